Background: an optimization exercise with open tools, aiming at small area, a short achievable clock period and few clock cycles per item. Do not read the settings as production practice.
The RTL was checked by simulation tests, not by an equivalence proof against the original design.
Runs are listed by start time; runs that overlapped did not see each other's results, and the first one shown may already differ from the original design.
The series may have gaps, and a smaller design here may also do less where the tests do not look.

==> design.v <==
module sward_mul16 (
    input  wire [15:0] a,
    input  wire [15:0] b,
    output wire [15:0] y
);
    wire [31:0] p = a * b + 32'd32767;
    wire [32:0] s = {1'b0, p} + {17'd0, p[31:16]} + 33'd1;
    assign y = s[31:16];
endmodule
module sward_layer (
    input  wire [15:0] d_in,      
    input  wire        en,        
    input  wire [15:0] lin,       
    input  wire [15:0] alpha,     
    input  wire [7:0]  opacity,   
    input  wire [2:0]  blend,     
    output reg  [15:0] d_out
);
    localparam OVER = 3'd0, MULT = 3'd1, MAX = 3'd2, MIN = 3'd3, ADD = 3'd4;
    wire [15:0] lin_lim = (lin < alpha) ? lin : alpha;
    wire [15:0] op = {opacity, opacity};
    wire [15:0] s;
    wire [15:0] a;
    sward_mul16 u_op_s (.a(lin_lim), .b(op), .y(s));
    sward_mul16 u_op_a (.a(alpha),   .b(op), .y(a));
    wire [15:0] inv_a = 16'hFFFF - a;
    wire [15:0] s_inv = s + inv_a;           
    wire [15:0] over_m;
    wire [15:0] mult_m;
    sward_mul16 u_over (.a(d_in), .b(inv_a), .y(over_m));
    sward_mul16 u_mult (.a(d_in), .b(s_inv), .y(mult_m));
    wire [16:0] add_s = {1'b0, d_in} + {1'b0, s};
    always @(*) begin
        if (!en)
            d_out = d_in;
        else begin
            case (blend)
                OVER:    d_out = s + over_m;
                MULT:    d_out = mult_m;
                MAX:     d_out = (d_in > s) ? d_in : s;
                MIN:     d_out = (d_in < s_inv) ? d_in : s_inv;
                ADD:     d_out = add_s[16] ? 16'hFFFF : add_s[15:0];
                default: d_out = s;            
            endcase
        end
    end
endmodule
module sward_pixel_backend (
    input  wire        clk,
    input  wire        rst,           
    input  wire        in_valid,
    output wire        in_ready,
    input  wire [3:0]  l_en,          
    input  wire [63:0] l_lin,         
    input  wire [63:0] l_alpha,       
    input  wire [31:0] l_opacity,     
    input  wire [11:0] l_blend,       
    input  wire [15:0] stamp_t,       
    input  wire [15:0] calword,       
    input  wire [15:0] gov_g,         
    input  wire [3:0]  frame,         
    input  wire [1:0]  px_x,          
    input  wire [1:0]  px_y,          
    input  wire [1:0]  dither_mode,   
    output wire        out_valid,
    input  wire        out_ready,
    output wire [7:0]  h_code,
    output wire [7:0]  l_code,
    output wire        clamp          
);
    localparam NL = 4;
    localparam O_MODE = 0;
    localparam O_Y    = 2;
    localparam O_X    = 4;
    localparam O_FR   = 6;
    localparam O_G    = 10;
    localparam O_CAL  = 26;
    localparam O_T    = 42;
    localparam O_BOP  = 58;
    localparam O_OPA  = 70;
    localparam O_ALP  = 102;
    localparam O_LIN  = 166;
    localparam O_EN   = 230;
    localparam BW     = 234;
    wire advance = out_ready || !out_valid;
    assign in_ready = advance;
    wire [BW-1:0] in_bundle = {l_en, l_lin, l_alpha, l_opacity, l_blend, stamp_t,
                               calword, gov_g, frame, px_x, px_y, dither_mode};
    reg  [BW*NL-1:0] bun_r;
    reg  [16*NL-1:0] dacc_r;
    reg  [NL-1:0]    vld_r;
    wire [BW*(NL+1)-1:0] bun  = {bun_r, in_bundle};
    wire [16*(NL+1)-1:0] dacc = {dacc_r, 16'd0};
    wire [NL:0]          vld  = {vld_r, in_valid};
    genvar i;
    generate
        for (i = 0; i < NL; i = i + 1) begin : g_layer
            wire [BW-1:0] b    = bun[BW*i +: BW];
            wire [3:0]    en   = b[O_EN +: 4];
            wire [63:0]   lin  = b[O_LIN +: 64];
            wire [63:0]   alp  = b[O_ALP +: 64];
            wire [31:0]   opa  = b[O_OPA +: 32];
            wire [11:0]   bop  = b[O_BOP +: 12];
            wire [15:0]   dnext;
            sward_layer u_layer (
                .d_in   (dacc[16*i +: 16]),
                .en     (en[i]),
                .lin    (lin[16*i +: 16]),
                .alpha  (alp[16*i +: 16]),
                .opacity(opa[8*i +: 8]),
                .blend  (bop[3*i +: 3]),
                .d_out  (dnext)
            );
            always @(posedge clk) begin
                if (rst)
                    vld_r[i] <= 1'b0;
                else if (advance)
                    vld_r[i] <= vld[i];
                if (advance) begin
                    bun_r[BW*i +: BW]  <= b;
                    dacc_r[16*i +: 16] <= dnext;
                end
            end
        end
    endgenerate
    wire [BW-1:0] bl = bun[BW*NL +: BW];
    wire [15:0] t_f    = bl[O_T +: 16];
    wire [15:0] cal_f  = bl[O_CAL +: 16];
    wire [15:0] g_f    = bl[O_G +: 16];
    wire [3:0]  fr_f   = bl[O_FR +: 4];
    wire [1:0]  x_f    = bl[O_X +: 2];
    wire [1:0]  y_f    = bl[O_Y +: 2];
    wire [1:0]  mode_f = bl[O_MODE +: 2];
    wire [15:0] w;
    sward_mul16 u_stamp (.a(dacc[16*NL +: 16]), .b(t_f), .y(w));
    wire [27:0] wg  = w * cal_f[15:4];
    wire [27:0] wgr = wg + 28'd1024;
    wire [16:0] p   = wgr[27:11];
    reg        v5;
    reg [16:0] p5;
    reg [3:0]  fs5;
    reg [15:0] g5;
    reg [3:0]  k5;
    reg [1:0]  mode5;
    always @(posedge clk) begin
        if (rst)
            v5 <= 1'b0;
        else if (advance)
            v5 <= vld[NL];
        if (advance) begin
            p5    <= p;
            fs5   <= cal_f[3:0];
            g5    <= g_f;
            k5    <= fr_f + {y_f, 2'b00} + {2'b00, x_f};
            mode5 <= mode_f;
        end
    end
    wire [33:0] pg  = p5 * g5;
    wire [33:0] pgr = pg + 34'd16384;
    wire [17:0] q   = pgr[32:15];
    wire        forced = (fs5 > 4'd2);
    wire [17:0] limit  = (fs5 == 4'd0) ? 18'd65535 : 18'd69360;
    wire        over   = (q > limit);
    wire [16:0] dval   = over ? limit[16:0] : q[16:0];
    wire [12:0] v  = dval[16:4];
    wire [3:0]  f  = dval[3:0];
    wire [7:0]  h  = (v[12]) ? 8'd255 : v[11:4];
    reg [3:0] dseq;
    always @(*) begin
        case (k5)
            4'd0:  dseq = 4'd0;   4'd1:  dseq = 4'd8;
            4'd2:  dseq = 4'd4;   4'd3:  dseq = 4'd12;
            4'd4:  dseq = 4'd2;   4'd5:  dseq = 4'd10;
            4'd6:  dseq = 4'd6;   4'd7:  dseq = 4'd14;
            4'd8:  dseq = 4'd1;   4'd9:  dseq = 4'd9;
            4'd10: dseq = 4'd5;   4'd11: dseq = 4'd13;
            4'd12: dseq = 4'd3;   4'd13: dseq = 4'd11;
            4'd14: dseq = 4'd7;   default: dseq = 4'd15;
        endcase
    end
    reg t;
    always @(*) begin
        case (mode5)
            2'd0:    t = (f > dseq);
            2'd1:    t = (f >= 4'd8);
            default: t = 1'b0;
        endcase
    end
    wire [12:0] l_full = v - {1'b0, h, 4'b0000} + {12'd0, t};
    reg       v6;
    reg [7:0] h6, l6;
    reg       c6;
    always @(posedge clk) begin
        if (rst)
            v6 <= 1'b0;
        else if (advance)
            v6 <= v5;
        if (advance) begin
            h6 <= forced ? 8'd0 : h;
            l6 <= forced ? 8'd0 : l_full[7:0];
            c6 <= !forced && over;
        end
    end
    assign out_valid = v6;
    assign h_code    = h6;
    assign l_code    = l6;
    assign clamp     = c6;
endmodule
==> run.sh <==
#!/bin/bash
# synth_recipe.tcl (not shown) runs the flow's synth.tcl, then flattens the netlist and writes it again
# the make line also repeats each setting of config.mk as NAME=value (left out here)
make -C /OpenROAD-flow-scripts/flow DESIGN_CONFIG=/design/flow/config.mk WORK_HOME=/design/flow/orfs CLKGATE_MAP_FILE= SYNTH_SCRIPT=/design/flow/synth_recipe.tcl finish
==> config.mk <==
export PLATFORM = sky130hd
export DESIGN_NAME = sward_pixel_backend
export DESIGN_NICKNAME = sward_pixel_backend
export VERILOG_FILES = /design/flow/design.v
export SDC_FILE = /design/flow/constraint.sdc
export NUM_CORES = 4
export LEC_CHECK = 0
export CAP_MARGIN = 20
export CORE_MARGIN = 2
export CORE_UTILIZATION = 40
export PLACE_DENSITY = 0.6
export SLEW_MARGIN = 20
==> constraint.sdc <==
create_clock -name core_clock -period 25.0 [get_ports {clk}]
set_input_delay 5.0000 -clock core_clock [delete_from_list [all_inputs] [get_ports {clk}]]
set_output_delay 5.0000 -clock core_clock [all_outputs]
set_load 0.01 [all_outputs]
==> results of run 1 <==
==> sequential cells by signal, indices dropped and copies added, names as in the netlist, 2 cells and up <==
name / count
p5: 17
vld_r: 4
fs5: 4
l6: 8
mode5: 2
dseq: 4
g5: 16
bl: 58
h6: 8
g_layer.b: 438
dacc_r: 64
k5: 4
==> cells in the final DEF (no fill, tap or decap), types with 270 or more instances in the layout <==
cell and count:
sky130_fd_sc_hd__a21oi_1 634, sky130_fd_sc_hd__and2_1 1118, sky130_fd_sc_hd__buf_4 270, sky130_fd_sc_hd__edfxtp_1 620, sky130_fd_sc_hd__fa_1 3106, sky130_fd_sc_hd__ha_1 2074, sky130_fd_sc_hd__inv_1 4017, sky130_fd_sc_hd__nand2_1 2221
sky130_fd_sc_hd__nor2_1 673, sky130_fd_sc_hd__o21ai_0 375, sky130_fd_sc_hd__xnor2_1 464
==> cell type report <==
| cell class | count | share of cell area, % |
|---|---|---|
| antenna | 5 | 0.00681 |
| clock buffer | 97 | 1.15 |
| clock inverter | 47 | 0.246 |
| inverter | 4037 | 8.25 |
| multi-input combinational | 13400 | 73.7 |
| sequential | 630 | 10.2 |
| tap | 5687 | 3.87 |
| timing repair buffer | 526 | 2.50 |
==> worst paths after layout <==
kind,end,slack [ns],cells after the start
hold / removal,g_layer[3].b[52],0.35,0
hold reg to reg,g_layer[3].b[52],0.35,0
setup / recovery,dacc_r[40],1.36,80
setup reg to reg,dacc_r[40],1.36,80
==> synth_stat cells (all sizes together) (22+ instances only) <==
cell     number  area share (%)
a2111oi      30            0.16
a211o        44            0.22
a211oi      106            0.47
a21boi       30            0.13
a21o        218            0.95
a21oi       638             1.9
a221oi       34            0.17
a31oi        78            0.28
and2       1119             4.1
and3         79            0.29
and4         34            0.17
clkbuf      612             1.3
edfxtp      620              11
fa         3106              36
ha         2074              15
inv        4021             8.8
mux2         42            0.28
mux2i        57            0.33
nand2      2221             4.9
nand2b      143            0.52
nand3       179            0.52
nand3b       26            0.11
nand4        77            0.28
nor2        675             1.5
nor2b       217            0.79
nor3        151            0.44
nor3b        33            0.15
nor4         39            0.16
o2111ai      33            0.17
o211ai       62            0.28
o21a        118            0.52
o21ai       411             1.2
o21bai      108            0.47
o221ai       22            0.11
o22ai        42            0.15
o311ai       23            0.13
o31a         31            0.16
o31ai        38            0.17
or2          51            0.19
or3          55            0.20
xnor2       486             2.5
xor2        189            0.97
==> per-layer routing <==
layer	wire, µm	track usage (%)	part of all wire (%)
met4	13700	5.77	3.0
met2	222000	37.2	49
met1	193000	27.9	43
met5	37	0	0.0082
met3	23200	2.08	5.1
==> metrics by stage <==
step	hold WS (ns)	instances	instance area [µm²]
6_report	0.351	24400	184000
5_1_grt	0.348	24400	184000
4_1_cts	0.342	24400	184000
3_5_place_dp	0.405	24300	181000
3_3_place_gp	0.400	24300	181000
2_1_floorplan	0.400	18700	172000
==> logic make-up (layout without fill, tap and decap cells) <==
logic type | count (synthesis) | in the layout | share of synthesized area [%]
compound gates | 2239 | 2239 | 8.57
xor+xnor | 682 | 682 | 3.56
fa+ha+maj | 5182 | 5182 | 51.4
buf+inv | 4668 | 4707 | 10.2
flops | 630 | 630 | 11.0
mux | 99 | 99 | 0.608
other cells | 1 | 7 | 0.00219
simple gates | 5178 | 5178 | 14.7
==> impl_results.md, run 1 <==
* Class of the most critical hold timing path: reg -> reg
* Final-report hold violation count at 0
* Pre-Repair DR Iteration Count at 6
* Width of the die at 659 µm
* Outcome: timing/DRC/antenna clean
* Final RePlAce weighted congestion at 0.926
* Fin. max-slew vios at 0
* Inserted Clock Buffers at 82
* Initial antenna violation count at 8
* Pin count of the biggest net entering global routing at 171
* Layout cell share with drive strength beyond 1 at 3.16%
* Area of the multi-input gates at 135000 µm²
* Clock Tree Buf Depth at 4
* Critical register-to-register path startpoint: g_layer[2].b[135]
* Worst Setup Slack, final at 1.36 ns
* Worst path max stage delay at 0.71 ns
* Count of pins on the block boundary at 257
* Nets at 24100
* Count of routing violations after the opening detailed-route iteration at 7531
* Core outline area at 427000 µm²
* CTS tree: built
* Quantity of gates resized following cts at 0
* Buffering stage count on the worst path with inverters included at 11
* Area enclosed by the die boundary at 434000 µm²
* Max-capacitance violation count at 0
* Number of fill cells in the layout at 42100
* Clock latency reported for the late side of the worst-skew pair at 0.91 ns
* Largest delay contributor family on the critical path: compound AO/OA/AOI/OAI gates
* Row Count at 240
* Total setup violations reported at the end of the flow at 0
* Total via count in the routed design at 126000
* Count of state elements after synthesis at 630
* FF/Latch Area at 18800 µm²
* Cell area after synthesis at 172000 µm²
* WP data required at 25.66 ns
* Clock tree root buffer cell: sky130_fd_sc_hd__clkbuf_16
* Number of post-CTS setup repair buffers at 0
* Path type of the worst setup path: reg -> reg
* Worst-path maximum fanout at 19
* Starting utilization of the core area at 40.2%
* Number of global-route vias before repair at 133000
* Total routing resource utilization after global routing at 21.2%
* Count of flip-flops with a built-in enable after synthesis at 620
* Hold buffers post-CTS at 0
* Clock net sink count at 630
* DRT antenna net count at 0
* Slowest library cell on the worst path: sky130_fd_sc_hd__a2111oi_1
* Setup repair after global routing missed its margin: no
* Setup crit start kind: flip-flop
* Wire length of the first global-routing pass at 734 mm
* Setup TNS after final layout at 0 ns
* FFs w/ async S/R, synth at 0%
* Period Utilization, post-route at 94.6%
* Worst rel slew slack at 24.8%
* Worst hold path startpoint: g_layer[2].b[52]
* Average footprint of a synthesized cell at 9.18 µm²
* Detailed Route WL at 452 mm
* Distinct cell type count after synthesis at 114
* Skew final at 0.149 ns
* Sequential share of the synthesized area at 11.0%
* Vias/cell at 5.18
* PortBufs at 255
* Drc violations at 0
* Leading register cell type out of synthesis: sky130_fd_sc_hd__edfxtp_1
* CP Capture Type: flip-flop
* Startpoint of the most critical setup path: g_layer[2].b[135]
* Number of warnings reported in the yosys synthesis log at 2
* Post-Syn Instances at 18700
* Highest Clock Rate at 42.3 MHz
* Dpl hpwl at 366 mm
* Final cell utilization of the core at 43.0%
* Synth-to-layout area growth at 7.12%
* Shortest period the worst path allows at 23.64 ns
* Worst slack, placed at 0.863 ns
* Grt total ovfl at 0
* Actual slew at the worst max-slew pin at 1.12 ns
* Vertical extent of the die at 659 µm
* Data arrival time at the worst-slack endpoint at 24.30 ns
* Critical path's most frequent cell: sky130_fd_sc_hd__fa_1
* Post-detailed-route wirelength per cell at 18.5 µm
* Clock edge transition at the registers on the reported setup and hold paths at 0.06 ns
* H-tree depth reported by CTS at 3
Testbench counts, summed over its fixed seeds: cycles 6,448, items 6,400.
Power of run 1 is not shown: default switching activity piles up to over one toggle a cycle in this logic, so the estimate is an artifact.
==> run 2: changes to the inputs <==
==> design.v (replaced) <==
module sw_benc #(parameter BW = 16, parameter ND = BW/2 + 1) (
    input  wire [BW-1:0]   m,
    output wire [3*ND-1:0] e
);
    wire [2*ND:0] mx = {{(2*ND-BW){1'b0}}, m, 1'b0};
    genvar j;
    generate
        for (j = 0; j < ND; j = j + 1) begin : g
            wire b0 = mx[2*j], b1 = mx[2*j+1], b2 = mx[2*j+2];
            assign e[3*j]   = b1 ^ b0;                              
            assign e[3*j+1] = (b2 & ~b1 & ~b0) | (~b2 & b1 & b0);   
            assign e[3*j+2] = b2 & ~(b1 & b0);                      
        end
    endgenerate
endmodule
module sw_bmul #(parameter AW = 16, parameter ND = 9, parameter PW = 34,
                 parameter [PW-1:0] K = 0) (
    input  wire [AW-1:0]   a,
    input  wire [3*ND-1:0] e,
    output wire [PW-1:0]   p
);
    function [PW-1:0] corr;
        input integer nd;
        integer k;
        begin
            corr = 0;
            for (k = 0; k < nd; k = k + 1)
                corr = corr - ({{(PW-1){1'b0}}, 1'b1} << (AW + 1 + 2*k));
        end
    endfunction
    localparam [PW-1:0] CORR = corr(ND) + K;
    wire [PW*ND-1:0] rows;
    wire [PW*ND-1:0] negs;
    genvar j;
    generate
        for (j = 0; j < ND; j = j + 1) begin : g
            wire one = e[3*j], two = e[3*j+1], neg = e[3*j+2];
            wire [AW:0] sel = ({AW+1{one}} & {1'b0, a}) | ({AW+1{two}} & {a, 1'b0});
            wire [AW:0] r = sel ^ {AW+1{neg}};
            wire [AW+1:0] row = {~neg, r};
            assign rows[PW*j +: PW] = {{PW{1'b0}}, row} << (2*j);
            assign negs[PW*j +: PW] = {{PW{1'b0}}, neg} << (2*j);
        end
    endgenerate
    integer i;
    reg [PW-1:0] acc;
    always @(*) begin
        acc = CORR;
        for (i = 0; i < ND; i = i + 1)
            acc = acc + rows[PW*i +: PW] + negs[PW*i +: PW];
    end
    assign p = acc;
endmodule
module sward_mul16 (
    input  wire [15:0] a,
    input  wire [15:0] b,
    output wire [15:0] y
);
    wire [31:0] p = a * b + 32'd32767;
    wire [32:0] s = {1'b0, p} + {17'd0, p[31:16]} + 33'd1;
    assign y = s[31:16];
endmodule
module sward_layer_prod #(parameter WITH_A = 1) (
    input  wire [15:0] lin,
    input  wire [15:0] alpha,
    input  wire [7:0]  opacity,
    output wire [23:0] ts,
    output wire [23:0] ta
);
    wire [15:0] lin_lim = (lin < alpha) ? lin : alpha;
    wire [14:0] oe;
    sw_benc #(.BW(8)) u_enc (.m(opacity), .e(oe));
    sw_bmul #(.AW(16), .ND(5), .PW(24), .K(24'd128)) u_s (.a(lin_lim), .e(oe), .p(ts));
    generate
        if (WITH_A) begin : g_a
            sw_bmul #(.AW(16), .ND(5), .PW(24), .K(24'd128)) u_a (.a(alpha), .e(oe), .p(ta));
        end else begin : g_na
            assign ta = 24'd0;
        end
    endgenerate
endmodule
module sward_rnd255 (
    input  wire [23:0] t,
    output wire [15:0] q
);
    wire [31:0] u  = {t, 8'd0} + {8'd0, t};
    wire [15:0] h  = u[31:16];
    wire [16:0] lh = {1'b0, u[15:0]} + {1'b0, h};
    assign q = h + {15'd0, lh[16]};
endmodule
module sward_layer_ops (
    input  wire [23:0] ts,
    input  wire [23:0] ta,
    input  wire        en,
    input  wire [2:0]  blend,
    output reg  [15:0] m,
    output reg  [15:0] x,
    output reg         cz,
    output reg  [1:0]  sel
);
    wire [15:0] s, a;
    sward_rnd255 u_s (.t(ts), .q(s));
    sward_rnd255 u_a (.t(ta), .q(a));
    wire [15:0] inv_a = ~a;
    wire [15:0] s_inv = s + inv_a;           
    always @(*) begin
        m = 16'hFFFF; x = s; cz = 1'b0; sel = 2'd0;
        if (en) begin
            case (blend)
                3'd0: begin m = inv_a; cz = 1'b1; end           
                3'd1: begin m = s_inv; end                      
                3'd2: begin sel = 2'd1; end                     
                3'd3: begin sel = 2'd2; x = s_inv; end          
                3'd4: begin sel = 2'd3; end                     
                default: begin m = 16'd0; cz = 1'b1; end        
            endcase
        end
    end
endmodule
module sward_dstep_a (
    input  wire [15:0] d,
    input  wire [26:0] me,
    output wire [31:0] n
);
    wire [33:0] p;
    sw_bmul #(.AW(16), .ND(9), .PW(34), .K(34'd32768)) u_m (.a(d), .e(me), .p(p));
    assign n = p[31:0];
endmodule
module sward_dstep_b (
    input  wire [31:0] n,
    input  wire [15:0] d,
    input  wire [15:0] x,
    input  wire        cz,
    input  wire [1:0]  sel,
    output reg  [15:0] d_out
);
    wire [15:0] h  = n[31:16];
    wire [16:0] lh = {1'b0, n[15:0]} + {1'b0, h};
    wire [15:0] c  = cz ? x : 16'd0;
    wire [15:0] y  = h + c + {15'd0, lh[16]};
    wire [16:0] ad = {1'b0, d} + {1'b0, x};
    always @(*) begin
        case (sel)
            2'd0: d_out = y;
            2'd1: d_out = (d > x) ? d : x;
            2'd2: d_out = (d < x) ? d : x;
            default: d_out = ad[16] ? 16'hFFFF : ad[15:0];
        endcase
    end
endmodule
module sward_pixel_backend (
    input  wire        clk,
    input  wire        rst,           
    input  wire        in_valid,
    output wire        in_ready,
    input  wire [3:0]  l_en,
    input  wire [63:0] l_lin,
    input  wire [63:0] l_alpha,
    input  wire [31:0] l_opacity,
    input  wire [11:0] l_blend,
    input  wire [15:0] stamp_t,
    input  wire [15:0] calword,
    input  wire [15:0] gov_g,
    input  wire [3:0]  frame,
    input  wire [1:0]  px_x,
    input  wire [1:0]  px_y,
    input  wire [1:0]  dither_mode,
    output wire        out_valid,
    input  wire        out_ready,
    output wire [7:0]  h_code,
    output wire [7:0]  l_code,
    output wire        clamp
);
    localparam NS  = 13;            
    localparam CAP = NS + 2;        
    localparam QD  = CAP - 1;       
    reg        rdy_r;
    reg  [4:0] cnt;
    reg        ov_r;
    wire       acc  = in_valid & rdy_r & ~rst;
    wire       take = ov_r & out_ready;
    wire [4:0] cnt_n = cnt + {4'd0, acc} - {4'd0, take};
    always @(posedge clk) begin
        if (rst) begin
            cnt   <= 5'd0;
            rdy_r <= 1'b1;
        end else begin
            cnt   <= cnt_n;
            rdy_r <= (cnt_n < CAP);
        end
    end
    assign in_ready = rdy_r;
    reg [NS-1:0] v;
    always @(posedge clk) begin
        if (rst) v <= {NS{1'b0}};
        else     v <= {v[NS-2:0], acc};
    end
    reg [3:0]  en0;
    reg [63:0] lin0, alp0;
    reg [31:0] opa0;
    reg [11:0] bop0;
    reg [15:0] t0, cal0, g0;
    reg [3:0]  fr0;
    reg [1:0]  x0, y0, md0;
    always @(posedge clk) begin
        en0 <= l_en; lin0 <= l_lin; alp0 <= l_alpha; opa0 <= l_opacity; bop0 <= l_blend;
        t0 <= stamp_t; cal0 <= calword; g0 <= gov_g;
        fr0 <= frame; x0 <= px_x; y0 <= px_y; md0 <= dither_mode;
    end
    wire [24*4-1:0] ts1_n, ta1_n;
    genvar i;
    generate
        for (i = 0; i < 4; i = i + 1) begin : g_prod
            sward_layer_prod #(.WITH_A(i != 0)) u_prod (
                .lin(lin0[16*i +: 16]), .alpha(alp0[16*i +: 16]), .opacity(opa0[8*i +: 8]),
                .ts(ts1_n[24*i +: 24]), .ta(ta1_n[24*i +: 24]));
        end
    endgenerate
    wire [3:0] k0 = fr0 + {y0, 2'b00} + {2'b00, x0};
    reg  [3:0] dseq;
    always @(*) begin
        case (k0)
            4'd0:  dseq = 4'd0;   4'd1:  dseq = 4'd8;
            4'd2:  dseq = 4'd4;   4'd3:  dseq = 4'd12;
            4'd4:  dseq = 4'd2;   4'd5:  dseq = 4'd10;
            4'd6:  dseq = 4'd6;   4'd7:  dseq = 4'd14;
            4'd8:  dseq = 4'd1;   4'd9:  dseq = 4'd9;
            4'd10: dseq = 4'd5;   4'd11: dseq = 4'd13;
            4'd12: dseq = 4'd3;   4'd13: dseq = 4'd11;
            4'd14: dseq = 4'd7;   default: dseq = 4'd15;
        endcase
    end
    wire [3:0] thr0 = (md0 == 2'd0) ? dseq : (md0 == 2'd1) ? 4'd7 : 4'd15;
    wire       frc0 = (cal0[3:0] > 4'd2);       
    wire       lz0  = (cal0[3:0] == 4'd0);      
    reg [24*4-1:0] ts1, ta1;
    reg [3:0]      en1;
    reg [11:0]     bop1;
    always @(posedge clk) begin
        ts1 <= ts1_n; ta1 <= ta1_n; en1 <= en0; bop1 <= bop0;
    end
    reg [16*8-1:0]  tp;      
    reg [12*10-1:0] gnp;     
    reg [16*11-1:0] gp;      
    reg [6*12-1:0]  fp;      
    always @(posedge clk) begin
        tp  <= {tp[16*7-1:0], t0};
        gnp <= {gnp[12*9-1:0], cal0[15:4]};
        gp  <= {gp[16*10-1:0], g0};
        fp  <= {fp[6*11-1:0], thr0, lz0, frc0};
    end
    wire [15:0] t_r7  = tp[16*6 +: 16];
    wire [11:0] gn_r9 = gnp[12*8 +: 12];
    wire [15:0] g_r10 = gp[16*9 +: 16];
    wire [5:0]  f_r12 = fp[6*11 +: 6];
    wire [15:0] m2_n [1:3];
    wire [15:0] x2_n [1:3];
    wire        cz2_n [1:3];
    wire [1:0]  sel2_n [1:3];
    generate
        for (i = 1; i < 4; i = i + 1) begin : g_ops
            sward_layer_ops u_ops (
                .ts(ts1[24*i +: 24]), .ta(ta1[24*i +: 24]), .en(en1[i]), .blend(bop1[3*i +: 3]),
                .m(m2_n[i]), .x(x2_n[i]), .cz(cz2_n[i]), .sel(sel2_n[i]));
        end
    endgenerate
    wire [15:0] s0;
    sward_rnd255 u_s0 (.t(ts1[23:0]), .q(s0));
    wire        z0 = !en1[0] || (bop1[2:0] == 3'd1) || (bop1[2:0] == 3'd3);
    wire [15:0] d1_n = z0 ? 16'd0 : s0;
    wire [26:0] m1e_n;
    sw_benc #(.BW(16)) u_e1 (.m(m2_n[1]), .e(m1e_n));
    reg [15:0] d2;                        
    reg [26:0] m1e2;
    reg [15:0] x1_2, m2_2, x2_2, m3_2, x3_2;
    reg        cz1_2, cz2_2, cz3_2;
    reg [1:0]  sel1_2, sel2_2, sel3_2;
    always @(posedge clk) begin
        d2 <= d1_n; m1e2 <= m1e_n;
        x1_2 <= x2_n[1]; cz1_2 <= cz2_n[1]; sel1_2 <= sel2_n[1];
        m2_2 <= m2_n[2]; x2_2 <= x2_n[2]; cz2_2 <= cz2_n[2]; sel2_2 <= sel2_n[2];
        m3_2 <= m2_n[3]; x3_2 <= x2_n[3]; cz3_2 <= cz2_n[3]; sel3_2 <= sel2_n[3];
    end
    wire [31:0] n1_n;
    sward_dstep_a u_a1 (.d(d2), .me(m1e2), .n(n1_n));
    wire [26:0] m2e_n;
    sw_benc #(.BW(16)) u_e2 (.m(m2_2), .e(m2e_n));
    reg [31:0] n1_3;
    reg [15:0] d3, x1_3, x2_3, m3_3, x3_3;
    reg [26:0] m2e3;
    reg        cz1_3, cz2_3, cz3_3;
    reg [1:0]  sel1_3, sel2_3, sel3_3;
    always @(posedge clk) begin
        n1_3 <= n1_n; d3 <= d2; x1_3 <= x1_2; cz1_3 <= cz1_2; sel1_3 <= sel1_2;
        m2e3 <= m2e_n; x2_3 <= x2_2; cz2_3 <= cz2_2; sel2_3 <= sel2_2;
        m3_3 <= m3_2; x3_3 <= x3_2; cz3_3 <= cz3_2; sel3_3 <= sel3_2;
    end
    wire [15:0] d4_n;
    sward_dstep_b u_b1 (.n(n1_3), .d(d3), .x(x1_3), .cz(cz1_3), .sel(sel1_3), .d_out(d4_n));
    reg [15:0] d4, x2_4, m3_4, x3_4;
    reg [26:0] m2e4;
    reg        cz2_4, cz3_4;
    reg [1:0]  sel2_4, sel3_4;
    always @(posedge clk) begin
        d4 <= d4_n;
        m2e4 <= m2e3; x2_4 <= x2_3; cz2_4 <= cz2_3; sel2_4 <= sel2_3;
        m3_4 <= m3_3; x3_4 <= x3_3; cz3_4 <= cz3_3; sel3_4 <= sel3_3;
    end
    wire [31:0] n2_n;
    sward_dstep_a u_a2 (.d(d4), .me(m2e4), .n(n2_n));
    wire [26:0] m3e_n;
    sw_benc #(.BW(16)) u_e3 (.m(m3_4), .e(m3e_n));
    reg [31:0] n2_5;
    reg [15:0] d5, x2_5, x3_5;
    reg [26:0] m3e5;
    reg        cz2_5, cz3_5;
    reg [1:0]  sel2_5, sel3_5;
    always @(posedge clk) begin
        n2_5 <= n2_n; d5 <= d4; x2_5 <= x2_4; cz2_5 <= cz2_4; sel2_5 <= sel2_4;
        m3e5 <= m3e_n; x3_5 <= x3_4; cz3_5 <= cz3_4; sel3_5 <= sel3_4;
    end
    wire [15:0] d6_n;
    sward_dstep_b u_b2 (.n(n2_5), .d(d5), .x(x2_5), .cz(cz2_5), .sel(sel2_5), .d_out(d6_n));
    reg [15:0] d6, x3_6;
    reg [26:0] m3e6;
    reg        cz3_6;
    reg [1:0]  sel3_6;
    always @(posedge clk) begin
        d6 <= d6_n; m3e6 <= m3e5; x3_6 <= x3_5; cz3_6 <= cz3_5; sel3_6 <= sel3_5;
    end
    wire [31:0] n3_n;
    sward_dstep_a u_a3 (.d(d6), .me(m3e6), .n(n3_n));
    reg [31:0] n3_7;
    reg [15:0] d7, x3_7;
    reg        cz3_7;
    reg [1:0]  sel3_7;
    always @(posedge clk) begin
        n3_7 <= n3_n; d7 <= d6; x3_7 <= x3_6; cz3_7 <= cz3_6; sel3_7 <= sel3_6;
    end
    wire [15:0] d8_n;
    sward_dstep_b u_b3 (.n(n3_7), .d(d7), .x(x3_7), .cz(cz3_7), .sel(sel3_7), .d_out(d8_n));
    wire [26:0] te_n;
    sw_benc #(.BW(16)) u_et (.m(t_r7), .e(te_n));
    reg [15:0] d8;
    reg [26:0] te8;
    always @(posedge clk) begin
        d8 <= d8_n; te8 <= te_n;
    end
    wire [31:0] nw_n;
    sward_dstep_a u_aw (.d(d8), .me(te8), .n(nw_n));
    reg [31:0] nw9;
    always @(posedge clk) nw9 <= nw_n;
    wire [15:0] hw  = nw9[31:16];
    wire [16:0] lhw = {1'b0, nw9[15:0]} + {1'b0, hw};
    wire [15:0] w_n = hw + {15'd0, lhw[16]};
    wire [20:0] gne_n;
    sw_benc #(.BW(12)) u_eg (.m(gn_r9), .e(gne_n));
    reg [15:0] w10;
    reg [20:0] gne10;
    always @(posedge clk) begin
        w10 <= w_n; gne10 <= gne_n;
    end
    wire [29:0] pw;
    sw_bmul #(.AW(16), .ND(7), .PW(30), .K(30'd1024)) u_gain (.a(w10), .e(gne10), .p(pw));
    wire [26:0] ge_n;
    sw_benc #(.BW(16)) u_eG (.m(g_r10), .e(ge_n));
    reg [16:0] p11;
    reg [26:0] ge11;
    always @(posedge clk) begin
        p11 <= pw[27:11]; ge11 <= ge_n;
    end
    wire [34:0] pq;
    sw_bmul #(.AW(17), .ND(9), .PW(35), .K(35'd16384)) u_gov (.a(p11), .e(ge11), .p(pq));
    reg [17:0] q12;
    always @(posedge clk) q12 <= pq[32:15];
    wire        frc  = f_r12[0];
    wire        lz   = f_r12[1];
    wire [3:0]  thr  = f_r12[5:2];
    wire [17:0] lim  = lz ? 18'd65535 : 18'd69360;
    wire        over = (q12 > lim);
    wire [16:0] dval = over ? lim[16:0] : q12[16:0];
    wire [12:0] vv   = dval[16:4];
    wire [3:0]  ff   = dval[3:0];
    wire [7:0]  hh   = vv[12] ? 8'd255 : vv[11:4];
    wire        tt   = (ff > thr);
    wire [12:0] lf   = vv - {1'b0, hh, 4'b0000} + {12'd0, tt};
    wire [16:0] res  = frc ? 17'd0 : {hh, lf[7:0], over};
    wire        res_v = v[NS-1];
    reg [16:0]     head;
    reg [17*QD-1:0] qmem;
    reg [3:0]      rp, wp, qn;
    wire head_free = !ov_r || out_ready;
    wire q_empty   = (qn == 4'd0);
    wire q_pop     = head_free && !q_empty;
    wire q_push    = res_v && !(head_free && q_empty);
    wire [16:0] q_front = qmem[17*rp +: 17];
    always @(posedge clk) begin
        if (rst) begin
            ov_r <= 1'b0;
            rp <= 4'd0; wp <= 4'd0; qn <= 4'd0;
        end else begin
            if (head_free)
                ov_r <= !q_empty || res_v;
            if (q_pop)  rp <= (rp == QD - 1) ? 4'd0 : rp + 4'd1;
            if (q_push) wp <= (wp == QD - 1) ? 4'd0 : wp + 4'd1;
            qn <= qn + {3'd0, q_push} - {3'd0, q_pop};
        end
        if (head_free)
            head <= q_empty ? res : q_front;
        if (q_push)
            qmem[17*wp +: 17] <= res;
    end
    assign out_valid = ov_r;
    assign h_code    = head[16:9];
    assign l_code    = head[8:1];
    assign clamp     = head[0];
endmodule
==> impl_results.md, run 2 <==
* Outcome: timing/DRC/antenna clean (unchanged)
* CP Capture Type: flip-flop (unchanged)
* Core outline area at 346000 µm² (was 427000 µm²)
* Shortest period the worst path allows at 8.55 ns (was 23.64 ns)
* Data arrival time at the worst-slack endpoint at 9.33 ns (was 24.30 ns)
* Commonest cells post-synth: sky130_fd_sc_hd__dfxtp_1 (1677), sky130_fd_sc_hd__ha_1 (1541), sky130_fd_sc_hd__xnor2_1 (1353), sky130_fd_sc_hd__inv_1 (1294), sky130_fd_sc_hd__a22oi_1 (1034) (was sky130_fd_sc_hd__inv_1 (4018), sky130_fd_sc_hd__fa_1 (3106), sky130_fd_sc_hd__nand2_1 (2221), sky130_fd_sc_hd__ha_1 (2074), sky130_fd_sc_hd__and2_1 (1118))
* Setup TNS after final layout at 0 ns (unchanged)
* Routed length on met1 at 155 mm (was 193 mm)
* CTS tree: built (unchanged)
* Clock Tree Buf Depth at 4 (unchanged)
* Number of cells on the worst hold path at 0 (unchanged)
* Post-Syn Instances at 14100 (was 18700)
* Initial antenna violation count at 8 (unchanged)
* Clock tree root buffer cell: sky130_fd_sc_hd__clkbuf_16 (unchanged)
* Leading register cell type out of synthesis: sky130_fd_sc_hd__dfxtp_1 (was sky130_fd_sc_hd__edfxtp_1)
* Quantity of gates resized following cts at 0 (unchanged)
* Max-capacitance violation count at 0 (unchanged)
* Worst rel slew slack at 21.0% (was 24.8%)
* Max reg flops at 238 (was 438)
* Grt total ovfl at 0 (unchanged)
* Cell area after synthesis at 139000 µm² (was 172000 µm²)
* Synth-to-layout area growth at 9.94% (was 7.12%)
* Number of post-CTS setup repair buffers at 0 (unchanged)
* Setup crit start kind: flip-flop (unchanged)
* Clock latency reported for the late side of the worst-skew pair at 0.95 ns (was 0.91 ns)
* Count of routing violations after the opening detailed-route iteration at 6849 (was 7531)
* Row Count at 216 (was 240)
* Layout cell share with drive strength beyond 1 at 5.55% (was 3.16%)
* Clock net sink count at 1932 (was 630)
* Final-report hold violation count at 0 (unchanged)
* Path type of the worst setup path: reg -> reg (unchanged)
* Top layer used by detailed routing: met5 (unchanged)
* Highest Clock Rate at 117 MHz (was 42.3 MHz)
* Count of pins on the block boundary at 257 (unchanged)
* Class of the most critical hold timing path: reg -> reg (unchanged)
* Area fraction of the dominant cell type after synthesis at 24.2% (was 36.3%)
* DRT antenna net count at 0 (unchanged)
* Distinct cell type count after synthesis at 110 (was 114)
* Total setup violations reported at the end of the flow at 0 (unchanged)
* Count of flip-flops with a built-in enable after synthesis at 255 (was 620)
* Skew final at 0.0867 ns (was 0.149 ns)
* Average footprint of a synthesized cell at 9.82 µm² (was 9.18 µm²)
* Area enclosed by the die boundary at 351000 µm² (was 434000 µm²)
* WP data required at 25.78 ns (was 25.66 ns)
* Count of state elements after synthesis at 1932 (was 630)
* Fin. max-slew vios at 0 (unchanged)
* Drc violations at 0 (unchanged)
* Most frequent cell after synthesis: sky130_fd_sc_hd__dfxtp_1 (was sky130_fd_sc_hd__inv_1)
* Post-detailed-route wirelength per cell at 17.9 µm (was 18.5 µm)
* PortBufs at 255 (unchanged)
* Worst path max stage delay at 0.55 ns (was 0.71 ns)
* Starting utilization of the core area at 40.1% (was 40.2%)
* Path depth of the worst reg2reg path at 33 (was 80)
* Number of warnings reported in the yosys synthesis log at 7 (was 2)
* Final RePlAce weighted congestion at 0.864 (was 0.926)
* Critical path's most frequent cell: sky130_fd_sc_hd__a21o_1 (was sky130_fd_sc_hd__fa_1)
* Period Utilization, post-route at 34.2% (was 94.6%)
* Detailed Route WL at 334 mm (was 452 mm)
* Pin count of the biggest net entering global routing at 95 (was 171)
* Wire length of the first global-routing pass at 539 mm (was 734 mm)
* Detailed-routed wire length on met2 at 151 mm (was 222 mm)
* Vias/cell at 5.28 (was 5.18)
* Pre-Repair DR Iteration Count at 6 (unchanged)
* Width of the die at 593 µm (was 659 µm)
* Sequential share of the synthesized area at 29.7% (was 11.0%)
* Worst slack, placed at 16.52 ns (was 0.863 ns)
* H-tree depth reported by CTS at 4 (was 3)
* Met3 WL post-DR at 19.0 mm (was 23.2 mm)
* Dpl hpwl at 243 mm (was 366 mm)
* Worst Setup Slack, final at 16.45 ns (was 1.36 ns)
* Commonest cells after routing, fill and taps aside: sky130_fd_sc_hd__dfxtp_1 (1670), sky130_fd_sc_hd__ha_1 (1541), sky130_fd_sc_hd__xnor2_1 (1353), sky130_fd_sc_hd__inv_1 (1293), sky130_fd_sc_hd__a22oi_1 (1034) (was sky130_fd_sc_hd__inv_1 (4017), sky130_fd_sc_hd__fa_1 (3106), sky130_fd_sc_hd__nand2_1 (2221), sky130_fd_sc_hd__ha_1 (2074), sky130_fd_sc_hd__and2_1 (1118))
* Area contributors post-synth: sky130_fd_sc_hd__dfxtp_1 (24%), sky130_fd_sc_hd__ha_1 (14%), sky130_fd_sc_hd__fa_1 (13%) (was sky130_fd_sc_hd__fa_1 (36%), sky130_fd_sc_hd__ha_1 (15%), sky130_fd_sc_hd__edfxtp_1 (11%))
* Final cell utilization of the core at 44.1% (was 43.0%)
* Actual slew at the worst max-slew pin at 1.18 ns (was 1.12 ns)
* Total routing resource utilization after global routing at 18.8% (was 21.2%)
* Hold buffers post-CTS at 0 (unchanged)
* Total via count in the routed design at 98700 (was 126000)
* Setup repair after global routing missed its margin: no (unchanged)
* Slowest library cell on the worst path: sky130_fd_sc_hd__xor2_1 (was sky130_fd_sc_hd__a2111oi_1)
* FFs w/ async S/R, synth at 0% (unchanged)
* Vertical extent of the die at 593 µm (was 659 µm)
* Number of global-route vias before repair at 98000 (was 133000)
* Nets at 16600 (was 24100)
* Cell accounting for the most synthesized area: sky130_fd_sc_hd__dfxtp_1 (was sky130_fd_sc_hd__fa_1)
* Worst-path maximum fanout at 6 (was 19)
* Inserted Clock Buffers at 211 (was 82)
* Most common library cell in the layout ignoring fill and taps: sky130_fd_sc_hd__dfxtp_1 (was sky130_fd_sc_hd__inv_1)
* Clock edge transition at the registers on the reported setup and hold paths at 0.06 ns (about the same)
run 2: cell types whose count changed in the layout (fill, tap and decap cells not counted), moves of 184 or more:
cell,change
sky130_fd_sc_hd__a22oi_1,+1024
sky130_fd_sc_hd__and2_1,-862
sky130_fd_sc_hd__dfxtp_1,+1660
sky130_fd_sc_hd__edfxtp_1,-365
sky130_fd_sc_hd__fa_1,-2183
sky130_fd_sc_hd__ha_1,-533
sky130_fd_sc_hd__inv_1,-2724
sky130_fd_sc_hd__nand2_1,-1366
sky130_fd_sc_hd__nor2_1,-224
sky130_fd_sc_hd__o21ai_0,+184
sky130_fd_sc_hd__xnor2_1,+889
sky130_fd_sc_hd__xor2_1,+365
run 2: stage by stage:
step,instance area [µm²],hold WS (ns),instances
final,152000,0.271,18700
after global routing,152000,0.275,18700
after CTS,152000,0.261,18700
after detailed placement,145000,0.312,18300
after global placement,145000,0.309,18300
after floorplan,139000,0.310,14100
run 2: path summary, 6_finish.rpt:
path,start,endpoint,slack (ns)
max,ts1[24],m1e2[15],16.45
min,x3_4[9],x3_5[9],0.27
max reg2reg,ts1[24],m1e2[15],16.45
min reg2reg,x3_4[9],x3_5[9],0.27
run 2: critical path: cells and delay by family, from the launching register on:
family	cells	cell delay [ns]
xor gates and xnor gates	2	0.84
AOI/OAI and AO/OA	21	4.42
and+or+nand+nor	3	0.49
DFF	1	0.31
adders and majority gates	7	2.39
run 2: logic make-up after synthesis:
kind of cell | after synthesis | synth area share [%]
AND/OR/NAND/NOR | 2430 | 8.53
XOR/XNOR | 1905 | 12.1
flip-flops | 1932 | 29.7
AO/OA/AOI/OAI | 3067 | 14.7
multiplexers | 187 | 1.88
adder cells (fa/ha/maj) | 2464 | 27.2
buffers and inverters | 2140 | 5.83
run 2: area by class of cell:
type | count | area, µm²
multi-input cells | 10100 | 89400
clock buffers | 264 | 5940
inverters | 1320 | 4960
well taps | 4578 | 5730
repair buffers | 409 | 3710
flip-flops and latches | 1932 | 41200
fillers | 33000 | 193000
diodes | 1 | 2.50
clock inverters | 123 | 1410
run 2: metal layers:
| layer | vias to the layer above | track usage [%] |
|---|---|---|
| li1 | 47700 | - |
| met1 | 47800 | 26.2 |
| met2 | 2715 | 30.3 |
| met3 | 514 | 2.52 |
| met4 | 2 | 5.47 |
| met5 | - | 0 |
Testbench counts for the RTL of run 2, summed over its fixed seeds: cycles 6,512, items 6,400.
Power of run 2 is left out for the same reason.
==> run 3: changes to the inputs <==
==> flow/run.sh (new file) <==
#!/bin/bash
# Standard layout, with timing repair asked to leave 18 ns of setup slack at
# the design's 25 ns clock (paths of at most 7 ns).
set -euo pipefail
bash standard.sh SETUP_SLACK_MARGIN=18 finish > make_finish.log 2>&1
==> standard.sh (new file) <==
#!/bin/bash
# synth_recipe.tcl (not shown) runs the flow's synth.tcl, then flattens the netlist and writes it again
# the make line also repeats each setting of config.mk as NAME=value (left out here)
make -C /OpenROAD-flow-scripts/flow DESIGN_CONFIG=/design/flow/config.mk WORK_HOME=/design/flow/orfs CLKGATE_MAP_FILE= SYNTH_SCRIPT=/design/flow/synth_recipe.tcl "${@:-finish}"
removed: run.sh
==> impl_results.md, run 3 <==
* Area after detailed placement at 145000 µm² (about the same)
* Sequential share of the synthesized area at 29.7% (unchanged)
* Max reg flops at 238 (unchanged)
* Worst slack, placed at 15.62 ns (was 16.52 ns)
* DRT antenna net count at 0 (unchanged)
* Wire length of the first global-routing pass at 546 mm (was 539 mm)
* Vertical extent of the die at 593 µm (unchanged)
* Pre-Repair DR Iteration Count at 7 (was 6)
* Starting utilization of the core area at 40.1% (unchanged)
* Layout cell share with drive strength beyond 1 at 11.0% (was 5.55%)
* Final RePlAce weighted congestion at 0.874 (was 0.864)
* Actual slew at the worst max-slew pin at 1.16 ns (was 1.18 ns)
* Count of routing violations after the opening detailed-route iteration at 7313 (was 6849)
* Count of flip-flops with a built-in enable after synthesis at 255 (unchanged)
* Inserted Clock Buffers at 214 (was 211)
* Setup repair after global routing missed its margin: yes (was no)
* FFs w/ async S/R, synth at 0% (unchanged)
* Clock latency reported for the late side of the worst-skew pair at 0.92 ns (was 0.95 ns)
* Leading register cell type out of synthesis: sky130_fd_sc_hd__dfxtp_1 (unchanged)
* Hold buffers post-CTS at 0 (unchanged)
* Shortest period the worst path allows at 7.13 ns (was 8.55 ns)
* Worst rel slew slack at 22.8% (was 21.0%)
* Outcome: timing/DRC/antenna clean (unchanged)
* Period Utilization, post-route at 28.5% (was 34.2%)
* Most frequent cell after synthesis: sky130_fd_sc_hd__dfxtp_1 (unchanged)
* Cell accounting for the most synthesized area: sky130_fd_sc_hd__dfxtp_1 (unchanged)
* Count of pins on the block boundary at 257 (unchanged)
* CP Capture Type: flip-flop (unchanged)
* Pin count of the biggest net entering global routing at 83 (was 95)
* Register-to-register setup slack at 17.87 ns (was 16.45 ns)
* Area enclosed by the die boundary at 351000 µm² (unchanged)
* WP data required at 25.81 ns (was 25.78 ns)
* Final cell utilization of the core at 45.7% (was 44.1%)
* Max-capacitance violation count at 0 (unchanged)
* Commonest cells post-synth: sky130_fd_sc_hd__dfxtp_1 (1677), sky130_fd_sc_hd__ha_1 (1541), sky130_fd_sc_hd__xnor2_1 (1353), sky130_fd_sc_hd__inv_1 (1294), sky130_fd_sc_hd__a22oi_1 (1034) (unchanged)
* Detailed Route WL at 343 mm (was 334 mm)
* Setup TNS after final layout at 0 ns (unchanged)
* Vias/cell at 5.28 (about the same)
* Buffering stage count on the worst path with inverters included at 3 (was 0)
* Data arrival time at the worst-slack endpoint at 7.93 ns (was 9.33 ns)
* Commonest cells after routing, fill and taps aside: sky130_fd_sc_hd__dfxtp_1 (1571), sky130_fd_sc_hd__ha_1 (1476), sky130_fd_sc_hd__xnor2_1 (1316), sky130_fd_sc_hd__inv_1 (1275), sky130_fd_sc_hd__a22oi_1 (1007) (was sky130_fd_sc_hd__dfxtp_1 (1670), sky130_fd_sc_hd__ha_1 (1541), sky130_fd_sc_hd__xnor2_1 (1353), sky130_fd_sc_hd__inv_1 (1293), sky130_fd_sc_hd__a22oi_1 (1034))
* Clock net sink count at 1932 (unchanged)
* Initial antenna violation count at 8 (unchanged)
* Clock edge transition at the registers on the reported setup and hold paths at 0.06 ns (about the same)
* Area of the multi-input gates at 92300 µm² (was 89400 µm²)
* Area contributors post-synth: sky130_fd_sc_hd__dfxtp_1 (24%), sky130_fd_sc_hd__ha_1 (14%), sky130_fd_sc_hd__fa_1 (13%) (unchanged)
* Number of fill cells in the layout at 32500 (was 33000)
* Post-Syn Instances at 14100 (unchanged)
* Worst-path maximum fanout at 3 (was 6)
* Class of the most critical hold timing path: reg -> reg (unchanged)
* Fin. max-slew vios at 0 (unchanged)
* Setup crit start kind: flip-flop (unchanged)
* Nets at 16900 (was 16600)
* Total routing resource utilization after global routing at 19.1% (was 18.8%)
* Count of state elements after synthesis at 1932 (unchanged)
* Highest Clock Rate at 140 MHz (was 117 MHz)
* Skew final at 0.0596 ns (was 0.0867 ns)
* Drc violations at 0 (unchanged)
* Clock Tree Buf Depth at 4 (unchanged)
* Total setup violations reported at the end of the flow at 0 (unchanged)
* Average footprint of a synthesized cell at 9.82 µm² (unchanged)
* CTS tree: built (unchanged)
* Distinct cell type count after synthesis at 110 (unchanged)
* Synth-to-layout area growth at 13.9% (was 9.94%)
* Number of warnings reported in the yosys synthesis log at 7 (unchanged)
* Post-detailed-route wirelength per cell at 18.1 µm (was 17.9 µm)
* Row Count at 216 (unchanged)
* Number of global-route vias before repair at 99200 (was 98000)
* Dpl hpwl at 244 mm (was 243 mm)
* Critical path's most frequent cell: sky130_fd_sc_hd__a21o_1 (unchanged)
* Path type of the worst setup path: reg -> reg (unchanged)
* Largest delay contributor family on the critical path: compound AO/OA/AOI/OAI gates (unchanged)
* Area fraction of the dominant cell type after synthesis at 24.2% (unchanged)
* Final-report hold violation count at 0 (unchanged)
* Core outline area at 346000 µm² (unchanged)
* Cell area after synthesis at 139000 µm² (unchanged)
* Width of the die at 593 µm (unchanged)
* H-tree depth reported by CTS at 4 (unchanged)
* FF/Latch Area at 41400 µm² (was 41200 µm²)
* PortBufs at 255 (unchanged)
* Cell area after layout at 158000 µm² (was 152000 µm²)
* Most common library cell in the layout ignoring fill and taps: sky130_fd_sc_hd__dfxtp_1 (unchanged)
* Worst path max stage delay at 0.39 ns (was 0.55 ns)
* Grt total ovfl at 0 (unchanged)
* Total via count in the routed design at 100000 (was 98700)
* Slowest library cell on the worst path: sky130_fd_sc_hd__fa_2 (was sky130_fd_sc_hd__xor2_1)
* Worst Setup Slack, final at 17.87 ns (was 16.45 ns)
* Clock tree root buffer cell: sky130_fd_sc_hd__clkbuf_16 (unchanged)
[run 3: final cells by class]
cell class / count / share of cell area, %
multi-input combinational: 10100 / 58.4
sequential: 1932 / 26.2
clock buffer: 281 / 3.89
timing repair buffer: 673 / 3.79
tap: 4578 / 3.63
inverter: 1320 / 3.15
clock inverter: 113 / 0.877
antenna: 2 / 0.00317
[run 3: worst paths after layout]
check                           startpoint  endpoint  cells past startpoint
worst max-delay path               ts1[32]  m1e2[21]                     34
worst min register to register     m3_2[4]   m3_3[4]                      0
worst min-delay path               m3_2[4]   m3_3[4]                      0
worst max register to register     ts1[32]  m1e2[21]                     34
[run 3: cell families after synthesis]
kind of cell / Yosys count / synth area share, %
AOI/OAI and AO/OA: 3067 / 14.7
adders and majority gates: 2464 / 27.2
and+or+nand+nor: 2430 / 8.53
buffers and inverters: 2140 / 5.83
DFF: 1932 / 29.7
xor gates and xnor gates: 1905 / 12.1
muxes: 187 / 1.88
[run 3: metal layers]
layer / global-route usage [%] / vias to the layer above / part of all wire (%)
li1: - / 48200 / -
met1: 26.9 / 48400 / 47
met2: 30.4 / 2846 / 45
met3: 2.46 / 536 / 5.9
met4: 5.48 / 2 / 2.7
met5: 0 / - / 0.0038
[run 3: stage by stage]
stage / hold WS (ns) / instances
3_3_place_gp: 0.310 / 18300
2_1_floorplan: 0.310 / 14100
5_1_grt: 0.282 / 19000
3_5_place_dp: 0.312 / 18300
6_report: 0.290 / 19000
4_1_cts: 0.274 / 18800
[run 3: timing repair]
action	CTS	global route
gates cloned	4	4
pin swaps	188	300
setup buffers	146	121
endpoints found under the setup margin	274	188
resized for setup	331	406
[run 3: worst register-to-register path, delay by kind of cell (launching register included)]
family,cells,cell delay (ns)
adders and majority gates,6,1.63
xor gates and xnor gates,1,0.24
buffers and inverters,3,0.49
muxes,1,0.21
and+or+nand+nor,3,0.53
AOI/OAI and AO/OA,20,3.59
DFF,1,0.35
Power of run 3 is left out for the same reason.
==> run 4: changes to the inputs <==
==> design.v (replaced) <==
module sw_benc #(parameter BW = 16, parameter ND = BW/2 + 1) (
    input  wire [BW-1:0]   m,
    output wire [3*ND-1:0] e,
    output wire [3*ND-1:0] eb
);
    wire [2*ND:0] mx = {{(2*ND-BW){1'b0}}, m, 1'b0};
    genvar j;
    generate
        for (j = 0; j < ND; j = j + 1) begin : g
            wire b0 = mx[2*j], b1 = mx[2*j+1], b2 = mx[2*j+2];
            assign e[3*j]   = b1 ^ b0;                              
            assign e[3*j+1] = (b2 & ~b1 & ~b0) | (~b2 & b1 & b0);   
            assign e[3*j+2] = b2 & ~(b1 & b0);                      
        end
    endgenerate
    assign eb = ~e;
endmodule
module sw_bmul #(parameter AW = 16, parameter ND = 9, parameter PW = 32,
                 parameter [PW-1:0] K = 0) (
    input  wire [AW-1:0]   a,
    input  wire [AW-1:0]   an,
    input  wire [3*ND-1:0] e,
    input  wire [3*ND-1:0] eb,
    output wire [PW-1:0]   p
);
    localparam RW = AW + 4 + 2*ND;
    function [PW-1:0] zero_rows;
        input integer dummy;
        integer j;
        reg [RW-1:0] r;
        begin
            r = 0; r[AW+3] = 1'b1;
            zero_rows = r[PW-1:0];
            for (j = 1; j < ND - 1; j = j + 1) begin
                r = 0; r[2*j+AW+1] = 1'b1;
                zero_rows = zero_rows + r[PW-1:0];
            end
        end
    endfunction
    localparam [PW-1:0] KC = K - zero_rows(0);
    localparam HB = AW / 2;
    wire [RW*ND-1:0] rows;
    wire [ND-1:0] neg;
    genvar j, k;
    generate
        for (j = 0; j < ND; j = j + 1) begin : g
            wire [AW-1:0] aa = (j < ND / 2) ? a : ~an;
            wire [AW+1:0] ax = {1'b0, aa, 1'b0};
            wire [AW:0] r;
            assign neg[j] = e[3*j+2];
            for (k = 0; k <= AW; k = k + 1) begin : b
                wire one = (k < HB) ? e[3*j]   : ~eb[3*j];
                wire two = (k < HB) ? e[3*j+1] : ~eb[3*j+1];
                wire ng  = (k < HB) ? e[3*j+2] : ~eb[3*j+2];
                assign r[k] = ((one & ax[k+1]) | (two & ax[k])) ^ ng;
            end
            if (j == 0) begin : r0
                assign rows[RW*j +: RW] = {{(RW-AW-4){1'b0}}, ~neg[0], neg[0], neg[0], r};
            end else if (j < ND - 1) begin : rm
                wire [RW-1:0] v = {{(RW-AW-2){1'b0}}, ~neg[j], r, 1'b0, neg[j-1]};
                assign rows[RW*j +: RW] = v << (2*j - 2);
            end else begin : rl
                wire [RW-1:0] v = {{(RW-AW-2){1'b0}}, r[AW-1:0], 1'b0, neg[j-1]};
                assign rows[RW*j +: RW] = v << (2*j - 2);
            end
        end
    endgenerate
    integer i;
    reg [PW-1:0] acc;
    always @(*) begin
        acc = KC;
        for (i = 0; i < ND; i = i + 1)
            acc = acc + rows[RW*i +: PW];
    end
    assign p = acc;
endmodule
module sward_mul16 (
    input  wire [15:0] a,
    input  wire [15:0] b,
    output wire [15:0] y
);
    wire [31:0] p = a * b + 32'd32767;
    wire [32:0] s = {1'b0, p} + {17'd0, p[31:16]} + 33'd1;
    assign y = s[31:16];
endmodule
module sward_layer_prod #(parameter WITH_A = 1) (
    input  wire [15:0] lin,
    input  wire [15:0] alpha,
    input  wire        lt,
    input  wire [14:0] oe,
    input  wire [14:0] oeb,
    output wire [23:0] ts,
    output wire [23:0] ta
);
    wire [15:0] lin_lim = lt ? lin : alpha;
    sw_bmul #(.AW(16), .ND(5), .PW(24), .K(24'd128)) u_s (
        .a(lin_lim), .an(~lin_lim), .e(oe), .eb(oeb), .p(ts));
    generate
        if (WITH_A) begin : g_a
            sw_bmul #(.AW(16), .ND(5), .PW(24), .K(24'd128)) u_a (
                .a(alpha), .an(~alpha), .e(oe), .eb(oeb), .p(ta));
        end else begin : g_na
            assign ta = 24'd0;
        end
    endgenerate
endmodule
module sward_rnd255 (
    input  wire [23:0] t,
    output wire [15:0] q
);
    wire [31:0] u  = {t, 8'd0} + {8'd0, t};
    wire [15:0] h  = u[31:16];
    wire        cy = (u[15:0] > ~h);
    assign q = h + {15'd0, cy};
endmodule
module sward_layer_ops (
    input  wire [23:0] ts,
    input  wire [23:0] ta,
    input  wire        en,
    input  wire [2:0]  blend,
    output reg  [15:0] m,
    output reg  [15:0] x,
    output reg         cz,
    output reg  [1:0]  sel
);
    wire [15:0] s, a;
    sward_rnd255 u_s (.t(ts), .q(s));
    sward_rnd255 u_a (.t(ta), .q(a));
    wire [15:0] inv_a = ~a;
    wire [15:0] s_inv = s + inv_a;           
    always @(*) begin
        m = 16'hFFFF; x = s; cz = 1'b0; sel = 2'd0;
        if (en) begin
            case (blend)
                3'd0: begin m = inv_a; cz = 1'b1; end           
                3'd1: begin m = s_inv; end                      
                3'd2: begin sel = 2'd1; end                     
                3'd3: begin sel = 2'd2; x = s_inv; end          
                3'd4: begin sel = 2'd3; end                     
                default: begin m = 16'd0; cz = 1'b1; end        
            endcase
        end
    end
endmodule
module sward_dstep_b (
    input  wire [31:0] n,
    input  wire [15:0] d,
    input  wire [15:0] x,
    input  wire        cz,
    input  wire [1:0]  sel,
    output reg  [15:0] d_out
);
    wire [15:0] h  = n[31:16];
    wire        cy = (n[15:0] > ~h);
    wire [15:0] c  = cz ? x : 16'd0;
    wire [15:0] y  = h + c + {15'd0, cy};
    wire [16:0] ad = {1'b0, d} + {1'b0, x};
    always @(*) begin
        case (sel)
            2'd0: d_out = y;
            2'd1: d_out = (d > x) ? d : x;
            2'd2: d_out = (d < x) ? d : x;
            default: d_out = ad[16] ? 16'hFFFF : ad[15:0];
        endcase
    end
endmodule
module sward_pixel_backend (
    input  wire        clk,
    input  wire        rst,           
    input  wire        in_valid,
    output wire        in_ready,
    input  wire [3:0]  l_en,
    input  wire [63:0] l_lin,
    input  wire [63:0] l_alpha,
    input  wire [31:0] l_opacity,
    input  wire [11:0] l_blend,
    input  wire [15:0] stamp_t,
    input  wire [15:0] calword,
    input  wire [15:0] gov_g,
    input  wire [3:0]  frame,
    input  wire [1:0]  px_x,
    input  wire [1:0]  px_y,
    input  wire [1:0]  dither_mode,
    output wire        out_valid,
    input  wire        out_ready,
    output wire [7:0]  h_code,
    output wire [7:0]  l_code,
    output wire        clamp
);
    localparam NS  = 13;            
    localparam CAP = NS + 2;        
    localparam QD  = CAP - 1;       
    reg        rdy_r;
    reg  [4:0] cnt;
    reg        ov_r;
    wire       acc  = in_valid & rdy_r & ~rst;
    wire       take = ov_r & out_ready;
    wire [4:0] cnt_n = cnt + {4'd0, acc} - {4'd0, take};
    always @(posedge clk) begin
        if (rst) begin
            cnt   <= 5'd0;
            rdy_r <= 1'b1;
        end else begin
            cnt   <= cnt_n;
            rdy_r <= (cnt_n < CAP);
        end
    end
    assign in_ready = rdy_r;
    reg [NS-1:0] v;
    always @(posedge clk) begin
        if (rst) v <= {NS{1'b0}};
        else     v <= {v[NS-2:0], acc};
    end
    wire [59:0] oe_in, oeb_in;
    wire [3:0]  lt_in;
    genvar i;
    generate
        for (i = 0; i < 4; i = i + 1) begin : g_in
            sw_benc #(.BW(8)) u_oe (.m(l_opacity[8*i +: 8]), .e(oe_in[15*i +: 15]), .eb(oeb_in[15*i +: 15]));
            assign lt_in[i] = (l_lin[16*i +: 16] < l_alpha[16*i +: 16]);
        end
    endgenerate
    wire [3:0] k_in = frame + {px_y, 2'b00} + {2'b00, px_x};
    reg  [3:0] dseq;
    always @(*) begin
        case (k_in)
            4'd0:  dseq = 4'd0;   4'd1:  dseq = 4'd8;
            4'd2:  dseq = 4'd4;   4'd3:  dseq = 4'd12;
            4'd4:  dseq = 4'd2;   4'd5:  dseq = 4'd10;
            4'd6:  dseq = 4'd6;   4'd7:  dseq = 4'd14;
            4'd8:  dseq = 4'd1;   4'd9:  dseq = 4'd9;
            4'd10: dseq = 4'd5;   4'd11: dseq = 4'd13;
            4'd12: dseq = 4'd3;   4'd13: dseq = 4'd11;
            4'd14: dseq = 4'd7;   default: dseq = 4'd15;
        endcase
    end
    wire [3:0] thr_in = (dither_mode == 2'd0) ? dseq : (dither_mode == 2'd1) ? 4'd7 : 4'd15;
    wire       frc_in = (calword[3:0] > 4'd2);      
    wire       lz_in  = (calword[3:0] == 4'd0);     
    reg [3:0]  en0, lt0;
    reg [63:0] lin0, alp0;
    reg [59:0] oe0, oeb0;
    reg [11:0] bop0;
    reg [15:0] t0, g0;
    reg [11:0] gn0;
    reg [5:0]  f0;
    always @(posedge clk) begin
        en0 <= l_en; lt0 <= lt_in; lin0 <= l_lin; alp0 <= l_alpha;
        oe0 <= oe_in; oeb0 <= oeb_in; bop0 <= l_blend;
        t0 <= stamp_t; gn0 <= calword[15:4]; g0 <= gov_g;
        f0 <= {thr_in, lz_in, frc_in};
    end
    wire [24*4-1:0] ts1_n, ta1_n;
    generate
        for (i = 0; i < 4; i = i + 1) begin : g_prod
            sward_layer_prod #(.WITH_A(i != 0)) u_prod (
                .lin(lin0[16*i +: 16]), .alpha(alp0[16*i +: 16]), .lt(lt0[i]),
                .oe(oe0[15*i +: 15]), .oeb(oeb0[15*i +: 15]),
                .ts(ts1_n[24*i +: 24]), .ta(ta1_n[24*i +: 24]));
        end
    endgenerate
    reg [24*4-1:0] ts1, ta1;
    reg [3:0]      en1;
    reg [11:0]     bop1;
    always @(posedge clk) begin
        ts1 <= ts1_n; ta1 <= ta1_n; en1 <= en0; bop1 <= bop0;
    end
    reg [16*8-1:0]  tp;      
    reg [12*10-1:0] gnp;
    reg [16*11-1:0] gp;
    reg [6*12-1:0]  fp;
    always @(posedge clk) begin
        tp  <= {tp[16*7-1:0], t0};
        gnp <= {gnp[12*9-1:0], gn0};
        gp  <= {gp[16*10-1:0], g0};
        fp  <= {fp[6*11-1:0], f0};
    end
    wire [15:0] t_r7  = tp[16*6 +: 16];
    wire [11:0] gn_r9 = gnp[12*8 +: 12];
    wire [15:0] g_r10 = gp[16*9 +: 16];
    wire [5:0]  f_r12 = fp[6*11 +: 6];
    wire [15:0] m2_n [1:3];
    wire [15:0] x2_n [1:3];
    wire        cz2_n [1:3];
    wire [1:0]  sel2_n [1:3];
    generate
        for (i = 1; i < 4; i = i + 1) begin : g_ops
            sward_layer_ops u_ops (
                .ts(ts1[24*i +: 24]), .ta(ta1[24*i +: 24]), .en(en1[i]), .blend(bop1[3*i +: 3]),
                .m(m2_n[i]), .x(x2_n[i]), .cz(cz2_n[i]), .sel(sel2_n[i]));
        end
    endgenerate
    wire [15:0] s0;
    sward_rnd255 u_s0 (.t(ts1[23:0]), .q(s0));
    wire        z0 = !en1[0] || (bop1[2:0] == 3'd1) || (bop1[2:0] == 3'd3);
    wire [15:0] d1_n = z0 ? 16'd0 : s0;
    wire [26:0] d1e_n, d1eb_n;
    sw_benc #(.BW(16)) u_ed1 (.m(d1_n), .e(d1e_n), .eb(d1eb_n));
    reg [15:0] d2;                        
    reg [26:0] d1e2, d1eb2;
    reg [15:0] m1_2, m1n_2;
    reg [15:0] x1_2, m2_2, x2_2, m3_2, x3_2;
    reg        cz1_2, cz2_2, cz3_2;
    reg [1:0]  sel1_2, sel2_2, sel3_2;
    always @(posedge clk) begin
        d2 <= d1_n; d1e2 <= d1e_n; d1eb2 <= d1eb_n;
        m1_2 <= m2_n[1]; m1n_2 <= ~m2_n[1];
        x1_2 <= x2_n[1]; cz1_2 <= cz2_n[1]; sel1_2 <= sel2_n[1];
        m2_2 <= m2_n[2]; x2_2 <= x2_n[2]; cz2_2 <= cz2_n[2]; sel2_2 <= sel2_n[2];
        m3_2 <= m2_n[3]; x3_2 <= x2_n[3]; cz3_2 <= cz2_n[3]; sel3_2 <= sel2_n[3];
    end
    wire [31:0] n1_n;
    sw_bmul #(.AW(16), .ND(9), .PW(32), .K(32'd32768)) u_a1 (
        .a(m1_2), .an(m1n_2), .e(d1e2), .eb(d1eb2), .p(n1_n));
    wire [26:0] m2e_n, m2eb_n;
    sw_benc #(.BW(16)) u_e2 (.m(m2_2), .e(m2e_n), .eb(m2eb_n));
    reg [31:0] n1_3;
    reg [15:0] d3, x1_3, x2_3, m3_3, x3_3;
    reg [26:0] m2e3, m2eb3;
    reg        cz1_3, cz2_3, cz3_3;
    reg [1:0]  sel1_3, sel2_3, sel3_3;
    always @(posedge clk) begin
        n1_3 <= n1_n; d3 <= d2; x1_3 <= x1_2; cz1_3 <= cz1_2; sel1_3 <= sel1_2;
        m2e3 <= m2e_n; m2eb3 <= m2eb_n; x2_3 <= x2_2; cz2_3 <= cz2_2; sel2_3 <= sel2_2;
        m3_3 <= m3_2; x3_3 <= x3_2; cz3_3 <= cz3_2; sel3_3 <= sel3_2;
    end
    wire [15:0] d4_n;
    sward_dstep_b u_b1 (.n(n1_3), .d(d3), .x(x1_3), .cz(cz1_3), .sel(sel1_3), .d_out(d4_n));
    reg [15:0] d4, d4n, x2_4, m3_4, x3_4;
    reg [26:0] m2e4, m2eb4;
    reg        cz2_4, cz3_4;
    reg [1:0]  sel2_4, sel3_4;
    always @(posedge clk) begin
        d4 <= d4_n; d4n <= ~d4_n;
        m2e4 <= m2e3; m2eb4 <= m2eb3; x2_4 <= x2_3; cz2_4 <= cz2_3; sel2_4 <= sel2_3;
        m3_4 <= m3_3; x3_4 <= x3_3; cz3_4 <= cz3_3; sel3_4 <= sel3_3;
    end
    wire [31:0] n2_n;
    sw_bmul #(.AW(16), .ND(9), .PW(32), .K(32'd32768)) u_a2 (
        .a(d4), .an(d4n), .e(m2e4), .eb(m2eb4), .p(n2_n));
    wire [26:0] m3e_n, m3eb_n;
    sw_benc #(.BW(16)) u_e3 (.m(m3_4), .e(m3e_n), .eb(m3eb_n));
    reg [31:0] n2_5;
    reg [15:0] d5, x2_5, x3_5;
    reg [26:0] m3e5, m3eb5;
    reg        cz2_5, cz3_5;
    reg [1:0]  sel2_5, sel3_5;
    always @(posedge clk) begin
        n2_5 <= n2_n; d5 <= d4; x2_5 <= x2_4; cz2_5 <= cz2_4; sel2_5 <= sel2_4;
        m3e5 <= m3e_n; m3eb5 <= m3eb_n; x3_5 <= x3_4; cz3_5 <= cz3_4; sel3_5 <= sel3_4;
    end
    wire [15:0] d6_n;
    sward_dstep_b u_b2 (.n(n2_5), .d(d5), .x(x2_5), .cz(cz2_5), .sel(sel2_5), .d_out(d6_n));
    reg [15:0] d6, d6n, x3_6;
    reg [26:0] m3e6, m3eb6;
    reg        cz3_6;
    reg [1:0]  sel3_6;
    always @(posedge clk) begin
        d6 <= d6_n; d6n <= ~d6_n;
        m3e6 <= m3e5; m3eb6 <= m3eb5; x3_6 <= x3_5; cz3_6 <= cz3_5; sel3_6 <= sel3_5;
    end
    wire [31:0] n3_n;
    sw_bmul #(.AW(16), .ND(9), .PW(32), .K(32'd32768)) u_a3 (
        .a(d6), .an(d6n), .e(m3e6), .eb(m3eb6), .p(n3_n));
    reg [31:0] n3_7;
    reg [15:0] d7, x3_7;
    reg        cz3_7;
    reg [1:0]  sel3_7;
    always @(posedge clk) begin
        n3_7 <= n3_n; d7 <= d6; x3_7 <= x3_6; cz3_7 <= cz3_6; sel3_7 <= sel3_6;
    end
    wire [15:0] d8_n;
    sward_dstep_b u_b3 (.n(n3_7), .d(d7), .x(x3_7), .cz(cz3_7), .sel(sel3_7), .d_out(d8_n));
    wire [26:0] te_n, teb_n;
    sw_benc #(.BW(16)) u_et (.m(t_r7), .e(te_n), .eb(teb_n));
    reg [15:0] d8, d8n;
    reg [26:0] te8, teb8;
    always @(posedge clk) begin
        d8 <= d8_n; d8n <= ~d8_n; te8 <= te_n; teb8 <= teb_n;
    end
    wire [31:0] nw_n;
    sw_bmul #(.AW(16), .ND(9), .PW(32), .K(32'd32768)) u_aw (
        .a(d8), .an(d8n), .e(te8), .eb(teb8), .p(nw_n));
    reg [31:0] nw9;
    always @(posedge clk) nw9 <= nw_n;
    wire [15:0] hw  = nw9[31:16];
    wire        cyw = (nw9[15:0] > ~hw);
    wire [15:0] w_n = hw + {15'd0, cyw};
    wire [20:0] gne_n, gneb_n;
    sw_benc #(.BW(12)) u_eg (.m(gn_r9), .e(gne_n), .eb(gneb_n));
    reg [15:0] w10, w10n;
    reg [20:0] gne10, gneb10;
    always @(posedge clk) begin
        w10 <= w_n; w10n <= ~w_n; gne10 <= gne_n; gneb10 <= gneb_n;
    end
    wire [27:0] pw;
    sw_bmul #(.AW(16), .ND(7), .PW(28), .K(28'd1024)) u_gain (
        .a(w10), .an(w10n), .e(gne10), .eb(gneb10), .p(pw));
    wire [26:0] ge_n, geb_n;
    sw_benc #(.BW(16)) u_eG (.m(g_r10), .e(ge_n), .eb(geb_n));
    reg [16:0] p11, p11n;
    reg [26:0] ge11, geb11;
    always @(posedge clk) begin
        p11 <= pw[27:11]; p11n <= ~pw[27:11]; ge11 <= ge_n; geb11 <= geb_n;
    end
    wire [32:0] pq;
    sw_bmul #(.AW(17), .ND(9), .PW(33), .K(33'd16384)) u_gov (
        .a(p11), .an(p11n), .e(ge11), .eb(geb11), .p(pq));
    reg [17:0] q12;
    always @(posedge clk) q12 <= pq[32:15];
    wire        frc  = f_r12[0];
    wire        lz   = f_r12[1];
    wire [3:0]  thr  = f_r12[5:2];
    wire [17:0] lim  = lz ? 18'd65535 : 18'd69360;
    wire        over = (q12 > lim);
    wire [16:0] dval = over ? lim[16:0] : q12[16:0];
    wire [12:0] vv   = dval[16:4];
    wire [3:0]  ff   = dval[3:0];
    wire [7:0]  hh   = vv[12] ? 8'd255 : vv[11:4];
    wire        tt   = (ff > thr);
    wire [12:0] lf   = vv - {1'b0, hh, 4'b0000} + {12'd0, tt};
    wire [16:0] res  = frc ? 17'd0 : {hh, lf[7:0], over};
    wire        res_v = v[NS-1];
    reg [16:0]      head;
    reg [17*QD-1:0] qmem;
    reg [3:0]       rp, wp, qn;
    wire head_free = !ov_r || out_ready;
    wire q_empty   = (qn == 4'd0);
    wire q_pop     = head_free && !q_empty;
    wire q_push    = res_v && !(head_free && q_empty);
    wire [16:0] q_front = qmem[17*rp +: 17];
    always @(posedge clk) begin
        if (rst) begin
            ov_r <= 1'b0;
            rp <= 4'd0; wp <= 4'd0; qn <= 4'd0;
        end else begin
            if (head_free)
                ov_r <= !q_empty || res_v;
            if (q_pop)  rp <= (rp == QD - 1) ? 4'd0 : rp + 4'd1;
            if (q_push) wp <= (wp == QD - 1) ? 4'd0 : wp + 4'd1;
            qn <= qn + {3'd0, q_push} - {3'd0, q_pop};
        end
        if (head_free)
            head <= q_empty ? res : q_front;
        if (res_v)
            qmem[17*wp +: 17] <= res;
    end
    assign out_valid = ov_r;
    assign h_code    = head[16:9];
    assign l_code    = head[8:1];
    assign clamp     = head[0];
endmodule
==> flow/run.sh (replaced) <==
#!/bin/bash
set -euo pipefail
bash standard.sh SETUP_SLACK_MARGIN=18.5 finish > make_finish.log 2>&1
==> impl_results.md, run 4 <==
* H-tree depth reported by CTS at 5 (was 4)
* Clock tree root buffer cell: sky130_fd_sc_hd__clkbuf_16 (unchanged)
* Number of cells on the worst hold path at 0 (unchanged)
* Area contributors post-synth: sky130_fd_sc_hd__dfxtp_1 (28%), sky130_fd_sc_hd__fa_1 (13%), sky130_fd_sc_hd__ha_1 (11%) (was sky130_fd_sc_hd__dfxtp_1 (24%), sky130_fd_sc_hd__ha_1 (14%), sky130_fd_sc_hd__fa_1 (13%))
* Max reg flops at 238 (unchanged)
* Starting utilization of the core area at 40.1% (about the same)
* Path depth of the worst reg2reg path at 39 (was 34)
* Post-Syn Instances at 14900 (was 14100)
* Data arrival time at the worst-slack endpoint at 7.56 ns (was 7.93 ns)
* Outcome: timing/DRC/antenna clean (unchanged)
* Worst path max stage delay at 0.44 ns (was 0.39 ns)
* Initial antenna violation count at 14 (was 8)
* Post-detailed-route wirelength per cell at 17.9 µm (was 18.1 µm)
* Inserted Clock Buffers at 269 (was 214)
* Buffering stage count on the worst path with inverters included at 18 (was 3)
* Clock net sink count at 2304 (was 1932)
* Shortest period the worst path allows at 6.76 ns (was 7.13 ns)
* Actual slew at the worst max-slew pin at 1.15 ns (was 1.16 ns)
* Layout cell share with drive strength beyond 1 at 10.3% (was 11.0%)
* Stages on the worst setup path at 39 (was 34)
* Pin count of the biggest net entering global routing at 189 (was 83)
* Clock Tree Buf Depth at 4 (unchanged)
* Number of global-route vias before repair at 104000 (was 99200)
* Vertical extent of the die at 609 µm (was 593 µm)
* Fin. max-slew vios at 0 (unchanged)
* Count of pins on the block boundary at 257 (unchanged)
* Path type of the worst setup path: reg -> reg (unchanged)
* Cell area after synthesis at 147000 µm² (was 139000 µm²)
* Setup repair after global routing missed its margin: yes (unchanged)
* Average footprint of a synthesized cell at 9.86 µm² (was 9.82 µm²)
* Core outline area at 365000 µm² (was 346000 µm²)
* Slowest library cell on the worst path: sky130_fd_sc_hd__o41a_1 (was sky130_fd_sc_hd__fa_2)
* Worst-path maximum fanout at 4 (was 3)
* Number of warnings reported in the yosys synthesis log at 7 (unchanged)
* Leading register cell type out of synthesis: sky130_fd_sc_hd__dfxtp_1 (unchanged)
* Width of the die at 609 µm (was 593 µm)
* Detailed Route WL at 358 mm (was 343 mm)
* Cell accounting for the most synthesized area: sky130_fd_sc_hd__dfxtp_1 (unchanged)
* Area fraction of the dominant cell type after synthesis at 28.0% (was 24.2%)
* Largest delay contributor family on the critical path: compound AO/OA/AOI/OAI gates (unchanged)
* Drc violations at 0 (unchanged)
* FFs w/ async S/R, synth at 0% (unchanged)
* Area enclosed by the die boundary at 371000 µm² (was 351000 µm²)
* Pre-Repair DR Iteration Count at 6 (was 7)
* Clock edge transition at the registers on the reported setup and hold paths at 0.06 ns (about the same)
* Sequential share of the synthesized area at 33.2% (was 29.7%)
* Most common library cell in the layout ignoring fill and taps: sky130_fd_sc_hd__dfxtp_1 (unchanged)
* Dpl hpwl at 269 mm (was 244 mm)
* Synth-to-layout area growth at 14.3% (was 13.9%)
* Clock latency reported for the late side of the worst-skew pair at 0.93 ns (was 0.92 ns)
* PortBufs at 255 (unchanged)
* Wire length of the first global-routing pass at 569 mm (was 546 mm)
* Critical path's most frequent cell: sky130_fd_sc_hd__buf_4 (was sky130_fd_sc_hd__a21o_1)
* Nets at 17500 (was 16900)
* Setup TNS after final layout at 0 ns (unchanged)
* Skew final at 0.0989 ns (was 0.0596 ns)
* Commonest cells post-synth: sky130_fd_sc_hd__dfxtp_1 (2049), sky130_fd_sc_hd__inv_1 (1695), sky130_fd_sc_hd__ha_1 (1340), sky130_fd_sc_hd__xnor2_1 (1050), sky130_fd_sc_hd__fa_1 (957) (was sky130_fd_sc_hd__dfxtp_1 (1677), sky130_fd_sc_hd__ha_1 (1541), sky130_fd_sc_hd__xnor2_1 (1353), sky130_fd_sc_hd__inv_1 (1294), sky130_fd_sc_hd__a22oi_1 (1034))
* Count of routing violations after the opening detailed-route iteration at 6690 (was 7313)
* Most frequent cell after synthesis: sky130_fd_sc_hd__dfxtp_1 (unchanged)
* Total routing resource utilization after global routing at 18.8% (was 19.1%)
* Commonest cells after routing, fill and taps aside: sky130_fd_sc_hd__dfxtp_1 (1990), sky130_fd_sc_hd__inv_1 (1675), sky130_fd_sc_hd__ha_1 (1250), sky130_fd_sc_hd__xnor2_1 (996), sky130_fd_sc_hd__fa_1 (948) (was sky130_fd_sc_hd__dfxtp_1 (1571), sky130_fd_sc_hd__ha_1 (1476), sky130_fd_sc_hd__xnor2_1 (1316), sky130_fd_sc_hd__inv_1 (1275), sky130_fd_sc_hd__a22oi_1 (1007))
* Count of state elements after synthesis at 2304 (was 1932)
* Total setup violations reported at the end of the flow at 0 (unchanged)
* Class of the most critical hold timing path: reg -> reg (unchanged)
* Final-report hold violation count at 0 (unchanged)
* DRT antenna net count at 0 (unchanged)
* Vias/cell at 5.21 (was 5.28)
* Distinct cell type count after synthesis at 114 (was 110)
* CTS tree: built (unchanged)
* Row Count at 222 (was 216)
* Highest Clock Rate at 148 MHz (was 140 MHz)
* Final RePlAce weighted congestion at 0.887 (was 0.874)
* Grt total ovfl at 0 (unchanged)
* WP data required at 25.80 ns (was 25.81 ns)
* Total via count in the routed design at 104000 (was 100000)
* CP Capture Type: flip-flop (unchanged)
* Max-capacitance violation count at 0 (unchanged)
* Period Utilization, post-route at 27.0% (was 28.5%)
* Worst rel slew slack at 22.8% (about the same)
* Setup crit start kind: flip-flop (unchanged)
* Count of flip-flops with a built-in enable after synthesis at 255 (unchanged)
[run 4: cells by family after synthesis]
group           synth area share (%)
compound gates                  14.3
simple gates                    8.25
flops                           33.2
buf+inv                         6.21
fa+ha+maj                       24.5
xor+xnor                        11.4
mux                             2.16
[run 4: timing repair]
item | 4_1_cts | 5_1_grt
hold buffers | 0 | 0
pin swaps | 213 | 225
resized for setup | 465 | 339
endpoints found under the hold margin | 0 | 0
cloned | 0 | 0
endpoints found under the setup margin | 109 | 163
setup buffers | 149 | 83
[run 4: cell type report]
| cell class | instances | area (µm²) |
|---|---|---|
| Tap cell | 4816 | 6030 |
| Antenna cell | 7 | 17.5 |
| Multi-Input combinational cell | 10100 | 92100 |
| Clock buffer | 336 | 7490 |
| Fill cell | 34300 | 198000 |
| Inverter | 1736 | 6590 |
| Timing Repair Buffer | 548 | 4710 |
| Clock inverter | 152 | 1880 |
| Sequential cell | 2304 | 48800 |
[run 4: per-stage QoR]
step | cells | util [%] | area [µm²] | worst slack [ns] | hold slack [ns]
2_1_floorplan | 14900 | - | 147000 | 18.04 | 0.310
3_3_place_gp | 19300 | 42.0 | 153000 | 17.01 | 0.310
3_5_place_dp | 19300 | 42.0 | 153000 | 16.97 | 0.312
4_1_cts | 19900 | 45.3 | 165000 | 18.31 | 0.279
5_1_grt | 20000 | 45.9 | 168000 | 17.96 | 0.271
6_report | 20000 | 45.9 | 168000 | 18.24 | 0.279
[run 4: worst register-to-register path: cells and delay by family, from the launching register on]
kind            cells  cell delay, ns
flops               1            0.36
buf+inv            18            2.26
fa+ha+maj           2            0.55
xor+xnor            1            0.11
compound gates     11            2.42
simple gates        7            0.99
[run 4: final timing paths]
kind	from	end	slack, ns
max	ts1[87]	m3_2[15]	18.24
min	m3eb5[5]	m3eb6[5]	0.28
max reg2reg	ts1[87]	m3_2[15]	18.24
min reg2reg	m3eb5[5]	m3eb6[5]	0.28
[run 4: metal layers]
layer  wire length, µm  global-route usage, %
met2            165000                   31.1
met3             17900                   2.06
met5                13                      0
met4             11000                   5.58
met1            165000                   25.9
Testbench counts for the RTL of run 4, summed over its fixed seeds: cycles 6,512, items 6,400.
Power of run 4 is left out for the same reason.
==> run 5: changes to the inputs <==
--- a/design.v
+++ b/design.v
@@ -239,14 +239,14 @@
     wire       lz_in  = (calword[3:0] == 4'd0);     
     reg [3:0]  en0, lt0;
     reg [63:0] lin0, alp0;
-    reg [59:0] oe0, oeb0;
+    reg [59:0] oe0;
     reg [11:0] bop0;
     reg [15:0] t0, g0;
     reg [11:0] gn0;
     reg [5:0]  f0;
     always @(posedge clk) begin
         en0 <= l_en; lt0 <= lt_in; lin0 <= l_lin; alp0 <= l_alpha;
-        oe0 <= oe_in; oeb0 <= oeb_in; bop0 <= l_blend;
+        oe0 <= oe_in; bop0 <= l_blend;
         t0 <= stamp_t; gn0 <= calword[15:4]; g0 <= gov_g;
         f0 <= {thr_in, lz_in, frc_in};
     end
@@ -255,7 +255,7 @@
         for (i = 0; i < 4; i = i + 1) begin : g_prod
             sward_layer_prod #(.WITH_A(i != 0)) u_prod (
                 .lin(lin0[16*i +: 16]), .alpha(alp0[16*i +: 16]), .lt(lt0[i]),
-                .oe(oe0[15*i +: 15]), .oeb(oeb0[15*i +: 15]),
+                .oe(oe0[15*i +: 15]), .oeb(~oe0[15*i +: 15]),
                 .ts(ts1_n[24*i +: 24]), .ta(ta1_n[24*i +: 24]));
         end
     endgenerate
@@ -297,71 +297,71 @@
     wire [26:0] d1e_n, d1eb_n;
     sw_benc #(.BW(16)) u_ed1 (.m(d1_n), .e(d1e_n), .eb(d1eb_n));
     reg [15:0] d2;                        
-    reg [26:0] d1e2, d1eb2;
-    reg [15:0] m1_2, m1n_2;
+    reg [26:0] d1e2;
+    reg [15:0] m1_2;
     reg [15:0] x1_2, m2_2, x2_2, m3_2, x3_2;
     reg        cz1_2, cz2_2, cz3_2;
     reg [1:0]  sel1_2, sel2_2, sel3_2;
     always @(posedge clk) begin
-        d2 <= d1_n; d1e2 <= d1e_n; d1eb2 <= d1eb_n;
-        m1_2 <= m2_n[1]; m1n_2 <= ~m2_n[1];
+        d2 <= d1_n; d1e2 <= d1e_n;
+        m1_2 <= m2_n[1];
         x1_2 <= x2_n[1]; cz1_2 <= cz2_n[1]; sel1_2 <= sel2_n[1];
         m2_2 <= m2_n[2]; x2_2 <= x2_n[2]; cz2_2 <= cz2_n[2]; sel2_2 <= sel2_n[2];
         m3_2 <= m2_n[3]; x3_2 <= x2_n[3]; cz3_2 <= cz2_n[3]; sel3_2 <= sel2_n[3];
     end
     wire [31:0] n1_n;
     sw_bmul #(.AW(16), .ND(9), .PW(32), .K(32'd32768)) u_a1 (
-        .a(m1_2), .an(m1n_2), .e(d1e2), .eb(d1eb2), .p(n1_n));
+        .a(m1_2), .an(~m1_2), .e(d1e2), .eb(~d1e2), .p(n1_n));
     wire [26:0] m2e_n, m2eb_n;
     sw_benc #(.BW(16)) u_e2 (.m(m2_2), .e(m2e_n), .eb(m2eb_n));
     reg [31:0] n1_3;
     reg [15:0] d3, x1_3, x2_3, m3_3, x3_3;
-    reg [26:0] m2e3, m2eb3;
+    reg [26:0] m2e3;
     reg        cz1_3, cz2_3, cz3_3;
     reg [1:0]  sel1_3, sel2_3, sel3_3;
     always @(posedge clk) begin
         n1_3 <= n1_n; d3 <= d2; x1_3 <= x1_2; cz1_3 <= cz1_2; sel1_3 <= sel1_2;
-        m2e3 <= m2e_n; m2eb3 <= m2eb_n; x2_3 <= x2_2; cz2_3 <= cz2_2; sel2_3 <= sel2_2;
+        m2e3 <= m2e_n; x2_3 <= x2_2; cz2_3 <= cz2_2; sel2_3 <= sel2_2;
         m3_3 <= m3_2; x3_3 <= x3_2; cz3_3 <= cz3_2; sel3_3 <= sel3_2;
     end
     wire [15:0] d4_n;
     sward_dstep_b u_b1 (.n(n1_3), .d(d3), .x(x1_3), .cz(cz1_3), .sel(sel1_3), .d_out(d4_n));
-    reg [15:0] d4, d4n, x2_4, m3_4, x3_4;
-    reg [26:0] m2e4, m2eb4;
+    reg [15:0] d4, x2_4, m3_4, x3_4;
+    reg [26:0] m2e4;
     reg        cz2_4, cz3_4;
     reg [1:0]  sel2_4, sel3_4;
     always @(posedge clk) begin
-        d4 <= d4_n; d4n <= ~d4_n;
-        m2e4 <= m2e3; m2eb4 <= m2eb3; x2_4 <= x2_3; cz2_4 <= cz2_3; sel2_4 <= sel2_3;
+        d4 <= d4_n;
+        m2e4 <= m2e3; x2_4 <= x2_3; cz2_4 <= cz2_3; sel2_4 <= sel2_3;
         m3_4 <= m3_3; x3_4 <= x3_3; cz3_4 <= cz3_3; sel3_4 <= sel3_3;
     end
     wire [31:0] n2_n;
     sw_bmul #(.AW(16), .ND(9), .PW(32), .K(32'd32768)) u_a2 (
-        .a(d4), .an(d4n), .e(m2e4), .eb(m2eb4), .p(n2_n));
+        .a(d4), .an(~d4), .e(m2e4), .eb(~m2e4), .p(n2_n));
     wire [26:0] m3e_n, m3eb_n;
     sw_benc #(.BW(16)) u_e3 (.m(m3_4), .e(m3e_n), .eb(m3eb_n));
     reg [31:0] n2_5;
     reg [15:0] d5, x2_5, x3_5;
-    reg [26:0] m3e5, m3eb5;
+    reg [26:0] m3e5;
     reg        cz2_5, cz3_5;
     reg [1:0]  sel2_5, sel3_5;
     always @(posedge clk) begin
         n2_5 <= n2_n; d5 <= d4; x2_5 <= x2_4; cz2_5 <= cz2_4; sel2_5 <= sel2_4;
-        m3e5 <= m3e_n; m3eb5 <= m3eb_n; x3_5 <= x3_4; cz3_5 <= cz3_4; sel3_5 <= sel3_4;
+        m3e5 <= m3e_n; x3_5 <= x3_4; cz3_5 <= cz3_4; sel3_5 <= sel3_4;
     end
     wire [15:0] d6_n;
     sward_dstep_b u_b2 (.n(n2_5), .d(d5), .x(x2_5), .cz(cz2_5), .sel(sel2_5), .d_out(d6_n));
-    reg [15:0] d6, d6n, x3_6;
-    reg [26:0] m3e6, m3eb6;
+    reg [15:0] d6, x3_6;
+    reg [26:0] m3e6;
     reg        cz3_6;
     reg [1:0]  sel3_6;
     always @(posedge clk) begin
-        d6 <= d6_n; d6n <= ~d6_n;
-        m3e6 <= m3e5; m3eb6 <= m3eb5; x3_6 <= x3_5; cz3_6 <= cz3_5; sel3_6 <= sel3_5;
+        d6 <= d6_n;
+        m3e6 <= m3e5; x3_6 <= x3_5; cz3_6 <= cz3_5; sel3_6 <= sel3_5;
     end
     wire [31:0] n3_n;
     sw_bmul #(.AW(16), .ND(9), .PW(32), .K(32'd32768)) u_a3 (
-        .a(d6), .an(d6n), .e(m3e6), .eb(m3eb6), .p(n3_n));
+        .a(d6), .an(~d6), .e(m3e6), .eb(~m3e6), .p(n3_n));
     reg [31:0] n3_7;
     reg [15:0] d7, x3_7;
     reg        cz3_7;
@@ -373,14 +373,14 @@
     sward_dstep_b u_b3 (.n(n3_7), .d(d7), .x(x3_7), .cz(cz3_7), .sel(sel3_7), .d_out(d8_n));
     wire [26:0] te_n, teb_n;
     sw_benc #(.BW(16)) u_et (.m(t_r7), .e(te_n), .eb(teb_n));
-    reg [15:0] d8, d8n;
-    reg [26:0] te8, teb8;
+    reg [15:0] d8;
+    reg [26:0] te8;
     always @(posedge clk) begin
-        d8 <= d8_n; d8n <= ~d8_n; te8 <= te_n; teb8 <= teb_n;
+        d8 <= d8_n; te8 <= te_n;
     end
     wire [31:0] nw_n;
     sw_bmul #(.AW(16), .ND(9), .PW(32), .K(32'd32768)) u_aw (
-        .a(d8), .an(d8n), .e(te8), .eb(teb8), .p(nw_n));
+        .a(d8), .an(~d8), .e(te8), .eb(~te8), .p(nw_n));
     reg [31:0] nw9;
     always @(posedge clk) nw9 <= nw_n;
     wire [15:0] hw  = nw9[31:16];
@@ -388,24 +388,24 @@
     wire [15:0] w_n = hw + {15'd0, cyw};
     wire [20:0] gne_n, gneb_n;
     sw_benc #(.BW(12)) u_eg (.m(gn_r9), .e(gne_n), .eb(gneb_n));
-    reg [15:0] w10, w10n;
-    reg [20:0] gne10, gneb10;
+    reg [15:0] w10;
+    reg [20:0] gne10;
     always @(posedge clk) begin
-        w10 <= w_n; w10n <= ~w_n; gne10 <= gne_n; gneb10 <= gneb_n;
+        w10 <= w_n; gne10 <= gne_n;
     end
     wire [27:0] pw;
     sw_bmul #(.AW(16), .ND(7), .PW(28), .K(28'd1024)) u_gain (
-        .a(w10), .an(w10n), .e(gne10), .eb(gneb10), .p(pw));
+        .a(w10), .an(~w10), .e(gne10), .eb(~gne10), .p(pw));
     wire [26:0] ge_n, geb_n;
     sw_benc #(.BW(16)) u_eG (.m(g_r10), .e(ge_n), .eb(geb_n));
-    reg [16:0] p11, p11n;
-    reg [26:0] ge11, geb11;
+    reg [16:0] p11;
+    reg [26:0] ge11;
     always @(posedge clk) begin
-        p11 <= pw[27:11]; p11n <= ~pw[27:11]; ge11 <= ge_n; geb11 <= geb_n;
+        p11 <= pw[27:11]; ge11 <= ge_n;
     end
     wire [32:0] pq;
     sw_bmul #(.AW(17), .ND(9), .PW(33), .K(33'd16384)) u_gov (
-        .a(p11), .an(p11n), .e(ge11), .eb(geb11), .p(pq));
+        .a(p11), .an(~p11), .e(ge11), .eb(~ge11), .p(pq));
     reg [17:0] q12;
     always @(posedge clk) q12 <= pq[32:15];
     wire        frc  = f_r12[0];
--- a/config.mk
+++ b/config.mk
@@ -7,6 +7,6 @@
 export LEC_CHECK = 0
 export CAP_MARGIN = 20
 export CORE_MARGIN = 2
-export CORE_UTILIZATION = 40
-export PLACE_DENSITY = 0.6
+export CORE_UTILIZATION = 60
+export PLACE_DENSITY = 0.75
 export SLEW_MARGIN = 20
==> impl_results.md, run 5 <==
* Area fraction of the dominant cell type after synthesis at 24.6% (was 28.0%)
* Row Count at 176 (was 222)
* Wire length of the first global-routing pass at 554 mm (was 569 mm)
* Setup crit start kind: flip-flop (unchanged)
* Count of routing violations after the opening detailed-route iteration at 9342 (was 6690)
* Pin count of the biggest net entering global routing at 98 (was 189)
* Most frequent cell after synthesis: sky130_fd_sc_hd__dfxtp_1 (unchanged)
* Worst path max stage delay at 0.48 ns (was 0.44 ns)
* Final-report hold violation count at 0 (unchanged)
* Hold buffers post-CTS at 0 (unchanged)
* Clock Tree Buf Depth at 3 (was 4)
* Post-detailed-route wirelength per cell at 20.0 µm (was 17.9 µm)
* Post-Syn Instances at 14100 (was 14900)
* Starting utilization of the core area at 60.3% (was 40.1%)
* Layout cell share with drive strength beyond 1 at 11.7% (was 10.3%)
* Slowest library cell on the worst path: sky130_fd_sc_hd__or4_1 (was sky130_fd_sc_hd__o41a_1)
* Number of global-route vias before repair at 105000 (was 104000)
* Count of pins on the block boundary at 257 (unchanged)
* Commonest cells post-synth: sky130_fd_sc_hd__dfxtp_1 (1706), sky130_fd_sc_hd__ha_1 (1337), sky130_fd_sc_hd__inv_1 (1316), sky130_fd_sc_hd__xnor2_1 (1243), sky130_fd_sc_hd__a22oi_1 (1131) (was sky130_fd_sc_hd__dfxtp_1 (2049), sky130_fd_sc_hd__inv_1 (1695), sky130_fd_sc_hd__ha_1 (1340), sky130_fd_sc_hd__xnor2_1 (1050), sky130_fd_sc_hd__fa_1 (957))
* Buffering stage count on the worst path with inverters included at 3 (was 18)
* Final Non-Filler Cells at 17300 (was 20000)
* Setup TNS after final layout at 0 ns (unchanged)
* Grt total ovfl at 0 (unchanged)
* Area contributors post-synth: sky130_fd_sc_hd__dfxtp_1 (25%), sky130_fd_sc_hd__fa_1 (14%), sky130_fd_sc_hd__ha_1 (12%) (was sky130_fd_sc_hd__dfxtp_1 (28%), sky130_fd_sc_hd__fa_1 (13%), sky130_fd_sc_hd__ha_1 (11%))
* Distinct cell type count after synthesis at 104 (was 114)
* Path type of the worst setup path: reg -> reg (unchanged)
* Data arrival time at the worst-slack endpoint at 7.69 ns (was 7.56 ns)
* Area of the multi-input gates at 92200 µm² (was 92100 µm²)
* Count of flip-flops with a built-in enable after synthesis at 255 (unchanged)
* Capture point of the critical path: m1_2[15] (was m3_2[15])
* Total setup violations reported at the end of the flow at 0 (unchanged)
* Worst rel slew slack at 20.5% (was 22.8%)
* Clock latency reported for the late side of the worst-skew pair at 0.89 ns (was 0.93 ns)
* FF/Latch Area at 42200 µm² (was 48800 µm²)
* Number of warnings reported in the yosys synthesis log at 7 (unchanged)
* Count of state elements after synthesis at 1961 (was 2304)
* Total via count in the routed design at 104000 (about the same)
* Core outline area at 230000 µm² (was 365000 µm²)
* Number of fill cells in the layout at 17400 (was 34300)
* Largest delay contributor family on the critical path: compound AO/OA/AOI/OAI gates (unchanged)
* Path depth of the worst reg2reg path at 34 (was 39)
* Nets at 16600 (was 17500)
* Cell area after layout at 156000 µm² (was 168000 µm²)
* Highest Clock Rate at 143 MHz (was 148 MHz)
* Sequential share of the synthesized area at 30.2% (was 33.2%)
* Skew final at 0.0757 ns (was 0.0989 ns)
* Area after detailed placement at 143000 µm² (was 153000 µm²)
* Detailed Route WL at 345 mm (was 358 mm)
* Clock edge transition at the registers on the reported setup and hold paths at 0.06 ns (about the same)
* Cell accounting for the most synthesized area: sky130_fd_sc_hd__dfxtp_1 (unchanged)
* Vias/cell at 6.00 (was 5.21)
* Setup repair after global routing missed its margin: yes (unchanged)
* Dpl hpwl at 249 mm (was 269 mm)
* Actual slew at the worst max-slew pin at 1.19 ns (was 1.15 ns)
* Commonest cells after routing, fill and taps aside: sky130_fd_sc_hd__dfxtp_1 (1505), sky130_fd_sc_hd__inv_1 (1293), sky130_fd_sc_hd__ha_1 (1245), sky130_fd_sc_hd__xnor2_1 (1177), sky130_fd_sc_hd__a22oi_1 (1131) (was sky130_fd_sc_hd__dfxtp_1 (1990), sky130_fd_sc_hd__inv_1 (1675), sky130_fd_sc_hd__ha_1 (1250), sky130_fd_sc_hd__xnor2_1 (996), sky130_fd_sc_hd__fa_1 (948))
* Fin. max-slew vios at 0 (unchanged)
* Synth-to-layout area growth at 12.5% (was 14.3%)
* Total instance count after detailed placement at 16600 (was 19300)
* Max-capacitance violation count at 0 (unchanged)
* CTS tree: built (unchanged)
* FFs w/ async S/R, synth at 0% (unchanged)
* Cell area after synthesis at 139000 µm² (was 147000 µm²)
* Total routing resource utilization after global routing at 28.6% (was 18.8%)
* Shortest period the worst path allows at 6.99 ns (was 6.76 ns)
* Max reg flops at 238 (unchanged)
* Average footprint of a synthesized cell at 9.85 µm² (was 9.86 µm²)
* Clock tree root buffer cell: sky130_fd_sc_hd__clkbuf_16 (unchanged)
* Class of the most critical hold timing path: reg -> reg (unchanged)
* Critical path's most frequent cell: sky130_fd_sc_hd__ha_4 (was sky130_fd_sc_hd__buf_4)
* PortBufs at 255 (unchanged)
* Area enclosed by the die boundary at 235000 µm² (was 371000 µm²)
* DRT antenna net count at 0 (unchanged)
* Width of the die at 485 µm (was 609 µm)
* Worst-path maximum fanout at 6 (was 4)
* Critical register-to-register path startpoint: ts1[32] (was ts1[87])
* Initial antenna violation count at 6 (was 14)
* H-tree depth reported by CTS at 4 (was 5)
* Final RePlAce weighted congestion at 0.923 (was 0.887)
* CP Capture Type: flip-flop (unchanged)
* Register-to-register setup slack at 18.01 ns (was 18.24 ns)
* FF-to-FF End: m1_2[15] (was m3_2[15])
* Clock net sink count at 1961 (was 2304)
* Startpoint of the most critical setup path: ts1[32] (was ts1[87])
* Drc violations at 0 (unchanged)
* Period Utilization, post-route at 28.0% (was 27.0%)
* Stages on the worst setup path at 34 (was 39)
* Leading register cell type out of synthesis: sky130_fd_sc_hd__dfxtp_1 (unchanged)
* Inserted Clock Buffers at 194 (was 269)
* Vertical extent of the die at 485 µm (was 609 µm)
* Pre-Repair DR Iteration Count at 7 (was 6)
* WP data required at 25.70 ns (was 25.80 ns)
* Most common library cell in the layout ignoring fill and taps: sky130_fd_sc_hd__dfxtp_1 (unchanged)
* Outcome: timing/DRC/antenna clean (unchanged)
==> run 5: changes by cell type after synthesis, moves of 48 or more <==
| cell | change |
|---|---|
| sky130_fd_sc_hd__a22oi_1 | +761 |
| sky130_fd_sc_hd__and2_1 | +119 |
| sky130_fd_sc_hd__clkbuf_1 | +127 |
| sky130_fd_sc_hd__dfxtp_1 | -343 |
| sky130_fd_sc_hd__inv_1 | -379 |
| sky130_fd_sc_hd__nand2_1 | +80 |
| sky130_fd_sc_hd__nand2b_1 | -77 |
| sky130_fd_sc_hd__nor2_1 | -250 |
| sky130_fd_sc_hd__o21ai_0 | +48 |
| sky130_fd_sc_hd__o22ai_1 | -779 |
| sky130_fd_sc_hd__xnor2_1 | +193 |
| sky130_fd_sc_hd__xor2_1 | -182 |
==> run 5: worst reg2reg max path, delay by kind of cell, from the launching register on <==
family,cells,cell delay [ns]
AO/OA/AOI/OAI,13,2.55
XOR/XNOR,2,0.39
adder cells (fa/ha/maj),5,1.30
buffers and inverters,3,0.24
flip-flops,1,0.37
AND/OR/NAND/NOR,11,2.00
==> run 5: per-layer routing <==
layer  part of all wire, %  GRT usage (%)  vias up
li1                      -              -    47900
met1                    42           38.3    50600
met2                    47           47.3     4212
met3                   6.9           3.89      779
met4                   3.7           10.7        2
met5                0.0032              0        -
==> run 5: per-stage QoR <==
step / setup WS [ns] / utilization [%] / hold slack (ns)
floorplan: 17.95 / - / 0.310
global placement: 17.05 / 62.2 / 0.310
detailed placement: 17.01 / 62.2 / 0.312
CTS: 18.08 / 66.8 / 0.251
global route: 17.76 / 67.8 / 0.262
finish: 18.01 / 67.8 / 0.266
==> run 5: how the worst min path moves through the flow <==
stage | end | from | cells after the start
finish | gnp[45] | gnp[33] | 0
global route | gnp[15] | gnp[3] | 0
CTS | x3_6[15] | x3_5[15] | 0
detailed placement | bop1[4] | bop0[4] | 0
global placement | m2e4[2] | m2e3[2] | 0
floorplan | bop1[0] | bop0[0] | 0
==> run 5: logic make-up after synthesis <==
logic type | share of synthesized area (%)
muxes | 2.09
AOI/OAI and AO/OA | 15.3
adders and majority gates | 25.9
buffers and inverters | 5.90
DFF | 30.2
xor gates and xnor gates | 12.1
and+or+nand+nor | 8.51
==> run 5: area by class of cell <==
class                   count  share of cell area, %
inverters                1340                   3.29
well taps                3026                   2.43
clock buffers             256                   3.50
repair buffers            625                   3.45
multi-input cells        9938                   59.1
diodes                      3                0.00482
flip-flops and latches   1961                   27.1
clock inverters           110                   1.10
==> run 5: what timing repair did <==
action                                  in CTS  in global routing
gates resized for setup                    642                416
pin swaps                                  212                232
cloned                                       0                  1
endpoints found under the setup margin     126                124
setup buffers                              179                 88
Testbench counts for the RTL of run 5, summed over its fixed seeds: cycles 6,512, items 6,400.
Power of run 5 is left out for the same reason.
==> run 6: changes to the inputs <==
--- a/design.v
+++ b/design.v
@@ -83,6 +83,211 @@
     wire [32:0] s = {1'b0, p} + {17'd0, p[31:16]} + 33'd1;
     assign y = s[31:16];
 endmodule
+module sw_bmul_o (
+    input  wire [15:0] a,
+    input  wire [14:0] e,
+    output wire [23:0] p
+);
+    wire pp0_0 = (((e[0] & a[0])) ^ e[2]);
+    wire pp0_1 = (((e[0] & a[1]) | (e[1] & a[0])) ^ e[2]);
+    wire pp0_2 = (((e[0] & a[2]) | (e[1] & a[1])) ^ e[2]);
+    wire pp0_3 = (((e[0] & a[3]) | (e[1] & a[2])) ^ e[2]);
+    wire pp0_4 = (((e[0] & a[4]) | (e[1] & a[3])) ^ e[2]);
+    wire pp0_5 = (((e[0] & a[5]) | (e[1] & a[4])) ^ e[2]);
+    wire pp0_6 = (((e[0] & a[6]) | (e[1] & a[5])) ^ e[2]);
+    wire pp0_7 = (((e[0] & a[7]) | (e[1] & a[6])) ^ e[2]);
+    wire pp0_8 = (((e[0] & a[8]) | (e[1] & a[7])) ^ e[2]);
+    wire pp0_9 = (((e[0] & a[9]) | (e[1] & a[8])) ^ e[2]);
+    wire pp0_10 = (((e[0] & a[10]) | (e[1] & a[9])) ^ e[2]);
+    wire pp0_11 = (((e[0] & a[11]) | (e[1] & a[10])) ^ e[2]);
+    wire pp0_12 = (((e[0] & a[12]) | (e[1] & a[11])) ^ e[2]);
+    wire pp0_13 = (((e[0] & a[13]) | (e[1] & a[12])) ^ e[2]);
+    wire pp0_14 = (((e[0] & a[14]) | (e[1] & a[13])) ^ e[2]);
+    wire pp0_15 = (((e[0] & a[15]) | (e[1] & a[14])) ^ e[2]);
+    wire pp0_16 = (((e[1] & a[15])) ^ e[2]);
+    wire pp1_0 = (((e[3] & a[0])) ^ e[5]);
+    wire pp1_1 = (((e[3] & a[1]) | (e[4] & a[0])) ^ e[5]);
+    wire pp1_2 = (((e[3] & a[2]) | (e[4] & a[1])) ^ e[5]);
+    wire pp1_3 = (((e[3] & a[3]) | (e[4] & a[2])) ^ e[5]);
+    wire pp1_4 = (((e[3] & a[4]) | (e[4] & a[3])) ^ e[5]);
+    wire pp1_5 = (((e[3] & a[5]) | (e[4] & a[4])) ^ e[5]);
+    wire pp1_6 = (((e[3] & a[6]) | (e[4] & a[5])) ^ e[5]);
+    wire pp1_7 = (((e[3] & a[7]) | (e[4] & a[6])) ^ e[5]);
+    wire pp1_8 = (((e[3] & a[8]) | (e[4] & a[7])) ^ e[5]);
+    wire pp1_9 = (((e[3] & a[9]) | (e[4] & a[8])) ^ e[5]);
+    wire pp1_10 = (((e[3] & a[10]) | (e[4] & a[9])) ^ e[5]);
+    wire pp1_11 = (((e[3] & a[11]) | (e[4] & a[10])) ^ e[5]);
+    wire pp1_12 = (((e[3] & a[12]) | (e[4] & a[11])) ^ e[5]);
+    wire pp1_13 = (((e[3] & a[13]) | (e[4] & a[12])) ^ e[5]);
+    wire pp1_14 = (((e[3] & a[14]) | (e[4] & a[13])) ^ e[5]);
+    wire pp1_15 = (((e[3] & a[15]) | (e[4] & a[14])) ^ e[5]);
+    wire pp1_16 = (((e[4] & a[15])) ^ e[5]);
+    wire pp2_0 = (((e[6] & a[0])) ^ e[8]);
+    wire pp2_1 = (((e[6] & a[1]) | (e[7] & a[0])) ^ e[8]);
+    wire pp2_2 = (((e[6] & a[2]) | (e[7] & a[1])) ^ e[8]);
+    wire pp2_3 = (((e[6] & a[3]) | (e[7] & a[2])) ^ e[8]);
+    wire pp2_4 = (((e[6] & a[4]) | (e[7] & a[3])) ^ e[8]);
+    wire pp2_5 = (((e[6] & a[5]) | (e[7] & a[4])) ^ e[8]);
+    wire pp2_6 = (((e[6] & a[6]) | (e[7] & a[5])) ^ e[8]);
+    wire pp2_7 = (((e[6] & a[7]) | (e[7] & a[6])) ^ e[8]);
+    wire pp2_8 = (((e[6] & a[8]) | (e[7] & a[7])) ^ e[8]);
+    wire pp2_9 = (((e[6] & a[9]) | (e[7] & a[8])) ^ e[8]);
+    wire pp2_10 = (((e[6] & a[10]) | (e[7] & a[9])) ^ e[8]);
+    wire pp2_11 = (((e[6] & a[11]) | (e[7] & a[10])) ^ e[8]);
+    wire pp2_12 = (((e[6] & a[12]) | (e[7] & a[11])) ^ e[8]);
+    wire pp2_13 = (((e[6] & a[13]) | (e[7] & a[12])) ^ e[8]);
+    wire pp2_14 = (((e[6] & a[14]) | (e[7] & a[13])) ^ e[8]);
+    wire pp2_15 = (((e[6] & a[15]) | (e[7] & a[14])) ^ e[8]);
+    wire pp2_16 = (((e[7] & a[15])) ^ e[8]);
+    wire pp3_0 = (((e[9] & a[0])) ^ e[11]);
+    wire pp3_1 = (((e[9] & a[1]) | (e[10] & a[0])) ^ e[11]);
+    wire pp3_2 = (((e[9] & a[2]) | (e[10] & a[1])) ^ e[11]);
+    wire pp3_3 = (((e[9] & a[3]) | (e[10] & a[2])) ^ e[11]);
+    wire pp3_4 = (((e[9] & a[4]) | (e[10] & a[3])) ^ e[11]);
+    wire pp3_5 = (((e[9] & a[5]) | (e[10] & a[4])) ^ e[11]);
+    wire pp3_6 = (((e[9] & a[6]) | (e[10] & a[5])) ^ e[11]);
+    wire pp3_7 = (((e[9] & a[7]) | (e[10] & a[6])) ^ e[11]);
+    wire pp3_8 = (((e[9] & a[8]) | (e[10] & a[7])) ^ e[11]);
+    wire pp3_9 = (((e[9] & a[9]) | (e[10] & a[8])) ^ e[11]);
+    wire pp3_10 = (((e[9] & a[10]) | (e[10] & a[9])) ^ e[11]);
+    wire pp3_11 = (((e[9] & a[11]) | (e[10] & a[10])) ^ e[11]);
+    wire pp3_12 = (((e[9] & a[12]) | (e[10] & a[11])) ^ e[11]);
+    wire pp3_13 = (((e[9] & a[13]) | (e[10] & a[12])) ^ e[11]);
+    wire pp3_14 = (((e[9] & a[14]) | (e[10] & a[13])) ^ e[11]);
+    wire pp3_15 = (((e[9] & a[15]) | (e[10] & a[14])) ^ e[11]);
+    wire pp3_16 = (((e[10] & a[15])) ^ e[11]);
+    wire pp4_0 = ((e[12] & a[0]));
+    wire pp4_1 = ((e[12] & a[1]));
+    wire pp4_2 = ((e[12] & a[2]));
+    wire pp4_3 = ((e[12] & a[3]));
+    wire pp4_4 = ((e[12] & a[4]));
+    wire pp4_5 = ((e[12] & a[5]));
+    wire pp4_6 = ((e[12] & a[6]));
+    wire pp4_7 = ((e[12] & a[7]));
+    wire pp4_8 = ((e[12] & a[8]));
+    wire pp4_9 = ((e[12] & a[9]));
+    wire pp4_10 = ((e[12] & a[10]));
+    wire pp4_11 = ((e[12] & a[11]));
+    wire pp4_12 = ((e[12] & a[12]));
+    wire pp4_13 = ((e[12] & a[13]));
+    wire pp4_14 = ((e[12] & a[14]));
+    wire pp4_15 = ((e[12] & a[15]));
+    wire s1 = pp0_6 ^ pp1_4;
+    wire c2 = pp0_6 & pp1_4;
+    wire s3 = pp0_7 ^ pp1_5 ^ pp2_3;
+    wire c4 = (pp0_7 & pp1_5) | (pp0_7 & pp2_3) | (pp1_5 & pp2_3);
+    wire s5 = pp0_8 ^ pp1_6 ^ pp2_4;
+    wire c6 = (pp0_8 & pp1_6) | (pp0_8 & pp2_4) | (pp1_6 & pp2_4);
+    wire s7 = pp0_9 ^ pp1_7 ^ pp2_5;
+    wire c8 = (pp0_9 & pp1_7) | (pp0_9 & pp2_5) | (pp1_7 & pp2_5);
+    wire s9 = pp0_10 ^ pp1_8 ^ pp2_6;
+    wire c10 = (pp0_10 & pp1_8) | (pp0_10 & pp2_6) | (pp1_8 & pp2_6);
+    wire s11 = pp0_11 ^ pp1_9 ^ pp2_7;
+    wire c12 = (pp0_11 & pp1_9) | (pp0_11 & pp2_7) | (pp1_9 & pp2_7);
+    wire s13 = pp0_12 ^ pp1_10 ^ pp2_8;
+    wire c14 = (pp0_12 & pp1_10) | (pp0_12 & pp2_8) | (pp1_10 & pp2_8);
+    wire s15 = pp0_13 ^ pp1_11 ^ pp2_9;
+    wire c16 = (pp0_13 & pp1_11) | (pp0_13 & pp2_9) | (pp1_11 & pp2_9);
+    wire s17 = pp0_14 ^ pp1_12 ^ pp2_10;
+    wire c18 = (pp0_14 & pp1_12) | (pp0_14 & pp2_10) | (pp1_12 & pp2_10);
+    wire s19 = pp0_15 ^ pp1_13 ^ pp2_11;
+    wire c20 = (pp0_15 & pp1_13) | (pp0_15 & pp2_11) | (pp1_13 & pp2_11);
+    wire s21 = pp0_16 ^ pp1_14 ^ pp2_12;
+    wire c22 = (pp0_16 & pp1_14) | (pp0_16 & pp2_12) | (pp1_14 & pp2_12);
+    wire s23 = e[2] ^ pp1_15 ^ pp2_13;
+    wire c24 = (e[2] & pp1_15) | (e[2] & pp2_13) | (pp1_15 & pp2_13);
+    wire s25 = e[2] ^ pp1_16 ^ pp2_14;
+    wire c26 = (e[2] & pp1_16) | (e[2] & pp2_14) | (pp1_16 & pp2_14);
+    wire s27 = ~e[2] ^ ~e[5] ^ pp2_15;
+    wire c28 = (~e[2] & ~e[5]) | (~e[2] & pp2_15) | (~e[5] & pp2_15);
+    wire s29 = pp2_16 ^ pp3_14;
+    wire c30 = pp2_16 & pp3_14;
+    wire s31 = pp0_4 ^ pp1_2;
+    wire c32 = pp0_4 & pp1_2;
+    wire s33 = pp0_5 ^ pp1_3;
+    wire c34 = pp0_5 & pp1_3;
+    wire s35 = s1 ^ pp2_2 ^ pp3_0;
+    wire c36 = (s1 & pp2_2) | (s1 & pp3_0) | (pp2_2 & pp3_0);
+    wire s37 = c2 ^ s3 ^ pp3_1;
+    wire c38 = (c2 & s3) | (c2 & pp3_1) | (s3 & pp3_1);
+    wire s39 = c4 ^ s5 ^ pp3_2;
+    wire c40 = (c4 & s5) | (c4 & pp3_2) | (s5 & pp3_2);
+    wire s41 = c6 ^ s7 ^ pp3_3;
+    wire c42 = (c6 & s7) | (c6 & pp3_3) | (s7 & pp3_3);
+    wire s43 = c8 ^ s9 ^ pp3_4;
+    wire c44 = (c8 & s9) | (c8 & pp3_4) | (s9 & pp3_4);
+    wire s45 = c10 ^ s11 ^ pp3_5;
+    wire c46 = (c10 & s11) | (c10 & pp3_5) | (s11 & pp3_5);
+    wire s47 = c12 ^ s13 ^ pp3_6;
+    wire c48 = (c12 & s13) | (c12 & pp3_6) | (s13 & pp3_6);
+    wire s49 = c14 ^ s15 ^ pp3_7;
+    wire c50 = (c14 & s15) | (c14 & pp3_7) | (s15 & pp3_7);
+    wire s51 = c16 ^ s17 ^ pp3_8;
+    wire c52 = (c16 & s17) | (c16 & pp3_8) | (s17 & pp3_8);
+    wire s53 = c18 ^ s19 ^ pp3_9;
+    wire c54 = (c18 & s19) | (c18 & pp3_9) | (s19 & pp3_9);
+    wire s55 = c20 ^ s21 ^ pp3_10;
+    wire c56 = (c20 & s21) | (c20 & pp3_10) | (s21 & pp3_10);
+    wire s57 = c22 ^ s23 ^ pp3_11;
+    wire c58 = (c22 & s23) | (c22 & pp3_11) | (s23 & pp3_11);
+    wire s59 = c24 ^ s25 ^ pp3_12;
+    wire c60 = (c24 & s25) | (c24 & pp3_12) | (s25 & pp3_12);
+    wire s61 = c26 ^ s27 ^ pp3_13;
+    wire c62 = (c26 & s27) | (c26 & pp3_13) | (s27 & pp3_13);
+    wire s63 = c28 ^ s29 ^ pp4_12;
+    wire c64 = (c28 & s29) | (c28 & pp4_12) | (s29 & pp4_12);
+    wire s65 = c30 ^ ~e[8] ^ pp3_15;
+    wire c66 = (c30 & ~e[8]) | (c30 & pp3_15) | (~e[8] & pp3_15);
+    wire s67 = pp3_16 ^ pp4_14;
+    wire c68 = pp3_16 & pp4_14;
+    wire s69 = pp0_2 ^ pp1_0;
+    wire c70 = pp0_2 & pp1_0;
+    wire s71 = pp0_3 ^ pp1_1;
+    wire c72 = pp0_3 & pp1_1;
+    wire s73 = s31 ^ pp2_0 ^ e[8];
+    wire c74 = (s31 & pp2_0) | (s31 & e[8]) | (pp2_0 & e[8]);
+    wire s75 = c32 ^ s33 ^ pp2_1;
+    wire c76 = (c32 & s33) | (c32 & pp2_1) | (s33 & pp2_1);
+    wire s77 = c34 ^ s35 ^ e[11];
+    wire c78 = (c34 & s35) | (c34 & e[11]) | (s35 & e[11]);
+    wire s79 = c36 ^ s37 ^ 1'b1;
+    wire c80 = (c36 & s37) | (c36 & 1'b1) | (s37 & 1'b1);
+    wire s81 = c38 ^ s39 ^ pp4_0;
+    wire c82 = (c38 & s39) | (c38 & pp4_0) | (s39 & pp4_0);
+    wire s83 = c40 ^ s41 ^ pp4_1;
+    wire c84 = (c40 & s41) | (c40 & pp4_1) | (s41 & pp4_1);
+    wire s85 = c42 ^ s43 ^ pp4_2;
+    wire c86 = (c42 & s43) | (c42 & pp4_2) | (s43 & pp4_2);
+    wire s87 = c44 ^ s45 ^ pp4_3;
+    wire c88 = (c44 & s45) | (c44 & pp4_3) | (s45 & pp4_3);
+    wire s89 = c46 ^ s47 ^ pp4_4;
+    wire c90 = (c46 & s47) | (c46 & pp4_4) | (s47 & pp4_4);
+    wire s91 = c48 ^ s49 ^ pp4_5;
+    wire c92 = (c48 & s49) | (c48 & pp4_5) | (s49 & pp4_5);
+    wire s93 = c50 ^ s51 ^ pp4_6;
+    wire c94 = (c50 & s51) | (c50 & pp4_6) | (s51 & pp4_6);
+    wire s95 = c52 ^ s53 ^ pp4_7;
+    wire c96 = (c52 & s53) | (c52 & pp4_7) | (s53 & pp4_7);
+    wire s97 = c54 ^ s55 ^ pp4_8;
+    wire c98 = (c54 & s55) | (c54 & pp4_8) | (s55 & pp4_8);
+    wire s99 = c56 ^ s57 ^ pp4_9;
+    wire c100 = (c56 & s57) | (c56 & pp4_9) | (s57 & pp4_9);
+    wire s101 = c58 ^ s59 ^ pp4_10;
+    wire c102 = (c58 & s59) | (c58 & pp4_10) | (s59 & pp4_10);
+    wire s103 = c60 ^ s61 ^ pp4_11;
+    wire c104 = (c60 & s61) | (c60 & pp4_11) | (s61 & pp4_11);
+    wire s105 = c62 ^ s63 ^ 1'b1;
+    wire c106 = (c62 & s63) | (c62 & 1'b1) | (s63 & 1'b1);
+    wire s107 = c64 ^ s65 ^ pp4_13;
+    wire c108 = (c64 & s65) | (c64 & pp4_13) | (s65 & pp4_13);
+    wire s109 = c66 ^ s67 ^ 1'b1;
+    wire c110 = (c66 & s67) | (c66 & 1'b1) | (s67 & 1'b1);
+    wire s111 = c68 ^ ~e[11] ^ pp4_15;
+    wire c112 = (c68 & ~e[11]) | (c68 & pp4_15) | (~e[11] & pp4_15);
+    wire [23:0] r0 = {c110, c108, c106, c104, c102, c100, c98, c96, c94, c92, c90, c88, c86, c84, c82, c80, c78, c76, c74, c72, c70, s69, pp0_1, pp0_0};
+    wire [23:0] r1 = {s111, s109, s107, s105, s103, s101, s99, s97, s95, s93, s91, s89, s87, s85, s83, s81, s79, s77, s75, s73, s71, e[5], 1'b0, e[2]};
+    assign p = r0 + r1;
+endmodule
 module sward_layer_prod #(parameter WITH_A = 1) (
     input  wire [15:0] lin,
     input  wire [15:0] alpha,
@@ -93,12 +298,10 @@
     output wire [23:0] ta
 );
     wire [15:0] lin_lim = lt ? lin : alpha;
-    sw_bmul #(.AW(16), .ND(5), .PW(24), .K(24'd128)) u_s (
-        .a(lin_lim), .an(~lin_lim), .e(oe), .eb(oeb), .p(ts));
+    sw_bmul_o u_s (.a(lin_lim), .e(oe), .p(ts));
     generate
         if (WITH_A) begin : g_a
-            sw_bmul #(.AW(16), .ND(5), .PW(24), .K(24'd128)) u_a (
-                .a(alpha), .an(~alpha), .e(oe), .eb(oeb), .p(ta));
+            sw_bmul_o u_a (.a(alpha), .e(oe), .p(ta));
         end else begin : g_na
             assign ta = 24'd0;
         end
@@ -106,12 +309,17 @@
 endmodule
 module sward_rnd255 (
     input  wire [23:0] t,
-    output wire [15:0] q
+    output wire [15:0] xs,
+    output wire [1:0]  k2
 );
-    wire [31:0] u  = {t, 8'd0} + {8'd0, t};
-    wire [15:0] h  = u[31:16];
-    wire        cy = (u[15:0] > ~h);
-    assign q = h + {15'd0, cy};
+    wire [15:0] a  = t[23:8];
+    wire [7:0]  ah = t[23:16];
+    wire [7:0]  al = t[15:8];
+    wire [7:0]  b  = t[7:0];
+    assign xs = a + {8'd0, ah};
+    wire [8:0]  z1 = {1'b0, al} + {1'b0, b};
+    wire [10:0] z2 = {1'b0, z1, z1[8]} + {2'b00, ah, z1[8]};
+    assign k2 = z2[10:9];
 endmodule
 module sward_layer_ops (
     input  wire [23:0] ts,
@@ -123,11 +331,16 @@
     output reg         cz,
     output reg  [1:0]  sel
 );
-    wire [15:0] s, a;
-    sward_rnd255 u_s (.t(ts), .q(s));
-    sward_rnd255 u_a (.t(ta), .q(a));
+    wire [15:0] xs_s, xs_a;
+    wire [1:0]  k2_s, k2_a;
+    sward_rnd255 u_s (.t(ts), .xs(xs_s), .k2(k2_s));
+    sward_rnd255 u_a (.t(ta), .xs(xs_a), .k2(k2_a));
+    wire [15:0] s = xs_s + {14'd0, k2_s};
+    wire [15:0] a = xs_a + {14'd0, k2_a};
     wire [15:0] inv_a = ~a;
-    wire [15:0] s_inv = s + inv_a;           
+    wire [15:0] y0 = xs_s + ~xs_a;
+    wire [2:0]  kd = {1'b0, k2_s} - {1'b0, k2_a};
+    wire [15:0] s_inv = y0 + {{13{kd[2]}}, kd};
     always @(*) begin
         m = 16'hFFFF; x = s; cz = 1'b0; sel = 2'd0;
         if (en) begin
@@ -153,13 +366,15 @@
     wire [15:0] h  = n[31:16];
     wire        cy = (n[15:0] > ~h);
     wire [15:0] c  = cz ? x : 16'd0;
-    wire [15:0] y  = h + c + {15'd0, cy};
+    wire [16:0] yc = {h, cy} + {c, cy};
+    wire [15:0] y  = yc[16:1];
     wire [16:0] ad = {1'b0, d} + {1'b0, x};
+    wire        lt = (d < x);
     always @(*) begin
         case (sel)
             2'd0: d_out = y;
-            2'd1: d_out = (d > x) ? d : x;
-            2'd2: d_out = (d < x) ? d : x;
+            2'd1: d_out = lt ? x : d;
+            2'd2: d_out = lt ? d : x;
             default: d_out = ad[16] ? 16'hFFFF : ad[15:0];
         endcase
     end
@@ -290,8 +505,10 @@
                 .m(m2_n[i]), .x(x2_n[i]), .cz(cz2_n[i]), .sel(sel2_n[i]));
         end
     endgenerate
-    wire [15:0] s0;
-    sward_rnd255 u_s0 (.t(ts1[23:0]), .q(s0));
+    wire [15:0] xs0;
+    wire [1:0]  k20;
+    sward_rnd255 u_s0 (.t(ts1[23:0]), .xs(xs0), .k2(k20));
+    wire [15:0] s0 = xs0 + {14'd0, k20};
     wire        z0 = !en1[0] || (bop1[2:0] == 3'd1) || (bop1[2:0] == 3'd3);
     wire [15:0] d1_n = z0 ? 16'd0 : s0;
     wire [26:0] d1e_n, d1eb_n;
==> impl_results.md, run 6 <==
* Startpoint of the most critical setup path: head[3] (was ts1[32])
* Class of the most critical hold timing path: reg -> reg (unchanged)
* Setup repair after global routing missed its margin: yes (unchanged)
* Total setup violations reported at the end of the flow at 0 (unchanged)
* Number of global-route vias before repair at 105000 (about the same)
* Cell area after layout at 150000 µm² (was 156000 µm²)
* Shortest period the worst path allows at 6.48 ns (was 6.99 ns)
* Layout cell share with drive strength beyond 1 at 6.66% (was 11.7%)
* Final-report hold violation count at 0 (unchanged)
* Hold buffers post-CTS at 0 (unchanged)
* Initial antenna violation count at 8 (was 6)
* Grt total ovfl at 0 (unchanged)
* Count of pins on the block boundary at 257 (unchanged)
* PortBufs at 255 (unchanged)
* Drc violations at 0 (unchanged)
* Vias/cell at 5.96 (was 6.00)
* Post-Syn Instances at 14100 (about the same)
* Final RePlAce weighted congestion at 0.923 (about the same)
* Most frequent cell after synthesis: sky130_fd_sc_hd__dfxtp_1 (unchanged)
* Capture point of the critical path: l_code[2] (was m1_2[15])
* Final cell utilization of the core at 65.4% (was 67.8%)
* Clock net sink count at 1961 (unchanged)
* WP data required at 20.00 ns (was 25.70 ns)
* FF/Latch Area at 41900 µm² (was 42200 µm²)
* Buffering stage count on the worst path with inverters included at 1 (was 3)
* Starting utilization of the core area at 60.2% (was 60.3%)
* Cell accounting for the most synthesized area: sky130_fd_sc_hd__dfxtp_1 (unchanged)
* Max reg flops at 238 (unchanged)
* Period Utilization, post-route at 25.9% (was 28.0%)
* Worst-path maximum fanout at 1 (was 6)
* List of cells traversed by the critical path: buf_2
* Fin. max-slew vios at 0 (unchanged)
* Setup crit start kind: flip-flop (unchanged)
* Leading register cell type out of synthesis: sky130_fd_sc_hd__dfxtp_1 (unchanged)
* Stages on the worst setup path at 1 (was 34)
* Inserted Clock Buffers at 198 (was 194)
* Pre-Repair DR Iteration Count at 8 (was 7)
* Number of fill cells in the layout at 17900 (was 17400)
* Area enclosed by the die boundary at 234000 µm² (was 235000 µm²)
* Synth-to-layout area growth at 8.68% (was 12.5%)
* Critical register-to-register path startpoint: ta1[80] (was ts1[32])
* Area fraction of the dominant cell type after synthesis at 24.7% (was 24.6%)
* H-tree depth reported by CTS at 4 (unchanged)
* Path depth of the worst reg2reg path at 33 (was 34)
* Count of flip-flops with a built-in enable after synthesis at 255 (unchanged)
* Distinct cell type count after synthesis at 96 (was 104)
* Row Count at 176 (unchanged)
* Slowest library cell on the worst path: sky130_fd_sc_hd__edfxtp_1 (was sky130_fd_sc_hd__or4_1)
* Clock latency reported for the late side of the worst-skew pair at 0.89 ns (about the same)
* Max-capacitance violation count at 0 (unchanged)
* Clock tree root buffer cell: sky130_fd_sc_hd__clkbuf_16 (unchanged)
* Register-to-register setup slack at 18.55 ns (was 18.01 ns)
* Core outline area at 229000 µm² (was 230000 µm²)
* Commonest cells post-synth: sky130_fd_sc_hd__dfxtp_1 (1706), sky130_fd_sc_hd__xnor2_1 (1476), sky130_fd_sc_hd__inv_1 (1390), sky130_fd_sc_hd__ha_1 (1266), sky130_fd_sc_hd__a22oi_1 (1148) (was sky130_fd_sc_hd__dfxtp_1 (1706), sky130_fd_sc_hd__ha_1 (1337), sky130_fd_sc_hd__inv_1 (1316), sky130_fd_sc_hd__xnor2_1 (1243), sky130_fd_sc_hd__a22oi_1 (1131))
* Sequential share of the synthesized area at 30.3% (was 30.2%)
* Actual slew at the worst max-slew pin at 1.17 ns (was 1.19 ns)
* Number of warnings reported in the yosys synthesis log at 6 (was 7)
* Count of routing violations after the opening detailed-route iteration at 9387 (was 9342)
* CP Capture Type: primary output (was flip-flop)
* CTS tree: built (unchanged)
* Post-detailed-route wirelength per cell at 19.4 µm (was 20.0 µm)
* Average footprint of a synthesized cell at 9.81 µm² (was 9.85 µm²)
* Count of state elements after synthesis at 1961 (unchanged)
* Data arrival time at the worst-slack endpoint at 1.48 ns (was 7.69 ns)
* Nets at 16300 (was 16600)
* Outcome: timing/DRC/antenna clean (unchanged)
* Worst path max stage delay at 0.43 ns (was 0.48 ns)
* Width of the die at 484 µm (was 485 µm)
* Wire length of the first global-routing pass at 540 mm (was 554 mm)
* Detailed Route WL at 331 mm (was 345 mm)
* Cell area after synthesis at 138000 µm² (was 139000 µm²)
* Total via count in the routed design at 102000 (was 104000)
* Commonest cells after routing, fill and taps aside: sky130_fd_sc_hd__dfxtp_1 (1635), sky130_fd_sc_hd__xnor2_1 (1474), sky130_fd_sc_hd__inv_1 (1368), sky130_fd_sc_hd__ha_1 (1248), sky130_fd_sc_hd__a22oi_1 (1148) (was sky130_fd_sc_hd__dfxtp_1 (1505), sky130_fd_sc_hd__inv_1 (1293), sky130_fd_sc_hd__ha_1 (1245), sky130_fd_sc_hd__xnor2_1 (1177), sky130_fd_sc_hd__a22oi_1 (1131))
* Area after detailed placement at 142000 µm² (was 143000 µm²)
* FF-to-FF End: m3_2[15] (was m1_2[15])
* Dpl hpwl at 241 mm (was 249 mm)
* FFs w/ async S/R, synth at 0% (unchanged)
* Pin count of the biggest net entering global routing at 90 (was 98)
* Area contributors post-synth: sky130_fd_sc_hd__dfxtp_1 (25%), sky130_fd_sc_hd__fa_1 (14%), sky130_fd_sc_hd__ha_1 (11%) (was sky130_fd_sc_hd__dfxtp_1 (25%), sky130_fd_sc_hd__fa_1 (14%), sky130_fd_sc_hd__ha_1 (12%))
* Largest delay contributor family on the critical path: flip-flops (was compound AO/OA/AOI/OAI gates)
* Clock edge transition at the registers on the reported setup and hold paths at 0.06 ns (about the same)
* Highest Clock Rate at 154 MHz (was 143 MHz)
* Worst rel slew slack at 22.0% (was 20.5%)
* Setup TNS after final layout at 0 ns (unchanged)
* Path type of the worst setup path: reg -> out (was reg -> reg)
* Vertical extent of the die at 484 µm (was 485 µm)
* Clock Tree Buf Depth at 3 (unchanged)
* Most common library cell in the layout ignoring fill and taps: sky130_fd_sc_hd__dfxtp_1 (unchanged)
* Total routing resource utilization after global routing at 27.8% (was 28.6%)
* DRT antenna net count at 0 (unchanged)
* Area of the multi-input gates at 88400 µm² (was 92200 µm²)
* Skew final at 0.0935 ns (was 0.0757 ns)
[run 6: metal layers]
layer | global-route usage [%] | up-vias | routed length, µm
met5 | 0 | - | 13
met2 | 46.5 | 4177 | 157000
met1 | 36.4 | 49300 | 138000
met4 | 9.88 | 2 | 11200
li1 | - | 47200 | -
met3 | 4.72 | 834 | 25400
[run 6: worst min-delay path by stage]
stage / slack (ns) / to / depth (start not counted) / start
after floorplan: 0.31 / bop1[0] / 0 / bop0[0]
after global placement: 0.31 / gp[148] / 0 / gp[132]
after detailed placement: 0.31 / tp[84] / 0 / tp[68]
after CTS: 0.25 / bop1[4] / 0 / bop0[4]
after global routing: 0.27 / bop1[4] / 0 / bop0[4]
final: 0.27 / gp[146] / 0 / gp[130]
[run 6: final cells by class]
class,instances,area share (%)
antenna,6,0.0100
tap,3026,2.52
multi-input combinational,9854,58.9
sequential,1961,27.9
timing repair buffer,415,2.46
clock inverter,89,0.852
inverter,1418,3.59
clock buffer,273,3.72
[run 6: logic make-up after synthesis]
family          count (synthesis)  share of synthesized area (%)
compound gates               3147                           15.2
simple gates                 2312                           8.17
fa+ha+maj                    2262                           25.9
buf+inv                      2255                           6.15
flops                        1961                           30.3
xor+xnor                     1928                           12.3
mux                           205                           2.04
[run 6: through the flow]
stage	hold slack (ns)	setup slack, ns	cells
after floorplan	0.310	18.27	14100
after detailed placement	0.312	17.24	16600
after global placement	0.310	17.33	16600
after CTS	0.252	18.46	17000
final	0.268	18.52	17000
after global routing	0.271	18.16	17000
[run 6: timing repair]
action / in CTS / in global routing
pin swaps: 56 / 101
setup buffers: 40 / 28
resized for setup: 184 / 138
setup endpoints to repair: 97 / 76
Testbench counts for the RTL of run 6, summed over its fixed seeds: cycles 6,512, items 6,400.
Power of run 6 is left out for the same reason.
==> run 7: changes to the inputs <==
--- a/design.v
+++ b/design.v
@@ -288,6 +288,362 @@
     wire [23:0] r1 = {s111, s109, s107, s105, s103, s101, s99, s97, s95, s93, s91, s89, s87, s85, s83, s81, s79, s77, s75, s73, s71, e[5], 1'b0, e[2]};
     assign p = r0 + r1;
 endmodule
+module sw_bmul_gx (
+    input  wire [15:0] a,
+    input  wire [20:0] e,
+    input  wire [11:0] x0,      
+    output wire [27:0] p
+);
+    wire pp0_0 = (((e[0] & a[0])) ^ e[2]);
+    wire pp0_1 = (((e[0] & a[1]) | (e[1] & a[0])) ^ e[2]);
+    wire pp0_2 = (((e[0] & a[2]) | (e[1] & a[1])) ^ e[2]);
+    wire pp0_3 = (((e[0] & a[3]) | (e[1] & a[2])) ^ e[2]);
+    wire pp0_4 = (((e[0] & a[4]) | (e[1] & a[3])) ^ e[2]);
+    wire pp0_5 = (((e[0] & a[5]) | (e[1] & a[4])) ^ e[2]);
+    wire pp0_6 = (((e[0] & a[6]) | (e[1] & a[5])) ^ e[2]);
+    wire pp0_7 = (((e[0] & a[7]) | (e[1] & a[6])) ^ e[2]);
+    wire pp0_8 = (((e[0] & a[8]) | (e[1] & a[7])) ^ e[2]);
+    wire pp0_9 = (((e[0] & a[9]) | (e[1] & a[8])) ^ e[2]);
+    wire pp0_10 = (((e[0] & a[10]) | (e[1] & a[9])) ^ e[2]);
+    wire pp0_11 = (((e[0] & a[11]) | (e[1] & a[10])) ^ e[2]);
+    wire pp0_12 = (((e[0] & a[12]) | (e[1] & a[11])) ^ e[2]);
+    wire pp0_13 = (((e[0] & a[13]) | (e[1] & a[12])) ^ e[2]);
+    wire pp0_14 = (((e[0] & a[14]) | (e[1] & a[13])) ^ e[2]);
+    wire pp0_15 = (((e[0] & a[15]) | (e[1] & a[14])) ^ e[2]);
+    wire pp0_16 = (((e[1] & a[15])) ^ e[2]);
+    wire pp1_0 = (((e[3] & a[0])) ^ e[5]);
+    wire pp1_1 = (((e[3] & a[1]) | (e[4] & a[0])) ^ e[5]);
+    wire pp1_2 = (((e[3] & a[2]) | (e[4] & a[1])) ^ e[5]);
+    wire pp1_3 = (((e[3] & a[3]) | (e[4] & a[2])) ^ e[5]);
+    wire pp1_4 = (((e[3] & a[4]) | (e[4] & a[3])) ^ e[5]);
+    wire pp1_5 = (((e[3] & a[5]) | (e[4] & a[4])) ^ e[5]);
+    wire pp1_6 = (((e[3] & a[6]) | (e[4] & a[5])) ^ e[5]);
+    wire pp1_7 = (((e[3] & a[7]) | (e[4] & a[6])) ^ e[5]);
+    wire pp1_8 = (((e[3] & a[8]) | (e[4] & a[7])) ^ e[5]);
+    wire pp1_9 = (((e[3] & a[9]) | (e[4] & a[8])) ^ e[5]);
+    wire pp1_10 = (((e[3] & a[10]) | (e[4] & a[9])) ^ e[5]);
+    wire pp1_11 = (((e[3] & a[11]) | (e[4] & a[10])) ^ e[5]);
+    wire pp1_12 = (((e[3] & a[12]) | (e[4] & a[11])) ^ e[5]);
+    wire pp1_13 = (((e[3] & a[13]) | (e[4] & a[12])) ^ e[5]);
+    wire pp1_14 = (((e[3] & a[14]) | (e[4] & a[13])) ^ e[5]);
+    wire pp1_15 = (((e[3] & a[15]) | (e[4] & a[14])) ^ e[5]);
+    wire pp1_16 = (((e[4] & a[15])) ^ e[5]);
+    wire pp2_0 = (((e[6] & a[0])) ^ e[8]);
+    wire pp2_1 = (((e[6] & a[1]) | (e[7] & a[0])) ^ e[8]);
+    wire pp2_2 = (((e[6] & a[2]) | (e[7] & a[1])) ^ e[8]);
+    wire pp2_3 = (((e[6] & a[3]) | (e[7] & a[2])) ^ e[8]);
+    wire pp2_4 = (((e[6] & a[4]) | (e[7] & a[3])) ^ e[8]);
+    wire pp2_5 = (((e[6] & a[5]) | (e[7] & a[4])) ^ e[8]);
+    wire pp2_6 = (((e[6] & a[6]) | (e[7] & a[5])) ^ e[8]);
+    wire pp2_7 = (((e[6] & a[7]) | (e[7] & a[6])) ^ e[8]);
+    wire pp2_8 = (((e[6] & a[8]) | (e[7] & a[7])) ^ e[8]);
+    wire pp2_9 = (((e[6] & a[9]) | (e[7] & a[8])) ^ e[8]);
+    wire pp2_10 = (((e[6] & a[10]) | (e[7] & a[9])) ^ e[8]);
+    wire pp2_11 = (((e[6] & a[11]) | (e[7] & a[10])) ^ e[8]);
+    wire pp2_12 = (((e[6] & a[12]) | (e[7] & a[11])) ^ e[8]);
+    wire pp2_13 = (((e[6] & a[13]) | (e[7] & a[12])) ^ e[8]);
+    wire pp2_14 = (((e[6] & a[14]) | (e[7] & a[13])) ^ e[8]);
+    wire pp2_15 = (((e[6] & a[15]) | (e[7] & a[14])) ^ e[8]);
+    wire pp2_16 = (((e[7] & a[15])) ^ e[8]);
+    wire pp3_0 = (((e[9] & a[0])) ^ e[11]);
+    wire pp3_1 = (((e[9] & a[1]) | (e[10] & a[0])) ^ e[11]);
+    wire pp3_2 = (((e[9] & a[2]) | (e[10] & a[1])) ^ e[11]);
+    wire pp3_3 = (((e[9] & a[3]) | (e[10] & a[2])) ^ e[11]);
+    wire pp3_4 = (((e[9] & a[4]) | (e[10] & a[3])) ^ e[11]);
+    wire pp3_5 = (((e[9] & a[5]) | (e[10] & a[4])) ^ e[11]);
+    wire pp3_6 = (((e[9] & a[6]) | (e[10] & a[5])) ^ e[11]);
+    wire pp3_7 = (((e[9] & a[7]) | (e[10] & a[6])) ^ e[11]);
+    wire pp3_8 = (((e[9] & a[8]) | (e[10] & a[7])) ^ e[11]);
+    wire pp3_9 = (((e[9] & a[9]) | (e[10] & a[8])) ^ e[11]);
+    wire pp3_10 = (((e[9] & a[10]) | (e[10] & a[9])) ^ e[11]);
+    wire pp3_11 = (((e[9] & a[11]) | (e[10] & a[10])) ^ e[11]);
+    wire pp3_12 = (((e[9] & a[12]) | (e[10] & a[11])) ^ e[11]);
+    wire pp3_13 = (((e[9] & a[13]) | (e[10] & a[12])) ^ e[11]);
+    wire pp3_14 = (((e[9] & a[14]) | (e[10] & a[13])) ^ e[11]);
+    wire pp3_15 = (((e[9] & a[15]) | (e[10] & a[14])) ^ e[11]);
+    wire pp3_16 = (((e[10] & a[15])) ^ e[11]);
+    wire pp4_0 = (((e[12] & a[0])) ^ e[14]);
+    wire pp4_1 = (((e[12] & a[1]) | (e[13] & a[0])) ^ e[14]);
+    wire pp4_2 = (((e[12] & a[2]) | (e[13] & a[1])) ^ e[14]);
+    wire pp4_3 = (((e[12] & a[3]) | (e[13] & a[2])) ^ e[14]);
+    wire pp4_4 = (((e[12] & a[4]) | (e[13] & a[3])) ^ e[14]);
+    wire pp4_5 = (((e[12] & a[5]) | (e[13] & a[4])) ^ e[14]);
+    wire pp4_6 = (((e[12] & a[6]) | (e[13] & a[5])) ^ e[14]);
+    wire pp4_7 = (((e[12] & a[7]) | (e[13] & a[6])) ^ e[14]);
+    wire pp4_8 = (((e[12] & a[8]) | (e[13] & a[7])) ^ e[14]);
+    wire pp4_9 = (((e[12] & a[9]) | (e[13] & a[8])) ^ e[14]);
+    wire pp4_10 = (((e[12] & a[10]) | (e[13] & a[9])) ^ e[14]);
+    wire pp4_11 = (((e[12] & a[11]) | (e[13] & a[10])) ^ e[14]);
+    wire pp4_12 = (((e[12] & a[12]) | (e[13] & a[11])) ^ e[14]);
+    wire pp4_13 = (((e[12] & a[13]) | (e[13] & a[12])) ^ e[14]);
+    wire pp4_14 = (((e[12] & a[14]) | (e[13] & a[13])) ^ e[14]);
+    wire pp4_15 = (((e[12] & a[15]) | (e[13] & a[14])) ^ e[14]);
+    wire pp4_16 = (((e[13] & a[15])) ^ e[14]);
+    wire pp5_0 = (((e[15] & a[0])) ^ e[17]);
+    wire pp5_1 = (((e[15] & a[1]) | (e[16] & a[0])) ^ e[17]);
+    wire pp5_2 = (((e[15] & a[2]) | (e[16] & a[1])) ^ e[17]);
+    wire pp5_3 = (((e[15] & a[3]) | (e[16] & a[2])) ^ e[17]);
+    wire pp5_4 = (((e[15] & a[4]) | (e[16] & a[3])) ^ e[17]);
+    wire pp5_5 = (((e[15] & a[5]) | (e[16] & a[4])) ^ e[17]);
+    wire pp5_6 = (((e[15] & a[6]) | (e[16] & a[5])) ^ e[17]);
+    wire pp5_7 = (((e[15] & a[7]) | (e[16] & a[6])) ^ e[17]);
+    wire pp5_8 = (((e[15] & a[8]) | (e[16] & a[7])) ^ e[17]);
+    wire pp5_9 = (((e[15] & a[9]) | (e[16] & a[8])) ^ e[17]);
+    wire pp5_10 = (((e[15] & a[10]) | (e[16] & a[9])) ^ e[17]);
+    wire pp5_11 = (((e[15] & a[11]) | (e[16] & a[10])) ^ e[17]);
+    wire pp5_12 = (((e[15] & a[12]) | (e[16] & a[11])) ^ e[17]);
+    wire pp5_13 = (((e[15] & a[13]) | (e[16] & a[12])) ^ e[17]);
+    wire pp5_14 = (((e[15] & a[14]) | (e[16] & a[13])) ^ e[17]);
+    wire pp5_15 = (((e[15] & a[15]) | (e[16] & a[14])) ^ e[17]);
+    wire pp5_16 = (((e[16] & a[15])) ^ e[17]);
+    wire pp6_0 = ((e[18] & a[0]));
+    wire pp6_1 = ((e[18] & a[1]));
+    wire pp6_2 = ((e[18] & a[2]));
+    wire pp6_3 = ((e[18] & a[3]));
+    wire pp6_4 = ((e[18] & a[4]));
+    wire pp6_5 = ((e[18] & a[5]));
+    wire pp6_6 = ((e[18] & a[6]));
+    wire pp6_7 = ((e[18] & a[7]));
+    wire pp6_8 = ((e[18] & a[8]));
+    wire pp6_9 = ((e[18] & a[9]));
+    wire pp6_10 = ((e[18] & a[10]));
+    wire pp6_11 = ((e[18] & a[11]));
+    wire pp6_12 = ((e[18] & a[12]));
+    wire pp6_13 = ((e[18] & a[13]));
+    wire pp6_14 = ((e[18] & a[14]));
+    wire pp6_15 = ((e[18] & a[15]));
+    wire s1 = pp0_8 ^ pp1_6;
+    wire c2 = pp0_8 & pp1_6;
+    wire s3 = pp0_9 ^ pp1_7;
+    wire c4 = pp0_9 & pp1_7;
+    wire s5 = pp0_10 ^ pp1_8 ^ pp2_6;
+    wire c6 = (pp0_10 & pp1_8) | (pp0_10 & pp2_6) | (pp1_8 & pp2_6);
+    wire s7 = pp3_4 ^ pp4_2 ^ pp5_0;
+    wire c8 = (pp3_4 & pp4_2) | (pp3_4 & pp5_0) | (pp4_2 & pp5_0);
+    wire s9 = pp0_11 ^ pp1_9 ^ pp2_7;
+    wire c10 = (pp0_11 & pp1_9) | (pp0_11 & pp2_7) | (pp1_9 & pp2_7);
+    wire s11 = pp3_5 ^ pp4_3;
+    wire c12 = pp3_5 & pp4_3;
+    wire s13 = pp0_12 ^ pp1_10 ^ pp2_8;
+    wire c14 = (pp0_12 & pp1_10) | (pp0_12 & pp2_8) | (pp1_10 & pp2_8);
+    wire s15 = pp3_6 ^ pp4_4;
+    wire c16 = pp3_6 & pp4_4;
+    wire s17 = pp0_13 ^ pp1_11 ^ pp2_9;
+    wire c18 = (pp0_13 & pp1_11) | (pp0_13 & pp2_9) | (pp1_11 & pp2_9);
+    wire s19 = pp3_7 ^ pp4_5;
+    wire c20 = pp3_7 & pp4_5;
+    wire s21 = pp0_14 ^ pp1_12 ^ pp2_10;
+    wire c22 = (pp0_14 & pp1_12) | (pp0_14 & pp2_10) | (pp1_12 & pp2_10);
+    wire s23 = pp3_8 ^ pp4_6;
+    wire c24 = pp3_8 & pp4_6;
+    wire s25 = pp0_15 ^ pp1_13 ^ pp2_11;
+    wire c26 = (pp0_15 & pp1_13) | (pp0_15 & pp2_11) | (pp1_13 & pp2_11);
+    wire s27 = pp3_9 ^ pp4_7;
+    wire c28 = pp3_9 & pp4_7;
+    wire s29 = pp0_16 ^ pp1_14 ^ pp2_12;
+    wire c30 = (pp0_16 & pp1_14) | (pp0_16 & pp2_12) | (pp1_14 & pp2_12);
+    wire s31 = pp3_10 ^ pp4_8;
+    wire c32 = pp3_10 & pp4_8;
+    wire s33 = e[2] ^ pp1_15 ^ pp2_13;
+    wire c34 = (e[2] & pp1_15) | (e[2] & pp2_13) | (pp1_15 & pp2_13);
+    wire s35 = pp3_11 ^ pp4_9;
+    wire c36 = pp3_11 & pp4_9;
+    wire s37 = e[2] ^ pp1_16 ^ pp2_14;
+    wire c38 = (e[2] & pp1_16) | (e[2] & pp2_14) | (pp1_16 & pp2_14);
+    wire s39 = pp3_12 ^ pp4_10;
+    wire c40 = pp3_12 & pp4_10;
+    wire s41 = ~e[2] ^ ~e[5] ^ pp2_15;
+    wire c42 = (~e[2] & ~e[5]) | (~e[2] & pp2_15) | (~e[5] & pp2_15);
+    wire s43 = pp3_13 ^ pp4_11;
+    wire c44 = pp3_13 & pp4_11;
+    wire s45 = pp2_16 ^ pp3_14 ^ pp4_12;
+    wire c46 = (pp2_16 & pp3_14) | (pp2_16 & pp4_12) | (pp3_14 & pp4_12);
+    wire s47 = pp0_4 ^ pp1_2;
+    wire c48 = pp0_4 & pp1_2;
+    wire s49 = pp0_5 ^ pp1_3;
+    wire c50 = pp0_5 & pp1_3;
+    wire s51 = pp0_6 ^ pp1_4 ^ pp2_2;
+    wire c52 = (pp0_6 & pp1_4) | (pp0_6 & pp2_2) | (pp1_4 & pp2_2);
+    wire s53 = pp3_0 ^ e[11];
+    wire c54 = pp3_0 & e[11];
+    wire s55 = pp0_7 ^ pp1_5 ^ pp2_3;
+    wire c56 = (pp0_7 & pp1_5) | (pp0_7 & pp2_3) | (pp1_5 & pp2_3);
+    wire s57 = pp3_1 ^ x0[7];
+    wire c58 = pp3_1 & x0[7];
+    wire s59 = s1 ^ pp2_4 ^ pp3_2;
+    wire c60 = (s1 & pp2_4) | (s1 & pp3_2) | (pp2_4 & pp3_2);
+    wire s61 = pp4_0 ^ e[14] ^ x0[8];
+    wire c62 = (pp4_0 & e[14]) | (pp4_0 & x0[8]) | (e[14] & x0[8]);
+    wire s63 = c2 ^ s3 ^ pp2_5;
+    wire c64 = (c2 & s3) | (c2 & pp2_5) | (s3 & pp2_5);
+    wire s65 = pp3_3 ^ pp4_1 ^ x0[9];
+    wire c66 = (pp3_3 & pp4_1) | (pp3_3 & x0[9]) | (pp4_1 & x0[9]);
+    wire s67 = c4 ^ s5 ^ s7;
+    wire c68 = (c4 & s5) | (c4 & s7) | (s5 & s7);
+    wire s69 = e[17] ^ x0[10] ^ 1'b1;
+    wire c70 = (e[17] & x0[10]) | (e[17] & 1'b1) | (x0[10] & 1'b1);
+    wire s71 = c6 ^ c8 ^ s9;
+    wire c72 = (c6 & c8) | (c6 & s9) | (c8 & s9);
+    wire s73 = s11 ^ pp5_1 ^ x0[11];
+    wire c74 = (s11 & pp5_1) | (s11 & x0[11]) | (pp5_1 & x0[11]);
+    wire s75 = c10 ^ c12 ^ s13;
+    wire c76 = (c10 & c12) | (c10 & s13) | (c12 & s13);
+    wire s77 = s15 ^ pp5_2 ^ pp6_0;
+    wire c78 = (s15 & pp5_2) | (s15 & pp6_0) | (pp5_2 & pp6_0);
+    wire s79 = c14 ^ c16 ^ s17;
+    wire c80 = (c14 & c16) | (c14 & s17) | (c16 & s17);
+    wire s81 = s19 ^ pp5_3 ^ pp6_1;
+    wire c82 = (s19 & pp5_3) | (s19 & pp6_1) | (pp5_3 & pp6_1);
+    wire s83 = c18 ^ c20 ^ s21;
+    wire c84 = (c18 & c20) | (c18 & s21) | (c20 & s21);
+    wire s85 = s23 ^ pp5_4 ^ pp6_2;
+    wire c86 = (s23 & pp5_4) | (s23 & pp6_2) | (pp5_4 & pp6_2);
+    wire s87 = c22 ^ c24 ^ s25;
+    wire c88 = (c22 & c24) | (c22 & s25) | (c24 & s25);
+    wire s89 = s27 ^ pp5_5 ^ pp6_3;
+    wire c90 = (s27 & pp5_5) | (s27 & pp6_3) | (pp5_5 & pp6_3);
+    wire s91 = c26 ^ c28 ^ s29;
+    wire c92 = (c26 & c28) | (c26 & s29) | (c28 & s29);
+    wire s93 = s31 ^ pp5_6 ^ pp6_4;
+    wire c94 = (s31 & pp5_6) | (s31 & pp6_4) | (pp5_6 & pp6_4);
+    wire s95 = c30 ^ c32 ^ s33;
+    wire c96 = (c30 & c32) | (c30 & s33) | (c32 & s33);
+    wire s97 = s35 ^ pp5_7 ^ pp6_5;
+    wire c98 = (s35 & pp5_7) | (s35 & pp6_5) | (pp5_7 & pp6_5);
+    wire s99 = c34 ^ c36 ^ s37;
+    wire c100 = (c34 & c36) | (c34 & s37) | (c36 & s37);
+    wire s101 = s39 ^ pp5_8 ^ pp6_6;
+    wire c102 = (s39 & pp5_8) | (s39 & pp6_6) | (pp5_8 & pp6_6);
+    wire s103 = c38 ^ c40 ^ s41;
+    wire c104 = (c38 & c40) | (c38 & s41) | (c40 & s41);
+    wire s105 = s43 ^ pp5_9 ^ pp6_7;
+    wire c106 = (s43 & pp5_9) | (s43 & pp6_7) | (pp5_9 & pp6_7);
+    wire s107 = c42 ^ c44 ^ s45;
+    wire c108 = (c42 & c44) | (c42 & s45) | (c44 & s45);
+    wire s109 = pp5_10 ^ pp6_8 ^ 1'b1;
+    wire c110 = (pp5_10 & pp6_8) | (pp5_10 & 1'b1) | (pp6_8 & 1'b1);
+    wire s111 = c46 ^ ~e[8] ^ pp3_15;
+    wire c112 = (c46 & ~e[8]) | (c46 & pp3_15) | (~e[8] & pp3_15);
+    wire s113 = pp4_13 ^ pp5_11 ^ pp6_9;
+    wire c114 = (pp4_13 & pp5_11) | (pp4_13 & pp6_9) | (pp5_11 & pp6_9);
+    wire s115 = pp3_16 ^ pp4_14 ^ pp5_12;
+    wire c116 = (pp3_16 & pp4_14) | (pp3_16 & pp5_12) | (pp4_14 & pp5_12);
+    wire s117 = pp6_10 ^ 1'b1;
+    wire c118 = pp6_10 & 1'b1;
+    wire s119 = ~e[11] ^ pp4_15 ^ pp5_13;
+    wire c120 = (~e[11] & pp4_15) | (~e[11] & pp5_13) | (pp4_15 & pp5_13);
+    wire s121 = pp4_16 ^ pp5_14;
+    wire c122 = pp4_16 & pp5_14;
+    wire s123 = pp0_2 ^ pp1_0;
+    wire c124 = pp0_2 & pp1_0;
+    wire s125 = pp0_3 ^ pp1_1;
+    wire c126 = pp0_3 & pp1_1;
+    wire s127 = s47 ^ pp2_0 ^ e[8];
+    wire c128 = (s47 & pp2_0) | (s47 & e[8]) | (pp2_0 & e[8]);
+    wire s129 = c48 ^ s49 ^ pp2_1;
+    wire c130 = (c48 & s49) | (c48 & pp2_1) | (s49 & pp2_1);
+    wire s131 = c50 ^ s51 ^ s53;
+    wire c132 = (c50 & s51) | (c50 & s53) | (s51 & s53);
+    wire s133 = c52 ^ c54 ^ s55;
+    wire c134 = (c52 & c54) | (c52 & s55) | (c54 & s55);
+    wire s135 = c56 ^ c58 ^ s59;
+    wire c136 = (c56 & c58) | (c56 & s59) | (c58 & s59);
+    wire s137 = c60 ^ c62 ^ s63;
+    wire c138 = (c60 & c62) | (c60 & s63) | (c62 & s63);
+    wire s139 = c64 ^ c66 ^ s67;
+    wire c140 = (c64 & c66) | (c64 & s67) | (c66 & s67);
+    wire s141 = c68 ^ c70 ^ s71;
+    wire c142 = (c68 & c70) | (c68 & s71) | (c70 & s71);
+    wire s143 = c72 ^ c74 ^ s75;
+    wire c144 = (c72 & c74) | (c72 & s75) | (c74 & s75);
+    wire s145 = c76 ^ c78 ^ s79;
+    wire c146 = (c76 & c78) | (c76 & s79) | (c78 & s79);
+    wire s147 = c80 ^ c82 ^ s83;
+    wire c148 = (c80 & c82) | (c80 & s83) | (c82 & s83);
+    wire s149 = c84 ^ c86 ^ s87;
+    wire c150 = (c84 & c86) | (c84 & s87) | (c86 & s87);
+    wire s151 = c88 ^ c90 ^ s91;
+    wire c152 = (c88 & c90) | (c88 & s91) | (c90 & s91);
+    wire s153 = c92 ^ c94 ^ s95;
+    wire c154 = (c92 & c94) | (c92 & s95) | (c94 & s95);
+    wire s155 = c96 ^ c98 ^ s99;
+    wire c156 = (c96 & c98) | (c96 & s99) | (c98 & s99);
+    wire s157 = c100 ^ c102 ^ s103;
+    wire c158 = (c100 & c102) | (c100 & s103) | (c102 & s103);
+    wire s159 = c104 ^ c106 ^ s107;
+    wire c160 = (c104 & c106) | (c104 & s107) | (c106 & s107);
+    wire s161 = c108 ^ c110 ^ s111;
+    wire c162 = (c108 & c110) | (c108 & s111) | (c110 & s111);
+    wire s163 = c112 ^ c114 ^ s115;
+    wire c164 = (c112 & c114) | (c112 & s115) | (c114 & s115);
+    wire s165 = c116 ^ c118 ^ s119;
+    wire c166 = (c116 & c118) | (c116 & s119) | (c118 & s119);
+    wire s167 = c120 ^ s121 ^ pp6_12;
+    wire c168 = (c120 & s121) | (c120 & pp6_12) | (s121 & pp6_12);
+    wire s169 = c122 ^ ~e[14] ^ pp5_15;
+    wire c170 = (c122 & ~e[14]) | (c122 & pp5_15) | (~e[14] & pp5_15);
+    wire s171 = pp5_16 ^ pp6_14;
+    wire c172 = pp5_16 & pp6_14;
+    wire s173 = pp0_0 ^ e[2];
+    wire c174 = pp0_0 & e[2];
+    wire s175 = pp0_1 ^ x0[1];
+    wire c176 = pp0_1 & x0[1];
+    wire s177 = s123 ^ e[5] ^ x0[2];
+    wire c178 = (s123 & e[5]) | (s123 & x0[2]) | (e[5] & x0[2]);
+    wire s179 = c124 ^ s125 ^ x0[3];
+    wire c180 = (c124 & s125) | (c124 & x0[3]) | (s125 & x0[3]);
+    wire s181 = c126 ^ s127 ^ x0[4];
+    wire c182 = (c126 & s127) | (c126 & x0[4]) | (s127 & x0[4]);
+    wire s183 = c128 ^ s129 ^ x0[5];
+    wire c184 = (c128 & s129) | (c128 & x0[5]) | (s129 & x0[5]);
+    wire s185 = c130 ^ s131 ^ x0[6];
+    wire c186 = (c130 & s131) | (c130 & x0[6]) | (s131 & x0[6]);
+    wire s187 = c132 ^ s133 ^ s57;
+    wire c188 = (c132 & s133) | (c132 & s57) | (s133 & s57);
+    wire s189 = c134 ^ s135 ^ s61;
+    wire c190 = (c134 & s135) | (c134 & s61) | (s135 & s61);
+    wire s191 = c136 ^ s137 ^ s65;
+    wire c192 = (c136 & s137) | (c136 & s65) | (s137 & s65);
+    wire s193 = c138 ^ s139 ^ s69;
+    wire c194 = (c138 & s139) | (c138 & s69) | (s139 & s69);
+    wire s195 = c140 ^ s141 ^ s73;
+    wire c196 = (c140 & s141) | (c140 & s73) | (s141 & s73);
+    wire s197 = c142 ^ s143 ^ s77;
+    wire c198 = (c142 & s143) | (c142 & s77) | (s143 & s77);
+    wire s199 = c144 ^ s145 ^ s81;
+    wire c200 = (c144 & s145) | (c144 & s81) | (s145 & s81);
+    wire s201 = c146 ^ s147 ^ s85;
+    wire c202 = (c146 & s147) | (c146 & s85) | (s147 & s85);
+    wire s203 = c148 ^ s149 ^ s89;
+    wire c204 = (c148 & s149) | (c148 & s89) | (s149 & s89);
+    wire s205 = c150 ^ s151 ^ s93;
+    wire c206 = (c150 & s151) | (c150 & s93) | (s151 & s93);
+    wire s207 = c152 ^ s153 ^ s97;
+    wire c208 = (c152 & s153) | (c152 & s97) | (s153 & s97);
+    wire s209 = c154 ^ s155 ^ s101;
+    wire c210 = (c154 & s155) | (c154 & s101) | (s155 & s101);
+    wire s211 = c156 ^ s157 ^ s105;
+    wire c212 = (c156 & s157) | (c156 & s105) | (s157 & s105);
+    wire s213 = c158 ^ s159 ^ s109;
+    wire c214 = (c158 & s159) | (c158 & s109) | (s159 & s109);
+    wire s215 = c160 ^ s161 ^ s113;
+    wire c216 = (c160 & s161) | (c160 & s113) | (s161 & s113);
+    wire s217 = c162 ^ s163 ^ s117;
+    wire c218 = (c162 & s163) | (c162 & s117) | (s163 & s117);
+    wire s219 = c164 ^ s165 ^ pp6_11;
+    wire c220 = (c164 & s165) | (c164 & pp6_11) | (s165 & pp6_11);
+    wire s221 = c166 ^ s167 ^ 1'b1;
+    wire c222 = (c166 & s167) | (c166 & 1'b1) | (s167 & 1'b1);
+    wire s223 = c168 ^ s169 ^ pp6_13;
+    wire c224 = (c168 & s169) | (c168 & pp6_13) | (s169 & pp6_13);
+    wire s225 = c170 ^ s171 ^ 1'b1;
+    wire c226 = (c170 & s171) | (c170 & 1'b1) | (s171 & 1'b1);
+    wire s227 = c172 ^ ~e[17] ^ pp6_15;
+    wire c228 = (c172 & ~e[17]) | (c172 & pp6_15) | (~e[17] & pp6_15);
+    wire [27:0] r0 = {c226, c224, c222, c220, c218, c216, c214, c212, c210, c208, c206, c204, c202, c200, c198, c196, c194, c192, c190, c188, c186, c184, c182, c180, c178, c176, c174, s173};
+    wire [27:0] r1 = {s227, s225, s223, s221, s219, s217, s215, s213, s211, s209, s207, s205, s203, s201, s199, s197, s195, s193, s191, s189, s187, s185, s183, s181, s179, s177, s175, x0[0]};
+    assign p = r0 + r1;
+endmodule
 module sward_layer_prod #(parameter WITH_A = 1) (
     input  wire [15:0] lin,
     input  wire [15:0] alpha,
@@ -402,7 +758,7 @@
     output wire [7:0]  l_code,
     output wire        clamp
 );
-    localparam NS  = 13;            
+    localparam NS  = 12;            
     localparam CAP = NS + 2;        
     localparam QD  = CAP - 1;       
     reg        rdy_r;
@@ -410,14 +766,17 @@
     reg        ov_r;
     wire       acc  = in_valid & rdy_r & ~rst;
     wire       take = ov_r & out_ready;
-    wire [4:0] cnt_n = cnt + {4'd0, acc} - {4'd0, take};
+    wire [4:0] cnt_p = cnt + 5'd1;
+    wire [4:0] cnt_m = cnt - 5'd1;
+    wire       up    = acc & ~take;
+    wire       dn    = take & ~acc;
     always @(posedge clk) begin
         if (rst) begin
             cnt   <= 5'd0;
             rdy_r <= 1'b1;
         end else begin
-            cnt   <= cnt_n;
-            rdy_r <= (cnt_n < CAP);
+            cnt   <= up ? cnt_p : dn ? cnt_m : cnt;
+            rdy_r <= up ? (cnt_p < CAP) : dn ? (cnt_m < CAP) : (cnt < CAP);
         end
     end
     assign in_ready = rdy_r;
@@ -480,20 +839,21 @@
     always @(posedge clk) begin
         ts1 <= ts1_n; ta1 <= ta1_n; en1 <= en0; bop1 <= bop0;
     end
-    reg [16*8-1:0]  tp;      
-    reg [12*10-1:0] gnp;
-    reg [16*11-1:0] gp;
-    reg [6*12-1:0]  fp;
-    always @(posedge clk) begin
-        tp  <= {tp[16*7-1:0], t0};
-        gnp <= {gnp[12*9-1:0], gn0};
-        gp  <= {gp[16*10-1:0], g0};
-        fp  <= {fp[6*11-1:0], f0};
+    reg [16*7-1:0]  tp;      
+    reg [12*9-1:0]  gnp;
+    reg [16*9-1:0]  gp;
+    reg [6*11-1:0]  fp;
+    always @(posedge clk) begin
+        tp  <= {tp[16*6-1:0], t0};
+        gnp <= {gnp[12*8-1:0], gn0};
+        gp  <= {gp[16*8-1:0], g0};
+        fp  <= {fp[6*10-1:0], f0};
     end
     wire [15:0] t_r7  = tp[16*6 +: 16];
+    wire [11:0] gn_r8 = gnp[12*7 +: 12];
     wire [11:0] gn_r9 = gnp[12*8 +: 12];
-    wire [15:0] g_r10 = gp[16*9 +: 16];
-    wire [5:0]  f_r12 = fp[6*11 +: 6];
+    wire [15:0] g_r9  = gp[16*8 +: 16];
+    wire [5:0]  f_r11 = fp[6*10 +: 6];
     wire [15:0] m2_n [1:3];
     wire [15:0] x2_n [1:3];
     wire        cz2_n [1:3];
@@ -598,39 +958,35 @@
     wire [31:0] nw_n;
     sw_bmul #(.AW(16), .ND(9), .PW(32), .K(32'd32768)) u_aw (
         .a(d8), .an(~d8), .e(te8), .eb(~te8), .p(nw_n));
-    reg [31:0] nw9;
-    always @(posedge clk) nw9 <= nw_n;
-    wire [15:0] hw  = nw9[31:16];
-    wire        cyw = (nw9[15:0] > ~hw);
-    wire [15:0] w_n = hw + {15'd0, cyw};
     wire [20:0] gne_n, gneb_n;
-    sw_benc #(.BW(12)) u_eg (.m(gn_r9), .e(gne_n), .eb(gneb_n));
-    reg [15:0] w10;
-    reg [20:0] gne10;
+    sw_benc #(.BW(12)) u_eg (.m(gn_r8), .e(gne_n), .eb(gneb_n));
+    reg [31:0] nw9;
+    reg [20:0] gne9;
     always @(posedge clk) begin
-        w10 <= w_n; gne10 <= gne_n;
+        nw9 <= nw_n; gne9 <= gne_n;
     end
+    wire [15:0] hw  = nw9[31:16];
+    wire        cyw = (nw9[15:0] > ~hw);
     wire [27:0] pw;
-    sw_bmul #(.AW(16), .ND(7), .PW(28), .K(28'd1024)) u_gain (
-        .a(w10), .an(~w10), .e(gne10), .eb(~gne10), .p(pw));
+    sw_bmul_gx u_gain (.a(hw), .e(gne9), .x0(cyw ? gn_r9 : 12'd0), .p(pw));
     wire [26:0] ge_n, geb_n;
-    sw_benc #(.BW(16)) u_eG (.m(g_r10), .e(ge_n), .eb(geb_n));
-    reg [16:0] p11;
-    reg [26:0] ge11;
+    sw_benc #(.BW(16)) u_eG (.m(g_r9), .e(ge_n), .eb(geb_n));
+    reg [16:0] p10;
+    reg [26:0] ge10;
     always @(posedge clk) begin
-        p11 <= pw[27:11]; ge11 <= ge_n;
+        p10 <= pw[27:11]; ge10 <= ge_n;
     end
     wire [32:0] pq;
     sw_bmul #(.AW(17), .ND(9), .PW(33), .K(33'd16384)) u_gov (
-        .a(p11), .an(~p11), .e(ge11), .eb(~ge11), .p(pq));
-    reg [17:0] q12;
-    always @(posedge clk) q12 <= pq[32:15];
-    wire        frc  = f_r12[0];
-    wire        lz   = f_r12[1];
-    wire [3:0]  thr  = f_r12[5:2];
+        .a(p10), .an(~p10), .e(ge10), .eb(~ge10), .p(pq));
+    reg [17:0] q11;
+    always @(posedge clk) q11 <= pq[32:15];
+    wire        frc  = f_r11[0];
+    wire        lz   = f_r11[1];
+    wire [3:0]  thr  = f_r11[5:2];
     wire [17:0] lim  = lz ? 18'd65535 : 18'd69360;
-    wire        over = (q12 > lim);
-    wire [16:0] dval = over ? lim[16:0] : q12[16:0];
+    wire        over = (q11 > lim);
+    wire [16:0] dval = over ? lim[16:0] : q11[16:0];
     wire [12:0] vv   = dval[16:4];
     wire [3:0]  ff   = dval[3:0];
     wire [7:0]  hh   = vv[12] ? 8'd255 : vv[11:4];
==> impl_results.md, run 7 <==
* Total instance count after detailed placement at 16400 (was 16600)
* Nets at 16100 (was 16300)
* Dpl hpwl at 241 mm (about the same)
* Largest delay contributor family on the critical path: compound AO/OA/AOI/OAI gates (was flip-flops)
* H-tree depth reported by CTS at 4 (unchanged)
* Routed length on met1 at 136 mm (was 138 mm)
* Area fraction of the dominant cell type after synthesis at 24.5% (was 24.7%)
* Inserted Clock Buffers at 194 (was 198)
* Cell accounting for the most synthesized area: sky130_fd_sc_hd__dfxtp_1 (unchanged)
* Vertical extent of the die at 480 µm (was 484 µm)
* Area after detailed placement at 140000 µm² (was 142000 µm²)
* Clock tree root buffer cell: sky130_fd_sc_hd__clkbuf_16 (unchanged)
* Total via count in the routed design at 101000 (was 102000)
* Top layer used by detailed routing: met5 (unchanged)
* Cell area after synthesis at 136000 µm² (was 138000 µm²)
* Pin count of the biggest net entering global routing at 79 (was 90)
* Detailed Route WL at 330 mm (was 331 mm)
* Setup crit start kind: flip-flop (unchanged)
* CP Capture Type: flip-flop (was primary output)
* Pre-Repair DR Iteration Count at 7 (was 8)
* Layout cell share with drive strength beyond 1 at 7.19% (was 6.66%)
* Most frequent cell after synthesis: sky130_fd_sc_hd__dfxtp_1 (unchanged)
* Number of warnings reported in the yosys synthesis log at 5 (was 6)
* Commonest cells post-synth: sky130_fd_sc_hd__dfxtp_1 (1664), sky130_fd_sc_hd__xnor2_1 (1474), sky130_fd_sc_hd__inv_1 (1334), sky130_fd_sc_hd__ha_1 (1250), sky130_fd_sc_hd__a22oi_1 (1125) (was sky130_fd_sc_hd__dfxtp_1 (1706), sky130_fd_sc_hd__xnor2_1 (1476), sky130_fd_sc_hd__inv_1 (1390), sky130_fd_sc_hd__ha_1 (1266), sky130_fd_sc_hd__a22oi_1 (1148))
* Grt total ovfl at 0 (unchanged)
* Number of global-route vias before repair at 102000 (was 105000)
* Detailed-routed wire length on met2 at 157 mm (about the same)
* Shortest period the worst path allows at 6.43 ns (was 6.48 ns)
* FF-to-FF End: x1_2[15] (was m3_2[15])
* Area contributors post-synth: sky130_fd_sc_hd__dfxtp_1 (24%), sky130_fd_sc_hd__fa_1 (15%), sky130_fd_sc_hd__ha_1 (11%) (was sky130_fd_sc_hd__dfxtp_1 (25%), sky130_fd_sc_hd__fa_1 (14%), sky130_fd_sc_hd__ha_1 (11%))
* Period Utilization, post-route at 25.7% (was 25.9%)
* DRT antenna net count at 0 (unchanged)
* Post-Syn Instances at 13900 (was 14100)
* Worst-path maximum fanout at 4 (was 1)
* Buffering stage count on the worst path with inverters included at 5 (was 1)
* Count of flip-flops with a built-in enable after synthesis at 238 (was 255)
* Total setup violations reported at the end of the flow at 0 (unchanged)
* FFs w/ async S/R, synth at 0% (unchanged)
* Critical path's most frequent cell: sky130_fd_sc_hd__a21oi_2
* Worst path max stage delay at 0.53 ns (was 0.43 ns)
* Sequential share of the synthesized area at 29.7% (was 30.3%)
* Row Count at 174 (was 176)
* Path type of the worst setup path: reg -> reg (was reg -> out)
* Wire length of the first global-routing pass at 532 mm (was 540 mm)
* Clock net sink count at 1902 (was 1961)
* Outcome: timing/DRC/antenna clean (unchanged)
* Clock latency reported for the late side of the worst-skew pair at 0.88 ns (was 0.89 ns)
* Worst Hold Slack at 0.267 ns (was 0.268 ns)
* Clock edge transition at the registers on the reported setup and hold paths at 0.06 ns (about the same)
* Hold endpoint: en1[0] (was gp[146])
* Average footprint of a synthesized cell at 9.82 µm² (was 9.81 µm²)
* Cell area after layout at 148000 µm² (was 150000 µm²)
* Distinct cell type count after synthesis at 104 (was 96)
* Worst rel slew slack at 24.5% (was 22.0%)
* Final Non-Filler Cells at 16800 (was 17000)
* Count of state elements after synthesis at 1902 (was 1961)
* Setup repair after global routing missed its margin: yes (unchanged)
* Synth-to-layout area growth at 8.84% (was 8.68%)
* Starting utilization of the core area at 60.5% (was 60.2%)
* Register-to-register setup slack at 18.57 ns (was 18.55 ns)
* Final RePlAce weighted congestion at 0.924 (was 0.923)
* Core outline area at 225000 µm² (was 229000 µm²)
* CTS tree: built (unchanged)
* Width of the die at 480 µm (was 484 µm)
* Skew final at 0.0798 ns (was 0.0935 ns)
* Drc violations at 0 (unchanged)
* Met3 WL post-DR at 23.9 mm (was 25.4 mm)
* Final-report hold violation count at 0 (unchanged)
* Slowest library cell on the worst path: sky130_fd_sc_hd__fa_2 (was sky130_fd_sc_hd__edfxtp_1)
* Highest Clock Rate at 155 MHz (was 154 MHz)
* Post-detailed-route wirelength per cell at 19.6 µm (was 19.4 µm)
* Critical register-to-register path startpoint: ts1[33] (was ta1[80])
* Area enclosed by the die boundary at 231000 µm² (was 234000 µm²)
* Setup TNS after final layout at 0 ns (unchanged)
* Most common library cell in the layout ignoring fill and taps: sky130_fd_sc_hd__dfxtp_1 (unchanged)
* Worst hold path startpoint: en0[0] (was gp[130])
* Hold buffers post-CTS at 0 (unchanged)
* Number of cells on the worst hold path at 0 (unchanged)
* Max-capacitance violation count at 0 (unchanged)
* Data arrival time at the worst-slack endpoint at 7.11 ns (was 1.48 ns)
* Initial antenna violation count at 10 (was 8)
* Clock Tree Buf Depth at 3 (unchanged)
* PortBufs at 255 (unchanged)
* Count of routing violations after the opening detailed-route iteration at 8669 (was 9387)
* Total routing resource utilization after global routing at 28.1% (was 27.8%)
* Leading register cell type out of synthesis: sky130_fd_sc_hd__dfxtp_1 (unchanged)
* Path depth of the worst reg2reg path at 32 (was 33)
* Fin. max-slew vios at 0 (unchanged)
* Vias/cell at 5.99 (was 5.96)
* Count of pins on the block boundary at 257 (unchanged)
* Max reg flops at 221 (was 238)
* Commonest cells after routing, fill and taps aside: sky130_fd_sc_hd__dfxtp_1 (1569), sky130_fd_sc_hd__xnor2_1 (1470), sky130_fd_sc_hd__inv_1 (1310), sky130_fd_sc_hd__ha_1 (1230), sky130_fd_sc_hd__a22oi_1 (1125) (was sky130_fd_sc_hd__dfxtp_1 (1635), sky130_fd_sc_hd__xnor2_1 (1474), sky130_fd_sc_hd__inv_1 (1368), sky130_fd_sc_hd__ha_1 (1248), sky130_fd_sc_hd__a22oi_1 (1148))
* Actual slew at the worst max-slew pin at 1.13 ns (was 1.17 ns)
* Class of the most critical hold timing path: reg -> reg (unchanged)
* WP data required at 25.67 ns (was 20.00 ns)
run 7: worst max-delay path by stage:
stage,start,endpoint,slack (ns),cells after the start
floorplan,out_ready,qn[1],18.19,9
global placement,rst,cnt[4],17.40,8
detailed placement,rst,cnt[2],17.27,7
CTS,p10[13],q11[17],18.46,21
global route,ta1[32],x1_2[15],18.22,33
finish,ts1[33],x1_2[15],18.57,32
run 7: per-stage QoR:
step / utilization, % / worst slack [ns]
5_1_grt: 65.8 / 18.22
4_1_cts: 65.4 / 18.46
3_3_place_gp: 62.2 / 17.40
3_5_place_dp: 62.2 / 17.27
2_1_floorplan: - / 18.19
6_report: 65.8 / 18.57
run 7: logic make-up after synthesis:
kind of cell,synth area share [%]
AOI/OAI and AO/OA,15.4
xor gates and xnor gates,12.5
adders and majority gates,26.2
buffers and inverters,6.06
DFF,29.7
muxes,2.01
and+or+nand+nor,8.13
run 7: cell type report:
| cell class | instances | area, µm² |
|---|---|---|
| well taps | 2992 | 3740 |
| clock inverters | 112 | 1360 |
| repair buffers | 422 | 3730 |
| inverters | 1364 | 5180 |
| fillers | 17800 | 76900 |
| flip-flops and latches | 1902 | 40600 |
| clock buffers | 253 | 5340 |
| multi-input cells | 9774 | 88200 |
| diodes | 3 | 7.51 |
run 7: layer usage:
metal | up-vias | track usage [%]
li1 | 46700 | -
met1 | 48900 | 36.5
met2 | 4257 | 47.0
met3 | 817 | 4.12
met4 | 6 | 11.2
met5 | - | 0
run 7: what timing repair did:
item / in CTS / in global routing
endpoints found under the setup margin: 111 / 85
resized for setup: 191 / 199
setup buffers: 44 / 39
pin swaps: 43 / 112
run 7: worst register-to-register path, delay by kind of cell (launching register included):
family	cells	cell delay, ns
XOR/XNOR	2	0.29
buffers and inverters	5	0.33
adder cells (fa/ha/maj)	7	2.22
AO/OA/AOI/OAI	16	2.66
flip-flops	1	0.36
multiplexers	2	0.42
Testbench counts for the RTL of run 7, summed over its fixed seeds: cycles 6,504, items 6,400.
Power of run 7 is left out for the same reason.
==> run 8: changes to the inputs <==
--- a/design.v
+++ b/design.v
@@ -889,52 +889,51 @@
     wire [31:0] n1_n;
     sw_bmul #(.AW(16), .ND(9), .PW(32), .K(32'd32768)) u_a1 (
         .a(m1_2), .an(~m1_2), .e(d1e2), .eb(~d1e2), .p(n1_n));
-    wire [26:0] m2e_n, m2eb_n;
-    sw_benc #(.BW(16)) u_e2 (.m(m2_2), .e(m2e_n), .eb(m2eb_n));
     reg [31:0] n1_3;
-    reg [15:0] d3, x1_3, x2_3, m3_3, x3_3;
-    reg [26:0] m2e3;
+    reg [15:0] d3, x1_3, m2_3, x2_3, m3_3, x3_3;
     reg        cz1_3, cz2_3, cz3_3;
     reg [1:0]  sel1_3, sel2_3, sel3_3;
     always @(posedge clk) begin
         n1_3 <= n1_n; d3 <= d2; x1_3 <= x1_2; cz1_3 <= cz1_2; sel1_3 <= sel1_2;
-        m2e3 <= m2e_n; x2_3 <= x2_2; cz2_3 <= cz2_2; sel2_3 <= sel2_2;
+        m2_3 <= m2_2; x2_3 <= x2_2; cz2_3 <= cz2_2; sel2_3 <= sel2_2;
         m3_3 <= m3_2; x3_3 <= x3_2; cz3_3 <= cz3_2; sel3_3 <= sel3_2;
     end
     wire [15:0] d4_n;
     sward_dstep_b u_b1 (.n(n1_3), .d(d3), .x(x1_3), .cz(cz1_3), .sel(sel1_3), .d_out(d4_n));
+    wire [26:0] m2e_n, m2eb_n;
+    sw_benc #(.BW(16)) u_e2 (.m(m2_3), .e(m2e_n), .eb(m2eb_n));
     reg [15:0] d4, x2_4, m3_4, x3_4;
     reg [26:0] m2e4;
     reg        cz2_4, cz3_4;
     reg [1:0]  sel2_4, sel3_4;
     always @(posedge clk) begin
         d4 <= d4_n;
-        m2e4 <= m2e3; x2_4 <= x2_3; cz2_4 <= cz2_3; sel2_4 <= sel2_3;
+        m2e4 <= m2e_n; x2_4 <= x2_3; cz2_4 <= cz2_3; sel2_4 <= sel2_3;
         m3_4 <= m3_3; x3_4 <= x3_3; cz3_4 <= cz3_3; sel3_4 <= sel3_3;
     end
     wire [31:0] n2_n;
     sw_bmul #(.AW(16), .ND(9), .PW(32), .K(32'd32768)) u_a2 (
         .a(d4), .an(~d4), .e(m2e4), .eb(~m2e4), .p(n2_n));
-    wire [26:0] m3e_n, m3eb_n;
-    sw_benc #(.BW(16)) u_e3 (.m(m3_4), .e(m3e_n), .eb(m3eb_n));
     reg [31:0] n2_5;
     reg [15:0] d5, x2_5, x3_5;
-    reg [26:0] m3e5;
+    reg [15:0] m3_5;
     reg        cz2_5, cz3_5;
     reg [1:0]  sel2_5, sel3_5;
     always @(posedge clk) begin
         n2_5 <= n2_n; d5 <= d4; x2_5 <= x2_4; cz2_5 <= cz2_4; sel2_5 <= sel2_4;
-        m3e5 <= m3e_n; x3_5 <= x3_4; cz3_5 <= cz3_4; sel3_5 <= sel3_4;
+        m3_5 <= m3_4; x3_5 <= x3_4; cz3_5 <= cz3_4; sel3_5 <= sel3_4;
     end
     wire [15:0] d6_n;
     sward_dstep_b u_b2 (.n(n2_5), .d(d5), .x(x2_5), .cz(cz2_5), .sel(sel2_5), .d_out(d6_n));
     reg [15:0] d6, x3_6;
+    wire [26:0] m3e_n, m3eb_n;
+    sw_benc #(.BW(16)) u_e3 (.m(m3_5), .e(m3e_n), .eb(m3eb_n));
     reg [26:0] m3e6;
     reg        cz3_6;
     reg [1:0]  sel3_6;
     always @(posedge clk) begin
         d6 <= d6_n;
-        m3e6 <= m3e5; x3_6 <= x3_5; cz3_6 <= cz3_5; sel3_6 <= sel3_5;
+        m3e6 <= m3e_n; x3_6 <= x3_5; cz3_6 <= cz3_5; sel3_6 <= sel3_5;
     end
     wire [31:0] n3_n;
     sw_bmul #(.AW(16), .ND(9), .PW(32), .K(32'd32768)) u_a3 (
--- a/config.mk
+++ b/config.mk
@@ -7,6 +7,6 @@
 export LEC_CHECK = 0
 export CAP_MARGIN = 20
 export CORE_MARGIN = 2
-export CORE_UTILIZATION = 60
-export PLACE_DENSITY = 0.75
+export CORE_UTILIZATION = 68
+export PLACE_DENSITY = 0.8
 export SLEW_MARGIN = 20
==> impl_results.md, run 8 <==
* Outcome: timing/DRC/antenna clean (unchanged)
* Fin. max-slew vios at 0 (unchanged)
* Worst slack, placed at 17.24 ns (was 17.27 ns)
* Count of routing violations after the opening detailed-route iteration at 9741 (was 8669)
* Vias/cell at 6.18 (was 5.99)
* Setup crit start kind: flip-flop (unchanged)
* Area fraction of the dominant cell type after synthesis at 24.2% (was 24.5%)
* Class of the most critical hold timing path: reg -> reg (unchanged)
* Synth-to-layout area growth at 8.61% (was 8.84%)
* Cell accounting for the most synthesized area: sky130_fd_sc_hd__dfxtp_1 (unchanged)
* Initial antenna violation count at 12 (was 10)
* DRT antenna net count at 0 (unchanged)
* Actual slew at the worst max-slew pin at 1.22 ns (was 1.13 ns)
* Setup TNS after final layout at 0 ns (unchanged)
* Setup repair after global routing missed its margin: yes (unchanged)
* Buffering stage count on the worst path with inverters included at 5 (unchanged)
* H-tree depth reported by CTS at 4 (unchanged)
* Starting utilization of the core area at 68.3% (was 60.5%)
* Post-detailed-route wirelength per cell at 20.5 µm (was 19.6 µm)
* Total instance count after detailed placement at 15900 (was 16400)
* Max-capacitance violation count at 0 (unchanged)
* Sequential share of the synthesized area at 29.5% (was 29.7%)
* Most frequent cell after synthesis: sky130_fd_sc_hd__dfxtp_1 (unchanged)
* Cell area after synthesis at 136000 µm² (about the same)
* Pre-Repair DR Iteration Count at 8 (was 7)
* Count of state elements after synthesis at 1884 (was 1902)
* Number of fill cells in the layout at 13900 (was 17800)
* Period Utilization, post-route at 26.6% (was 25.7%)
* Number of global-route vias before repair at 103000 (was 102000)
* Pin count of the biggest net entering global routing at 83 (was 79)
* Drc violations at 0 (unchanged)
* FFs w/ async S/R, synth at 0% (unchanged)
* Dpl hpwl at 242 mm (was 241 mm)
* Commonest cells after routing, fill and taps aside: sky130_fd_sc_hd__dfxtp_1 (1522), sky130_fd_sc_hd__xnor2_1 (1425), sky130_fd_sc_hd__inv_1 (1354), sky130_fd_sc_hd__ha_1 (1227), sky130_fd_sc_hd__a22oi_1 (1127) (was sky130_fd_sc_hd__dfxtp_1 (1569), sky130_fd_sc_hd__xnor2_1 (1470), sky130_fd_sc_hd__inv_1 (1310), sky130_fd_sc_hd__ha_1 (1230), sky130_fd_sc_hd__a22oi_1 (1125))
* Clock net sink count at 1884 (was 1902)
* Vertical extent of the die at 451 µm (was 480 µm)
* Data arrival time at the worst-slack endpoint at 7.34 ns (was 7.11 ns)
* Worst rel slew slack at 19.0% (was 24.5%)
* Worst-path maximum fanout at 2 (was 4)
* Wire length of the first global-routing pass at 537 mm (was 532 mm)
* CP Capture Type: flip-flop (unchanged)
* Grt total ovfl at 0 (unchanged)
* Clock latency reported for the late side of the worst-skew pair at 0.88 ns (about the same)
* Max reg flops at 221 (unchanged)
* Layout cell share with drive strength beyond 1 at 7.84% (was 7.19%)
* Count of pins on the block boundary at 257 (unchanged)
* Leading register cell type out of synthesis: sky130_fd_sc_hd__dfxtp_1 (unchanged)
* Hold buffers post-CTS at 0 (unchanged)
* Nets at 16000 (was 16100)
* Clock Tree Buf Depth at 3 (unchanged)
* Total via count in the routed design at 101000 (about the same)
* Final-report hold violation count at 0 (unchanged)
* Skew final at 0.0663 ns (was 0.0798 ns)
* Commonest cells post-synth: sky130_fd_sc_hd__dfxtp_1 (1646), sky130_fd_sc_hd__xnor2_1 (1433), sky130_fd_sc_hd__inv_1 (1379), sky130_fd_sc_hd__ha_1 (1250), sky130_fd_sc_hd__a22oi_1 (1127) (was sky130_fd_sc_hd__dfxtp_1 (1664), sky130_fd_sc_hd__xnor2_1 (1474), sky130_fd_sc_hd__inv_1 (1334), sky130_fd_sc_hd__ha_1 (1250), sky130_fd_sc_hd__a22oi_1 (1125))
* Final RePlAce weighted congestion at 0.943 (was 0.924)
* Slowest library cell on the worst path: sky130_fd_sc_hd__fa_2 (unchanged)
* Inserted Clock Buffers at 182 (was 194)
* Detailed Route WL at 336 mm (was 330 mm)
* Worst path max stage delay at 0.53 ns (about the same)
* CTS tree: built (unchanged)
* Highest Clock Rate at 151 MHz (was 155 MHz)
* Post-Syn Instances at 13800 (was 13900)
* Total routing resource utilization after global routing at 32.2% (was 28.1%)
* Final Non-Filler Cells at 16400 (was 16800)
* Shortest period the worst path allows at 6.64 ns (was 6.43 ns)
* PortBufs at 255 (unchanged)
* Average footprint of a synthesized cell at 9.89 µm² (was 9.82 µm²)
* Largest delay contributor family on the critical path: compound AO/OA/AOI/OAI gates (unchanged)
* Path type of the worst setup path: reg -> reg (unchanged)
* Total setup violations reported at the end of the flow at 0 (unchanged)
* Row Count at 164 (was 174)
* Core outline area at 199000 µm² (was 225000 µm²)
* Clock tree root buffer cell: sky130_fd_sc_hd__clkbuf_16 (unchanged)
* Worst Hold Slack at 0.285 ns (was 0.267 ns)
* Area enclosed by the die boundary at 204000 µm² (was 231000 µm²)
* Number of warnings reported in the yosys synthesis log at 5 (unchanged)
* Worst Setup Slack, final at 18.36 ns (was 18.57 ns)
* Distinct cell type count after synthesis at 98 (was 104)
* Critical path's most frequent cell: sky130_fd_sc_hd__inv_2 (was sky130_fd_sc_hd__a21oi_2)
* Clock edge transition at the registers on the reported setup and hold paths at 0.06 ns (about the same)
* Count of flip-flops with a built-in enable after synthesis at 238 (unchanged)
* WP data required at 25.70 ns (was 25.67 ns)
* Most common library cell in the layout ignoring fill and taps: sky130_fd_sc_hd__dfxtp_1 (unchanged)
* Width of the die at 451 µm (was 480 µm)
* Area contributors post-synth: sky130_fd_sc_hd__dfxtp_1 (24%), sky130_fd_sc_hd__fa_1 (15%), sky130_fd_sc_hd__ha_1 (11%) (unchanged)
==> run 8: cell types whose count changed in the layout (fill, tap and decap cells not counted), sizes merged, moves of 23 or more <==
cell,previous run,this run
o21ai,556,373
nand2,746,604
a22o,28,138
xnor2,1476,1433
o31ai,27,60
inv,1386,1415
xor2,460,489
o22ai,58,34
nand2b,130,107
==> run 8: kinds of logic (layout without fill, tap and decap cells) <==
family                   count (synthesis)  count (layout)  synth area share (%)
AO/OA/AOI/OAI                         3107            3107                  15.9
flip-flops                            1884            1884                  29.5
other                                    0               4                     0
XOR/XNOR                              1924            1924                  12.4
multiplexers                           216             216                  2.16
AND/OR/NAND/NOR                       2132            2132                  7.69
buffers and inverters                 2248            2183                  6.22
adder cells (fa/ha/maj)               2253            2253                  26.2
==> run 8: per-layer routing <==
metal	part of all wire (%)	vias up	track usage [%]
li1	-	46500	-
met1	40	49200	41.7
met2	48	4550	54.1
met3	7.8	802	5.14
met4	3.8	6	12.4
met5	0.012	-	0
==> run 8: worst paths after layout <==
| kind | start | endpoint | slack, ns | cells after the start |
|---|---|---|---|---|
| max reg2reg | ta1[56] | m2_2[15] | 18.36 | 34 |
| min | f0[4] | fp[4] | 0.29 | 0 |
| min reg2reg | f0[4] | fp[4] | 0.29 | 0 |
| max | ta1[56] | m2_2[15] | 18.36 | 34 |
==> run 8: repair_timing <==
action                                  4_1_cts  5_1_grt
gates resized for setup                     188      240
pin swaps                                    73      150
endpoints found under the setup margin      102       83
setup buffers                                51       46
==> run 8: layout make-up <==
class	count	area, µm²	area share, %
clock buffers	232	5070	3.43
diodes	4	10.0	0.00677
multi-input cells	9632	88500	59.9
flip-flops and latches	1884	40300	27.2
inverters	1411	5380	3.64
clock inverters	107	1460	0.985
repair buffers	433	3820	2.58
well taps	2656	3320	2.25
==> run 8: worst reg2reg max path, delay by kind of cell (launching register included) <==
| family | cells | cell delay, ns |
|---|---|---|
| AOI/OAI and AO/OA | 17 | 2.87 |
| xor gates and xnor gates | 2 | 0.39 |
| adders and majority gates | 8 | 2.43 |
| buffers and inverters | 5 | 0.22 |
| DFF | 1 | 0.35 |
| and+or+nand+nor | 2 | 0.24 |
==> run 8: per-stage QoR <==
| step | utilization [%] | area (µm²) |
|---|---|---|
| detailed placement | 70.0 | 140000 |
| global placement | 70.0 | 140000 |
| CTS | 73.6 | 147000 |
| global route | 74.1 | 148000 |
| finish | 74.1 | 148000 |
| floorplan | - | 136000 |
Testbench counts for the RTL of run 8, summed over its fixed seeds: cycles 6,504, items 6,400.
Power of run 8 is left out for the same reason.
==> run 9: changes to the inputs <==
==> flow/run.sh (replaced) <==
#!/bin/bash
set -euo pipefail
bash standard.sh SETUP_SLACK_MARGIN=18.8 finish > make_finish.log 2>&1
--- a/config.mk
+++ b/config.mk
@@ -7,6 +7,6 @@
 export LEC_CHECK = 0
 export CAP_MARGIN = 20
 export CORE_MARGIN = 2
-export CORE_UTILIZATION = 68
-export PLACE_DENSITY = 0.8
+export CORE_UTILIZATION = 60
+export PLACE_DENSITY = 0.75
 export SLEW_MARGIN = 20
==> impl_results.md, run 9 <==
* Cell area after layout at 150000 µm² (was 148000 µm²)
* Worst-path maximum fanout at 2 (unchanged)
* Path type of the worst setup path: reg -> reg (unchanged)
* Clock Tree Buf Depth at 3 (unchanged)
* Clock tree root buffer cell: sky130_fd_sc_hd__clkbuf_16 (unchanged)
* Slowest library cell on the worst path: sky130_fd_sc_hd__fa_2 (unchanged)
* PortBufs at 255 (unchanged)
* Setup repair after global routing missed its margin: yes (unchanged)
* Area after detailed placement at 140000 µm² (about the same)
* Sequential share of the synthesized area at 29.5% (unchanged)
* Row Count at 174 (was 164)
* Total setup violations reported at the end of the flow at 0 (unchanged)
* Number of warnings reported in the yosys synthesis log at 5 (unchanged)
* Most common library cell in the layout ignoring fill and taps: sky130_fd_sc_hd__dfxtp_1 (unchanged)
* Max reg flops at 221 (unchanged)
* Setup crit start kind: flip-flop (unchanged)
* Core outline area at 225000 µm² (was 199000 µm²)
* Total routing resource utilization after global routing at 28.6% (was 32.2%)
* Post-detailed-route wirelength per cell at 20.1 µm (was 20.5 µm)
* Average footprint of a synthesized cell at 9.89 µm² (unchanged)
* Skew final at 0.0592 ns (was 0.0663 ns)
* FFs w/ async S/R, synth at 0% (unchanged)
* Number of fill cells in the layout at 17300 (was 13900)
* Max-capacitance violation count at 0 (unchanged)
* Count of flip-flops with a built-in enable after synthesis at 238 (unchanged)
* Dpl hpwl at 243 mm (was 242 mm)
* Cell accounting for the most synthesized area: sky130_fd_sc_hd__dfxtp_1 (unchanged)
* Total via count in the routed design at 101000 (about the same)
* Area of the multi-input gates at 88900 µm² (was 88500 µm²)
* Inserted Clock Buffers at 190 (was 182)
* Initial antenna violation count at 8 (was 12)
* CP Capture Type: flip-flop (unchanged)
* Vias/cell at 6.01 (was 6.18)
* Wire length of the first global-routing pass at 542 mm (was 537 mm)
* Period Utilization, post-route at 25.9% (was 26.6%)
* Final-report hold violation count at 0 (unchanged)
* Outcome: timing/DRC/antenna clean (unchanged)
* Count of routing violations after the opening detailed-route iteration at 8890 (was 9741)
* Pin count of the biggest net entering global routing at 86 (was 83)
* Clock edge transition at the registers on the reported setup and hold paths at 0.06 ns (about the same)
* Synth-to-layout area growth at 9.87% (was 8.61%)
* Number of global-route vias before repair at 104000 (was 103000)
* Count of state elements after synthesis at 1884 (unchanged)
* Most frequent cell after synthesis: sky130_fd_sc_hd__dfxtp_1 (unchanged)
* Layout cell share with drive strength beyond 1 at 9.29% (was 7.84%)
* Final RePlAce weighted congestion at 0.922 (was 0.943)
* Vertical extent of the die at 480 µm (was 451 µm)
* Setup TNS after final layout at 0 ns (unchanged)
* Worst path max stage delay at 0.53 ns (about the same)
* Commonest cells after routing, fill and taps aside: sky130_fd_sc_hd__dfxtp_1 (1468), sky130_fd_sc_hd__xnor2_1 (1418), sky130_fd_sc_hd__inv_1 (1341), sky130_fd_sc_hd__ha_1 (1226), sky130_fd_sc_hd__a22oi_1 (1127) (was sky130_fd_sc_hd__dfxtp_1 (1522), sky130_fd_sc_hd__xnor2_1 (1425), sky130_fd_sc_hd__inv_1 (1354), sky130_fd_sc_hd__ha_1 (1227), sky130_fd_sc_hd__a22oi_1 (1127))
* DRT antenna net count at 0 (unchanged)
* Area fraction of the dominant cell type after synthesis at 24.2% (unchanged)
* H-tree depth reported by CTS at 4 (unchanged)
* WP data required at 25.72 ns (was 25.70 ns)
* Detailed Route WL at 337 mm (was 336 mm)
* Pre-Repair DR Iteration Count at 7 (was 8)
* Area contributors post-synth: sky130_fd_sc_hd__dfxtp_1 (24%), sky130_fd_sc_hd__fa_1 (15%), sky130_fd_sc_hd__ha_1 (11%) (unchanged)
* Grt total ovfl at 0 (unchanged)
* Cell area after synthesis at 136000 µm² (unchanged)
* Drc violations at 0 (unchanged)
* Shortest period the worst path allows at 6.48 ns (was 6.64 ns)
* Count of pins on the block boundary at 257 (unchanged)
* Area enclosed by the die boundary at 231000 µm² (was 204000 µm²)
* Clock net sink count at 1884 (unchanged)
* Hold buffers post-CTS at 0 (unchanged)
* Commonest cells post-synth: sky130_fd_sc_hd__dfxtp_1 (1646), sky130_fd_sc_hd__xnor2_1 (1433), sky130_fd_sc_hd__inv_1 (1379), sky130_fd_sc_hd__ha_1 (1250), sky130_fd_sc_hd__a22oi_1 (1127) (unchanged)
* Distinct cell type count after synthesis at 98 (unchanged)
* Nets at 16100 (was 16000)
* Class of the most critical hold timing path: reg -> reg (unchanged)
* Fin. max-slew vios at 0 (unchanged)
* FF/Latch Area at 40400 µm² (was 40300 µm²)
* Worst rel slew slack at 17.8% (was 19.0%)
* Post-Syn Instances at 13800 (unchanged)
* Width of the die at 480 µm (was 451 µm)
* Actual slew at the worst max-slew pin at 1.23 ns (was 1.22 ns)
* Highest Clock Rate at 154 MHz (was 151 MHz)
* Starting utilization of the core area at 60.5% (was 68.3%)
* Clock latency reported for the late side of the worst-skew pair at 0.87 ns (was 0.88 ns)
* Leading register cell type out of synthesis: sky130_fd_sc_hd__dfxtp_1 (unchanged)
* Data arrival time at the worst-slack endpoint at 7.20 ns (was 7.34 ns)
* CTS tree: built (unchanged)
* Final cell utilization of the core at 66.4% (was 74.1%)
## run 9: logic make-up after synthesis
group	after synthesis	share of synthesized area, %
AO/OA/AOI/OAI	3107	15.9
adder cells (fa/ha/maj)	2253	26.2
buffers and inverters	2248	6.22
AND/OR/NAND/NOR	2132	7.69
XOR/XNOR	1924	12.4
flip-flops	1884	29.5
multiplexers	216	2.16
## run 9: area by class of cell
type | count | share of cell area [%]
multi-input cells | 9632 | 59.4
well taps | 2992 | 2.50
inverters | 1411 | 3.61
flip-flops and latches | 1884 | 27.0
diodes | 6 | 0.0100
clock inverters | 112 | 0.959
clock buffers | 243 | 3.49
repair buffers | 502 | 2.98
## run 9: repair_timing
item	4_1_cts	5_1_grt
endpoints found under the hold margin	0	0
setup endpoints to repair	124	117
pin swaps	156	141
resized for setup	354	333
setup buffers	114	43
## run 9: worst paths after layout
check | start | end | slack [ns] | cells after the start
setup / recovery | ta1[32] | x1_2[15] | 18.52 | 34
hold / removal | fp[54] | fp[60] | 0.30 | 0
setup reg to reg | ta1[32] | x1_2[15] | 18.52 | 34
hold reg to reg | fp[54] | fp[60] | 0.30 | 0
## run 9: per-layer routing
| metal | global-route usage (%) | share of wire (%) | up-vias |
|---|---|---|---|
| li1 | - | - | 46700 |
| met1 | 37.2 | 41 | 49100 |
| met2 | 48.3 | 48 | 4259 |
| met3 | 4.43 | 7.2 | 786 |
| met4 | 10.1 | 3.4 | 2 |
| met5 | 0.0414 | 0.0045 | - |
## run 9: worst max-delay path: cells and delay by family (launching register included)
family / cells / cell delay (ns)
flops: 1 / 0.35
compound gates: 16 / 2.51
buf+inv: 6 / 0.35
mux: 1 / 0.25
xor+xnor: 2 / 0.31
fa+ha+maj: 8 / 2.43
simple gates: 1 / 0.13
## run 9: through the flow
stage / setup slack (ns) / hold slack (ns) / std cells
after detailed placement: 17.32 / 0.312 / 16300
after global routing: 18.23 / 0.313 / 16800
after floorplan: 18.30 / 0.310 / 13800
after global placement: 17.42 / 0.310 / 16300
after CTS: 18.49 / 0.299 / 16700
final: 18.52 / 0.297 / 16800
Power of run 9 is left out for the same reason.
==> run 10: changes to the inputs <==
--- a/design.v
+++ b/design.v
@@ -719,19 +719,21 @@
     input  wire [1:0]  sel,
     output reg  [15:0] d_out
 );
-    wire [15:0] h  = n[31:16];
-    wire        cy = (n[15:0] > ~h);
-    wire [15:0] c  = cz ? x : 16'd0;
-    wire [16:0] yc = {h, cy} + {c, cy};
-    wire [15:0] y  = yc[16:1];
-    wire [16:0] ad = {1'b0, d} + {1'b0, x};
-    wire        lt = (d < x);
+    wire [15:0] h   = n[31:16];
+    wire        cy  = (n[15:0] > ~h);
+    wire        add = (sel == 2'd3);
+    wire [15:0] ua  = add ? d : h;
+    wire [15:0] ub  = (cz | add) ? x : 16'd0;
+    wire        ci  = cy & ~add;
+    wire [17:0] us  = {1'b0, ua, ci} + {1'b0, ub, ci};
+    wire [16:0] sum = us[17:1];
+    wire        lt  = (d < x);
     always @(*) begin
         case (sel)
-            2'd0: d_out = y;
+            2'd0: d_out = sum[15:0];
             2'd1: d_out = lt ? x : d;
             2'd2: d_out = lt ? d : x;
-            default: d_out = ad[16] ? 16'hFFFF : ad[15:0];
+            default: d_out = sum[16] ? 16'hFFFF : sum[15:0];
         endcase
     end
 endmodule
==> flow/run.sh (replaced) <==
#!/bin/bash
set -euo pipefail
bash standard.sh SETUP_SLACK_MARGIN=18.5 finish > make_finish.log 2>&1
==> impl_results.md, run 10 <==
* Clock tree root buffer cell: sky130_fd_sc_hd__clkbuf_16 (unchanged)
* Commonest cells after routing, fill and taps aside: sky130_fd_sc_hd__dfxtp_1 (1582), sky130_fd_sc_hd__xnor2_1 (1440), sky130_fd_sc_hd__inv_1 (1311), sky130_fd_sc_hd__ha_1 (1184), sky130_fd_sc_hd__a22oi_1 (1136) (was sky130_fd_sc_hd__dfxtp_1 (1468), sky130_fd_sc_hd__xnor2_1 (1418), sky130_fd_sc_hd__inv_1 (1341), sky130_fd_sc_hd__ha_1 (1226), sky130_fd_sc_hd__a22oi_1 (1127))
* DRT antenna net count at 0 (unchanged)
* Class of the most critical hold timing path: reg -> reg (unchanged)
* CP Capture Type: flip-flop (unchanged)
* Cell area after synthesis at 136000 µm² (about the same)
* Row Count at 174 (unchanged)
* Total routing resource utilization after global routing at 28.0% (was 28.6%)
* Actual slew at the worst max-slew pin at 1.13 ns (was 1.23 ns)
* Dpl hpwl at 239 mm (was 243 mm)
* Width of the die at 480 µm (about the same)
* FF-to-FF End: m2_2[5] (was x1_2[15])
* Area contributors post-synth: sky130_fd_sc_hd__dfxtp_1 (24%), sky130_fd_sc_hd__fa_1 (15%), sky130_fd_sc_hd__ha_1 (11%) (unchanged)
* Inserted Clock Buffers at 193 (was 190)
* Max reg flops at 221 (unchanged)
* Cell accounting for the most synthesized area: sky130_fd_sc_hd__dfxtp_1 (unchanged)
* Period Utilization, post-route at 26.0% (was 25.9%)
* PortBufs at 255 (unchanged)
* Register-to-register setup slack at 18.50 ns (was 18.52 ns)
* Shortest period the worst path allows at 6.50 ns (was 6.48 ns)
* Most common library cell in the layout ignoring fill and taps: sky130_fd_sc_hd__dfxtp_1 (unchanged)
* Critical register-to-register path startpoint: ts1[56] (was ta1[32])
* Worst rel slew slack at 23.9% (was 17.8%)
* Worst-path maximum fanout at 2 (unchanged)
* Synth-to-layout area growth at 8.90% (was 9.87%)
* Commonest cells post-synth: sky130_fd_sc_hd__dfxtp_1 (1646), sky130_fd_sc_hd__xnor2_1 (1442), sky130_fd_sc_hd__inv_1 (1336), sky130_fd_sc_hd__ha_1 (1202), sky130_fd_sc_hd__a22oi_1 (1137) (was sky130_fd_sc_hd__dfxtp_1 (1646), sky130_fd_sc_hd__xnor2_1 (1433), sky130_fd_sc_hd__inv_1 (1379), sky130_fd_sc_hd__ha_1 (1250), sky130_fd_sc_hd__a22oi_1 (1127))
* Capture point of the critical path: m2_2[5] (was x1_2[15])
* Data arrival time at the worst-slack endpoint at 7.21 ns (was 7.20 ns)
* Core outline area at 225000 µm² (about the same)
* Clock latency reported for the late side of the worst-skew pair at 0.88 ns (was 0.87 ns)
* Clock edge transition at the registers on the reported setup and hold paths at 0.06 ns (about the same)
* Worst Hold Slack at 0.303 ns (was 0.297 ns)
* Slowest library cell on the worst path: sky130_fd_sc_hd__fa_2 (unchanged)
* Wire length of the first global-routing pass at 531 mm (was 542 mm)
* Fin. max-slew vios at 0 (unchanged)
* Number of warnings reported in the yosys synthesis log at 5 (unchanged)
* Vias/cell at 6.00 (was 6.01)
* Detailed Route WL at 327 mm (was 337 mm)
* Worst path max stage delay at 0.56 ns (was 0.53 ns)
* Highest Clock Rate at 154 MHz (about the same)
* Pre-Repair DR Iteration Count at 7 (unchanged)
* FFs w/ async S/R, synth at 0% (unchanged)
* Path type of the worst setup path: reg -> reg (unchanged)
* Setup repair after global routing missed its margin: yes (unchanged)
* Grt total ovfl at 0 (unchanged)
* Clock Tree Buf Depth at 3 (unchanged)
* Layout cell share with drive strength beyond 1 at 7.59% (was 9.29%)
* Leading register cell type out of synthesis: sky130_fd_sc_hd__dfxtp_1 (unchanged)
* Sequential share of the synthesized area at 29.6% (was 29.5%)
* Average footprint of a synthesized cell at 9.84 µm² (was 9.89 µm²)
* Initial antenna violation count at 5 (was 8)
* Path depth of the worst reg2reg path at 43 (was 34)
* Setup TNS after final layout at 0 ns (unchanged)
* Distinct cell type count after synthesis at 103 (was 98)
* Count of state elements after synthesis at 1884 (unchanged)
* Nets at 16000 (was 16100)
* Critical path's most frequent cell: sky130_fd_sc_hd__buf_6
* Starting utilization of the core area at 60.3% (was 60.5%)
* Post-Syn Instances at 13800 (about the same)
* Final-report hold violation count at 0 (unchanged)
* Setup crit start kind: flip-flop (unchanged)
* H-tree depth reported by CTS at 4 (unchanged)
* Outcome: timing/DRC/antenna clean (unchanged)
* Area fraction of the dominant cell type after synthesis at 24.3% (was 24.2%)
* Cell area after layout at 148000 µm² (was 150000 µm²)
* Max-capacitance violation count at 0 (unchanged)
* Number of global-route vias before repair at 102000 (was 104000)
* WP data required at 25.71 ns (was 25.72 ns)
* CTS tree: built (unchanged)
* Area enclosed by the die boundary at 230000 µm² (was 231000 µm²)
* Total via count in the routed design at 101000 (about the same)
* Startpoint of the most critical setup path: ts1[56] (was ta1[32])
* Pin count of the biggest net entering global routing at 84 (was 86)
* Skew final at 0.0491 ns (was 0.0592 ns)
* Count of flip-flops with a built-in enable after synthesis at 238 (unchanged)
* Total setup violations reported at the end of the flow at 0 (unchanged)
* Clock net sink count at 1884 (unchanged)
* Drc violations at 0 (unchanged)
* Count of pins on the block boundary at 257 (unchanged)
* Worst hold path startpoint: gnp[72] (was fp[54])
* Vertical extent of the die at 480 µm (about the same)
* Count of routing violations after the opening detailed-route iteration at 8983 (was 8890)
* Most frequent cell after synthesis: sky130_fd_sc_hd__dfxtp_1 (unchanged)
* Final RePlAce weighted congestion at 0.936 (was 0.922)
* Area after detailed placement at 140000 µm² (about the same)
* Post-detailed-route wirelength per cell at 19.5 µm (was 20.1 µm)
[run 10: changes by cell type after synthesis, moves of 47 or more]
cell                      delta
sky130_fd_sc_hd__o21ai_0   +118
sky130_fd_sc_hd__a21oi_1    -47
sky130_fd_sc_hd__xor2_1     -66
sky130_fd_sc_hd__a22o_1     -66
sky130_fd_sc_hd__ha_1       -48
sky130_fd_sc_hd__mux2_2     +58
sky130_fd_sc_hd__nand2_1   +141
[run 10: stage by stage]
stage	util (%)	cells	setup WS, ns
floorplan	-	13800	18.30
global placement	62.1	16300	17.46
detailed placement	62.1	16300	17.31
CTS	65.3	16700	18.49
global route	65.7	16800	18.22
finish	65.7	16800	18.50
[run 10: cell type report]
cell class	instances	area, µm²
Fill cell	17600	77100
Sequential cell	1884	40200
Timing Repair Buffer	455	4020
Tap cell	2992	3740
Clock buffer	270	5560
Multi-Input combinational cell	9693	87900
Inverter	1369	5180
Antenna cell	5	12.5
Clock inverter	93	1150
[run 10: critical path: cells and delay by family (launching register included)]
kind                     cells  cell delay (ns)
AO/OA/AOI/OAI               10             1.48
XOR/XNOR                     1             0.12
flip-flops                   1             0.33
adder cells (fa/ha/maj)      8             2.24
multiplexers                 1             0.30
buffers and inverters       20             1.63
AND/OR/NAND/NOR              3             0.22
[run 10: how the worst min path moves through the flow]
stage	slack (ns)	end	cells past startpoint
2_1_floorplan	0.31	bop1[0]	0
3_3_place_gp	0.31	m3_4[15]	0
3_5_place_dp	0.31	tp[78]	0
4_1_cts	0.32	gp[37]	0
5_1_grt	0.31	gp[37]	0
6_report	0.30	gnp[84]	0
[run 10: cell families after synthesis]
logic type	count (synthesis)	share of synthesized area, %
mux	272	2.63
simple gates	2256	8.08
buf+inv	2210	6.13
fa+ha+maj	2202	25.8
xor+xnor	1869	12.1
compound gates	3094	15.7
flops	1884	29.6
[run 10: what timing repair did]
item / in CTS / in global routing
setup buffers: 39 / 57
pin swaps: 57 / 120
endpoints found under the setup margin: 99 / 107
resized for setup: 166 / 172
hold buffers: 0 / 0
[run 10: layer usage]
metal	wire length, µm	global-route usage (%)	up-vias
met5	27	0	-
met4	11600	10.0	4
met3	23500	4.14	752
met2	154000	46.3	4058
met1	138000	37.3	49100
li1	-	-	46700
Testbench counts for the RTL of run 10, summed over its fixed seeds: cycles 6,504, items 6,400.
Power of run 10 is left out for the same reason.
==> run 11: changes to the inputs <==
--- a/design.v
+++ b/design.v
@@ -787,12 +787,10 @@
         if (rst) v <= {NS{1'b0}};
         else     v <= {v[NS-2:0], acc};
     end
-    wire [59:0] oe_in, oeb_in;
     wire [3:0]  lt_in;
     genvar i;
     generate
         for (i = 0; i < 4; i = i + 1) begin : g_in
-            sw_benc #(.BW(8)) u_oe (.m(l_opacity[8*i +: 8]), .e(oe_in[15*i +: 15]), .eb(oeb_in[15*i +: 15]));
             assign lt_in[i] = (l_lin[16*i +: 16] < l_alpha[16*i +: 16]);
         end
     endgenerate
@@ -815,20 +813,22 @@
     wire       lz_in  = (calword[3:0] == 4'd0);     
     reg [3:0]  en0, lt0;
     reg [63:0] lin0, alp0;
-    reg [59:0] oe0;
+    reg [31:0] opa0;
     reg [11:0] bop0;
     reg [15:0] t0, g0;
     reg [11:0] gn0;
     reg [5:0]  f0;
     always @(posedge clk) begin
         en0 <= l_en; lt0 <= lt_in; lin0 <= l_lin; alp0 <= l_alpha;
-        oe0 <= oe_in; bop0 <= l_blend;
+        opa0 <= l_opacity; bop0 <= l_blend;
         t0 <= stamp_t; gn0 <= calword[15:4]; g0 <= gov_g;
         f0 <= {thr_in, lz_in, frc_in};
     end
     wire [24*4-1:0] ts1_n, ta1_n;
+    wire [59:0] oe0, oeb0;
     generate
         for (i = 0; i < 4; i = i + 1) begin : g_prod
+            sw_benc #(.BW(8)) u_oe (.m(opa0[8*i +: 8]), .e(oe0[15*i +: 15]), .eb(oeb0[15*i +: 15]));
             sward_layer_prod #(.WITH_A(i != 0)) u_prod (
                 .lin(lin0[16*i +: 16]), .alpha(alp0[16*i +: 16]), .lt(lt0[i]),
                 .oe(oe0[15*i +: 15]), .oeb(~oe0[15*i +: 15]),
==> impl_results.md, run 11 <==
* Area fraction of the dominant cell type after synthesis at 24.4% (was 24.3%)
* Number of warnings reported in the yosys synthesis log at 5 (unchanged)
* Actual slew at the worst max-slew pin at 1.19 ns (was 1.13 ns)
* Area enclosed by the die boundary at 226000 µm² (was 230000 µm²)
* Setup TNS after final layout at 0 ns (unchanged)
* Most common library cell in the layout ignoring fill and taps: sky130_fd_sc_hd__dfxtp_1 (unchanged)
* Clock Tree Buf Depth at 3 (unchanged)
* Initial antenna violation count at 7 (was 5)
* Area of the multi-input gates at 86700 µm² (was 87900 µm²)
* Count of pins on the block boundary at 257 (unchanged)
* Most frequent cell after synthesis: sky130_fd_sc_hd__dfxtp_1 (unchanged)
* Max reg flops at 221 (unchanged)
* Dpl hpwl at 233 mm (was 239 mm)
* Clock net sink count at 1864 (was 1884)
* Register-to-register setup slack at 18.04 ns (was 18.50 ns)
* Area contributors post-synth: sky130_fd_sc_hd__dfxtp_1 (24%), sky130_fd_sc_hd__fa_1 (15%), sky130_fd_sc_hd__ha_1 (11%) (unchanged)
* Sequential share of the synthesized area at 29.7% (was 29.6%)
* Layout cell share with drive strength beyond 1 at 8.48% (was 7.59%)
* Number of global-route vias before repair at 102000 (about the same)
* Nets at 15900 (was 16000)
* Count of flip-flops with a built-in enable after synthesis at 238 (unchanged)
* Number of fill cells in the layout at 17300 (was 17600)
* Grt total ovfl at 0 (unchanged)
* Wire length of the first global-routing pass at 518 mm (was 531 mm)
* Leading register cell type out of synthesis: sky130_fd_sc_hd__dfxtp_1 (unchanged)
* Class of the most critical hold timing path: reg -> reg (unchanged)
* FFs w/ async S/R, synth at 0% (unchanged)
* Setup repair after global routing missed its margin: yes (unchanged)
* Vertical extent of the die at 476 µm (was 480 µm)
* WP data required at 25.71 ns (about the same)
* Pin count of the biggest net entering global routing at 92 (was 84)
* Pre-Repair DR Iteration Count at 6 (was 7)
* Width of the die at 476 µm (was 480 µm)
* Core outline area at 222000 µm² (was 225000 µm²)
* Max-capacitance violation count at 0 (unchanged)
* FF/Latch Area at 39900 µm² (was 40200 µm²)
* PortBufs at 255 (unchanged)
* CP Capture Type: flip-flop (unchanged)
* Clock latency reported for the late side of the worst-skew pair at 0.88 ns (about the same)
* Starting utilization of the core area at 60.2% (was 60.3%)
* Capture point of the critical path: x3_2[15] (was m2_2[5])
* Slowest library cell on the worst path: sky130_fd_sc_hd__fa_2 (unchanged)
* Data arrival time at the worst-slack endpoint at 7.67 ns (was 7.21 ns)
* Critical register-to-register path startpoint: ta1[80] (was ts1[56])
* Setup crit start kind: flip-flop (unchanged)
* Hold buffers post-CTS at 0 (unchanged)
* Worst-path maximum fanout at 2 (unchanged)
* Path type of the worst setup path: reg -> reg (unchanged)
* Count of state elements after synthesis at 1864 (was 1884)
* Total routing resource utilization after global routing at 27.8% (was 28.0%)
* Highest Clock Rate at 144 MHz (was 154 MHz)
* DRT antenna net count at 0 (unchanged)
* Total via count in the routed design at 98800 (was 101000)
* Period Utilization, post-route at 27.8% (was 26.0%)
* Cell accounting for the most synthesized area: sky130_fd_sc_hd__dfxtp_1 (unchanged)
* Average footprint of a synthesized cell at 9.77 µm² (was 9.84 µm²)
* Post-Syn Instances at 13700 (was 13800)
* FF-to-FF End: x3_2[15] (was m2_2[5])
* Commonest cells after routing, fill and taps aside: sky130_fd_sc_hd__dfxtp_1 (1526), sky130_fd_sc_hd__inv_1 (1339), sky130_fd_sc_hd__ha_1 (1179), sky130_fd_sc_hd__xnor2_1 (1128), sky130_fd_sc_hd__a22oi_1 (1015) (was sky130_fd_sc_hd__dfxtp_1 (1582), sky130_fd_sc_hd__xnor2_1 (1440), sky130_fd_sc_hd__inv_1 (1311), sky130_fd_sc_hd__ha_1 (1184), sky130_fd_sc_hd__a22oi_1 (1136))
* Final RePlAce weighted congestion at 0.928 (was 0.936)
* Skew final at 0.0583 ns (was 0.0491 ns)
* Vias/cell at 5.94 (was 6.00)
* Drc violations at 0 (unchanged)
* Distinct cell type count after synthesis at 90 (was 103)
* Startpoint of the most critical setup path: ta1[80] (was ts1[56])
* Worst rel slew slack at 20.1% (was 23.9%)
* Inserted Clock Buffers at 185 (was 193)
* H-tree depth reported by CTS at 4 (unchanged)
* Detailed Route WL at 319 mm (was 327 mm)
* Path depth of the worst reg2reg path at 36 (was 43)
* Clock tree root buffer cell: sky130_fd_sc_hd__clkbuf_16 (unchanged)
* Shortest period the worst path allows at 6.96 ns (was 6.50 ns)
* Row Count at 173 (was 174)
* Final-report hold violation count at 0 (unchanged)
* Outcome: timing/DRC/antenna clean (unchanged)
* Fin. max-slew vios at 0 (unchanged)
* Post-detailed-route wirelength per cell at 19.2 µm (was 19.5 µm)
* Worst path max stage delay at 0.52 ns (was 0.56 ns)
* Total setup violations reported at the end of the flow at 0 (unchanged)
* CTS tree: built (unchanged)
* Commonest cells post-synth: sky130_fd_sc_hd__dfxtp_1 (1626), sky130_fd_sc_hd__inv_1 (1373), sky130_fd_sc_hd__ha_1 (1202), sky130_fd_sc_hd__xnor2_1 (1140), sky130_fd_sc_hd__a22oi_1 (1023) (was sky130_fd_sc_hd__dfxtp_1 (1646), sky130_fd_sc_hd__xnor2_1 (1442), sky130_fd_sc_hd__inv_1 (1336), sky130_fd_sc_hd__ha_1 (1202), sky130_fd_sc_hd__a22oi_1 (1137))
* Count of routing violations after the opening detailed-route iteration at 8851 (was 8983)
* Synth-to-layout area growth at 9.69% (was 8.90%)
* Clock edge transition at the registers on the reported setup and hold paths at 0.07 ns (was 0.06 ns)
* Cell area after synthesis at 134000 µm² (was 136000 µm²)
run 11: cell families (layout without fill, tap and decap cells):
group,count (synthesis),after routing,synth area share [%]
other,0,3,0
xor gates and xnor gates,1872,1872,12.3
and+or+nand+nor,2255,2255,8.07
buffers and inverters,2230,2229,6.29
adders and majority gates,2195,2195,26.1
muxes,257,257,2.54
AOI/OAI and AO/OA,2997,2997,15.0
DFF,1864,1864,29.7
run 11: critical path: cells and delay by family (launching register included):
kind / cells / cell delay (ns)
AO/OA/AOI/OAI: 17 / 2.78
XOR/XNOR: 3 / 0.67
adder cells (fa/ha/maj): 8 / 2.43
buffers and inverters: 5 / 0.22
flip-flops: 1 / 0.37
AND/OR/NAND/NOR: 3 / 0.32
run 11: layout make-up:
| class | count | area share, % |
|---|---|---|
| Antenna cell | 3 | 0.00512 |
| Clock buffer | 236 | 3.50 |
| Clock inverter | 105 | 0.956 |
| Inverter | 1393 | 3.62 |
| Multi-Input combinational cell | 9576 | 59.2 |
| Sequential cell | 1864 | 27.2 |
| Tap cell | 2975 | 2.54 |
| Timing Repair Buffer | 495 | 2.97 |
run 11: worst min path at each step:
stage,cells past startpoint,slack (ns),to,startpoint
finish,0,0.30,x3_6[4],x3_5[4]
global route,0,0.31,gp[36],gp[20]
CTS,0,0.31,x3_6[4],x3_5[4]
detailed placement,0,0.31,cz3_6,cz3_5
global placement,0,0.31,tp[45],tp[29]
floorplan,0,0.31,bop1[0],bop0[0]
run 11: through the flow:
stage / util [%] / setup WS (ns) / instance area (µm²) / std cells / hold WS [ns]
final: 66.0 / 18.04 / 147000 / 16600 / 0.305
after global routing: 66.0 / 17.77 / 147000 / 16600 / 0.310
after CTS: 65.5 / 18.19 / 145000 / 16600 / 0.306
after detailed placement: 62.1 / 17.19 / 138000 / 16200 / 0.312
after global placement: 62.1 / 17.26 / 138000 / 16200 / 0.310
after floorplan: - / 18.20 / 134000 / 13700 / 0.310
run 11: metal layers:
metal,part of all wire [%],vias to the layer above,track usage [%]
li1,-,45900,-
met1,42,48100,36.6
met2,47,3997,45.9
met3,7.2,826,4.34
met4,3.7,0,10.9
met5,0,-,0
run 11: what timing repair did:
| item | 4_1_cts | 5_1_grt |
|---|---|---|
| resized for setup | 267 | 243 |
| endpoints found under the setup margin | 95 | 73 |
| pin swaps | 140 | 124 |
| setup buffers | 80 | 51 |
Testbench counts for the RTL of run 11, summed over its fixed seeds: cycles 6,504, items 6,400.
Power of run 11 is left out for the same reason.

afterwards: timing with drivers on the ports:
The results above use ideal ports. As a check the final layouts listed here were re-extracted and re-timed, cells and wires unchanged.
Step 1 assumes that a clkbuf_16 drives the clock port and a buf_2 every other input.
Step 2 also shifts input and output timing later by t, the mid clock arrival at the registers, as if the neighbouring blocks saw the same clock.
a / b / c = ideal / step 1 / step 2; a / b = the first two.
run | t, ns | setup slack, ns | worst data-port slew with drivers (ns) | pins driven straight from the clock port
run 1 | 0.962 | 1.356 / 1.356 / 1.356 | 0.14 | 1
run 2 | 1.018 | 16.447 / 16.447 / 16.447 | 0.12 | 1
run 3 | 0.994 | 17.874 / 17.874 / 17.320 | 0.16 | 1
run 4 | 0.988 | 18.239 / 18.239 / 17.622 | 0.07 | 1
run 5 | 0.945 | 18.011 / 18.011 / 17.596 | 0.09 | 1
run 6 | 0.937 | 18.518 / 18.423 / 17.761 | 0.10 | 1
run 7 | 0.928 | 18.565 / 18.492 / 17.724 | 0.08 | 1
run 8 | 0.951 | 18.360 / 18.360 / 17.648 | 0.09 | 1
run 9 | 0.934 | 18.518 / 18.505 / 17.912 | 0.07 | 1
run 10 | 0.951 | 18.501 / 18.486 / 17.723 | 0.09 | 1
run 11 | 0.936 | 18.038 / 18.038 / 17.698 | 0.08 | 1
After both steps setup and hold are still met in every run listed. For run 7, which loses most, drivers alone change the setup slack by -0.073 ns; drivers and shift together by -0.841 ns.
